Context: an optimization exercise on an open-source flow, tuned for small area, a short achievable clock period and few clock cycles. The choices shown serve that exercise and are no tape-out recipe.
At most, simulation tests tie the RTL to the original design; equivalence was not proved.
Order is by start time. A run may have started before the one above it ended, and the first run may already hold edits.
Some runs may be left out. An edit can pass the tests and still lose a function that they never use.
Function not checked in run 3: the RTL went through the layout flow alone.

**flow/config.mk**
```make
export PLATFORM = sky130hd
export DESIGN_NAME = cvu
export DESIGN_NICKNAME = cvu
export VERILOG_FILES = /design/flow/design.v
export SDC_FILE = /design/flow/constraint.sdc
export NUM_CORES = 4
export LEC_CHECK = 0
export CAP_MARGIN = 20
export CORE_MARGIN = 2
export CORE_UTILIZATION = 30
export PLACE_DENSITY = 0.5
export SLEW_MARGIN = 20
```
**flow/constraint.sdc**
```tcl
create_clock -name core_clock -period 24.0 [get_ports {clk}]
set_input_delay 4.8000 -clock core_clock [delete_from_list [all_inputs] [get_ports {clk}]]
set_output_delay 4.8000 -clock core_clock [all_outputs]
set_load 0.01 [all_outputs]
```
**flow/design.v**
```verilog
module cvu (
    input  wire        clk,
    input  wire        rst,       
    input  wire        req,
    input  wire        we,
    input  wire [3:0]  addr,      
    input  wire [31:0] wdata,
    output wire        ready,
    output reg         rvalid,
    output reg  [31:0] rdata
);
    localparam A_CFG      = 4'd0;
    localparam A_CTRL     = 4'd1;
    localparam A_POLY_LO  = 4'd2;
    localparam A_POLY_HI  = 4'd3;
    localparam A_INIT_LO  = 4'd4;
    localparam A_INIT_HI  = 4'd5;
    localparam A_VALUE_LO = 4'd6;
    localparam A_VALUE_HI = 4'd7;
    localparam A_RES_LO   = 4'd8;
    localparam A_RES_HI   = 4'd9;
    localparam A_DATA8    = 4'd10;
    localparam A_DATA16   = 4'd11;
    localparam A_DATA32   = 4'd12;
    reg  [5:0]  width;            
    reg         refin, refout, finv, mode;
    reg  [63:0] poly, init_v;
    reg  [63:0] v;                
    reg  [31:0] poly_lo_hold, init_lo_hold, value_lo_hold;
    reg  [31:0] poly_hi_latch, init_hi_latch, value_hi_latch, res_hi_latch;
    reg  [31:0] fbuf;             
    reg  [5:0]  fcnt;             
    assign ready = (fcnt == 6'd0);
    wire acc = req && ready && !rst;
    wire [63:0] mask = {64{1'b1}} >> (6'd63 - width);
    wire [63:0] new_mask = {64{1'b1}} >> (6'd63 - wdata[5:0]);
    wire        top = fbuf[0] ^ v[width];
    wire [63:0] v_crc = ((v << 1) & mask) ^ (top ? poly : 64'd0);
    wire [63:0] v_sum = (v + {56'd0, fbuf[7:0]}) & mask;
    reg  [31:0] feed_bits;
    integer i;
    always @* begin
        for (i = 0; i < 32; i = i + 1)
            feed_bits[i] = (refin || mode) ? wdata[i] : wdata[(i & ~7) + 7 - (i & 7)];
    end
    reg  [63:0] rev, result;
    integer j;
    always @* begin
        for (j = 0; j < 64; j = j + 1)
            rev[j] = v[63 - j];
        result = v;
        if (!mode && refout)
            result = rev >> (6'd63 - width);
        if (finv)
            result = result ^ mask;
    end
    always @(posedge clk) begin
        if (rst) begin
            width         <= 6'd31;
            refin         <= 1'b0;
            refout        <= 1'b0;
            finv          <= 1'b0;
            mode          <= 1'b0;
            poly          <= 64'd0;
            init_v        <= 64'd0;
            v             <= 64'd0;
            poly_lo_hold  <= 32'd0;
            init_lo_hold  <= 32'd0;
            value_lo_hold <= 32'd0;
            fbuf          <= 32'd0;
            fcnt          <= 6'd0;
        end else if (fcnt != 6'd0) begin
            if (mode) begin
                v    <= v_sum;
                fbuf <= fbuf >> 8;
                fcnt <= fcnt - 6'd8;
            end else begin
                v    <= v_crc;
                fbuf <= fbuf >> 1;
                fcnt <= fcnt - 6'd1;
            end
        end else if (acc && we) begin
            case (addr)
                A_CFG: begin
                    width  <= wdata[5:0];
                    refin  <= wdata[8];
                    refout <= wdata[9];
                    finv   <= wdata[10];
                    mode   <= wdata[12];
                    poly   <= poly & new_mask;
                    init_v <= init_v & new_mask;
                    v      <= v & new_mask;
                end
                A_CTRL:
                    if (wdata[0])
                        v <= init_v;
                A_POLY_LO:  poly_lo_hold <= wdata;
                A_POLY_HI: begin
                    poly         <= {wdata, poly_lo_hold} & mask;
                    poly_lo_hold <= 32'd0;
                end
                A_INIT_LO:  init_lo_hold <= wdata;
                A_INIT_HI: begin
                    init_v       <= {wdata, init_lo_hold} & mask;
                    init_lo_hold <= 32'd0;
                end
                A_VALUE_LO: value_lo_hold <= wdata;
                A_VALUE_HI: begin
                    v             <= {wdata, value_lo_hold} & mask;
                    value_lo_hold <= 32'd0;
                end
                A_DATA8: begin
                    fbuf <= feed_bits;
                    fcnt <= 6'd8;
                end
                A_DATA16: begin
                    fbuf <= feed_bits;
                    fcnt <= 6'd16;
                end
                A_DATA32: begin
                    fbuf <= feed_bits;
                    fcnt <= 6'd32;
                end
                default: ;
            endcase
        end
    end
    always @(posedge clk) begin
        if (rst) begin
            rvalid         <= 1'b0;
            rdata          <= 32'd0;
            poly_hi_latch  <= 32'd0;
            init_hi_latch  <= 32'd0;
            value_hi_latch <= 32'd0;
            res_hi_latch   <= 32'd0;
        end else begin
            rvalid <= acc && !we;
            if (acc && !we) begin
                case (addr)
                    A_CFG:      rdata <= {19'd0, mode, 1'b0, finv, refout, refin, 2'd0, width};
                    A_POLY_LO: begin
                        rdata         <= poly[31:0];
                        poly_hi_latch <= poly[63:32];
                    end
                    A_POLY_HI:  rdata <= poly_hi_latch;
                    A_INIT_LO: begin
                        rdata         <= init_v[31:0];
                        init_hi_latch <= init_v[63:32];
                    end
                    A_INIT_HI:  rdata <= init_hi_latch;
                    A_VALUE_LO: begin
                        rdata          <= v[31:0];
                        value_hi_latch <= v[63:32];
                    end
                    A_VALUE_HI: rdata <= value_hi_latch;
                    A_RES_LO: begin
                        rdata        <= result[31:0];
                        res_hi_latch <= result[63:32];
                    end
                    A_RES_HI:   rdata <= res_hi_latch;
                    default:    rdata <= 32'd0;
                endcase
            end
        end
    end
endmodule
```
**flow/run.sh**
```bash
#!/bin/bash
# synth_recipe.tcl (not shown) runs the flow's synth.tcl, then flattens the netlist and writes it again
# the make line also repeats each setting of config.mk as NAME=value (left out here)
make -C /OpenROAD-flow-scripts/flow DESIGN_CONFIG=/design/flow/config.mk WORK_HOME=/design/flow/orfs CLKGATE_MAP_FILE= SYNTH_SCRIPT=/design/flow/synth_recipe.tcl finish
```
==> results of run 1 <==
synthesized netlist by cell type (all sizes together), types with 5 or more instances:
master,count
a221oi,38
a211o,9
a211oi,103
or2,10
nor2,351
or4,8
o22ai,18
o311ai,5
mux2i,62
mux4,77
xor2,50
dfxtp,497
inv,25
a22o,16
nand3b,8
o211ai,27
buf,68
clkbuf,385
nor4,16
a222oi,28
nand2,881
a311oi,25
or3,21
a221o,5
o221ai,9
and3,48
o21ai,288
a22oi,89
and4,5
nor2b,15
xnor2,79
a21oi,569
a311o,9
nor3,69
nand3,216
nand2b,13
nand4,22
a31oi,72
nor3b,10
o31ai,8
a32oi,57
a21o,12
ha,10
and2,34
mux2,44
tightest hold or removal path: stages (launching register included):
cell and delay (ns):
dfxtp_1 0.31, nand2_1 0.05, a21oi_1 0.05
sequential cells by signal, indices dropped and copies added, names as in the netlist, 32 cells and up:
name and cells:
fbuf 32, poly_lo_hold 32, init_hi_latch 32, value_lo_hold 32, v 64, rdata 32
value_hi_latch 32, init_lo_hold 32, res_hi_latch 32, poly_hi_latch 32, poly 64, init_v 64
routing by layer:
layer,GRT usage [%],up-vias
met4,22.53,22
met2,47.65,3104
li1,-,15790
met3,13.27,769
met1,44.87,18360
met5,0.3474,-
worst min-delay path by stage:
stage | endpoint | cells after the start
2_1_floorplan | res_hi_latch[21]$_SDFFE_PP0P_ | 2
6_report | value_hi_latch[19]$_SDFFE_PP0P_ | 2
5_1_grt | value_hi_latch[7]$_SDFFE_PP0P_ | 2
3_5_place_dp | init_v[0]$_SDFFE_PP0P_ | 2
3_3_place_gp | init_v[0]$_SDFFE_PP0P_ | 2
4_1_cts | value_hi_latch[19]$_SDFFE_PP0P_ | 2
per-stage QoR:
step	hold WS, ns	cells	area (um2)	utilization (%)	worst slack, ns
final	0.4505	5771	36670	34.35	15.63
after global routing	0.4742	5763	36650	34.33	15.56
after CTS	0.4545	5763	36630	34.31	15.75
after detailed placement	0.4449	5652	34430	32.25	15.04
after global placement	0.4390	5652	34420	32.24	15.21
after floorplan	0.4312	4448	32170	-	16.68
cell families after synthesis:
logic type / count (synthesis) / share of synthesized area [%]
simple gates: 1733 / 23.20
flops: 497 / 30.93
xor+xnor: 129 / 3.513
mux: 183 / 8.861
buf+inv: 478 / 5.827
fa+ha+maj: 11 / 0.4512
compound gates: 1417 / 27.22
cell usage in the layout (no fill, tap or decap), types with 50 or more instances in the layout:
cell and instances:
xor2_1 50, clkdlybuf4s50_1 69, nand3_1 215, dfxtp_1 489
a21oi_1 569, a32oi_1 57, nor2_1 337, a211oi_1 103
nand2_1 876, buf_4 181, nor3_1 61, o21ai_0 256
xnor2_1 79, a22oi_1 89, mux4_2 77, a31oi_1 72
clkbuf_16 60, mux2i_1 62
area by class of cell:
type | count | area share [%]
timing repair buffer | 254 | 5.671
multi-input combinational | 3473 | 56.07
clock inverter | 30 | 1.273
clock buffer | 81 | 4.719
sequential | 497 | 27.17
inverter | 25 | 0.2559
antenna | 8 | 0.05459
tap | 1403 | 4.787
==> qor.yml, run 1 <==
cp_cell_sequence: "clkdlybuf4s50_1, nand3_1, nand2_1, buf_4, nor2_1, a32oi_1, o21ai_0, nor2_1, or4_1, a21oi_1"
vias: 38050
crit_path_end_kind: "flip-flop"
tightest_slew_ns: 1.302
reg2regPathDepth: 12
initialDrtViolationCount: 7276
synthDistinctLibCells: 71
antenna_found_initial: 17
yosys.area.top_type: "dfxtp_1"
vias_per_cell: 6.593
post-route-drc-count: 0
dr.pass1.iters: 10
critPathTopFamily: "simple AND/OR/NAND/NOR gates"
report.final.slew_viol_count: 0
startpoint: "addr[1]"
cts_max_path_buffers: 3
drive_gt1_share_pct: 10.89
grt_remaining_overflow: 0
syn_nets: 4499
synthTopCellsByArea: "dfxtp_1 (31%), nand2_1 (10%), a21oi_1 (8.9%), mux4_2 (5.4%), clkbuf_1 (4.5%)"
criticalPathCategory: "in2reg"
grt_usage_pct: 34.69
cp.arrival_ns: 8.91
wl_met2_um: 77820
io_pins: 74
cts_max_level: 2
grt_start_max_net_pins: 71
wl_met1_um: 75810
worstHoldStart: "v[51]$_SDFFE_PP0P_"
yosysWarnings: 1
clock_latency_ns: 0.70
crit_slowest_cell: "nand3_1"
grt_pass1_vias: 34450
critPathMaxFanout: 19
finalWirelength_um: 199200
min_period_over_period_pct: 34.86
grt_pass1_wl_um: 275700
finClkSkew_ns: 0.03604
std_cell_rows: 120
cpMostUsedCell: "nor2_1"
worstReg2RegEnd: "v[8]$_SDFFE_PP0P_"
cts_hold_buf: 0
netlist_area_um2: 32170
final_nets: 4362
dr_wl_met3_um: 29490
root_buffer: "clkbuf_16"
r2r-start: "width[1]$_SDFFE_PP1P_"
syn_inst: 4448
rsz0062_at_grt: "no"
cp.depth: 10
start_util_pct: 30.13
period_needed_ns: 8.366
die_y_um: 331.4
port-buffer-count: 73
regArea_um2: 9965
max_freq_ghz: 0.1195
syn_to_final_growth_pct: 14.00
setup_tns_ns: 0
highest_layer: "met5"
gp_congestion: 1.017
ant_nets: 0
worstSetupStartpointType: "input pin"
routedWlPerCell_um: 34.52
synth-edff-count: 0
setup_violations: 0
synth-seq-cells: 497
async_flop_share_pct: 0
cts_tree: "done"
nFillCells: 11450
hold_class: "reg2reg"
cts_setup_buffers: 0
hold_viol_final: 0
synth_ff_type: "dfxtp_1"
ys_seq_area_share_pct: 30.93
clock-sinks: 497
slew-limit-headroom_pct: 12.90
worst_ep_required_time_ns: 24.55
cts_resized: 0
cts_buffers: 60
dp_hpwl_um: 137900
core_area_um2: 106800
synth_top_area_share_pct: 30.93
clk_pin_slew_ns: 0.07
path_buf_inv: 2
slowest_delay_ns: 1.05
status: "complete, no violations"
crit_path_end: "v[55]$_SDFFE_PP0P_"
fp.dieArea_um2: 109900
ff2ff_setup_slack_ns: 17.49
multiInputGateArea_um2: 20560
die_w_um: 331.4
maxCapViolCount: 0
postSynthAreaPerCell_um2: 7.232
Testbench counts, summed over its fixed seeds: cycles 66,274.
Power of run 1 is not shown: the default activity estimate is doubtful for this run.
==> run 2: changes to the inputs <==
==> flow/design.v (replaced) <==
module cvu (
    input  wire        clk,
    input  wire        rst,       
    input  wire        req,
    input  wire        we,
    input  wire [3:0]  addr,      
    input  wire [31:0] wdata,
    output wire        ready,
    output reg         rvalid,
    output reg  [31:0] rdata
);
    localparam A_CFG      = 4'd0;
    localparam A_CTRL     = 4'd1;
    localparam A_POLY_LO  = 4'd2;
    localparam A_POLY_HI  = 4'd3;
    localparam A_INIT_LO  = 4'd4;
    localparam A_INIT_HI  = 4'd5;
    localparam A_VALUE_LO = 4'd6;
    localparam A_VALUE_HI = 4'd7;
    localparam A_RES_LO   = 4'd8;
    localparam A_RES_HI   = 4'd9;
    localparam A_DATA8    = 4'd10;
    localparam A_DATA16   = 4'd11;
    localparam A_DATA32   = 4'd12;
    integer i, j;
    reg  [5:0]  width;            
    reg         refin, refout, finv, mode;
    reg  [63:0] poly, init_v;     
    reg  [63:0] pa;               
    reg  [63:0] va;               
    reg  [5:0]  va_sh;
    reg  [31:0] minv;             
    reg  [1:0]  bc;               
    reg  [31:0] poly_lo_hold, init_lo_hold, value_lo_hold;
    reg  [31:0] poly_hi_latch, init_hi_latch, value_hi_latch, res_hi_latch;
    reg         s_v, s_we;
    reg  [3:0]  s_a;
    reg  [31:0] s_d;
    reg         ready_r;
    assign ready = ready_r;
    wire acc = req && ready_r;
    wire s_wr   = s_v && s_we;
    wire s_feed = s_wr && (s_a == A_DATA8 || s_a == A_DATA16 || s_a == A_DATA32);
    wire s_res  = s_v && !s_we && s_a == A_RES_LO;
    wire reflect = !mode && refout;
    wire [5:0] va_want = mode ? 6'd0 : 6'd63 - width;
    wire       canon   = va_sh == va_want;
    wire       need_canon = s_feed || (s_res && reflect);
    wire blocked = need_canon && (!canon || (s_feed && !mode && bc != 2'd0));
    wire exec   = s_v && !blocked;
    wire conv   = s_v && need_canon && !canon;     
    wire conv_r = conv && va_sh != 6'd0;           
    wire conv_l = conv && va_sh == 6'd0;           
    wire w_cfg  = exec && s_we && s_a == A_CFG;
    wire w_ctrl = exec && s_we && s_a == A_CTRL && s_d[0];
    wire w_phi  = exec && s_we && s_a == A_POLY_HI;
    wire w_vhi  = exec && s_we && s_a == A_VALUE_HI;
    wire rd     = exec && !s_we;
    wire [63:0] mask     = {64{1'b1}} >> (6'd63 - width);
    wire [63:0] new_mask = {64{1'b1}} >> (6'd63 - s_d[5:0]);
    wire [6:0]  keep_top = {1'b0, va_sh} + {1'b0, s_d[5:0]};
    reg  [63:0] va_keep;
    always @* begin
        for (i = 0; i < 64; i = i + 1)
            va_keep[i] = (i <= keep_top);
    end
    reg  [31:0] lo_hold;
    always @* begin
        case (s_a[2:1])
            2'b01:   lo_hold = poly_lo_hold;
            2'b10:   lo_hold = init_lo_hold;
            default: lo_hold = value_lo_hold;
        endcase
    end
    wire [63:0] hi_val = {s_d, lo_hold} & mask;
    reg  [63:0] va_rev;
    always @* begin
        for (i = 0; i < 64; i = i + 1)
            va_rev[i] = va[63 - i];
    end
    reg  [63:0] l_in;
    reg  [5:0]  l_amt;
    always @* begin
        if (conv_l) begin
            l_in = va;           l_amt = va_want;
        end else if (conv || !s_we) begin
            l_in = va_rev;       l_amt = va_sh;       
        end else if (s_a == A_CFG) begin
            l_in = poly;         l_amt = 6'd63 - s_d[5:0];
        end else if (s_a == A_CTRL) begin
            l_in = init_v;       l_amt = va_want;
        end else begin
            l_in = hi_val;       l_amt = (s_a == A_POLY_HI) ? 6'd63 - width : va_want;
        end
    end
    wire [63:0] l_out = l_in << l_amt;
    reg  [63:0] l_rev;
    always @* begin
        for (i = 0; i < 64; i = i + 1)
            l_rev[i] = l_out[63 - i];
    end
    wire [63:0] result = (reflect ? va_rev : l_rev) ^ (finv ? mask : 64'd0);
    reg  [31:0] fbits;
    always @* begin
        for (i = 0; i < 32; i = i + 1)
            fbits[i] = refin ? s_d[i] : s_d[(i & ~7) + 7 - (i & 7)];
    end
    reg  [31:0] h32, h, mb;
    always @* begin
        for (i = 0; i < 32; i = i + 1)
            h32[i] = fbits[i] ^ va[63 - i];
        case (s_a[1:0])
            2'b10:   h = {h32[7:0], 24'd0};      
            2'b11:   h = {h32[15:0], 16'd0};     
            default: h = h32;                    
        endcase
        if (bc != 2'd0) begin
            mb[0] = 1'b1;
            for (i = 1; i < 32; i = i + 1)
                mb[i] = pa[64 - i];
        end else begin
            mb = h;
        end
    end
    reg  [31:0] prod;
    reg  [31:0] pterm;
    always @* begin
        for (i = 0; i < 32; i = i + 1) begin
            pterm = 32'd0;
            for (j = 0; j <= i; j = j + 1)
                pterm[j] = minv[i - j] & mb[j];
            prod[i] = ^pterm;
        end
    end
    wire [31:0] t = prod;
    reg  [63:0] va_n, va_crc;
    reg  [32:0] vterm;
    always @* begin
        case (s_a[1:0])
            2'b10:   va_n = va << 8;
            2'b11:   va_n = va << 16;
            default: va_n = va << 32;
        endcase
        for (i = 0; i < 64; i = i + 1) begin
            vterm = 33'd0;
            vterm[32] = va_n[i];
            for (j = 0; j < 32; j = j + 1)
                if (i - 31 + j >= 0)
                    vterm[j] = t[j] & pa[i - 31 + j];
            va_crc[i] = ^vterm;
        end
    end
    reg  [31:0] prod_sq;
    always @* begin
        prod_sq = 32'd0;
        for (i = 0; i < 16; i = i + 1)
            prod_sq[2 * i] = prod[i];
    end
    wire [8:0]  bsum01 = {1'b0, s_d[7:0]} + (s_a == A_DATA8 ? 9'd0 : {1'b0, s_d[15:8]});
    wire [8:0]  bsum23 = s_a == A_DATA32 ? {1'b0, s_d[23:16]} + {1'b0, s_d[31:24]} : 9'd0;
    wire [9:0]  bsum   = {1'b0, bsum01} + {1'b0, bsum23};
    wire [10:0] sum_lo = {1'b0, va[9:0]} + {1'b0, bsum};
    wire [53:0] va_inc = va[63:10] + 54'd1;
    wire [63:0] va_sum = {sum_lo[10] ? va_inc : va[63:10], sum_lo[9:0]} & mask;
    wire       mode_n = w_cfg ? s_d[12] : mode;
    wire       refout_n = w_cfg ? s_d[9] : refout;
    wire [5:0] width_n = w_cfg ? s_d[5:0] : width;
    wire [5:0] va_sh_n = (w_ctrl || w_vhi || conv_l) ? va_want : conv_r ? 6'd0 : va_sh;
    wire [5:0] va_want_n = mode_n ? 6'd0 : 6'd63 - width_n;
    wire       canon_n = va_sh_n == va_want_n;
    wire [1:0] bc_n   = (w_cfg || w_phi) ? 2'd3 : (bc != 2'd0) ? bc - 2'd1 : 2'd0;
    wire       feed_blk_n = !canon_n || (!mode_n && bc_n != 2'd0);
    wire       res_blk_n  = !canon_n && !mode_n && refout_n;
    wire       in_feed = we && (addr == A_DATA8 || addr == A_DATA16 || addr == A_DATA32);
    wire       in_res  = !we && addr == A_RES_LO;
    wire       stay    = s_v && !exec;
    wire [31:0] minv_start = {25'd0, l_out[63] ^ l_out[61], 1'b0,
                              l_out[63] ^ l_out[62], 1'b0, l_out[63], 1'b0, 1'b1};
    always @(posedge clk) begin
        if (rst) begin
            width         <= 6'd31;
            refin         <= 1'b0;
            refout        <= 1'b0;
            finv          <= 1'b0;
            mode          <= 1'b0;
            poly          <= 64'd0;
            init_v        <= 64'd0;
            pa            <= 64'd0;
            va            <= 64'd0;
            va_sh         <= 6'd32;
            minv          <= 32'd1;
            bc            <= 2'd0;
            poly_lo_hold  <= 32'd0;
            init_lo_hold  <= 32'd0;
            value_lo_hold <= 32'd0;
            s_v           <= 1'b0;
            ready_r       <= 1'b1;
        end else begin
            if (acc) begin
                s_v  <= 1'b1;
                s_we <= we;
                s_a  <= addr;
                s_d  <= wdata;
            end else if (exec) begin
                s_v  <= 1'b0;
            end
            ready_r <= !((((acc && in_feed) || (stay && s_feed)) && feed_blk_n)
                      || (((acc && in_res) || (stay && !s_feed)) && res_blk_n));
            bc <= bc_n;
            va_sh <= va_sh_n;
            if (w_cfg || w_phi)
                minv <= minv_start;
            else if (bc == 2'd1)
                minv <= prod;
            else if (bc != 2'd0)
                minv <= prod_sq;
            if (conv_l)
                va <= l_out;
            if (conv_r)
                va <= l_rev;
            if (exec && s_we) begin
                case (s_a)
                    A_CFG: begin
                        width  <= s_d[5:0];
                        refin  <= s_d[8];
                        refout <= s_d[9];
                        finv   <= s_d[10];
                        mode   <= s_d[12];
                        poly   <= poly & new_mask;
                        init_v <= init_v & new_mask;
                        pa     <= l_out;
                        va     <= va & va_keep;
                    end
                    A_CTRL:
                        if (s_d[0])
                            va <= l_out;
                    A_POLY_LO:  poly_lo_hold <= s_d;
                    A_POLY_HI: begin
                        poly         <= hi_val;
                        pa           <= l_out;
                        poly_lo_hold <= 32'd0;
                    end
                    A_INIT_LO:  init_lo_hold <= s_d;
                    A_INIT_HI: begin
                        init_v       <= hi_val;
                        init_lo_hold <= 32'd0;
                    end
                    A_VALUE_LO: value_lo_hold <= s_d;
                    A_VALUE_HI: begin
                        va            <= l_out;
                        value_lo_hold <= 32'd0;
                    end
                    A_DATA8, A_DATA16, A_DATA32:
                        va <= mode ? va_sum : va_crc;
                    default: ;
                endcase
            end
        end
    end
    always @(posedge clk) begin
        if (rst) begin
            rvalid         <= 1'b0;
            poly_hi_latch  <= 32'd0;
            init_hi_latch  <= 32'd0;
            value_hi_latch <= 32'd0;
            res_hi_latch   <= 32'd0;
        end else begin
            rvalid <= rd;
            if (rd) begin
                case (s_a)
                    A_CFG:      rdata <= {19'd0, mode, 1'b0, finv, refout, refin, 2'd0, width};
                    A_POLY_LO: begin
                        rdata         <= poly[31:0];
                        poly_hi_latch <= poly[63:32];
                    end
                    A_POLY_HI:  rdata <= poly_hi_latch;
                    A_INIT_LO: begin
                        rdata         <= init_v[31:0];
                        init_hi_latch <= init_v[63:32];
                    end
                    A_INIT_HI:  rdata <= init_hi_latch;
                    A_VALUE_LO: begin
                        rdata          <= l_rev[31:0];
                        value_hi_latch <= l_rev[63:32];
                    end
                    A_VALUE_HI: rdata <= value_hi_latch;
                    A_RES_LO: begin
                        rdata        <= result[31:0];
                        res_hi_latch <= result[63:32];
                    end
                    A_RES_HI:   rdata <= res_hi_latch;
                    default:    rdata <= 32'd0;
                endcase
            end
        end
    end
endmodule
==> run 2 against run 1 <==
  * Area after synthesis is 120% higher
  * Synthesized cell count up 130%
  * Cell count is 120% higher
  * Critical path depth increased by 8
  * First-iteration DRC count up 82%
  * Critical path type is now reg2reg
  * Critical endpoint is now va[33]$_SDFF_PP0_
  * Highest routed layer unchanged
==> qor.yml, run 2 <==
criticalPathCategory: "reg2reg"  # was in2reg
fp.dieArea_um2: 237800  # was 109,900 um2
finClkSkew_ns: 0.04491  # was 0.03604 ns
setup_violations: 0  # unchanged
die_w_um: 487.7  # was 331.4 um
io_pins: 74  # unchanged
post-route-drc-count: 0  # unchanged
syn_nets: 10130  # was 4,499
yosys.area.top_type: "xnor2_1"  # was dfxtp_1
max_freq_ghz: 0.1120  # was 0.1195 GHz
clock_latency_ns: 0.77  # was 0.70 ns
busiest_layer: "met2"  # unchanged
cts_resized: 0  # unchanged
syn_inst: 10040  # was 4,448
critPathMaxFanout: 63  # was 19
grt_pass1_wl_um: 643500  # was 275,700 um
status: "complete, no violations"  # unchanged
worst_ep_required_time_ns: 24.60  # was 24.55 ns
period_needed_ns: 8.932  # was 8.366 ns
antenna_found_initial: 58  # was 17
cts_max_path_buffers: 3  # unchanged
use_met2_pct: 54.93  # was 47.65%
maxCapViolCount: 0  # unchanged
syn_to_final_growth_pct: 10.33  # was 14.00%
synth_ff_type: "dfxtp_1"  # unchanged
hold_class: "reg2reg"  # unchanged
hold_viol_final: 0  # unchanged
synthTopCellsByArea: "xnor2_1 (19%), dfxtp_1 (15%), nand2_1 (15%), mux2i_1 (4.8%), xnor3_1 (4.7%)"  # was dfxtp_1 (31%), nand2_1 (10%), a21oi_1 (8.9%), mux4_2 (5.4%), clkbuf_1 (4.5%)
clock-sinks: 602  # was 497
setup_tns_ns: 0  # unchanged
postSynthAreaPerCell_um2: 6.989  # was 7.232 um2
clk_pin_slew_ns: 0.08  # was 0.07 ns
cts_setup_buffers: 0  # unchanged
start_util_pct: 30.18  # was 30.13%
vias_per_cell: 6.214  # was 6.593
synth_top_area_share_pct: 18.85  # was 30.93%
synth-seq-cells: 602  # was 497
final_cell_mix: "nand2_1 (2,805), xnor2_1 (1,503), nor2_1 (672), a21oi_1 (600), dfxtp_1 (526)"  # was nand2_1 (876), a21oi_1 (569), dfxtp_1 (489), nor2_1 (337), o21ai_0 (256)
synthMostInstantiatedCell: "nand2_1"  # unchanged
root_buffer: "clkbuf_16"  # unchanged
worstSetupStartpointType: "flip-flop"  # was input pin
std_cell_rows: 177  # was 120
ant_nets: 0  # unchanged
grt_usage_pct: 38.73  # was 34.69%
grt_remaining_overflow: 0  # unchanged
drive_gt1_share_pct: 7.982  # was 10.89%
use_met1_pct: 52.04  # was 44.87%
gp_congestion: 1.083  # was 1.017
vias: 79750  # was 38,050
grtUsageMet3_pct: 12.46  # was 13.27%
grt_pass1_vias: 71400  # was 34,450
port-buffer-count: 73  # unchanged
yosysWarnings: 1  # unchanged
synthDistinctLibCells: 99  # was 71
core_area_um2: 232500  # was 106,800 um2
async_flop_share_pct: 0  # unchanged
grt_start_max_net_pins: 204  # was 71
slew-limit-headroom_pct: 3.637  # was 12.90%
min_period_over_period_pct: 37.21  # was 34.86%
mostFrequentLayoutCell: "nand2_1"  # unchanged
synth_common_cells: "nand2_1 (2,815), xnor2_1 (1,511), nor2_1 (690), a21oi_1 (609), clkbuf_1 (602)"  # was nand2_1 (881), a21oi_1 (569), dfxtp_1 (497), clkbuf_1 (385), nor2_1 (351)
synth-edff-count: 69  # was 0
report.final.slew_viol_count: 0  # unchanged
netlist_area_um2: 70190  # was 32,170 um2
initialDrtViolationCount: 13270  # was 7,276
routedWlPerCell_um: 37.39  # was 34.52 um
dp_hpwl_um: 337800  # was 137,900 um
die_y_um: 487.7  # was 331.4 um
cp.arrival_ns: 9.54  # was 8.91 ns
cts_tree: "done"  # unchanged
tightest_slew_ns: 1.440  # was 1.302 ns
cts_buffers: 83  # was 60
dr.pass1.iters: 12  # was 10
cts_hold_buf: 0  # unchanged
crit_path_end_kind: "flip-flop"  # unchanged
ys_seq_area_share_pct: 18.15  # was 30.93%
finalWirelength_um: 479900  # was 199,200 um
final_nets: 9768  # was 4,362
rsz0062_at_grt: "no"  # unchanged
cts_max_level: 3  # was 2
run 2: final timing paths:
kind	start	to	slack, ns	cells after the start
setup / recovery	s_a[1]$_DFFE_PP_	va[33]$_SDFF_PP0_	15.07	18
hold / removal	poly_lo_hold[21]$_SDFFE_PP0P_	poly_lo_hold[21]$_SDFFE_PP0P_	0.45	2
setup reg to reg	s_a[1]$_DFFE_PP_	va[33]$_SDFF_PP0_	15.07	18
hold reg to reg	poly_lo_hold[21]$_SDFFE_PP0P_	poly_lo_hold[21]$_SDFFE_PP0P_	0.45	2
run 2: through the flow:
| step | hold WS (ns) | util (%) | instance area [um2] | cells | setup WS (ns) |
|---|---|---|---|---|---|
| after detailed placement | 0.4448 | 32.00 | 74420 | 12640 | 15.50 |
| after CTS | 0.4516 | 33.23 | 77280 | 12790 | 15.48 |
| after global placement | 0.4397 | 31.94 | 74280 | 12630 | 15.41 |
| after floorplan | 0.4312 | - | 70190 | 10040 | 16.59 |
| after global routing | 0.4701 | 33.26 | 77340 | 12800 | 15.35 |
| final | 0.4530 | 33.30 | 77440 | 12830 | 15.07 |
run 2: final cells by class:
cell class	instances	area [um2]
inverters	66	247.7
multi-input cells	8430	53710
fillers	25030	155100
flip-flops and latches	602	12750
clock inverters	38	478.0
clock buffers	114	2385
repair buffers	497	3949
well taps	3043	3807
diodes	44	110.1
run 2: metal layers:
metal | routed length (um) | vias to the layer above
met5 | 345 | -
met4 | 28390 | 46
met3 | 62540 | 1189
met2 | 193400 | 6158
met1 | 195200 | 39470
li1 | - | 32880
run 2: worst max-delay path, cell delays in order (launching register included):
cell	delay, ns
edfxtp_1	0.35
buf_4	0.29
or4b_4	0.77
nor2_4	0.71
a21o_4	0.23
o21a_2	0.28
buf_4	0.63
mux2i_4	0.11
buf_4	0.37
a222oi_1	0.92
nor2_1	0.20
mux2_2	0.37
mux2i_2	0.67
a2bb2oi_1	0.19
o21ai_1	0.29
nand2_1	0.80
o221ai_1	0.54
a21oi_1	0.77
o21ai_0	0.19
run 2: cell families (layout without fill, tap and decap cells):
family,after synthesis,count (layout),share of synthesized area (%)
AND/OR/NAND/NOR,4098,4098,23.59
adder cells (fa/ha/maj),48,48,1.048
AO/OA/AOI/OAI,1875,1875,17.17
flip-flops,602,602,18.15
XOR/XNOR,2028,2028,28.37
other,0,44,0
buffers and inverters,1011,715,6.031
multiplexers,381,381,5.631
Testbench counts for the RTL of run 2, summed over its fixed seeds: cycles 3,538.
Power of run 2 is not shown: the default activity estimate is doubtful for this run.
==> run 3: changes to the inputs <==
--- a/flow/design.v
+++ b/flow/design.v
@@ -32,7 +32,10 @@
     reg  [31:0] minv;             
     reg  [1:0]  bc;               
     reg  [31:0] poly_lo_hold, init_lo_hold, value_lo_hold;
+    reg         plh_ok, ilh_ok, vlh_ok;
     reg  [31:0] poly_hi_latch, init_hi_latch, value_hi_latch, res_hi_latch;
+    reg         phl_ok, ihl_ok, vhl_ok, rhl_ok;
+    reg         poly_ok, init_ok;
     reg         s_v, s_we;
     reg  [3:0]  s_a;
     reg  [31:0] s_d;
@@ -67,9 +70,9 @@
     reg  [31:0] lo_hold;
     always @* begin
         case (s_a[2:1])
-            2'b01:   lo_hold = poly_lo_hold;
-            2'b10:   lo_hold = init_lo_hold;
-            default: lo_hold = value_lo_hold;
+            2'b01:   lo_hold = plh_ok ? poly_lo_hold : 32'd0;
+            2'b10:   lo_hold = ilh_ok ? init_lo_hold : 32'd0;
+            default: lo_hold = vlh_ok ? value_lo_hold : 32'd0;
         endcase
     end
     wire [63:0] hi_val = {s_d, lo_hold} & mask;
@@ -86,9 +89,9 @@
         end else if (conv || !s_we) begin
             l_in = va_rev;       l_amt = va_sh;       
         end else if (s_a == A_CFG) begin
-            l_in = poly;         l_amt = 6'd63 - s_d[5:0];
+            l_in = poly_ok ? poly : 64'd0;   l_amt = 6'd63 - s_d[5:0];
         end else if (s_a == A_CTRL) begin
-            l_in = init_v;       l_amt = va_want;
+            l_in = init_ok ? init_v : 64'd0; l_amt = va_want;
         end else begin
             l_in = hi_val;       l_amt = (s_a == A_POLY_HI) ? 6'd63 - width : va_want;
         end
@@ -183,16 +186,16 @@
             refout        <= 1'b0;
             finv          <= 1'b0;
             mode          <= 1'b0;
-            poly          <= 64'd0;
-            init_v        <= 64'd0;
+            poly_ok       <= 1'b0;
+            init_ok       <= 1'b0;
             pa            <= 64'd0;
             va            <= 64'd0;
             va_sh         <= 6'd32;
             minv          <= 32'd1;
             bc            <= 2'd0;
-            poly_lo_hold  <= 32'd0;
-            init_lo_hold  <= 32'd0;
-            value_lo_hold <= 32'd0;
+            plh_ok        <= 1'b0;
+            ilh_ok        <= 1'b0;
+            vlh_ok        <= 1'b0;
             s_v           <= 1'b0;
             ready_r       <= 1'b1;
         end else begin
@@ -226,29 +229,27 @@
                         refout <= s_d[9];
                         finv   <= s_d[10];
                         mode   <= s_d[12];
-                        poly   <= poly & new_mask;
-                        init_v <= init_v & new_mask;
                         pa     <= l_out;
                         va     <= va & va_keep;
                     end
                     A_CTRL:
                         if (s_d[0])
                             va <= l_out;
-                    A_POLY_LO:  poly_lo_hold <= s_d;
+                    A_POLY_LO:  plh_ok <= 1'b1;
                     A_POLY_HI: begin
-                        poly         <= hi_val;
+                        poly_ok      <= 1'b1;
                         pa           <= l_out;
-                        poly_lo_hold <= 32'd0;
+                        plh_ok       <= 1'b0;
                     end
-                    A_INIT_LO:  init_lo_hold <= s_d;
+                    A_INIT_LO:  ilh_ok <= 1'b1;
                     A_INIT_HI: begin
-                        init_v       <= hi_val;
-                        init_lo_hold <= 32'd0;
+                        init_ok      <= 1'b1;
+                        ilh_ok       <= 1'b0;
                     end
-                    A_VALUE_LO: value_lo_hold <= s_d;
+                    A_VALUE_LO: vlh_ok <= 1'b1;
                     A_VALUE_HI: begin
                         va            <= l_out;
-                        value_lo_hold <= 32'd0;
+                        vlh_ok        <= 1'b0;
                     end
                     A_DATA8, A_DATA16, A_DATA32:
                         va <= mode ? va_sum : va_crc;
@@ -258,38 +259,58 @@
         end
     end
     always @(posedge clk) begin
+        if (exec && s_we) begin
+            case (s_a)
+                A_CFG: begin
+                    poly   <= poly & new_mask;
+                    init_v <= init_v & new_mask;
+                end
+                A_POLY_LO:  poly_lo_hold  <= s_d;
+                A_POLY_HI:  poly          <= hi_val;
+                A_INIT_LO:  init_lo_hold  <= s_d;
+                A_INIT_HI:  init_v        <= hi_val;
+                A_VALUE_LO: value_lo_hold <= s_d;
+                default: ;
+            endcase
+        end
+        if (rd) begin
+            case (s_a)
+                A_POLY_LO:  poly_hi_latch  <= poly[63:32];
+                A_INIT_LO:  init_hi_latch  <= init_v[63:32];
+                A_VALUE_LO: value_hi_latch <= l_rev[63:32];
+                A_RES_LO:   res_hi_latch   <= result[63:32];
+                default: ;
+            endcase
+            case (s_a)
+                A_CFG:      rdata <= {19'd0, mode, 1'b0, finv, refout, refin, 2'd0, width};
+                A_POLY_LO:  rdata <= poly_ok ? poly[31:0] : 32'd0;
+                A_POLY_HI:  rdata <= phl_ok ? poly_hi_latch : 32'd0;
+                A_INIT_LO:  rdata <= init_ok ? init_v[31:0] : 32'd0;
+                A_INIT_HI:  rdata <= ihl_ok ? init_hi_latch : 32'd0;
+                A_VALUE_LO: rdata <= l_rev[31:0];
+                A_VALUE_HI: rdata <= vhl_ok ? value_hi_latch : 32'd0;
+                A_RES_LO:   rdata <= result[31:0];
+                A_RES_HI:   rdata <= rhl_ok ? res_hi_latch : 32'd0;
+                default:    rdata <= 32'd0;
+            endcase
+        end
+    end
+    always @(posedge clk) begin
         if (rst) begin
-            rvalid         <= 1'b0;
-            poly_hi_latch  <= 32'd0;
-            init_hi_latch  <= 32'd0;
-            value_hi_latch <= 32'd0;
-            res_hi_latch   <= 32'd0;
+            rvalid <= 1'b0;
+            phl_ok <= 1'b0;
+            ihl_ok <= 1'b0;
+            vhl_ok <= 1'b0;
+            rhl_ok <= 1'b0;
         end else begin
             rvalid <= rd;
             if (rd) begin
                 case (s_a)
-                    A_CFG:      rdata <= {19'd0, mode, 1'b0, finv, refout, refin, 2'd0, width};
-                    A_POLY_LO: begin
-                        rdata         <= poly[31:0];
-                        poly_hi_latch <= poly[63:32];
-                    end
-                    A_POLY_HI:  rdata <= poly_hi_latch;
-                    A_INIT_LO: begin
-                        rdata         <= init_v[31:0];
-                        init_hi_latch <= init_v[63:32];
-                    end
-                    A_INIT_HI:  rdata <= init_hi_latch;
-                    A_VALUE_LO: begin
-                        rdata          <= l_rev[31:0];
-                        value_hi_latch <= l_rev[63:32];
-                    end
-                    A_VALUE_HI: rdata <= value_hi_latch;
-                    A_RES_LO: begin
-                        rdata        <= result[31:0];
-                        res_hi_latch <= result[63:32];
-                    end
-                    A_RES_HI:   rdata <= res_hi_latch;
-                    default:    rdata <= 32'd0;
+                    A_POLY_LO:  phl_ok <= poly_ok;
+                    A_INIT_LO:  ihl_ok <= init_ok;
+                    A_VALUE_LO: vhl_ok <= 1'b1;
+                    A_RES_LO:   rhl_ok <= 1'b1;
+                    default: ;
                 endcase
             end
         end
--- a/flow/config.mk
+++ b/flow/config.mk
@@ -5,6 +5,7 @@
 export SDC_FILE = /design/flow/constraint.sdc
 export NUM_CORES = 4
 export LEC_CHECK = 0
+export ABC_CLOCK_PERIOD_IN_PS = 6000
 export CAP_MARGIN = 20
 export CORE_MARGIN = 2
 export CORE_UTILIZATION = 30
==> run 3 against run 2 <==
  * Routed wire length decreased by 8.4%
  * Critical path depth unchanged
  * Worst hold slack got worse by 0.0022 ns
  * Flip-flop and latch count increased by 9
  * First-iteration DRC count decreased by 4.7%
  * Non-clock buffer count decreased by 46
  * Clock-buffer cell count decreased by 10
  * Fmax increased by 11%
  * Clock skew increased by 0.017 ns
  * Worst setup slack improved by 0.86 ns
  * Cell area increased by 1.6%
  * Die area increased by 2.8%
  * Largest cell class unchanged
==> qor.yml, run 3 <==
status: "complete, no violations"  # unchanged
dpl_cell_area_um2: 76060  # was 74,420 um2
report.final.slew_viol_count: 0  # unchanged
netlist_area_um2: 72190  # was 70,190 um2
cts_tree: "done"  # unchanged
hold_class: "reg2reg"  # unchanged
critPathMaxFanout: 65  # was 63
synthDistinctLibCells: 118  # was 99
cp.arrival_ns: 8.76  # was 9.54 ns
initialDrtViolationCount: 12640  # was 13,270
cts_hold_buf: 0  # unchanged
max_freq_ghz: 0.1238  # was 0.1120 GHz
worstSetupStartpointType: "flip-flop"  # unchanged
clock_latency_ns: 0.76  # was 0.77 ns
cts_max_path_buffers: 3  # unchanged
gp_congestion: 1.104  # was 1.083
slew-limit-headroom_pct: 9.327  # was 3.637%
final_nets: 8980  # was 9,768
clock-sinks: 611  # was 602
clk_pin_slew_ns: 0.06  # was 0.08 ns
period_needed_ns: 8.076  # was 8.932 ns
cts_setup_buffers: 0  # unchanged
grt_remaining_overflow: 0  # unchanged
synthTopCellsByArea: "edfxtp_1 (18%), xnor2_1 (17%), nand2_1 (13%), xnor3_1 (6.5%), dfxtp_1 (5.3%)"  # was xnor2_1 (19%), dfxtp_1 (15%), nand2_1 (15%), mux2i_1 (4.8%), xnor3_1 (4.7%)
crit_path_end_kind: "flip-flop"  # unchanged
std_cell_rows: 180  # was 177
setup_tns_ns: 0  # unchanged
min_period_over_period_pct: 33.65  # was 37.21%
yosys.area_share.simple_pct: 20.66  # was 23.59%
die_y_um: 494.6  # was 487.7 um
vias_per_cell: 6.171  # was 6.214
dp_hpwl_um: 307400  # was 337,800 um
drive_gt1_share_pct: 8.393  # was 7.982%
synth-seq-cells: 611  # was 602
routedWlPerCell_um: 36.11  # was 37.39 um
synthMuxAreaShare_pct: 5.184  # was 5.631%
antenna_found_initial: 61  # was 58
post-route-drc-count: 0  # unchanged
final_cell_mix: "nand2_1 (2,469), xnor2_1 (1,410), nor2_1 (446), edfxtp_1 (421), a21oi_1 (385)"  # was nand2_1 (2,805), xnor2_1 (1,503), nor2_1 (672), a21oi_1 (600), dfxtp_1 (526)
cts_resized: 0  # unchanged
ant_nets: 0  # unchanged
fp.dieArea_um2: 244600  # was 237,800 um2
maxCapViolCount: 0  # unchanged
yosys.area.top_type: "edfxtp_1"  # was xnor2_1
synth_top_area_share_pct: 17.51  # was 18.85%
root_buffer: "clkbuf_16"  # unchanged
synth_comb_area_leader: "XOR/XNOR gates"  # unchanged
synthMostInstantiatedCell: "nand2_1"  # unchanged
grt_usage_pct: 34.59  # was 38.73%
finalWirelength_um: 439700  # was 479,900 um
start_util_pct: 30.10  # was 30.18%
die_w_um: 494.6  # was 487.7 um
synthXorXnorAreaFrac_pct: 28.32  # was 28.37%
worst_ep_required_time_ns: 24.68  # was 24.60 ns
postSynthAreaPerCell_um2: 7.815  # was 6.989 um2
grt_start_max_net_pins: 95  # was 204
vias: 75130  # was 79,750
hold_viol_final: 0  # unchanged
port-buffer-count: 73  # unchanged
synth_common_cells: "nand2_1 (2,471), xnor2_1 (1,413), clkbuf_1 (510), nor2_1 (463), edfxtp_1 (421)"  # was nand2_1 (2,815), xnor2_1 (1,511), nor2_1 (690), a21oi_1 (609), clkbuf_1 (602)
finClkSkew_ns: 0.06220  # was 0.04491 ns
mostFrequentLayoutCell: "nand2_1"  # unchanged
cts_max_level: 3  # unchanged
syn_to_final_growth_pct: 9.035  # was 10.33%
grt_pass1_vias: 68390  # was 71,400
syn_nets: 9325  # was 10,130
cts_buffers: 75  # was 83
criticalPathCategory: "reg2reg"  # unchanged
rsz0062_at_grt: "no"  # unchanged
core_area_um2: 239900  # was 232,500 um2
synth_compound_area_share_pct: 15.90  # was 17.17%
syn_inst: 9237  # was 10,040
synth-edff-count: 421  # was 69
dr.pass1.iters: 10  # was 12
fin_area_um2: 78710  # was 77,440 um2
grt_pass1_wl_um: 596200  # was 643,500 um
synth_fa_ha_area_share_pct: 1.019  # was 1.048%
ys_seq_area_share_pct: 22.78  # was 18.15%
tightest_slew_ns: 1.360  # was 1.440 ns
async_flop_share_pct: 0  # unchanged
yosysWarnings: 1  # unchanged
synth_ff_type: "edfxtp_1"  # was dfxtp_1
io_pins: 74  # unchanged
setup_violations: 0  # unchanged
-- run 3: worst paths after layout --
check / from / to / slack [ns] / depth (start not counted)
min: pa[10]$_SDFFE_PP0P_ / pa[10]$_SDFFE_PP0P_ / 0.45 / 2
max reg2reg: bc[0]$_SDFF_PP0_ / va[20]$_SDFF_PP0_ / 15.92 / 18
min reg2reg: pa[10]$_SDFFE_PP0P_ / pa[10]$_SDFFE_PP0P_ / 0.45 / 2
max: bc[0]$_SDFF_PP0_ / va[20]$_SDFF_PP0_ / 15.92 / 18
-- run 3: layer usage --
layer | global-route usage, % | wire length [um]
met5 | 0.3131 | 317
met4 | 18.26 | 28410
met3 | 11.92 | 59820
met2 | 48.04 | 174600
met1 | 46.62 | 176500
-- run 3: layout make-up --
| type | instances | area (um2) |
|---|---|---|
| Antenna cell | 42 | 105.1 |
| Clock buffer | 104 | 2160 |
| Clock inverter | 29 | 340.3 |
| Fill cell | 25410 | 161100 |
| Inverter | 87 | 331.6 |
| Multi-Input combinational cell | 7666 | 51730 |
| Sequential cell | 611 | 16460 |
| Tap cell | 3185 | 3985 |
| Timing Repair Buffer | 451 | 3601 |
-- run 3: cell families (layout without fill, tap and decap cells) --
kind of cell               Yosys count  count (layout)
muxes                              348             348
xor gates and xnor gates          1980            1980
adders and majority gates           48              48
other                                0              42
AOI/OAI and AO/OA                 1701            1701
buffers and inverters              960             671
and+or+nand+nor                   3589            3589
DFF                                611             611
-- run 3: per-stage QoR --
| stage | utilization [%] | hold WS [ns] | setup slack, ns | cells |
|---|---|---|---|---|
| finish | 32.82 | 0.4508 | 15.92 | 12180 |
| global route | 32.78 | 0.4642 | 15.79 | 12140 |
| global placement | 31.68 | 0.4421 | 15.99 | 11990 |
| floorplan | - | 0.4323 | 16.44 | 9237 |
| detailed placement | 31.71 | 0.4455 | 16.15 | 12000 |
| CTS | 32.75 | 0.4540 | 16.19 | 12130 |
-- run 3: critical path, stage by stage, from the launching register on --
cell and delay, ns:
dfxtp_4 1.06, or2_2 0.24, buf_4 0.61, nand2_1 0.53
nand2_1 0.51, buf_4 0.35, nand2_1 0.11, xnor3_1 0.44
xnor3_1 0.38, xnor3_1 0.37, xnor3_2 0.74, buf_4 0.69
nand2_1 0.15, xnor2_1 0.23, xnor2_1 0.17, xnor3_1 0.37
xnor2_1 0.61, o31ai_1 0.13, o21ai_1 0.14
Power of run 3 is not shown: the default activity estimate is doubtful for this run.
==> run 4: changes to the inputs <==
==> flow/design.v (replaced) <==
module cvu (
    input  wire        clk,
    input  wire        rst,       
    input  wire        req,
    input  wire        we,
    input  wire [3:0]  addr,      
    input  wire [31:0] wdata,
    output wire        ready,
    output reg         rvalid,
    output reg  [31:0] rdata
);
    localparam A_CFG      = 4'd0;
    localparam A_CTRL     = 4'd1;
    localparam A_POLY_LO  = 4'd2;
    localparam A_POLY_HI  = 4'd3;
    localparam A_INIT_LO  = 4'd4;
    localparam A_INIT_HI  = 4'd5;
    localparam A_VALUE_LO = 4'd6;
    localparam A_VALUE_HI = 4'd7;
    localparam A_RES_LO   = 4'd8;
    localparam A_RES_HI   = 4'd9;
    localparam A_DATA8    = 4'd10;
    localparam A_DATA16   = 4'd11;
    localparam A_DATA32   = 4'd12;
    integer i, j;
    reg  [5:0]  width;            
    reg         refin, refout, finv, mode;
    reg  [63:0] poly, init_v;     
    reg  [63:0] pa;               
    reg  [63:0] va;               
    reg  [5:0]  va_sh;
    reg         canon;            
    reg  [31:0] minv;             
    reg  [1:0]  bc;               
    reg         boot;             
    reg  [31:0] poly_lo_hold, init_lo_hold, value_lo_hold;
    reg         plh_ok, ilh_ok, vlh_ok;
    reg  [31:0] poly_hi_latch, init_hi_latch, value_hi_latch, res_hi_latch;
    reg         phl_ok, ihl_ok, vhl_ok, rhl_ok;
    reg         poly_ok, init_ok;
    reg         s_v;
    reg  [3:0]  s_a;
    reg  [31:0] s_d;              
    reg         s_feed, s_t8, s_t16, s_rd, s_res;
    reg         s_cfg, s_ctrl, s_phi, s_ihi, s_vhi, s_plo, s_ilo, s_vlo;
    reg         ready_r;
    assign ready = ready_r;
    wire acc = req && ready_r;
    wire reflect = !mode && refout;
    wire [5:0] va_want = mode ? 6'd0 : ~width;
    wire need_canon = s_feed || (s_res && reflect);
    wire blocked = need_canon && (!canon || (s_feed && !mode && boot));
    wire exec   = s_v && !blocked;
    wire conv   = s_v && need_canon && !canon;     
    wire conv_r = conv && va_sh != 6'd0;           
    wire conv_l = conv && va_sh == 6'd0;           
    wire w_cfg  = exec && s_cfg;
    wire w_ctrl = exec && s_ctrl;
    wire w_phi  = exec && s_phi;
    wire w_ihi  = exec && s_ihi;
    wire w_vhi  = exec && s_vhi;
    wire w_crc  = exec && s_feed && !mode;
    wire w_sum  = exec && s_feed && mode;
    wire rd     = exec && s_rd;
    wire [63:0] mask     = {64{1'b1}} >> ~width;
    wire [63:0] new_mask = {64{1'b1}} >> ~s_d[5:0];
    wire [6:0]  keep_top = {1'b0, va_sh} + {1'b0, s_d[5:0]};
    reg  [63:0] va_keep;
    always @* begin
        for (i = 0; i < 64; i = i + 1)
            va_keep[i] = (i <= keep_top);
    end
    reg  [31:0] lo_hold;
    always @* begin
        case (s_a[2:1])
            2'b01:   lo_hold = plh_ok ? poly_lo_hold : 32'd0;
            2'b10:   lo_hold = ilh_ok ? init_lo_hold : 32'd0;
            default: lo_hold = vlh_ok ? value_lo_hold : 32'd0;
        endcase
    end
    wire [63:0] hi_val = {s_d, lo_hold} & mask;
    reg  [63:0] va_rev;
    always @* begin
        for (i = 0; i < 64; i = i + 1)
            va_rev[i] = va[63 - i];
    end
    reg  [63:0] l_in;
    reg  [5:0]  l_amt;
    always @* begin
        if (conv_l) begin
            l_in = va;           l_amt = va_want;
        end else if (conv || s_rd) begin
            l_in = va_rev;       l_amt = va_sh;       
        end else if (s_cfg) begin
            l_in = poly_ok ? poly : 64'd0;   l_amt = ~s_d[5:0];
        end else if (s_ctrl) begin
            l_in = init_ok ? init_v : 64'd0; l_amt = va_want;
        end else begin
            l_in = hi_val;       l_amt = s_phi ? ~width : va_want;
        end
    end
    wire [63:0] l_out = l_in << l_amt;
    reg  [63:0] l_rev;
    always @* begin
        for (i = 0; i < 64; i = i + 1)
            l_rev[i] = l_out[63 - i];
    end
    wire [63:0] result = (reflect ? va_rev : l_rev) ^ (finv ? mask : 64'd0);
    reg  [31:0] vtop, mb;
    always @* begin
        for (i = 0; i < 32; i = i + 1) begin
            if (s_t8)
                vtop[i] = (i >= 24) ? va[87 - i] : 1'b0;
            else if (s_t16)
                vtop[i] = (i >= 16) ? va[79 - i] : 1'b0;
            else
                vtop[i] = va[63 - i];
        end
        if (boot) begin
            mb[0] = 1'b1;
            for (i = 1; i < 32; i = i + 1)
                mb[i] = pa[64 - i];
        end else begin
            mb = s_d ^ vtop;
        end
    end
    reg  [31:0] prod;
    reg  [31:0] pterm;
    always @* begin
        for (i = 0; i < 32; i = i + 1) begin
            pterm = 32'd0;
            for (j = 0; j <= i; j = j + 1)
                pterm[j] = minv[i - j] & mb[j];
            prod[i] = ^pterm;
        end
    end
    wire [31:0] t = prod;
    reg  [63:0] va_n, va_crc;
    reg  [32:0] vterm;
    always @* begin
        if (s_t8)
            va_n = va << 8;
        else if (s_t16)
            va_n = va << 16;
        else
            va_n = va << 32;
        for (i = 0; i < 64; i = i + 1) begin
            vterm = 33'd0;
            vterm[32] = va_n[i];
            for (j = 0; j < 32; j = j + 1)
                if (i - 31 + j >= 0)
                    vterm[j] = t[j] & pa[i - 31 + j];
            va_crc[i] = ^vterm;
        end
    end
    reg  [31:0] prod_sq;
    always @* begin
        prod_sq = 32'd0;
        for (i = 0; i < 16; i = i + 1)
            prod_sq[2 * i] = prod[i];
    end
    wire [8:0]  bsum01 = {1'b0, s_d[7:0]} + {1'b0, s_d[15:8]};
    wire [8:0]  bsum23 = {1'b0, s_d[23:16]} + {1'b0, s_d[31:24]};
    wire [9:0]  bsum   = {1'b0, bsum01} + {1'b0, bsum23};
    wire [10:0] sum_lo = {1'b0, va[9:0]} + {1'b0, bsum};
    wire [53:0] va_inc = va[63:10] + 54'd1;
    wire [63:0] va_sum = {sum_lo[10] ? va_inc : va[63:10], sum_lo[9:0]} & mask;
    wire       mode_n   = w_cfg ? s_d[12] : mode;
    wire       refin_n  = w_cfg ? s_d[8] : refin;
    wire       refout_n = w_cfg ? s_d[9] : refout;
    wire [5:0] width_n  = w_cfg ? s_d[5:0] : width;
    wire [5:0] va_sh_n  = (w_ctrl || w_vhi || conv_l) ? va_want : conv_r ? 6'd0 : va_sh;
    wire [5:0] va_want_n = mode_n ? 6'd0 : ~width_n;
    wire       canon_n  = va_sh_n == va_want_n;
    wire [1:0] bc_n     = (w_cfg || w_phi) ? 2'd3 : boot ? bc - 2'd1 : 2'd0;
    wire       boot_n   = w_cfg || w_phi || bc[1];
    wire       feed_blk_n = !canon_n || (!mode_n && boot_n);
    wire       res_blk_n  = !canon_n && !mode_n && refout_n;
    wire       stay     = s_v && !exec;
    wire       in_feed = we && (addr == A_DATA8 || addr == A_DATA16 || addr == A_DATA32);
    wire       in_res  = !we && addr == A_RES_LO;
    reg  [31:0] in_bits, in_d;
    always @* begin
        for (i = 0; i < 32; i = i + 1)
            in_bits[i] = (refin_n || mode_n) ? wdata[i] : wdata[(i & ~7) + 7 - (i & 7)];
        case (addr)
            A_DATA8:  in_d = {in_bits[7:0], 24'd0};
            A_DATA16: in_d = {in_bits[15:0], 16'd0};
            A_DATA32: in_d = in_bits;
            default:  in_d = wdata;
        endcase
    end
    wire [31:0] minv_start = {25'd0, l_out[63] ^ l_out[61], 1'b0,
                              l_out[63] ^ l_out[62], 1'b0, l_out[63], 1'b0, 1'b1};
    always @(posedge clk) begin
        if (acc) begin
            s_a    <= addr;
            s_d    <= in_d;
            s_feed <= in_feed;
            s_t8   <= addr == A_DATA8;
            s_t16  <= addr == A_DATA16;
            s_rd   <= !we;
            s_res  <= in_res;
            s_cfg  <= we && addr == A_CFG;
            s_ctrl <= we && addr == A_CTRL && wdata[0];
            s_phi  <= we && addr == A_POLY_HI;
            s_ihi  <= we && addr == A_INIT_HI;
            s_vhi  <= we && addr == A_VALUE_HI;
            s_plo  <= we && addr == A_POLY_LO;
            s_ilo  <= we && addr == A_INIT_LO;
            s_vlo  <= we && addr == A_VALUE_LO;
        end
    end
    always @(posedge clk) begin
        if (rst) begin
            width         <= 6'd31;
            refin         <= 1'b0;
            refout        <= 1'b0;
            finv          <= 1'b0;
            mode          <= 1'b0;
            poly_ok       <= 1'b0;
            init_ok       <= 1'b0;
            pa            <= 64'd0;
            va            <= 64'd0;
            va_sh         <= 6'd32;
            canon         <= 1'b1;
            minv          <= 32'd1;
            bc            <= 2'd0;
            boot          <= 1'b0;
            plh_ok        <= 1'b0;
            ilh_ok        <= 1'b0;
            vlh_ok        <= 1'b0;
            s_v           <= 1'b0;
            ready_r       <= 1'b1;
        end else begin
            if (acc)
                s_v <= 1'b1;
            else if (exec)
                s_v <= 1'b0;
            ready_r <= !((((acc && in_feed) || (stay && s_feed)) && feed_blk_n)
                      || (((acc && in_res) || (stay && !s_feed)) && res_blk_n));
            bc    <= bc_n;
            boot  <= boot_n;
            va_sh <= va_sh_n;
            canon <= canon_n;
            if (w_cfg || w_phi)
                minv <= minv_start;
            else if (bc == 2'd1)
                minv <= prod;
            else if (boot)
                minv <= prod_sq;
            if (w_cfg) begin
                width  <= s_d[5:0];
                refin  <= s_d[8];
                refout <= s_d[9];
                finv   <= s_d[10];
                mode   <= s_d[12];
            end
            if (w_cfg || w_phi)
                pa <= l_out;
            if (w_phi)
                poly_ok <= 1'b1;
            if (w_ihi)
                init_ok <= 1'b1;
            if (exec && s_plo)
                plh_ok <= 1'b1;
            else if (w_phi)
                plh_ok <= 1'b0;
            if (exec && s_ilo)
                ilh_ok <= 1'b1;
            else if (w_ihi)
                ilh_ok <= 1'b0;
            if (exec && s_vlo)
                vlh_ok <= 1'b1;
            else if (w_vhi)
                vlh_ok <= 1'b0;
            if (w_crc)
                va <= va_crc;
            else if (w_sum)
                va <= va_sum;
            else if (w_ctrl || w_vhi || conv_l)
                va <= l_out;
            else if (conv_r)
                va <= l_rev;
            else if (w_cfg)
                va <= va & va_keep;
        end
    end
    always @(posedge clk) begin
        if (w_cfg) begin
            poly   <= poly & new_mask;
            init_v <= init_v & new_mask;
        end
        if (w_phi)
            poly <= hi_val;
        if (w_ihi)
            init_v <= hi_val;
        if (exec && s_plo)
            poly_lo_hold <= s_d;
        if (exec && s_ilo)
            init_lo_hold <= s_d;
        if (exec && s_vlo)
            value_lo_hold <= s_d;
        if (rd) begin
            case (s_a)
                A_POLY_LO:  poly_hi_latch  <= poly[63:32];
                A_INIT_LO:  init_hi_latch  <= init_v[63:32];
                A_VALUE_LO: value_hi_latch <= l_rev[63:32];
                A_RES_LO:   res_hi_latch   <= result[63:32];
                default: ;
            endcase
            case (s_a)
                A_CFG:      rdata <= {19'd0, mode, 1'b0, finv, refout, refin, 2'd0, width};
                A_POLY_LO:  rdata <= poly_ok ? poly[31:0] : 32'd0;
                A_POLY_HI:  rdata <= phl_ok ? poly_hi_latch : 32'd0;
                A_INIT_LO:  rdata <= init_ok ? init_v[31:0] : 32'd0;
                A_INIT_HI:  rdata <= ihl_ok ? init_hi_latch : 32'd0;
                A_VALUE_LO: rdata <= l_rev[31:0];
                A_VALUE_HI: rdata <= vhl_ok ? value_hi_latch : 32'd0;
                A_RES_LO:   rdata <= result[31:0];
                A_RES_HI:   rdata <= rhl_ok ? res_hi_latch : 32'd0;
                default:    rdata <= 32'd0;
            endcase
        end
    end
    always @(posedge clk) begin
        if (rst) begin
            rvalid <= 1'b0;
            phl_ok <= 1'b0;
            ihl_ok <= 1'b0;
            vhl_ok <= 1'b0;
            rhl_ok <= 1'b0;
        end else begin
            rvalid <= rd;
            if (rd) begin
                case (s_a)
                    A_POLY_LO:  phl_ok <= poly_ok;
                    A_INIT_LO:  ihl_ok <= init_ok;
                    A_VALUE_LO: vhl_ok <= 1'b1;
                    A_RES_LO:   rhl_ok <= 1'b1;
                    default: ;
                endcase
            end
        end
    end
endmodule
--- a/flow/config.mk
+++ b/flow/config.mk
@@ -5,7 +5,6 @@
 export SDC_FILE = /design/flow/constraint.sdc
 export NUM_CORES = 4
 export LEC_CHECK = 0
-export ABC_CLOCK_PERIOD_IN_PS = 6000
 export CAP_MARGIN = 20
 export CORE_MARGIN = 2
 export CORE_UTILIZATION = 30
==> run 4 against run 3 <==
  * Still clean
  * Core utilization rose by 0.31 points
  * Fmax rose by 7.6%
  * Critical path depth rose by 3
  * Via count rose by 3.4%
  * Worst hold slack improved by 0.014 ns
  * Clock-buffer cell count fell by 1
  * Sequential share of layout area rose by 0.20 points
  * Non-clock buffer count rose by 29
  * Critical path type unchanged
  * Critical endpoint is now va[14]$_SDFFE_PP0P_
==> qor.yml, run 4 <==
status: "complete, no violations"  # unchanged
syn_inst: 9472  # was 9,237
cp_cell_sequence: "buf_4, inv_1, fa_1, inv_1, fa_1, inv_1, fa_1, inv_1, ha_1, a21o_1, a21oi_1, o21bai_1, a21oi_1, o21bai_1, a21oi_1, o22a_1, nand2_1, and4_1, xor2_1, a31oi_1, a311oi_1"  # was or2_2, buf_4, nand2_1, nand2_1, buf_4, nand2_1, xnor3_1, xnor3_1, xnor3_1, xnor3_2, buf_4, nand2_1, xnor2_1, xnor2_1, xnor3_1, xnor2_1, o31ai_1, o21ai_1
tightest_slew_ns: 1.358  # was 1.360 ns
maxCapViolCount: 0  # unchanged
ys_seq_area_share_pct: 23.14  # was 22.78%
critPathMaxFanout: 24  # was 65
clock_latency_ns: 0.77  # was 0.76 ns
initialDrtViolationCount: 13610  # was 12,640
cpMostUsedCell: "inv_1"
cts_tree: "done"  # unchanged
postSynthAreaPerCell_um2: 7.686  # was 7.815 um2
criticalPathCategory: "reg2reg"  # unchanged
rsz0062_at_grt: "no"  # unchanged
drive_gt1_share_pct: 8.251  # was 8.393%
synth_top_area_share_pct: 17.86  # was 17.51%
syn_to_final_growth_pct: 9.664  # was 9.035%
mostFrequentLayoutCell: "nand2_1"  # unchanged
io_pins: 74  # unchanged
vias: 77650  # was 75,130
cp.arrival_ns: 8.14  # was 8.76 ns
post-route-drc-count: 0  # unchanged
clk_pin_slew_ns: 0.06  # about the same
finClkSkew_ns: 0.05528  # was 0.06220 ns
grt_usage_pct: 35.76  # was 34.59%
worst_ep_required_time_ns: 24.63  # was 24.68 ns
report.final.slew_viol_count: 0  # unchanged
syn_nets: 9560  # was 9,325
yosysWarnings: 1  # unchanged
grt_pass1_vias: 69510  # was 68,390
netlist_area_um2: 72800  # was 72,190 um2
synthDistinctLibCells: 107  # was 118
gp_congestion: 1.068  # was 1.104
hold_class: "reg2reg"  # unchanged
cts_setup_buffers: 0  # unchanged
max_freq_ghz: 0.1332  # was 0.1238 GHz
crit_path_end_kind: "flip-flop"  # unchanged
synthTopCellsByArea: "edfxtp_1 (18%), xnor2_1 (16%), nand2_1 (11%), xnor3_1 (5.9%), dfxtp_1 (5.3%)"  # was edfxtp_1 (18%), xnor2_1 (17%), nand2_1 (13%), xnor3_1 (6.5%), dfxtp_1 (5.3%)
start_util_pct: 30.21  # was 30.10%
setup_violations: 0  # unchanged
slew-limit-headroom_pct: 8.887  # was 9.327%
die_y_um: 496.6  # was 494.6 um
vias_per_cell: 6.278  # was 6.171
final_nets: 9184  # was 8,980
async_flop_share_pct: 0  # unchanged
cts_hold_buf: 0  # unchanged
slowest_delay_ns: 0.72  # was 1.06 ns
synth_ff_type: "edfxtp_1"  # unchanged
grt_start_max_net_pins: 134  # was 95
antenna_found_initial: 66  # was 61
routedWlPerCell_um: 37.00  # was 36.11 um
setup_tns_ns: 0  # unchanged
path_buf_inv: 5  # was 3
synthMostInstantiatedCell: "nand2_1"  # unchanged
min_period_over_period_pct: 31.28  # was 33.65%
cts_resized: 0  # unchanged
root_buffer: "clkbuf_16"  # unchanged
hold_viol_final: 0  # unchanged
final_cell_mix: "nand2_1 (2,222), xnor2_1 (1,324), nand3_1 (578), o21ai_0 (443), edfxtp_1 (433)"  # was nand2_1 (2,469), xnor2_1 (1,410), nor2_1 (446), edfxtp_1 (421), a21oi_1 (385)
synth-edff-count: 433  # was 421
synth-seq-cells: 625  # was 611
ant_nets: 0  # unchanged
synth_common_cells: "nand2_1 (2,228), xnor2_1 (1,330), nand3_1 (578), clkbuf_1 (573), o21ai_0 (458)"  # was nand2_1 (2,471), xnor2_1 (1,413), clkbuf_1 (510), nor2_1 (463), edfxtp_1 (421)
core_area_um2: 241000  # was 239,900 um2
dr.pass1.iters: 10  # unchanged
std_cell_rows: 180  # unchanged
clock-sinks: 625  # was 611
worstSetupStartpointType: "flip-flop"  # unchanged
die_w_um: 496.6  # was 494.6 um
cts_max_path_buffers: 3  # unchanged
grt_pass1_wl_um: 617400  # was 596,200 um
critPathTopFamily: "compound AO/OA/AOI/OAI gates"  # was XOR/XNOR gates
finalWirelength_um: 457600  # was 439,700 um
yosys.area.top_type: "edfxtp_1"  # unchanged
period_needed_ns: 7.507  # was 8.076 ns
port-buffer-count: 73  # unchanged
grt_remaining_overflow: 0  # unchanged
dp_hpwl_um: 315000  # was 307,400 um
cts_max_level: 3  # unchanged
crit_slowest_cell: "xor2_1"  # was dfxtp_4
cts_buffers: 82  # was 75
fp.dieArea_um2: 246600  # was 244,600 um2
run 4: area by class of cell:
| type | count | area (um2) |
|---|---|---|
| fillers | 25400 | 161100 |
| multi-input cells | 7787 | 51870 |
| flip-flops and latches | 625 | 16860 |
| well taps | 3185 | 3985 |
| repair buffers | 480 | 3801 |
| clock buffers | 103 | 2255 |
| clock inverters | 48 | 565.5 |
| inverters | 120 | 452.9 |
| diodes | 21 | 52.55 |
run 4: final timing paths:
kind / startpoint / end / slack, ns / depth (start not counted)
max: s_d[2]$_DFFE_PP_ / va[14]$_SDFFE_PP0P_ / 16.49 / 21
min reg2reg: init_v[40]$_DFFE_PP_ / init_hi_latch[8]$_DFFE_PP_ / 0.46 / 0
min: init_v[40]$_DFFE_PP_ / init_hi_latch[8]$_DFFE_PP_ / 0.46 / 0
max reg2reg: s_d[2]$_DFFE_PP_ / va[14]$_SDFFE_PP0P_ / 16.49 / 21
run 4: stage by stage:
step	util, %	setup slack, ns	cell area [um2]	cells	hold WS [ns]
2_1_floorplan	-	17.55	72800	9472	0.4318
3_3_place_gp	31.91	16.40	76890	12190	0.4440
6_report	33.13	16.49	79840	12370	0.4644
5_1_grt	33.11	16.49	79790	12350	0.4899
4_1_cts	33.09	16.76	79740	12350	0.4737
3_5_place_dp	31.92	16.44	76920	12190	0.4632
run 4: routing by layer:
layer	up-vias	wire length (um)	track usage [%]
li1	31780	-	-
met1	38510	178300	47.49
met2	6151	187000	51.41
met3	1151	60460	10.73
met4	60	31420	19.82
met5	-	434	0
run 4: kinds of logic (layout without fill, tap and decap cells):
family                     after synthesis  in the layout  synth area share (%)
adders and majority gates               48             48                 1.072
xor gates and xnor gates              1935           1935                 27.10
buffers and inverters                 1060            751                 6.328
and+or+nand+nor                       3783           3783                 22.39
DFF                                    625            625                 23.14
other                                    0             21                     0
muxes                                  241            241                 3.437
AOI/OAI and AO/OA                     1780           1780                 16.53
Testbench counts for the RTL of run 4, summed over its fixed seeds: cycles 3,538.
Power of run 4 is not shown: the default activity estimate is doubtful for this run.
==> run 5: changes to the inputs <==
--- a/flow/design.v
+++ b/flow/design.v
@@ -30,6 +30,7 @@
     reg  [63:0] va;               
     reg  [5:0]  va_sh;
     reg         canon;            
+    reg         va_sh0;           
     reg  [31:0] minv;             
     reg  [1:0]  bc;               
     reg         boot;             
@@ -52,8 +53,8 @@
     wire blocked = need_canon && (!canon || (s_feed && !mode && boot));
     wire exec   = s_v && !blocked;
     wire conv   = s_v && need_canon && !canon;     
-    wire conv_r = conv && va_sh != 6'd0;           
-    wire conv_l = conv && va_sh == 6'd0;           
+    wire conv_r = conv && !va_sh0;                 
+    wire conv_l = conv && va_sh0;                  
     wire w_cfg  = exec && s_cfg;
     wire w_ctrl = exec && s_ctrl;
     wire w_phi  = exec && s_phi;
@@ -72,11 +73,9 @@
     end
     reg  [31:0] lo_hold;
     always @* begin
-        case (s_a[2:1])
-            2'b01:   lo_hold = plh_ok ? poly_lo_hold : 32'd0;
-            2'b10:   lo_hold = ilh_ok ? init_lo_hold : 32'd0;
-            default: lo_hold = vlh_ok ? value_lo_hold : 32'd0;
-        endcase
+        lo_hold = ({32{s_phi && plh_ok}} & poly_lo_hold)
+                | ({32{s_ihi && ilh_ok}} & init_lo_hold)
+                | ({32{s_vhi && vlh_ok}} & value_lo_hold);
     end
     wire [63:0] hi_val = {s_d, lo_hold} & mask;
     reg  [63:0] va_rev;
@@ -135,8 +134,35 @@
         end
     end
     wire [31:0] t = prod;
-    reg  [63:0] va_n, va_crc;
-    reg  [32:0] vterm;
+    function [14:0] cm8(input [7:0] a, input [7:0] b);
+        integer x, y;
+        begin
+            cm8 = 15'd0;
+            for (x = 0; x < 8; x = x + 1)
+                for (y = 0; y < 8; y = y + 1)
+                    cm8[x + y] = cm8[x + y] ^ (a[x] & b[y]);
+        end
+    endfunction
+    function [30:0] cm16k(input [15:0] a, input [15:0] b);
+        reg [14:0] l, h, m;
+        begin
+            l = cm8(a[7:0], b[7:0]);
+            h = cm8(a[15:8], b[15:8]);
+            m = cm8(a[7:0] ^ a[15:8], b[7:0] ^ b[15:8]);
+            cm16k = {16'd0, l} ^ ({16'd0, m ^ l ^ h} << 8) ^ ({16'd0, h} << 16);
+        end
+    endfunction
+    function [15:0] lm16(input [15:0] a, input [15:0] b);    
+        integer x, y;
+        begin
+            lm16 = 16'd0;
+            for (x = 0; x < 16; x = x + 1)
+                for (y = 0; y + x < 16; y = y + 1)
+                    lm16[x + y] = lm16[x + y] ^ (a[x] & b[y]);
+        end
+    endfunction
+    reg  [63:0] va_n;
+    reg  [31:0] tp;
     always @* begin
         if (s_t8)
             va_n = va << 8;
@@ -144,25 +170,54 @@
             va_n = va << 16;
         else
             va_n = va << 32;
-        for (i = 0; i < 64; i = i + 1) begin
-            vterm = 33'd0;
-            vterm[32] = va_n[i];
-            for (j = 0; j < 32; j = j + 1)
-                if (i - 31 + j >= 0)
-                    vterm[j] = t[j] & pa[i - 31 + j];
-            va_crc[i] = ^vterm;
-        end
+        for (i = 0; i < 32; i = i + 1)
+            tp[i] = t[31 - i];
     end
+    wire [15:0] tp0 = tp[15:0], tp1 = tp[31:16];
+    wire [30:0] km_l  = cm16k(tp0, pa[15:0]);
+    wire [30:0] km_h  = cm16k(tp1, pa[31:16]);
+    wire [30:0] km_m  = cm16k(tp0 ^ tp1, pa[15:0] ^ pa[31:16]);
+    wire [30:0] km_lc = cm16k(tp0, pa[47:32]);
+    wire [15:0] km_x  = lm16(tp0, pa[63:48]) ^ lm16(tp1, pa[47:32]);
+    wire [63:0] va_crc = va_n ^ {33'd0, km_l} ^ ({33'd0, km_m ^ km_l ^ km_h} << 16)
+                       ^ ({33'd0, km_h} << 32) ^ {1'b0, km_lc, 32'd0} ^ {km_x, 48'd0};
     reg  [31:0] prod_sq;
     always @* begin
         prod_sq = 32'd0;
         for (i = 0; i < 16; i = i + 1)
             prod_sq[2 * i] = prod[i];
     end
-    wire [8:0]  bsum01 = {1'b0, s_d[7:0]} + {1'b0, s_d[15:8]};
-    wire [8:0]  bsum23 = {1'b0, s_d[23:16]} + {1'b0, s_d[31:24]};
-    wire [9:0]  bsum   = {1'b0, bsum01} + {1'b0, bsum23};
-    wire [10:0] sum_lo = {1'b0, va[9:0]} + {1'b0, bsum};
+    wire [9:0]  cs_a = {2'd0, s_d[7:0]};
+    wire [9:0]  cs_b = {2'd0, s_d[15:8]};
+    wire [9:0]  cs_c = {2'd0, s_d[23:16]};
+    wire [9:0]  cs_d = {2'd0, s_d[31:24]};
+    wire [10:0] cs1_s = {1'b0, cs_a ^ cs_b ^ cs_c};
+    wire [10:0] cs1_c = {(cs_a & cs_b) | (cs_a & cs_c) | (cs_b & cs_c), 1'b0};
+    wire [10:0] cs2_s = cs1_s ^ cs1_c ^ {1'b0, cs_d};
+    wire [10:0] cs2_c = {(cs1_s[9:0] & cs1_c[9:0]) | (cs1_s[9:0] & cs_d) | (cs1_c[9:0] & cs_d), 1'b0};
+    wire [10:0] cs_v  = {1'b0, va[9:0]};
+    wire [10:0] cs3_s = cs2_s ^ cs2_c ^ cs_v;
+    wire [10:0] cs3_c = {(cs2_s[9:0] & cs2_c[9:0]) | (cs2_s[9:0] & cs_v[9:0]) | (cs2_c[9:0] & cs_v[9:0]), 1'b0};
+    reg  [10:0] pg_g, pg_p, sum_lo;
+    reg  [10:0] ng, np;
+    integer k;
+    always @* begin
+        pg_g = cs3_s & cs3_c;
+        pg_p = cs3_s ^ cs3_c;
+        for (k = 0; k < 4; k = k + 1) begin
+            ng = pg_g;
+            np = pg_p;
+            for (i = 0; i < 11; i = i + 1)
+                if ((i >> k) & 1) begin
+                    j = ((i >> k) << k) - 1;
+                    ng[i] = pg_g[i] | (pg_p[i] & pg_g[j]);
+                    np[i] = pg_p[i] & pg_p[j];
+                end
+            pg_g = ng;
+            pg_p = np;
+        end
+        sum_lo = (cs3_s ^ cs3_c) ^ {pg_g[9:0], 1'b0};
+    end
     wire [53:0] va_inc = va[63:10] + 54'd1;
     wire [63:0] va_sum = {sum_lo[10] ? va_inc : va[63:10], sum_lo[9:0]} & mask;
     wire       mode_n   = w_cfg ? s_d[12] : mode;
@@ -224,6 +279,7 @@
             va            <= 64'd0;
             va_sh         <= 6'd32;
             canon         <= 1'b1;
+            va_sh0        <= 1'b0;
             minv          <= 32'd1;
             bc            <= 2'd0;
             boot          <= 1'b0;
@@ -243,6 +299,7 @@
             boot  <= boot_n;
             va_sh <= va_sh_n;
             canon <= canon_n;
+            va_sh0 <= va_sh_n == 6'd0;
             if (w_cfg || w_phi)
                 minv <= minv_start;
             else if (bc == 2'd1)
==> flow/flow/run.sh (new file) <==
#!/bin/bash
# Standard ORFS layout with two changes to how it is made (constraints are
# unchanged): the port buffers are buf_4 rather than the flow's default pick,
# and the repair_timing after CTS works towards a setup slack of
# SETUP_SLACK_MARGIN instead of 0.  Global and detailed routing then run as
# standard.
set -euo pipefail
PORTS="BUFFER_PORTS_ARGS=-buffer_cell sky130_fd_sc_hd__buf_4"
bash standard.sh "$PORTS" SETUP_SLACK_MARGIN=18 cts > orfs_make_cts.log 2>&1
bash standard.sh "$PORTS" finish > orfs_make_finish.log 2>&1
==> flow/standard.sh (new file) <==
#!/bin/bash
# synth_recipe.tcl (not shown) runs the flow's synth.tcl, then flattens the netlist and writes it again
# the make line also repeats each setting of config.mk as NAME=value (left out here)
make -C /OpenROAD-flow-scripts/flow DESIGN_CONFIG=/design/flow/config.mk WORK_HOME=/design/flow/orfs CLKGATE_MAP_FILE= SYNTH_SCRIPT=/design/flow/synth_recipe.tcl "${@:-finish}"
--- a/flow/config.mk
+++ b/flow/config.mk
@@ -5,8 +5,8 @@
 export SDC_FILE = /design/flow/constraint.sdc
 export NUM_CORES = 4
 export LEC_CHECK = 0
-export CAP_MARGIN = 20
+export CAP_MARGIN = 30
 export CORE_MARGIN = 2
 export CORE_UTILIZATION = 30
 export PLACE_DENSITY = 0.5
-export SLEW_MARGIN = 20
+export SLEW_MARGIN = 30
removed: flow/run.sh
==> run 5 against run 4 <==
  * Clock skew rose by 0.026 ns
  * Global-route usage decreased by 1.5 points
  * Clock-buffer cell count decreased by 3
  * Flip-flop and latch count grew 1
  * Core utilization is 0.90 points higher
  * Via count fell by 10%
  * Die area shrank 8.2%
  * Worst setup slack better by 0.77 ns
  * Register-to-register slack improved by 0.77 ns
  * Fmax grew 11%
  * Sequential share of layout area rose by 1.3 points
  * Worst hold slack lost 0.018 ns
  * Critical endpoint is now va[34]$_SDFFE_PP0P_
  * Highest routed layer unchanged
==> qor.yml, run 5 <==
grt_usage_pct: 34.27  # was 35.76%
die_w_um: 475.9  # was 496.6 um
finalWirelength_um: 401200  # was 457,600 um
cp_cell_sequence: "buf_4, o211ai_1, a32o_1, a211o_1, a31oi_1, a211oi_1, a21oi_1, mux2i_1, a21boi_1, mux2_2, nand2_1, o211ai_1, o21ai_0, o21ai_0, o21ai_0, o22ai_1"  # was buf_4, inv_1, fa_1, inv_1, fa_1, inv_1, fa_1, inv_1, ha_1, a21o_1, a21oi_1, o21bai_1, a21oi_1, o21bai_1, a21oi_1, o22a_1, nand2_1, and4_1, xor2_1, a31oi_1, a311oi_1
setup_violations: 0  # unchanged
slowest_delay_ns: 0.89  # was 0.72 ns
placed_cells: 11210  # was 12,190
postSynthAreaPerCell_um2: 7.783  # was 7.686 um2
dp_hpwl_um: 282500  # was 315,000 um
final_cell_mix: "nand2_1 (1,540), xnor2_1 (1,194), nor2_1 (705), nand3_1 (676), edfxtp_1 (433)"  # was nand2_1 (2,222), xnor2_1 (1,324), nand3_1 (578), o21ai_0 (443), edfxtp_1 (433)
ant_nets: 0  # unchanged
final_nets: 8449  # was 9,184
final_cells: 11420  # was 12,370
period_needed_ns: 6.738  # was 7.507 ns
worstSetupStartpointType: "flip-flop"  # unchanged
grt_pass1_vias: 64140  # was 69,510
fp.dieArea_um2: 226500  # was 246,600 um2
synth_ff_type: "edfxtp_1"  # unchanged
cp.arrival_ns: 7.37  # was 8.14 ns
synthMostInstantiatedCell: "nand2_1"  # unchanged
synthDistinctLibCells: 96  # was 107
vias_per_cell: 6.121  # was 6.278
multiInputGateArea_um2: 47840  # was 51,870 um2
grt_pass1_wl_um: 545600  # was 617,400 um
report.final.slew_viol_count: 0  # unchanged
synth-seq-cells: 626  # was 625
cts_max_level: 3  # unchanged
slew-limit-headroom_pct: 24.46  # was 8.887%
cts_tree: "done"  # unchanged
initialDrtViolationCount: 11380  # was 13,610
synth_top_area_share_pct: 19.46  # was 17.86%
netlist_area_um2: 66810  # was 72,800 um2
async_flop_share_pct: 0  # unchanged
crit_path_end_kind: "flip-flop"  # unchanged
drive_gt1_share_pct: 10.98  # was 8.251%
antenna_found_initial: 39  # was 66
cts_max_path_buffers: 3  # unchanged
vias: 69870  # was 77,650
cpMostUsedCell: "o21ai_0"  # was inv_1
synth_common_cells: "nand2_1 (1,547), xnor2_1 (1,244), nor2_1 (718), nand3_1 (680), clkbuf_1 (583)"  # was nand2_1 (2,228), xnor2_1 (1,330), nand3_1 (578), clkbuf_1 (573), o21ai_0 (458)
tightest_slew_ns: 1.121  # was 1.358 ns
routedWlPerCell_um: 35.15  # was 37.00 um
synthTopCellsByArea: "edfxtp_1 (19%), xnor2_1 (16%), nand2_1 (8.7%), dfxtp_1 (5.8%), nand3_1 (5.1%)"  # was edfxtp_1 (18%), xnor2_1 (16%), nand2_1 (11%), xnor3_1 (5.9%), dfxtp_1 (5.3%)
regArea_um2: 16880  # was 16,860 um2
status: "complete, no violations"  # unchanged
finClkSkew_ns: 0.08079  # was 0.05528 ns
critPathMaxFanout: 30  # was 24
clock_latency_ns: 0.75  # was 0.77 ns
path_buf_inv: 1  # was 5
std_cell_rows: 173  # was 180
nFillCells: 23200  # was 25,400
syn_inst: 8584  # was 9,472
max_freq_ghz: 0.1484  # was 0.1332 GHz
maxCapViolCount: 0  # unchanged
start_util_pct: 30.11  # was 30.21%
io_pins: 74  # unchanged
post-route-drc-count: 0  # unchanged
gp_congestion: 1.084  # was 1.068
synth-edff-count: 433  # unchanged
crit_slowest_cell: "a31oi_1"  # was xor2_1
grt_remaining_overflow: 0  # unchanged
core_area_um2: 221900  # was 241,000 um2
root_buffer: "clkbuf_16"  # unchanged
criticalPathCategory: "reg2reg"  # unchanged
min_period_over_period_pct: 28.08  # was 31.28%
ys_seq_area_share_pct: 25.25  # was 23.14%
mostFrequentLayoutCell: "nand2_1"  # unchanged
worst_ep_required_time_ns: 24.63  # about the same
yosys.area.top_type: "edfxtp_1"  # unchanged
syn_to_final_growth_pct: 13.01  # was 9.664%
dr.pass1.iters: 10  # unchanged
rsz0062_at_grt: "no"  # unchanged
syn_nets: 8670  # was 9,560
grt_start_max_net_pins: 108  # was 134
hold_viol_final: 0  # unchanged
critPathTopFamily: "compound AO/OA/AOI/OAI gates"  # unchanged
clk_pin_slew_ns: 0.06  # about the same
cts_buffers: 79  # was 82
port-buffer-count: 73  # unchanged
yosysWarnings: 1  # unchanged
clock-sinks: 626  # was 625
hold_class: "reg2reg"  # unchanged
setup_tns_ns: 0  # unchanged
die_y_um: 475.9  # was 496.6 um
run 5: cell types whose count changed after synthesis, sizes merged, moves of 43 or more:
cell	change
a222oi	-43
and3	-61
buf	-156
nand2	-683
nand3	+102
nor2	+288
xnor2	-76
xnor3	-51
xor2	-51
run 5: cell families (layout without fill, tap and decap cells):
family / count (synthesis) / count (layout) / share of synthesized area (%)
adder cells (fa/ha/maj): 46 / 46 / 1.165
AND/OR/NAND/NOR: 3357 / 3358 / 21.65
multiplexers: 227 / 227 / 3.517
buffers and inverters: 883 / 725 / 5.373
flip-flops: 626 / 626 / 25.25
XOR/XNOR: 1757 / 1757 / 26.36
AO/OA/AOI/OAI: 1688 / 1689 / 16.69
other: 0 / 12 / 0
run 5: area by class of cell:
cell class / count / area share [%]
Antenna cell: 12 / 0.03977
Clock buffer: 100 / 2.804
Clock inverter: 46 / 0.7043
Inverter: 88 / 0.4607
Multi-Input combinational cell: 7077 / 63.37
Sequential cell: 626 / 22.36
Tap cell: 2975 / 4.930
Timing Repair Buffer: 491 / 5.325
run 5: path summary, 6_finish.rpt:
check | end | cells after the start | startpoint | slack (ns)
max | va[34]$_SDFFE_PP0P_ | 16 | width[2]$_SDFF_PP1_ | 17.26
min | poly_hi_latch[20]$_DFFE_PP_ | 0 | poly[52]$_DFFE_PN_ | 0.45
max reg2reg | va[34]$_SDFFE_PP0P_ | 16 | width[2]$_SDFF_PP1_ | 17.26
min reg2reg | poly_hi_latch[20]$_DFFE_PP_ | 0 | poly[52]$_DFFE_PN_ | 0.45
run 5: layer usage:
| metal | GRT usage, % | vias up | wire (um) | part of all wire, % |
|---|---|---|---|---|
| li1 | - | 29300 | - | - |
| met3 | 7.494 | 1155 | 43990 | 11 |
| met2 | 51.45 | 5091 | 170200 | 42 |
| met5 | 0 | - | 143 | 0.036 |
| met1 | 43.82 | 34300 | 153500 | 38 |
| met4 | 23.34 | 20 | 33340 | 8.3 |
run 5: stage by stage:
step           hold slack [ns]  utilization, %  area, um2  setup WS (ns)
2_1_floorplan           0.4334               -      66900          17.79
3_3_place_gp            0.4495           32.07      71150          16.34
3_5_place_dp            0.4555           32.14      71300          16.50
4_1_cts                 0.4434           33.99      75400          17.88
5_1_grt                 0.4725           34.02      75470          17.45
6_report                0.4468           34.03      75500          17.26
run 5: timing repair:
action	4_1_cts	5_1_grt
endpoints found under the setup margin	217	0
setup buffers	40	0
hold buffers	0	0
gates resized for setup	207	0
run 5: worst reg2reg max path, delay by kind of cell (launching register included):
family,cells,cell delay [ns]
simple gates,1,0.52
flops,1,0.69
mux,2,0.42
compound gates,12,4.49
buf+inv,1,0.55
Testbench counts for the RTL of run 5, summed over its fixed seeds: cycles 3,538.
Power of run 5 is not shown: the default activity estimate is doubtful for this run.
==> run 6: changes to the inputs <==
==> flow/run.sh (new file) <==
#!/bin/bash
# synth_recipe.tcl (not shown) runs the flow's synth.tcl, then flattens the netlist and writes it again
# the make line also repeats each setting of config.mk as NAME=value (left out here)
make -C /OpenROAD-flow-scripts/flow DESIGN_CONFIG=/design/flow/config.mk WORK_HOME=/design/flow/orfs CLKGATE_MAP_FILE= SYNTH_SCRIPT=/design/flow/synth_recipe.tcl finish
--- a/flow/config.mk
+++ b/flow/config.mk
@@ -5,8 +5,8 @@
 export SDC_FILE = /design/flow/constraint.sdc
 export NUM_CORES = 4
 export LEC_CHECK = 0
-export CAP_MARGIN = 30
+export CAP_MARGIN = 20
 export CORE_MARGIN = 2
 export CORE_UTILIZATION = 30
 export PLACE_DENSITY = 0.5
-export SLEW_MARGIN = 30
+export SLEW_MARGIN = 20
removed: flow/flow/run.sh
removed: flow/standard.sh
==> run 6 against run 5 <==
  * Die area stayed put
  * First-iteration DRC count is 4.4% higher
  * Non-clock buffer count is 53 lower
  * Cell area is 2.1% lower
  * Via count is 0.11% lower
  * Synthesized cell count stayed put
  * Worst setup slack worse by 0.76 ns
  * Critical path type unchanged
  * Largest cell class unchanged
  * Register-to-register slack worse by 0.76 ns
  * Still clean on timing, DRC and antenna
  * Core utilization is 0.73 points lower
  * Worst hold slack worse by 0.031 ns
==> qor.yml, run 6 <==
synth-edff-count: 433  # unchanged
finClkSkew_ns: 0.09599  # was 0.08079 ns
port-buffer-count: 73  # unchanged
vias_per_cell: 6.148  # was 6.121
post-route-drc-count: 0  # unchanged
report.final.slew_viol_count: 0  # unchanged
clock_latency_ns: 0.80  # was 0.75 ns
std_cell_rows: 173  # unchanged
die_y_um: 475.9  # unchanged
grt_pass1_wl_um: 530900  # was 545,600 um
setup_tns_ns: 0  # unchanged
dp_hpwl_um: 272200  # was 282,500 um
tightest_slew_ns: 1.395  # was 1.121 ns
yosys.area.top_type: "edfxtp_1"  # unchanged
critPathTopFamily: "XOR/XNOR gates"  # was compound AO/OA/AOI/OAI gates
worst_ep_required_time_ns: 24.64  # was 24.63 ns
synth_top_area_share_pct: 19.46  # unchanged
max_freq_ghz: 0.1333  # was 0.1484 GHz
synthTopCellsByArea: "edfxtp_1 (19%), xnor2_1 (16%), nand2_1 (8.7%), dfxtp_1 (5.8%), nand3_1 (5.1%)"  # unchanged
cts_resized: 0  # was 207
yosysWarnings: 1  # unchanged
cp.arrival_ns: 8.14  # was 7.37 ns
die_w_um: 475.9  # unchanged
final_nets: 8391  # was 8,449
highest_layer: "met5"  # unchanged
grt_remaining_overflow: 0  # unchanged
io_pins: 74  # unchanged
ant_nets: 0  # unchanged
maxCapViolCount: 0  # unchanged
cts_tree: "done"  # unchanged
syn_inst: 8584  # unchanged
cts_max_path_buffers: 3  # unchanged
slowest_delay_ns: 0.91  # was 0.89 ns
cts_max_level: 3  # unchanged
cts_hold_buf: 0  # unchanged
clk_pin_slew_ns: 0.07  # was 0.06 ns
min_period_over_period_pct: 31.25  # was 28.08%
postSynthAreaPerCell_um2: 7.783  # unchanged
grt_usage_pct: 33.08  # was 34.27%
hold_viol_final: 0  # unchanged
clock-sinks: 626  # unchanged
synth_ff_type: "edfxtp_1"  # unchanged
mostFrequentLayoutCell: "nand2_1"  # unchanged
criticalPathCategory: "reg2reg"  # unchanged
final_cell_mix: "nand2_1 (1,543), xnor2_1 (1,235), nor2_1 (705), nand3_1 (678)"  # was nand2_1 (1,540), xnor2_1 (1,194), nor2_1 (705), nand3_1 (676), edfxtp_1 (433)
syn_to_final_growth_pct: 10.60  # was 13.01%
wl_met2_um: 163500  # was 170,200 um
cts_buffers: 76  # was 79
vias: 69790  # was 69,870
cpMostUsedCell: "xnor2_1"  # was o21ai_0
syn_nets: 8670  # unchanged
synth-seq-cells: 626  # unchanged
setup_violations: 0  # unchanged
synthMostInstantiatedCell: "nand2_1"  # unchanged
grt_start_max_net_pins: 101  # was 108
antenna_found_initial: 35  # was 39
finalWirelength_um: 387500  # was 401,200 um
hold_class: "reg2reg"  # unchanged
root_buffer: "clkbuf_16"  # unchanged
cts_setup_buffers: 0  # was 40
cp_cell_sequence: "buf_4, buf_4, inv_1, a2111o_1, nand3_1, nand2_1, xnor3_1, xnor2_1, xnor2_1, xor2_4, buf_4, nand2_1, xnor2_1, xnor2_1, xnor3_1, xnor2_1, nor2_1, or4_1, a21oi_1"  # was buf_4, o211ai_1, a32o_1, a211o_1, a31oi_1, a211oi_1, a21oi_1, mux2i_1, a21boi_1, mux2_2, nand2_1, o211ai_1, o21ai_0, o21ai_0, o21ai_0, o22ai_1
start_util_pct: 30.11  # unchanged
wl_met1_um: 145400  # was 153,500 um
critPathMaxFanout: 100  # was 30
crit_slowest_cell: "xnor2_1"  # was a31oi_1
slew-limit-headroom_pct: 6.635  # was 24.46%
grt_pass1_vias: 63310  # was 64,140
ys_seq_area_share_pct: 25.25  # unchanged
netlist_area_um2: 66810  # unchanged
worstSetupStartpointType: "flip-flop"  # unchanged
core_area_um2: 221900  # unchanged
dr.pass1.iters: 7  # was 10
fp.dieArea_um2: 226500  # unchanged
gp_congestion: 1.088  # was 1.084
drive_gt1_share_pct: 8.072  # was 10.98%
path_buf_inv: 4  # was 1
rsz0062_at_grt: "no"  # unchanged
crit_path_end_kind: "flip-flop"  # unchanged
dr_wl_met3_um: 46360  # was 43,990 um
synthDistinctLibCells: 96  # unchanged
synth_common_cells: "nand2_1 (1,547), xnor2_1 (1,244), nor2_1 (718), nand3_1 (680), clkbuf_1 (583)"  # unchanged
status: "complete, no violations"  # unchanged
period_needed_ns: 7.500  # was 6.738 ns
initialDrtViolationCount: 11880  # was 11,380
async_flop_share_pct: 0  # unchanged
routedWlPerCell_um: 34.13  # was 35.15 um
## run 6: cell counts after synthesis
Identical to the previous run, type by type.
## run 6: cell families after synthesis
group | count (synthesis) | share of synthesized area (%)
adder cells (fa/ha/maj) | 46 | 1.165
flip-flops | 626 | 25.25
XOR/XNOR | 1757 | 26.36
multiplexers | 227 | 3.517
AND/OR/NAND/NOR | 3357 | 21.65
buffers and inverters | 883 | 5.373
AO/OA/AOI/OAI | 1688 | 16.69
## run 6: path summary, 6_finish.rpt
kind,start,end,slack (ns),cells past startpoint
min,init_v[53]$_DFFE_PP_,init_hi_latch[21]$_DFFE_PP_,0.42,0
max,s_t8$_DFFE_PP_,va[11]$_SDFFE_PP0P_,16.50,19
min reg2reg,init_v[53]$_DFFE_PP_,init_hi_latch[21]$_DFFE_PP_,0.42,0
max reg2reg,s_t8$_DFFE_PP_,va[11]$_SDFFE_PP0P_,16.50,19
## run 6: cell type report
cell class              instances  area, um2
fillers                     23310     148000
flip-flops and latches        626      16880
repair buffers                438       3513
inverters                      88      332.8
diodes                         15      37.54
clock buffers                  97       2042
clock inverters                38      456.7
well taps                    2975       3722
multi-input cells            7075      46900
## run 6: stage by stage
step	util (%)	hold WS [ns]	setup WS, ns	instance area (um2)	std cells
after CTS	33.24	0.4209	16.68	73760	11340
after global routing	33.29	0.4519	16.30	73850	11340
after detailed placement	32.12	0.4475	16.33	71260	11200
final	33.30	0.4158	16.50	73890	11350
after floorplan	-	0.4334	17.58	66810	8584
after global placement	32.08	0.4409	16.33	71170	11200
## run 6: worst register-to-register path, stage by stage, from the launching register on
cell and delay, ns:
edfxtp_1 0.33, buf_4 0.44, buf_4 0.80, inv_1 0.66, a2111o_1 0.57, nand3_1 0.21, nand2_1 0.10, xnor3_1 0.40
xnor2_1 0.15, xnor2_1 0.51, xor2_4 0.18, buf_4 0.47, nand2_1 0.14, xnor2_1 0.18, xnor2_1 0.91, xnor3_1 0.44
xnor2_1 0.22, nor2_1 0.06, or4_1 0.50, a21oi_1 0.13
## run 6: layer usage
metal,vias to the layer above,track usage [%]
met5,-,0.3412
met2,5305,49.49
met4,30,22.21
li1,29150,-
met1,34050,41.53
met3,1255,8.825
Power of run 6 is not shown: the default activity estimate is doubtful for this run.
==> run 7: changes to the inputs <==
==> flow/flow/run.sh (new file) <==
#!/bin/bash
# Standard ORFS layout with two changes to how it is made (constraints are
# unchanged): the port buffers are buf_4 rather than the flow's default pick,
# and the repair_timing after CTS works towards a setup slack of
# SETUP_SLACK_MARGIN instead of 0.  Global and detailed routing then run as
# standard.
set -euo pipefail
PORTS="BUFFER_PORTS_ARGS=-buffer_cell sky130_fd_sc_hd__buf_4"
bash standard.sh "$PORTS" SETUP_SLACK_MARGIN=18 cts > orfs_make_cts.log 2>&1
bash standard.sh "$PORTS" finish > orfs_make_finish.log 2>&1
==> flow/standard.sh (new file) <==
#!/bin/bash
# synth_recipe.tcl (not shown) runs the flow's synth.tcl, then flattens the netlist and writes it again
# the make line also repeats each setting of config.mk as NAME=value (left out here)
make -C /OpenROAD-flow-scripts/flow DESIGN_CONFIG=/design/flow/config.mk WORK_HOME=/design/flow/orfs CLKGATE_MAP_FILE= SYNTH_SCRIPT=/design/flow/synth_recipe.tcl "${@:-finish}"
==> flow/config.mk (replaced) <==
export PLATFORM = sky130hd
export DESIGN_NAME = cvu
export DESIGN_NICKNAME = cvu
export VERILOG_FILES = /design/flow/design.v
export SDC_FILE = /design/flow/constraint.sdc
export NUM_CORES = 4
export LEC_CHECK = 0
export CAP_MARGIN = 30
export CORE_MARGIN = 2
export CORE_UTILIZATION = 45
export PLACE_DENSITY = 0.62
export SLEW_MARGIN = 30
removed: flow/run.sh
==> run 7 against run 6 <==
  * First-iteration DRC count rose by 5.3%
  * Cell area up 0.14%
  * Worst setup slack better by 0.76 ns
  * Core utilization rose by 17 points
  * Routed wire length grew 1.6%
  * Area after synthesis stayed put
  * Global-route usage increased by 17 points
  * Die area is 33% lower
  * Synthesized cell count unchanged
  * Highest routed layer unchanged
==> qor.yml, run 7 <==
final_util_pct: 50.17  # was 33.30%
report.final.slew_viol_count: 0  # unchanged
final_cells: 10370  # was 11,350
clk_pin_slew_ns: 0.07  # about the same
grt_pass1_vias: 64680  # was 63,310
grt_remaining_overflow: 0  # unchanged
die_w_um: 389.3  # was 475.9 um
cp.arrival_ns: 7.28  # was 8.14 ns
cts_tree: "done"  # unchanged
port-buffer-count: 73  # unchanged
vias_per_cell: 6.959  # was 6.148
drive_gt1_share_pct: 10.56  # was 8.072%
maxCapViolCount: 0  # unchanged
critPathMaxFanout: 34  # was 100
setup_tns_ns: 0  # unchanged
mostFrequentLayoutCell: "nand2_1"  # unchanged
dr.pass1.iters: 10  # was 7
grt_pass1_wl_um: 538000  # was 530,900 um
grt_usage_pct: 50.26  # was 33.08%
worst_ep_required_time_ns: 24.54  # was 24.64 ns
ys_seq_area_share_pct: 25.25  # unchanged
r2r-start: "s_phi$_DFFE_PP_"  # was s_t8$_DFFE_PP_
start_util_pct: 45.30  # was 30.11%
worstHoldStart: "poly[55]$_DFFE_PN_"  # was init_v[53]$_DFFE_PP_
synth_common_cells: "nand2_1 (1,547), xnor2_1 (1,244), nor2_1 (718), nand3_1 (680), clkbuf_1 (583)"  # unchanged
antenna_found_initial: 43  # was 35
synth-edff-count: 433  # unchanged
synth_ff_type: "edfxtp_1"  # unchanged
placed_cells: 10160  # was 11,200
rsz0062_at_grt: "no"  # unchanged
max_freq_ghz: 0.1483  # was 0.1333 GHz
worstSetupStartpointType: "flip-flop"  # unchanged
initialDrtViolationCount: 12520  # was 11,880
hold_class: "reg2reg"  # unchanged
synthMostInstantiatedCell: "nand2_1"  # unchanged
cts_max_path_buffers: 3  # unchanged
criticalPathCategory: "reg2reg"  # unchanged
setup_violations: 0  # unchanged
cts_max_level: 3  # unchanged
yosys.area.top_type: "edfxtp_1"  # unchanged
postSynthAreaPerCell_um2: 7.783  # unchanged
finClkSkew_ns: 0.08761  # was 0.09599 ns
min_period_over_period_pct: 28.09  # was 31.25%
netlist_area_um2: 66810  # unchanged
syn_nets: 8670  # unchanged
clock_latency_ns: 0.76  # was 0.80 ns
synthTopCellsByArea: "edfxtp_1 (19%), xnor2_1 (16%), nand2_1 (8.7%), dfxtp_1 (5.8%), nand3_1 (5.1%)"  # unchanged
clock-sinks: 626  # unchanged
core_area_um2: 147500  # was 221,900 um2
post-route-drc-count: 0  # unchanged
ff2ff_setup_slack_ns: 17.26  # was 16.50 ns
std_cell_rows: 141  # was 173
syn_inst: 8584  # unchanged
fp.dieArea_um2: 151600  # was 226,500 um2
slew-limit-headroom_pct: 12.81  # was 6.635%
tightest_slew_ns: 1.308  # was 1.395 ns
synthDistinctLibCells: 96  # unchanged
root_buffer: "clkbuf_16"  # unchanged
hold_viol_final: 0  # unchanged
synth-seq-cells: 626  # unchanged
synth_top_area_share_pct: 19.46  # unchanged
routedWlPerCell_um: 37.96  # was 34.13 um
crit_path_end_kind: "flip-flop"  # unchanged
syn_to_final_growth_pct: 10.75  # was 10.60%
ant_nets: 0  # unchanged
grt_start_max_net_pins: 100  # was 101
die_y_um: 389.3  # was 475.9 um
startpoint: "s_phi$_DFFE_PP_"  # was s_t8$_DFFE_PP_
nFillCells: 14310  # was 23,310
status: "complete, no violations"  # unchanged
gp_congestion: 1.159  # was 1.088
cts_hold_buf: 0  # unchanged
dp_hpwl_um: 275600  # was 272,200 um
finalWirelength_um: 393700  # was 387,500 um
vias: 72190  # was 69,790
cts_buffers: 75  # was 76
yosysWarnings: 1  # unchanged
io_pins: 74  # unchanged
async_flop_share_pct: 0  # unchanged
period_needed_ns: 6.741  # was 7.500 ns
final_cell_mix: "nand2_1 (1,537), xnor2_1 (1,208), nor2_1 (701), nand3_1 (676), edfxtp_1 (433)"  # was nand2_1 (1,543), xnor2_1 (1,235), nor2_1 (705), nand3_1 (678)
final_nets: 8424  # was 8,391
[run 7: cell counts after synthesis]
Identical to the previous run, type by type.
[run 7: layout make-up]
cell class / instances / area, um2 / area share, %
diodes: 44 / 110.1 / 0.1488
clock buffers: 98 / 2086 / 2.819
clock inverters: 40 / 604.3 / 0.8168
inverters: 88 / 340.3 / 0.4600
multi-input cells: 7078 / 47730 / 64.51
flip-flops and latches: 626 / 16880 / 22.82
well taps: 1930 / 2415 / 3.264
repair buffers: 469 / 3819 / 5.161
[run 7: stage by stage]
stage	cell area [um2]	worst slack [ns]	hold WS [ns]
detailed placement	69990	16.74	0.4680
global placement	69830	16.73	0.4431
floorplan	66900	17.79	0.4334
finish	73990	17.26	0.4262
global route	73880	17.11	0.4545
CTS	73780	17.82	0.4357
[run 7: worst paths after layout]
kind,to,cells past startpoint
worst min-delay path,poly_hi_latch[23]$_DFFE_PP_,0
worst max-delay path,va[39]$_SDFFE_PP0P_,19
worst min register to register,poly_hi_latch[23]$_DFFE_PP_,0
worst max register to register,va[39]$_SDFFE_PP0P_,19
[run 7: layer usage]
layer | GRT usage, % | wire length [um] | vias to the layer above
met5 | 0 | 255 | -
met4 | 38.38 | 39850 | 30
met3 | 15.82 | 54080 | 1793
met2 | 73.44 | 161800 | 6618
met1 | 61.56 | 137700 | 34460
li1 | - | - | 29280
[run 7: worst max-delay path, cell delays in order (launching register included)]
cell	delay, ns
edfxtp_1	0.32
buf_4	0.41
nand2b_1	0.49
a211o_1	0.48
a211oi_2	0.62
buf_4	0.31
nor2_4	0.09
buf_4	0.26
o21ai_1	0.50
o221ai_1	0.36
mux2_2	0.40
a22oi_1	0.19
o21ai_0	0.22
nor2_1	0.16
or3_1	0.75
o211ai_1	0.16
o21ai_0	0.12
nor2_1	0.06
a31oi_1	0.44
a311oi_1	0.16
[run 7: timing repair]
item                                    CTS  global route
setup buffers                            30             0
endpoints found under the setup margin  166             0
resized for setup                       153             0
[run 7: logic make-up after synthesis]
family | Yosys count | synth area share (%)
muxes | 227 | 3.517
DFF | 626 | 25.25
adders and majority gates | 46 | 1.165
buffers and inverters | 883 | 5.373
AOI/OAI and AO/OA | 1688 | 16.69
xor gates and xnor gates | 1757 | 26.36
and+or+nand+nor | 3357 | 21.65
Power of run 7 is not shown: the default activity estimate is doubtful for this run.
==> run 8: changes to the inputs <==
==> flow/flow/run.sh (replaced) <==
#!/bin/bash
# Standard ORFS layout with two changes to how it is made (constraints are
# unchanged): the port buffers are buf_4 rather than the flow's default pick,
# and repair_timing after CTS and after global routing works towards a setup
# slack of SETUP_SLACK_MARGIN instead of 0.
set -euo pipefail
bash standard.sh "BUFFER_PORTS_ARGS=-buffer_cell sky130_fd_sc_hd__buf_4" \
    SETUP_SLACK_MARGIN=18 finish > orfs_make.log 2>&1
--- a/flow/config.mk
+++ b/flow/config.mk
@@ -7,6 +7,6 @@
 export LEC_CHECK = 0
 export CAP_MARGIN = 30
 export CORE_MARGIN = 2
-export CORE_UTILIZATION = 45
-export PLACE_DENSITY = 0.62
+export CORE_UTILIZATION = 30
+export PLACE_DENSITY = 0.5
 export SLEW_MARGIN = 30
==> run 8 against run 7 <==
  * Area after synthesis unchanged
  * Core utilization down 16 points
  * First-iteration DRC count shrank 8.8%
  * Via count is 2.9% lower
  * Highest routed layer unchanged
  * Register-to-register slack better by 0.54 ns
==> qor.yml, run 8 <==
postSynthAreaPerCell_um2: 7.783  # unchanged
post-route-drc-count: 0  # unchanged
synthDistinctLibCells: 96  # unchanged
status: "complete, no violations"  # unchanged
syn_to_final_growth_pct: 14.30  # was 10.75%
antenna_found_initial: 39  # was 43
netlist_area_um2: 66810  # unchanged
vias_per_cell: 6.132  # was 6.959
slew-limit-headroom_pct: 25.89  # was 12.81%
slowest_delay_ns: 0.68  # was 0.75 ns
gp_congestion: 1.084  # was 1.159
synth-seq-cells: 626  # unchanged
die_w_um: 475.9  # was 389.3 um
cts_hold_buf: 0  # unchanged
grt_pass1_wl_um: 545600  # was 538,000 um
report.final.slew_viol_count: 0  # unchanged
hold_end: "poly_hi_latch[20]$_DFFE_PP_"  # was poly_hi_latch[23]$_DFFE_PP_
finClkSkew_ns: 0.08189  # was 0.08761 ns
cts_tree: "done"  # unchanged
die_y_um: 475.9  # was 389.3 um
grt_remaining_overflow: 0  # unchanged
finalWirelength_um: 402500  # was 393,700 um
min_period_over_period_pct: 25.85  # was 28.09%
ant_nets: 0  # unchanged
ys_seq_area_share_pct: 25.25  # unchanged
reg2regPathDepth: 18  # was 19
dp_hpwl_um: 282500  # was 275,600 um
synth_ff_type: "edfxtp_1"  # unchanged
grt_start_max_net_pins: 108  # was 100
synth_top_area_share_pct: 19.46  # unchanged
syn_inst: 8584  # unchanged
yosys.area.top_type: "edfxtp_1"  # unchanged
start_util_pct: 30.11  # was 45.30%
initialDrtViolationCount: 11410  # was 12,520
vias: 70120  # was 72,190
synthTopCellsByArea: "edfxtp_1 (19%), xnor2_1 (16%), nand2_1 (8.7%), dfxtp_1 (5.8%), nand3_1 (5.1%)"  # unchanged
root_buffer: "clkbuf_16"  # unchanged
worst_ep_required_time_ns: 24.45  # was 24.54 ns
cpMostUsedCell: "o21ai_0"  # was buf_4
crit_path_end_kind: "flip-flop"  # unchanged
core_area_um2: 221900  # was 147,500 um2
worstHoldStart: "poly[52]$_DFFE_PN_"  # was poly[55]$_DFFE_PN_
setup_tns_ns: 0  # unchanged
cp_cell_sequence: "buf_6, nor2_1, nand2_1, a32o_1, a22oi_1, o21ai_0, buf_4, mux2i_1, mux2_2, mux2i_1, nor2_1, o21ai_0, o211ai_1, o21ai_0, buf_4, o21ai_0, xnor2_1, o21ai_1"  # was buf_4, nand2b_1, a211o_1, a211oi_2, buf_4, nor2_4, buf_4, o21ai_1, o221ai_1, mux2_2, a22oi_1, o21ai_0, nor2_1, or3_1, o211ai_1, o21ai_0, nor2_1, a31oi_1, a311oi_1
max_freq_ghz: 0.1612  # was 0.1483 GHz
cts_max_level: 3  # unchanged
async_flop_share_pct: 0  # unchanged
std_cell_rows: 173  # was 141
drive_gt1_share_pct: 11.80  # was 10.56%
yosysWarnings: 1  # unchanged
setup_violations: 0  # unchanged
grt_pass1_vias: 64140  # was 64,680
synth_common_cells: "nand2_1 (1,547), xnor2_1 (1,244), nor2_1 (718), nand3_1 (680), clkbuf_1 (583)"  # unchanged
mostFrequentLayoutCell: "nand2_1"  # unchanged
criticalPathCategory: "reg2reg"  # unchanged
fp.dieArea_um2: 226500  # was 151,600 um2
worstReg2RegEnd: "rdata[13]$_SDFFCE_PN0P_"  # was va[39]$_SDFFE_PP0P_
period_needed_ns: 6.204  # was 6.741 ns
syn_nets: 8670  # unchanged
rsz0062_at_grt: "yes"  # was no
r2r-start: "width[1]$_SDFF_PP1_"  # was s_phi$_DFFE_PP_
crit_slowest_cell: "nor2_1"  # was or3_1
synthMostInstantiatedCell: "nand2_1"  # unchanged
critPathMaxFanout: 28  # was 34
routedWlPerCell_um: 35.20  # was 37.96 um
hold_class: "reg2reg"  # unchanged
grt_usage_pct: 34.27  # was 50.26%
clk_pin_slew_ns: 0.06  # was 0.07 ns
io_pins: 74  # unchanged
clock_latency_ns: 0.75  # was 0.76 ns
cp.arrival_ns: 6.65  # was 7.28 ns
dr.pass1.iters: 7  # was 10
ff2ff_setup_slack_ns: 17.80  # was 17.26 ns
tightest_slew_ns: 1.112  # was 1.308 ns
fin_hold_ws_ns: 0.4433  # was 0.4262 ns
final_nets: 8464  # was 8,424
clock-sinks: 626  # unchanged
startpoint: "width[1]$_SDFF_PP1_"  # was s_phi$_DFFE_PP_
cts_max_path_buffers: 3  # unchanged
port-buffer-count: 73  # unchanged
cts_buffers: 79  # was 75
maxCapViolCount: 0  # unchanged
synth-edff-count: 433  # unchanged
final_cell_mix: "nand2_1 (1,537), xnor2_1 (1,178), nor2_1 (705), nand3_1 (676), edfxtp_1 (433)"  # was nand2_1 (1,537), xnor2_1 (1,208), nor2_1 (701), nand3_1 (676), edfxtp_1 (433)
hold_viol_final: 0  # unchanged
hold_depth: 0  # unchanged
worstSetupStartpointType: "flip-flop"  # unchanged
-- run 8: changes by cell type in the layout (fill, tap and decap cells not counted), moves of 7 or more --
cell,change
xnor2_1,-30
diode_2,-27
buf_6,+23
xnor2_2,+21
buf_4,-13
xnor2_4,+9
buf_12,+8
buf_8,+8
o221ai_1,-8
o221ai_2,+8
clkinv_1,+7
xnor3_1,-7
-- run 8: kinds of logic (layout without fill, tap and decap cells) --
group | count (synthesis) | after routing | synth area share (%)
flops | 626 | 626 | 25.25
mux | 227 | 227 | 3.517
buf+inv | 883 | 739 | 5.373
compound gates | 1688 | 1689 | 16.69
xor+xnor | 1757 | 1758 | 26.36
fa+ha+maj | 46 | 46 | 1.165
simple gates | 3357 | 3358 | 21.65
other cells | 0 | 17 | 0
-- run 8: routing by layer --
metal	vias to the layer above	share of wire [%]	global-route usage (%)	wire length [um]
met5	-	0.031	0	125
met4	16	8.6	23.34	34810
met3	1225	11	7.494	45270
met2	5313	42	51.45	169600
met1	34230	38	43.82	152700
li1	29330	-	-	-
-- run 8: through the flow --
stage | setup slack (ns) | instance area (um2) | utilization (%) | instances
global placement | 16.34 | 71150 | 32.07 | 11210
CTS | 17.88 | 75400 | 33.99 | 11400
global route | 17.90 | 76320 | 34.40 | 11420
detailed placement | 16.50 | 71300 | 32.14 | 11210
finish | 17.80 | 76360 | 34.42 | 11440
floorplan | 17.79 | 66900 | - | 8584
-- run 8: worst max-delay path: cells and delay by family, from the launching register on --
| family | cells | cell delay, ns |
|---|---|---|
| DFF | 1 | 0.50 |
| buffers and inverters | 3 | 0.81 |
| xor gates and xnor gates | 1 | 0.19 |
| AOI/OAI and AO/OA | 8 | 2.52 |
| muxes | 3 | 0.77 |
| and+or+nand+nor | 3 | 1.13 |
-- run 8: repair_timing --
item | in CTS | in global routing
pin swaps | 10 | 11
cloned | 3 | 3
endpoints found under the setup margin | 217 | 138
setup buffers | 40 | 12
gates resized for setup | 207 | 165
-- run 8: area by class of cell --
class | count | area (um2)
multi-input combinational | 7078 | 48270
inverter | 88 | 347.8
clock inverter | 46 | 531.8
clock buffer | 100 | 2117
timing repair buffer | 505 | 4434
fill | 23130 | 145500
antenna | 17 | 42.54
tap | 2975 | 3722
sequential | 626 | 16890
-- run 8: worst max path at each step --
| stage | end | slack [ns] | cells after the start |
|---|---|---|---|
| after detailed placement | va[34]$_SDFFE_PP0P_ | 16.50 | 18 |
| after CTS | rdata[24] | 17.88 | 1 |
| after global routing | rdata[24] | 17.90 | 1 |
| final | rdata[13]$_SDFFCE_PN0P_ | 17.80 | 18 |
| after floorplan | ready_r$_SDFF_PP1_ | 17.79 | 5 |
| after global placement | va[35]$_SDFFE_PP0P_ | 16.34 | 19 |
Power of run 8 is not shown: the default activity estimate is doubtful for this run.
==> run 9: changes to the inputs <==
--- a/flow/design.v
+++ b/flow/design.v
@@ -83,20 +83,20 @@
         for (i = 0; i < 64; i = i + 1)
             va_rev[i] = va[63 - i];
     end
-    reg  [63:0] l_in;
+    reg         l_va, l_rev_in, l_poly, l_init;
     reg  [5:0]  l_amt;
+    reg  [63:0] l_in;
     always @* begin
-        if (conv_l) begin
-            l_in = va;           l_amt = va_want;
-        end else if (conv || s_rd) begin
-            l_in = va_rev;       l_amt = va_sh;       
-        end else if (s_cfg) begin
-            l_in = poly_ok ? poly : 64'd0;   l_amt = ~s_d[5:0];
-        end else if (s_ctrl) begin
-            l_in = init_ok ? init_v : 64'd0; l_amt = va_want;
-        end else begin
-            l_in = hi_val;       l_amt = s_phi ? ~width : va_want;
-        end
+        if (l_va)
+            l_in = va;
+        else if (l_rev_in)
+            l_in = va_rev;
+        else if (l_poly)
+            l_in = poly_ok ? poly : 64'd0;
+        else if (l_init)
+            l_in = init_ok ? init_v : 64'd0;
+        else
+            l_in = hi_val;
     end
     wire [63:0] l_out = l_in << l_amt;
     reg  [63:0] l_rev;
@@ -232,6 +232,7 @@
     wire       feed_blk_n = !canon_n || (!mode_n && boot_n);
     wire       res_blk_n  = !canon_n && !mode_n && refout_n;
     wire       stay     = s_v && !exec;
+    wire       reflect_n = !mode_n && refout_n;
     wire       in_feed = we && (addr == A_DATA8 || addr == A_DATA16 || addr == A_DATA32);
     wire       in_res  = !we && addr == A_RES_LO;
     reg  [31:0] in_bits, in_d;
@@ -245,6 +246,23 @@
             default:  in_d = wdata;
         endcase
     end
+    wire       nf_rd   = acc ? !we : s_rd;
+    wire       nf_cfg  = acc ? (we && addr == A_CFG) : s_cfg;
+    wire       nf_ctrl = acc ? (we && addr == A_CTRL && wdata[0]) : s_ctrl;
+    wire       nf_phi  = acc ? (we && addr == A_POLY_HI) : s_phi;
+    wire       nf_feed = acc ? in_feed : s_feed;
+    wire       nf_res  = acc ? in_res : s_res;
+    wire [5:0] nd_w    = acc ? in_d[5:0] : s_d[5:0];
+    wire       conv_nx  = (nf_feed || (nf_res && reflect_n)) && !canon_n;
+    wire       convl_nx = conv_nx && va_sh_n == 6'd0;
+    wire       l_va_n   = convl_nx;
+    wire       l_rev_n  = !convl_nx && (conv_nx || nf_rd);
+    wire       l_poly_n = !conv_nx && !nf_rd && nf_cfg;
+    wire       l_init_n = !conv_nx && !nf_rd && !nf_cfg && nf_ctrl;
+    wire [5:0] l_amt_n  = convl_nx ? va_want_n
+                        : (conv_nx || nf_rd) ? va_sh_n
+                        : nf_cfg ? ~nd_w
+                        : nf_phi ? ~width_n : va_want_n;
     wire [31:0] minv_start = {25'd0, l_out[63] ^ l_out[61], 1'b0,
                               l_out[63] ^ l_out[62], 1'b0, l_out[63], 1'b0, 1'b1};
     always @(posedge clk) begin
@@ -280,6 +298,11 @@
             va_sh         <= 6'd32;
             canon         <= 1'b1;
             va_sh0        <= 1'b0;
+            l_va          <= 1'b0;
+            l_rev_in      <= 1'b0;
+            l_poly        <= 1'b0;
+            l_init        <= 1'b0;
+            l_amt         <= 6'd0;
             minv          <= 32'd1;
             bc            <= 2'd0;
             boot          <= 1'b0;
@@ -300,6 +323,11 @@
             va_sh <= va_sh_n;
             canon <= canon_n;
             va_sh0 <= va_sh_n == 6'd0;
+            l_va     <= l_va_n;
+            l_rev_in <= l_rev_n;
+            l_poly   <= l_poly_n;
+            l_init   <= l_init_n;
+            l_amt    <= l_amt_n;
             if (w_cfg || w_phi)
                 minv <= minv_start;
             else if (bc == 2'd1)
==> flow/flow/run.sh (replaced) <==
#!/bin/bash
# Standard ORFS layout with two changes to how it is made (constraints are
# unchanged): the port buffers are buf_4 rather than the flow's default pick,
# and the repair_timing after CTS works towards a setup slack of
# SETUP_SLACK_MARGIN instead of 0.  Global and detailed routing then run as
# standard.
set -euo pipefail
PORTS="BUFFER_PORTS_ARGS=-buffer_cell sky130_fd_sc_hd__buf_4"
bash standard.sh "$PORTS" SETUP_SLACK_MARGIN=18 cts > orfs_make_cts.log 2>&1
bash standard.sh "$PORTS" finish > orfs_make_finish.log 2>&1
==> run 9 against run 8 <==
  * Still clean on timing, DRC and antenna
  * Worst hold slack better by 0.031 ns
  * Critical path type unchanged
  * Via count is 1.2% lower
  * Sequential share of layout area is 0.47 points higher
  * Die area is 0.47% lower
==> qor.yml, run 9 <==
status: "complete, no violations"  # unchanged
die_w_um: 474.8  # was 475.9 um
synthMuxAreaShare_pct: 4.422  # was 3.517%
yosysWarnings: 1  # unchanged
core_area_um2: 219900  # was 221,900 um2
async_flop_share_pct: 0  # unchanged
critPathTopFamily: "compound AO/OA/AOI/OAI gates"  # unchanged
synth_comb_area_leader: "XOR/XNOR gates"  # unchanged
cp_cell_sequence: "buf_4, buf_4, and3_1, buf_4, o211ai_1, a2bb2oi_1, o21ai_1, o211ai_1, a22oi_1, mux2_2, nor2_1, a211oi_1, a211oi_1, a211oi_1, a21oi_2, buf_4, o21ai_0, xor2_1, o221ai_1"  # was buf_6, nor2_1, nand2_1, a32o_1, a22oi_1, o21ai_0, buf_4, mux2i_1, mux2_2, mux2i_1, nor2_1, o21ai_0, o211ai_1, o21ai_0, buf_4, o21ai_0, xnor2_1, o21ai_1
vias_per_cell: 6.166  # was 6.132
std_cell_rows: 172  # was 173
mostFrequentLayoutCell: "nand2_1"  # unchanged
start_util_pct: 30.23  # was 30.11%
synth-seq-cells: 636  # was 626
fp.dieArea_um2: 225400  # was 226,500 um2
antenna_found_initial: 22  # was 39
slowest_delay_ns: 0.64  # was 0.68 ns
synth-edff-count: 427  # was 433
hold_class: "reg2reg"  # unchanged
drive_gt1_share_pct: 11.92  # was 11.80%
synth_fa_ha_area_share_pct: 1.170  # was 1.165%
final_nets: 8276  # was 8,464
port-buffer-count: 73  # unchanged
die_y_um: 474.8  # was 475.9 um
grt_usage_pct: 36.00  # was 34.27%
ant_nets: 0  # unchanged
dp_hpwl_um: 294900  # was 282,500 um
period_needed_ns: 6.433  # was 6.204 ns
syn_nets: 8467  # was 8,670
synthTopCellsByArea: "edfxtp_1 (19%), xnor2_1 (15%), nand2_1 (9.2%), dfxtp_1 (6.3%), xor2_1 (5.5%)"  # was edfxtp_1 (19%), xnor2_1 (16%), nand2_1 (8.7%), dfxtp_1 (5.8%), nand3_1 (5.1%)
crit_path_end_kind: "flip-flop"  # unchanged
synthXorXnorAreaFrac_pct: 26.67  # was 26.36%
clk_pin_slew_ns: 0.06  # about the same
cts_hold_buf: 0  # unchanged
criticalPathCategory: "reg2reg"  # unchanged
cts_tree: "done"  # unchanged
setup_tns_ns: 0  # unchanged
clock-sinks: 636  # was 626
initialDrtViolationCount: 11770  # was 11,410
cts_max_level: 3  # unchanged
post-route-drc-count: 0  # unchanged
maxCapViolCount: 0  # unchanged
synthMostInstantiatedCell: "nand2_1"  # unchanged
synthDistinctLibCells: 92  # was 96
worst_ep_required_time_ns: 24.38  # was 24.45 ns
syn_to_final_growth_pct: 13.49  # was 14.30%
slew-limit-headroom_pct: 20.68  # was 25.89%
synth_ff_type: "edfxtp_1"  # unchanged
synth_common_cells: "nand2_1 (1,631), xnor2_1 (1,144), nor2_1 (621), clkbuf_1 (588), nand3_1 (434)"  # was nand2_1 (1,547), xnor2_1 (1,244), nor2_1 (718), nand3_1 (680), clkbuf_1 (583)
final_cell_mix: "nand2_1 (1,623), xnor2_1 (1,100), nor2_1 (607), buf_4 (441), nand3_1 (432)"  # was nand2_1 (1,537), xnor2_1 (1,178), nor2_1 (705), nand3_1 (676), edfxtp_1 (433)
finalWirelength_um: 418000  # was 402,500 um
dr.pass1.iters: 8  # was 7
grt_pass1_vias: 63480  # was 64,140
cpMostUsedCell: "buf_4"  # was o21ai_0
grt_pass1_wl_um: 564400  # was 545,600 um
cp.arrival_ns: 6.81  # was 6.65 ns
yosys.area.top_type: "edfxtp_1"  # unchanged
cts_max_path_buffers: 3  # unchanged
tightest_slew_ns: 1.185  # was 1.112 ns
worstSetupStartpointType: "flip-flop"  # unchanged
synth_compound_area_share_pct: 16.23  # was 16.69%
critPathMaxFanout: 29  # was 28
vias: 69290  # was 70,120
postSynthAreaPerCell_um2: 7.934  # was 7.783 um2
hold_viol_final: 0  # unchanged
cts_buffers: 79  # unchanged
clock_latency_ns: 0.76  # was 0.75 ns
syn_inst: 8381  # was 8,584
crit_slowest_cell: "o21ai_1"  # was nor2_1
path_buf_inv: 4  # was 3
min_period_over_period_pct: 26.80  # was 25.85%
max_freq_ghz: 0.1555  # was 0.1612 GHz
grt_start_max_net_pins: 98  # was 108
netlist_area_um2: 66490  # was 66,810 um2
io_pins: 74  # unchanged
ys_seq_area_share_pct: 25.58  # was 25.25%
gp_congestion: 1.050  # was 1.084
synth_top_area_share_pct: 19.28  # was 19.46%
fin_hold_ws_ns: 0.4742  # was 0.4433 ns
routedWlPerCell_um: 37.20  # was 35.20 um
fin_area_um2: 75460  # was 76,360 um2
report.final.slew_viol_count: 0  # unchanged
root_buffer: "clkbuf_16"  # unchanged
setup_violations: 0  # unchanged
finClkSkew_ns: 0.07410  # was 0.08189 ns
nFillCells: 23070  # was 23,130
yosys.area_share.simple_pct: 20.67  # was 21.65%
grt_remaining_overflow: 0  # unchanged
rsz0062_at_grt: "no"  # was yes
dpl_cell_area_um2: 71190  # was 71,300 um2
## run 9: cell count changes after synthesis, moves of 61 or more
cell / previous run / this run
and3_1: 75 / 142
nand2_1: 1547 / 1631
nand3_1: 680 / 434
nor2_1: 718 / 621
o21ai_0: 439 / 361
o311ai_0: 70 / 9
xnor2_1: 1244 / 1144
xor2_1: 345 / 415
## run 9: layout make-up
class / instances / area (um2) / area share, %
inverter: 104 / 414.1 / 0.5488
clock buffer: 113 / 2266 / 3.003
timing repair buffer: 504 / 4143 / 5.490
timing repair inverter: 1 / 8.758 / 0.01161
multi-input combinational: 6864 / 47420 / 62.84
clock inverter: 34 / 407.9 / 0.5405
tap: 2958 / 3701 / 4.905
antenna: 23 / 57.56 / 0.07627
sequential: 636 / 17040 / 22.58
## run 9: metal layers
| layer | global-route usage (%) | routed length [um] |
|---|---|---|
| met5 | 0 | 27 |
| met4 | 21.37 | 31640 |
| met1 | 47.18 | 162600 |
| met2 | 53.48 | 175600 |
| met3 | 8.621 | 48200 |
## run 9: cell families (layout without fill, tap and decap cells)
group,count (synthesis),in the layout
flip-flops,636,636
multiplexers,270,270
other,0,23
AO/OA/AOI/OAI,1619,1620
XOR/XNOR,1744,1744
adder cells (fa/ha/maj),46,46
AND/OR/NAND/NOR,3184,3184
buffers and inverters,882,756
## run 9: path summary, 6_finish.rpt
path	end	start	cells past startpoint	slack, ns
max reg2reg	rdata[5]$_SDFFCE_PN0P_	width[4]$_SDFF_PP1_	19	17.57
min	pa[16]$_SDFFE_PP0N_	pa[16]$_SDFFE_PP0N_	2	0.47
min reg2reg	pa[16]$_SDFFE_PP0N_	pa[16]$_SDFFE_PP0N_	2	0.47
max	rdata[5]$_SDFFCE_PN0P_	width[4]$_SDFF_PP1_	19	17.57
## run 9: metrics by stage
step / setup slack [ns] / std cells / utilization (%)
detailed placement: 16.72 / 11030 / 32.37
finish: 17.57 / 11240 / 34.31
CTS: 17.82 / 11210 / 34.26
global route: 17.53 / 11220 / 34.29
global placement: 16.61 / 11020 / 32.26
floorplan: 17.49 / 8381 / -
## run 9: repair_timing
| action | CTS | global route |
|---|---|---|
| setup endpoints to repair | 127 | 0 |
| setup buffers | 35 | 0 |
| gates resized for setup | 215 | 0 |
## run 9: worst reg2reg max path, stage by stage, from the launching register on
cell       delay (ns)
dfxtp_2          0.34
buf_4            0.41
buf_4            0.42
and3_1           0.37
buf_4            0.36
o211ai_1         0.36
a2bb2oi_1        0.27
o21ai_1          0.64
o211ai_1         0.25
a22oi_1          0.29
mux2_2           0.24
nor2_1           0.05
a211oi_1         0.23
a211oi_1         0.08
a211oi_1         0.29
a21oi_2          0.05
buf_4            0.26
o21ai_0          0.24
xor2_1           0.58
o221ai_1         0.38
Testbench counts for the RTL of run 9, summed over its fixed seeds: cycles 3,538.
Power of run 9 is not shown: the default activity estimate is doubtful for this run.
==> run 10: changes to the inputs <==
==> flow/flow/run.sh (replaced) <==
#!/bin/bash
# Standard ORFS layout with two changes to how it is made (constraints are
# unchanged): the port buffers are buf_4 rather than the flow's default pick,
# and repair_timing after CTS and after global routing works towards a setup
# slack of SETUP_SLACK_MARGIN instead of 0.
set -euo pipefail
bash standard.sh "BUFFER_PORTS_ARGS=-buffer_cell sky130_fd_sc_hd__buf_4" \
    SETUP_SLACK_MARGIN=18 finish > orfs_make.log 2>&1
==> run 10 against run 9 <==
  * Sequential share of layout area fell by 0.42 points
  * Critical path type unchanged
  * Largest cell class unchanged
  * Critical path depth fell by 1
  * Via count rose by 0.60%
==> qor.yml, run 10 <==
status: "complete, no violations"  # unchanged
syn_inst: 8381  # unchanged
syn_to_final_growth_pct: 15.64  # was 13.49%
final_nets: 8326  # was 8,276
final_util_pct: 34.96  # was 34.31%
port-buffer-count: 73  # unchanged
synth_top_area_share_pct: 19.28  # unchanged
gp_congestion: 1.050  # unchanged
vias: 69710  # was 69,290
clk_pin_slew_ns: 0.06  # about the same
hold_class: "reg2reg"  # unchanged
synth_ff_type: "edfxtp_1"  # unchanged
clock-sinks: 636  # unchanged
die_y_um: 474.8  # unchanged
io_pins: 74  # unchanged
root_buffer: "clkbuf_16"  # unchanged
cp_cell_sequence: "buf_6, buf_4, nor2_2, buf_4, a32oi_1, o21ai_0, a221o_1, nand2_1, o221a_2, nor2_1, mux2i_1, mux2i_1, nand2_1, o21ai_0, o21a_1, o21ai_0, xor2_1, o221ai_1"  # was buf_4, buf_4, and3_1, buf_4, o211ai_1, a2bb2oi_1, o21ai_1, o211ai_1, a22oi_1, mux2_2, nor2_1, a211oi_1, a211oi_1, a211oi_1, a21oi_2, buf_4, o21ai_0, xor2_1, o221ai_1
maxCapViolCount: 0  # unchanged
routedWlPerCell_um: 37.28  # was 37.20 um
slew-limit-headroom_pct: 19.27  # was 20.68%
synthMostInstantiatedCell: "nand2_1"  # unchanged
criticalPathCategory: "reg2reg"  # unchanged
dr.pass1.iters: 6  # was 8
setup_tns_ns: 0  # unchanged
cp.arrival_ns: 6.73  # was 6.81 ns
start_util_pct: 30.23  # unchanged
initialDrtViolationCount: 11720  # was 11,770
cts_max_path_buffers: 3  # unchanged
hold_depth: 2  # unchanged
ant_nets: 0  # unchanged
post-route-drc-count: 0  # unchanged
grt_usage_pct: 36.00  # unchanged
postSynthAreaPerCell_um2: 7.934  # unchanged
async_flop_share_pct: 0  # unchanged
yosys.area.top_type: "edfxtp_1"  # unchanged
worst_ep_required_time_ns: 24.43  # was 24.38 ns
crit_path_end_kind: "flip-flop"  # unchanged
cts_max_level: 3  # unchanged
finalWirelength_um: 420600  # was 418,000 um
cts_tree: "done"  # unchanged
fp.dieArea_um2: 225400  # unchanged
crit_slowest_cell: "o21ai_0"  # was o21ai_1
report.final.slew_viol_count: 0  # unchanged
synth_common_cells: "nand2_1 (1,631), xnor2_1 (1,144), nor2_1 (621), clkbuf_1 (588), nand3_1 (434)"  # unchanged
max_freq_ghz: 0.1588  # was 0.1555 GHz
ys_seq_area_share_pct: 25.58  # unchanged
rsz0062_at_grt: "yes"  # was no
hold_viol_final: 0  # unchanged
vias_per_cell: 6.179  # was 6.166
critPathMaxFanout: 29  # unchanged
setup_violations: 0  # unchanged
dp_hpwl_um: 294900  # unchanged
slowest_delay_ns: 0.75  # was 0.64 ns
min_period_over_period_pct: 26.24  # was 26.80%
synth-seq-cells: 636  # unchanged
yosysWarnings: 1  # unchanged
period_needed_ns: 6.297  # was 6.433 ns
core_area_um2: 219900  # unchanged
cts_buffers: 79  # unchanged
die_w_um: 474.8  # unchanged
tightest_slew_ns: 1.210  # was 1.185 ns
syn_nets: 8467  # unchanged
drive_gt1_share_pct: 13.64  # was 11.92%
synth-edff-count: 427  # unchanged
synthTopCellsByArea: "edfxtp_1 (19%), xnor2_1 (15%), nand2_1 (9.2%), dfxtp_1 (6.3%), xor2_1 (5.5%)"  # unchanged
mostFrequentLayoutCell: "nand2_1"  # unchanged
grt_remaining_overflow: 0  # unchanged
grt_start_max_net_pins: 98  # unchanged
synthDistinctLibCells: 92  # unchanged
clock_latency_ns: 0.76  # about the same
grt_pass1_wl_um: 564400  # unchanged
grt_pass1_vias: 63480  # unchanged
worstSetupStartpointType: "flip-flop"  # unchanged
antenna_found_initial: 21  # was 22
netlist_area_um2: 66490  # unchanged
cts_hold_buf: 0  # unchanged
reg2regPathDepth: 18  # was 19
finClkSkew_ns: 0.07434  # was 0.07410 ns
final_cell_mix: "nand2_1 (1,622), xnor2_1 (1,084), nor2_1 (604), buf_4 (444), nand3_1 (431)"  # was nand2_1 (1,623), xnor2_1 (1,100), nor2_1 (607), buf_4 (441), nand3_1 (432)
std_cell_rows: 172  # unchanged
nFillCells: 22940  # was 23,070
fin_hold_ws_ns: 0.4734  # was 0.4742 ns
cpMostUsedCell: "o21ai_0"  # was buf_4
==> run 10: cell counts after synthesis <==
No cell type changed its count.
==> run 10: cell families (layout without fill, tap and decap cells) <==
logic type,after synthesis,in the layout,synth area share (%)
DFF,636,636,25.58
muxes,270,270,4.422
xor gates and xnor gates,1744,1745,26.67
buffers and inverters,882,805,5.260
adders and majority gates,46,46,1.170
other,0,17,0
and+or+nand+nor,3184,3184,20.67
AOI/OAI and AO/OA,1619,1620,16.23
==> run 10: final cells by class <==
class	instances	area, um2	area share (%)
multi-input combinational	6865	48170	62.65
timing repair inverter	2	13.76	0.01790
clock inverter	34	407.9	0.5305
timing repair buffer	552	4831	6.283
tap	2958	3701	4.814
clock buffer	113	2266	2.947
sequential	636	17040	22.16
antenna	17	42.54	0.05533
inverter	104	417.9	0.5435
==> run 10: path summary, 6_finish.rpt <==
check / startpoint / end / slack (ns)
setup / recovery: width[4]$_SDFF_PP1_ / rdata[15]$_SDFFCE_PN0P_ / 17.70
hold / removal: rhl_ok$_SDFFE_PP0P_ / rhl_ok$_SDFFE_PP0P_ / 0.47
setup reg to reg: width[4]$_SDFF_PP1_ / rdata[15]$_SDFFCE_PN0P_ / 17.70
hold reg to reg: rhl_ok$_SDFFE_PP0P_ / rhl_ok$_SDFFE_PP0P_ / 0.47
==> run 10: layer usage <==
layer / track usage [%] / share of wire, %
met1: 47.18 / 39
met2: 53.48 / 42
met3: 8.621 / 12
met4: 21.37 / 7.7
met5: 0 / 0.0031
==> run 10: through the flow <==
stage	instance area, um2	std cells	setup slack [ns]
after floorplan	66640	8381	17.49
after global routing	76860	11270	17.84
after global placement	70950	11020	16.61
final	76890	11280	17.70
after detailed placement	71190	11030	16.72
after CTS	75350	11210	17.82
==> run 10: worst max-delay path: cells and delay by family, from the launching register on <==
family,cells,cell delay (ns)
muxes,2,0.43
DFF,1,0.33
buffers and inverters,3,0.76
xor gates and xnor gates,1,0.18
and+or+nand+nor,4,0.75
AOI/OAI and AO/OA,8,3.49
==> run 10: timing repair <==
item	4_1_cts	5_1_grt
setup buffers	35	45
pin swaps	7	28
setup endpoints to repair	127	113
gates cloned	4	5
endpoints found under the hold margin	0	0
resized for setup	215	209
Power of run 10 is not shown: the default activity estimate is doubtful for this run.
==> run 11: changes to the inputs <==
--- a/flow/flow/run.sh
+++ b/flow/flow/run.sh
@@ -5,4 +5,4 @@
 # slack of SETUP_SLACK_MARGIN instead of 0.
 set -euo pipefail
 bash standard.sh "BUFFER_PORTS_ARGS=-buffer_cell sky130_fd_sc_hd__buf_4" \
-    SETUP_SLACK_MARGIN=18 finish > orfs_make.log 2>&1
+    SETUP_SLACK_MARGIN=18.4 finish > orfs_make.log 2>&1
==> run 11 against run 10 <==
  * Still clean
  * Non-clock buffer count up 290
  * Synthesized cell count unchanged
  * Routed wire length up 1.6%
  * Via count up 3.3%
  * Critical path depth down 17
  * Flip-flop and latch count unchanged
  * Cell area up 7.0%
  * Register-to-register slack better by 0.32 ns
  * Die area unchanged
  * Global-route usage up 0.28 points
  * Worst hold slack worse by 0.018 ns
  * Critical endpoint is now rdata[11]
==> qor.yml, run 11 <==
slowest_delay_ns: 0.41  # was 0.75 ns
grt_remaining_overflow: 0  # unchanged
dpl_cell_area_um2: 71130  # was 71,190 um2
path_buf_inv: 1  # was 3
die_w_um: 474.8  # unchanged
postSynthAreaPerCell_um2: 7.934  # unchanged
yosysWarnings: 1  # unchanged
fin_area_um2: 82290  # was 76,890 um2
finClkSkew_ns: 0.06906  # was 0.07434 ns
syn_to_final_growth_pct: 23.76  # was 15.64%
maxCapViolCount: 0  # unchanged
report.final.slew_viol_count: 0  # unchanged
crit_path_end_kind: "output port"  # was flip-flop
clock_latency_ns: 0.76  # about the same
clock-sinks: 636  # unchanged
cts_buffers: 77  # was 79
antenna_found_initial: 32  # was 21
syn_inst: 8381  # unchanged
period_needed_ns: 6.063  # was 6.297 ns
drive_gt1_share_pct: 19.11  # was 13.64%
vias_per_cell: 6.216  # was 6.179
synthTopCellsByArea: "edfxtp_1 (19%), xnor2_1 (15%), nand2_1 (9.2%), dfxtp_1 (6.3%), xor2_1 (5.5%)"  # unchanged
grt_pass1_wl_um: 568600  # was 564,400 um
io_pins: 74  # unchanged
yosys.area.top_type: "edfxtp_1"  # unchanged
mostFrequentLayoutCell: "nand2_1"  # unchanged
ant_nets: 0  # unchanged
gp_congestion: 1.080  # was 1.050
max_freq_ghz: 0.1649  # was 0.1588 GHz
cp_cell_sequence: "buf_6"  # was buf_6, buf_4, nor2_2, buf_4, a32oi_1, o21ai_0, a221o_1, nand2_1, o221a_2, nor2_1, mux2i_1, mux2i_1, nand2_1, o21ai_0, o21a_1, o21ai_0, xor2_1, o221ai_1
port-buffer-count: 73  # unchanged
netlist_area_um2: 66490  # unchanged
cts_max_level: 3  # unchanged
post-route-drc-count: 0  # unchanged
setup_tns_ns: 0  # unchanged
cp.arrival_ns: 1.26  # was 6.73 ns
std_cell_rows: 172  # unchanged
status: "complete, no violations"  # unchanged
dp_hpwl_um: 292200  # was 294,900 um
critPathTopFamily: "flip-flops"  # was compound AO/OA/AOI/OAI gates
start_util_pct: 30.23  # unchanged
synthMostInstantiatedCell: "nand2_1"  # unchanged
synth_common_cells: "nand2_1 (1,631), xnor2_1 (1,144), nor2_1 (621), clkbuf_1 (588), nand3_1 (434)"  # unchanged
placed_cells: 11020  # was 11,030
syn_nets: 8467  # unchanged
hold_viol_final: 0  # unchanged
initialDrtViolationCount: 11910  # was 11,720
routedWlPerCell_um: 36.91  # was 37.28 um
dr.pass1.iters: 7  # was 6
synth_ff_type: "edfxtp_1"  # unchanged
final_nets: 8615  # was 8,326
synth_top_area_share_pct: 19.28  # unchanged
clk_pin_slew_ns: 0.08  # was 0.06 ns
rsz0062_at_grt: "yes"  # unchanged
critPathMaxFanout: 1  # was 29
die_y_um: 474.8  # unchanged
core_area_um2: 219900  # unchanged
final_cells: 11580  # was 11,280
criticalPathCategory: "reg2out"  # was reg2reg
slew-limit-headroom_pct: 20.45  # was 19.27%
grt_pass1_vias: 64540  # was 63,480
final_cell_mix: "nand2_1 (1,611), xnor2_1 (985), buf_4 (607), nor2_1 (578), nand3_1 (428)"  # was nand2_1 (1,622), xnor2_1 (1,084), nor2_1 (604), buf_4 (444), nand3_1 (431)
setup_violations: 0  # unchanged
vias: 71980  # was 69,710
fp.dieArea_um2: 225400  # unchanged
root_buffer: "clkbuf_16"  # unchanged
min_period_over_period_pct: 25.26  # was 26.24%
synthDistinctLibCells: 92  # unchanged
async_flop_share_pct: 0  # unchanged
grt_start_max_net_pins: 89  # was 98
cts_max_path_buffers: 3  # unchanged
hold_class: "reg2reg"  # unchanged
synth-edff-count: 427  # unchanged
finalWirelength_um: 427400  # was 420,600 um
nFillCells: 22620  # was 22,940
cts_hold_buf: 0  # unchanged
worstSetupStartpointType: "flip-flop"  # unchanged
grt_usage_pct: 36.28  # was 36.00%
crit_slowest_cell: "edfxtp_1"  # was o21ai_0
worst_ep_required_time_ns: 19.20  # was 24.43 ns
synth-seq-cells: 636  # unchanged
ys_seq_area_share_pct: 25.58  # unchanged
tightest_slew_ns: 1.189  # was 1.210 ns
cts_tree: "done"  # unchanged
==> run 11: cell counts after synthesis <==
No cell type changed its count.
==> run 11: final cells by class <==
cell class              instances  area, um2  area share, %
flip-flops and latches        636      17050          20.72
repair buffers                842       8513          10.34
diodes                         29      72.57        0.08818
repair inverters                2      21.27        0.02585
clock buffers                 103       2086          2.535
well taps                    2958       3701          4.497
multi-input cells            6866      50040          60.81
clock inverters                39      374.1         0.4546
inverters                     104      434.2         0.5276
==> run 11: kinds of logic after synthesis <==
logic type	count (synthesis)	synth area share, %
buffers and inverters	882	5.260
XOR/XNOR	1744	26.67
adder cells (fa/ha/maj)	46	1.170
flip-flops	636	25.58
AO/OA/AOI/OAI	1619	16.23
multiplexers	270	4.422
AND/OR/NAND/NOR	3184	20.67
==> run 11: through the flow <==
| step | worst slack [ns] | util [%] | hold WS, ns |
|---|---|---|---|
| floorplan | 17.50 | - | 0.4318 |
| detailed placement | 16.54 | 32.34 | 0.4474 |
| CTS | 17.91 | 35.92 | 0.4562 |
| finish | 17.94 | 37.42 | 0.4552 |
| global route | 17.91 | 37.39 | 0.4778 |
| global placement | 16.55 | 32.25 | 0.4446 |
==> run 11: metal layers <==
layer | up-vias | track usage (%) | wire length, um
met5 | - | 0 | 90
met4 | 12 | 24.18 | 35790
met3 | 1364 | 8.656 | 51240
met2 | 5656 | 53.29 | 177500
met1 | 35650 | 47.06 | 162800
li1 | 29300 | - | -
==> run 11: final timing paths <==
kind	slack, ns	cells after the start	from	end
worst max-delay path	17.94	1	rdata[11]$_SDFFCE_PN0P_	rdata[11]
worst min-delay path	0.46	2	pa[23]$_SDFFE_PP0N_	pa[23]$_SDFFE_PP0N_
worst max register to register	18.02	22	s_t8$_DFFE_PP_	va[35]$_SDFFE_PP0P_
worst min register to register	0.46	2	pa[23]$_SDFFE_PP0N_	pa[23]$_SDFFE_PP0N_
==> run 11: repair_timing <==
item / CTS / global route
gates cloned: 25 / 8
setup endpoints to repair: 265 / 134
setup buffers: 214 / 143
resized for setup: 564 / 350
pin swaps: 98 / 196
Power of run 11 is not shown: the default activity estimate is doubtful for this run.

==> static timing again, ports no longer ideal <==
In the flow no input, the clock included, has a driving cell. The finished layouts below were timed again as built, in two steps.
Step 1 (the two cells are an assumption about what drives the block):
set clk [get_ports {clk}]
set_driving_cell -lib_cell sky130_fd_sc_hd__clkbuf_16 $clk
set_driving_cell -lib_cell sky130_fd_sc_hd__buf_2 [delete_from_list [all_inputs] $clk]
Step 2, shift: input delay + t, output delay - t, t = (earliest + latest rising clock arrival at the registers) / 2. This alone moves slack from input paths to output paths.
Slacks: ideal / step 1 / step 2; pairs: ideal / step 1.
run	shift t [ns]	setup slack, ns	latest minus earliest clock arrival (ns)	worst register clock-pin slew, ns	pins driven straight from the clock port
run 1	0.752	15.634 / 15.676 / 14.924	0.039 / 0.038	0.07 / 0.07	1
run 2	0.829	15.069 / 15.069 / 15.069	0.045 / 0.045	0.08 / 0.08	1
run 3	0.815	15.924 / 15.924 / 15.924	0.063 / 0.064	0.07 / 0.07	1
run 4	0.819	16.493 / 16.493 / 16.493	0.055 / 0.055	0.08 / 0.08	1
run 5	0.801	17.262 / 17.262 / 17.195	0.081 / 0.081	0.07 / 0.07	1
run 6	0.848	16.500 / 16.500 / 16.258	0.096 / 0.096	0.08 / 0.08	1
run 7	0.813	17.259 / 17.259 / 17.169	0.088 / 0.088	0.07 / 0.07	1
run 8	0.801	17.796 / 17.796 / 17.332	0.082 / 0.082	0.07 / 0.07	1
run 9	0.800	17.568 / 17.568 / 17.064	0.074 / 0.074	0.08 / 0.08	1
run 10	0.801	17.703 / 17.703 / 17.174	0.075 / 0.074	0.08 / 0.08	1
run 11	0.800	17.937 / 17.863 / 17.127	0.069 / 0.069	0.08 / 0.08	1
After both steps setup and hold are still met in every run listed. The setup slack of run 11, which loses most, moves by -0.074 ns with the drivers and by -0.810 ns with both steps.
